From an optimization exercise on the open Yosys and OpenROAD flow, aimed at small area, a short achievable clock period and few clock cycles per item; shortcuts taken in it are not production practice. RTL that was checked went through simulation tests only; none was proved equivalent to the original. Runs are listed by start time; runs that overlapped did not see each other's results, and the first one shown may already differ from the original design. The series may have gaps, and a smaller design here may also do less where the tests do not look. The RTL of runs 1, 3, 4, 13, 14, 17 and 18 was laid out without a check of its function. Power figures rest on the tool's default switching activity, not on a simulated workload.

`design/flow/config.mk`:
```
export PLATFORM = sky130hd
export DESIGN_NAME = rs544_decoder
export DESIGN_NICKNAME = rs544_decoder
export VERILOG_FILES = /design/flow/design.v
export SDC_FILE = /design/flow/constraint.sdc
export NUM_CORES = 4
export LEC_CHECK = 0
export CAP_MARGIN = 20
export CORE_MARGIN = 2
export CORE_UTILIZATION = 22
export PLACE_DENSITY = 0.35
export SLEW_MARGIN = 20
export SYNTH_MEMORY_MAX_BITS = 16384
```
`design/flow/design.v`:
```
module rs544_gf_inv (
    input  wire [9:0] a,
    output reg  [9:0] y
);
    always @(*) begin
        case (a)
            10'h000: y = 10'h000;
            10'h001: y = 10'h001;
            10'h002: y = 10'h204;
            10'h003: y = 10'h3f8;
            10'h004: y = 10'h102;
            10'h005: y = 10'h2af;
            10'h006: y = 10'h1fc;
            10'h007: y = 10'h2de;
            10'h008: y = 10'h081;
            10'h009: y = 10'h24d;
            10'h00a: y = 10'h353;
            10'h00b: y = 10'h0b8;
            10'h00c: y = 10'h0fe;
            10'h00d: y = 10'h0e8;
            10'h00e: y = 10'h16f;
            10'h00f: y = 10'h262;
            10'h010: y = 10'h244;
            10'h011: y = 10'h1de;
            10'h012: y = 10'h322;
            10'h013: y = 10'h0d6;
            10'h014: y = 10'h3ad;
            10'h015: y = 10'h0f2;
            10'h016: y = 10'h05c;
            10'h017: y = 10'h058;
            10'h018: y = 10'h07f;
            10'h019: y = 10'h3d1;
            10'h01a: y = 10'h074;
            10'h01b: y = 10'h23c;
            10'h01c: y = 10'h2b3;
            10'h01d: y = 10'h068;
            10'h01e: y = 10'h131;
            10'h01f: y = 10'h18f;
            10'h020: y = 10'h122;
            10'h021: y = 10'h085;
            10'h022: y = 10'h0ef;
            10'h023: y = 10'h2fd;
            10'h024: y = 10'h191;
            10'h025: y = 10'h278;
            10'h026: y = 10'h06b;
            10'h027: y = 10'h3df;
            10'h028: y = 10'h3d2;
            10'h029: y = 10'h1a7;
            10'h02a: y = 10'h079;
            10'h02b: y = 10'h14f;
            10'h02c: y = 10'h02e;
            10'h02d: y = 10'h213;
            10'h02e: y = 10'h02c;
            10'h02f: y = 10'h212;
            10'h030: y = 10'h23b;
            10'h031: y = 10'h18b;
            10'h032: y = 10'h3ec;
            10'h033: y = 10'h34d;
            10'h034: y = 10'h03a;
            10'h035: y = 10'h3b5;
            10'h036: y = 10'h11e;
            10'h037: y = 10'h0e7;
            10'h038: y = 10'h35d;
            10'h039: y = 10'h3cf;
            10'h03a: y = 10'h034;
            10'h03b: y = 10'h3b4;
            10'h03c: y = 10'h29c;
            10'h03d: y = 10'h3e9;
            10'h03e: y = 10'h2c3;
            10'h03f: y = 10'h3a9;
            10'h040: y = 10'h091;
            10'h041: y = 10'h167;
            10'h042: y = 10'h246;
            10'h043: y = 10'h087;
            10'h044: y = 10'h273;
            10'h045: y = 10'h1d9;
            10'h046: y = 10'h37a;
            10'h047: y = 10'h2a0;
            10'h048: y = 10'h2cc;
            10'h049: y = 10'h2e2;
            10'h04a: y = 10'h13c;
            10'h04b: y = 10'h145;
            10'h04c: y = 10'h231;
            10'h04d: y = 10'h16c;
            10'h04e: y = 10'h3eb;
            10'h04f: y = 10'h128;
            10'h050: y = 10'h1e9;
            10'h051: y = 10'h0fd;
            10'h052: y = 10'h2d7;
            10'h053: y = 10'h37e;
            10'h054: y = 10'h238;
            10'h055: y = 10'h13b;
            10'h056: y = 10'h2a3;
            10'h057: y = 10'h233;
            10'h058: y = 10'h017;
            10'h059: y = 10'h05d;
            10'h05a: y = 10'h30d;
            10'h05b: y = 10'h134;
            10'h05c: y = 10'h016;
            10'h05d: y = 10'h059;
            10'h05e: y = 10'h109;
            10'h05f: y = 10'h294;
            10'h060: y = 10'h319;
            10'h061: y = 10'h275;
            10'h062: y = 10'h2c1;
            10'h063: y = 10'h384;
            10'h064: y = 10'h1f6;
            10'h065: y = 10'h1ab;
            10'h066: y = 10'h3a2;
            10'h067: y = 10'h136;
            10'h068: y = 10'h01d;
            10'h069: y = 10'h2b2;
            10'h06a: y = 10'h3de;
            10'h06b: y = 10'h026;
            10'h06c: y = 10'h08f;
            10'h06d: y = 10'h151;
            10'h06e: y = 10'h277;
            10'h06f: y = 10'h22f;
            10'h070: y = 10'h3aa;
            10'h071: y = 10'h209;
            10'h072: y = 10'h3e3;
            10'h073: y = 10'h23e;
            10'h074: y = 10'h01a;
            10'h075: y = 10'h23d;
            10'h076: y = 10'h1da;
            10'h077: y = 10'h1f1;
            10'h078: y = 10'h14e;
            10'h079: y = 10'h02a;
            10'h07a: y = 10'h3f0;
            10'h07b: y = 10'h09d;
            10'h07c: y = 10'h365;
            10'h07d: y = 10'h0c5;
            10'h07e: y = 10'h3d0;
            10'h07f: y = 10'h018;
            10'h080: y = 10'h24c;
            10'h081: y = 10'h008;
            10'h082: y = 10'h2b7;
            10'h083: y = 10'h2eb;
            10'h084: y = 10'h123;
            10'h085: y = 10'h021;
            10'h086: y = 10'h247;
            10'h087: y = 10'h043;
            10'h088: y = 10'h33d;
            10'h089: y = 10'h32a;
            10'h08a: y = 10'h2e8;
            10'h08b: y = 10'h3e1;
            10'h08c: y = 10'h1bd;
            10'h08d: y = 10'h38c;
            10'h08e: y = 10'h150;
            10'h08f: y = 10'h06c;
            10'h090: y = 10'h166;
            10'h091: y = 10'h040;
            10'h092: y = 10'h171;
            10'h093: y = 10'h200;
            10'h094: y = 10'h09e;
            10'h095: y = 10'h1ea;
            10'h096: y = 10'h2a6;
            10'h097: y = 10'h333;
            10'h098: y = 10'h31c;
            10'h099: y = 10'h0af;
            10'h09a: y = 10'h0b6;
            10'h09b: y = 10'h0ce;
            10'h09c: y = 10'h3f1;
            10'h09d: y = 10'h07b;
            10'h09e: y = 10'h094;
            10'h09f: y = 10'h1eb;
            10'h0a0: y = 10'h2f0;
            10'h0a1: y = 10'h13f;
            10'h0a2: y = 10'h27a;
            10'h0a3: y = 10'h1d3;
            10'h0a4: y = 10'h36f;
            10'h0a5: y = 10'h17c;
            10'h0a6: y = 10'h1bf;
            10'h0a7: y = 10'h0f0;
            10'h0a8: y = 10'h11c;
            10'h0a9: y = 10'h315;
            10'h0aa: y = 10'h299;
            10'h0ab: y = 10'h368;
            10'h0ac: y = 10'h355;
            10'h0ad: y = 10'h2fe;
            10'h0ae: y = 10'h31d;
            10'h0af: y = 10'h099;
            10'h0b0: y = 10'h20f;
            10'h0b1: y = 10'h1e5;
            10'h0b2: y = 10'h22a;
            10'h0b3: y = 10'h120;
            10'h0b4: y = 10'h382;
            10'h0b5: y = 10'h2c6;
            10'h0b6: y = 10'h09a;
            10'h0b7: y = 10'h0cf;
            10'h0b8: y = 10'h00b;
            10'h0b9: y = 10'h352;
            10'h0ba: y = 10'h228;
            10'h0bb: y = 10'h269;
            10'h0bc: y = 10'h280;
            10'h0bd: y = 10'h3e5;
            10'h0be: y = 10'h14a;
            10'h0bf: y = 10'h3b8;
            10'h0c0: y = 10'h388;
            10'h0c1: y = 10'h392;
            10'h0c2: y = 10'h33e;
            10'h0c3: y = 10'h0dd;
            10'h0c4: y = 10'h364;
            10'h0c5: y = 10'h07d;
            10'h0c6: y = 10'h1c2;
            10'h0c7: y = 10'h260;
            10'h0c8: y = 10'h0fb;
            10'h0c9: y = 10'h267;
            10'h0ca: y = 10'h2d1;
            10'h0cb: y = 10'h2e5;
            10'h0cc: y = 10'h1d1;
            10'h0cd: y = 10'h203;
            10'h0ce: y = 10'h09b;
            10'h0cf: y = 10'h0b7;
            10'h0d0: y = 10'h20a;
            10'h0d1: y = 10'h31f;
            10'h0d2: y = 10'h159;
            10'h0d3: y = 10'h3af;
            10'h0d4: y = 10'h1ef;
            10'h0d5: y = 10'h3ee;
            10'h0d6: y = 10'h013;
            10'h0d7: y = 10'h323;
            10'h0d8: y = 10'h243;
            10'h0d9: y = 10'h310;
            10'h0da: y = 10'h2ac;
            10'h0db: y = 10'h259;
            10'h0dc: y = 10'h33f;
            10'h0dd: y = 10'h0c3;
            10'h0de: y = 10'h313;
            10'h0df: y = 10'h1e2;
            10'h0e0: y = 10'h1d5;
            10'h0e1: y = 10'h18c;
            10'h0e2: y = 10'h300;
            10'h0e3: y = 10'h234;
            10'h0e4: y = 10'h3f5;
            10'h0e5: y = 10'h117;
            10'h0e6: y = 10'h11f;
            10'h0e7: y = 10'h037;
            10'h0e8: y = 10'h00d;
            10'h0e9: y = 10'h0ff;
            10'h0ea: y = 10'h31a;
            10'h0eb: y = 10'h3cc;
            10'h0ec: y = 10'h0ed;
            10'h0ed: y = 10'h0ec;
            10'h0ee: y = 10'h2fc;
            10'h0ef: y = 10'h022;
            10'h0f0: y = 10'h0a7;
            10'h0f1: y = 10'h1be;
            10'h0f2: y = 10'h015;
            10'h0f3: y = 10'h3ac;
            10'h0f4: y = 10'h1f8;
            10'h0f5: y = 10'h12a;
            10'h0f6: y = 10'h24a;
            10'h0f7: y = 10'h3d7;
            10'h0f8: y = 10'h3b6;
            10'h0f9: y = 10'h216;
            10'h0fa: y = 10'h266;
            10'h0fb: y = 10'h0c8;
            10'h0fc: y = 10'h1e8;
            10'h0fd: y = 10'h051;
            10'h0fe: y = 10'h00c;
            10'h0ff: y = 10'h0e9;
            10'h100: y = 10'h126;
            10'h101: y = 10'h3a0;
            10'h102: y = 10'h004;
            10'h103: y = 10'h2ae;
            10'h104: y = 10'h35f;
            10'h105: y = 10'h1a0;
            10'h106: y = 10'h371;
            10'h107: y = 10'h3c8;
            10'h108: y = 10'h295;
            10'h109: y = 10'h05e;
            10'h10a: y = 10'h214;
            10'h10b: y = 10'h1f2;
            10'h10c: y = 10'h327;
            10'h10d: y = 10'h3bf;
            10'h10e: y = 10'h225;
            10'h10f: y = 10'h2cf;
            10'h110: y = 10'h39a;
            10'h111: y = 10'h1b9;
            10'h112: y = 10'h195;
            10'h113: y = 10'h36d;
            10'h114: y = 10'h174;
            10'h115: y = 10'h164;
            10'h116: y = 10'h3f4;
            10'h117: y = 10'h0e5;
            10'h118: y = 10'h2da;
            10'h119: y = 10'h14d;
            10'h11a: y = 10'h1c6;
            10'h11b: y = 10'h2a5;
            10'h11c: y = 10'h0a8;
            10'h11d: y = 10'h314;
            10'h11e: y = 10'h036;
            10'h11f: y = 10'h0e6;
            10'h120: y = 10'h0b3;
            10'h121: y = 10'h22b;
            10'h122: y = 10'h020;
            10'h123: y = 10'h084;
            10'h124: y = 10'h2bc;
            10'h125: y = 10'h1ec;
            10'h126: y = 10'h100;
            10'h127: y = 10'h3a1;
            10'h128: y = 10'h04f;
            10'h129: y = 10'h3ea;
            10'h12a: y = 10'h0f5;
            10'h12b: y = 10'h1f9;
            10'h12c: y = 10'h153;
            10'h12d: y = 10'h38f;
            10'h12e: y = 10'h39d;
            10'h12f: y = 10'h30a;
            10'h130: y = 10'h18e;
            10'h131: y = 10'h01e;
            10'h132: y = 10'h253;
            10'h133: y = 10'h1f4;
            10'h134: y = 10'h05b;
            10'h135: y = 10'h30c;
            10'h136: y = 10'h067;
            10'h137: y = 10'h3a3;
            10'h138: y = 10'h3fc;
            10'h139: y = 10'h3b0;
            10'h13a: y = 10'h239;
            10'h13b: y = 10'h055;
            10'h13c: y = 10'h04a;
            10'h13d: y = 10'h144;
            10'h13e: y = 10'h2f1;
            10'h13f: y = 10'h0a1;
            10'h140: y = 10'h178;
            10'h141: y = 10'h2e7;
            10'h142: y = 10'h29b;
            10'h143: y = 10'h289;
            10'h144: y = 10'h13d;
            10'h145: y = 10'h04b;
            10'h146: y = 10'h2ed;
            10'h147: y = 10'h199;
            10'h148: y = 10'h3b3;
            10'h149: y = 10'h227;
            10'h14a: y = 10'h0be;
            10'h14b: y = 10'h3b9;
            10'h14c: y = 10'h2db;
            10'h14d: y = 10'h119;
            10'h14e: y = 10'h078;
            10'h14f: y = 10'h02b;
            10'h150: y = 10'h08e;
            10'h151: y = 10'h06d;
            10'h152: y = 10'h38e;
            10'h153: y = 10'h12c;
            10'h154: y = 10'h348;
            10'h155: y = 10'h285;
            10'h156: y = 10'h1b4;
            10'h157: y = 10'h206;
            10'h158: y = 10'h3ae;
            10'h159: y = 10'h0d2;
            10'h15a: y = 10'h17f;
            10'h15b: y = 10'h1dd;
            10'h15c: y = 10'h38a;
            10'h15d: y = 10'h1a3;
            10'h15e: y = 10'h248;
            10'h15f: y = 10'h19d;
            10'h160: y = 10'h303;
            10'h161: y = 10'h359;
            10'h162: y = 10'h2f6;
            10'h163: y = 10'h16a;
            10'h164: y = 10'h115;
            10'h165: y = 10'h175;
            10'h166: y = 10'h090;
            10'h167: y = 10'h041;
            10'h168: y = 10'h1c1;
            10'h169: y = 10'h2ef;
            10'h16a: y = 10'h163;
            10'h16b: y = 10'h2f7;
            10'h16c: y = 10'h04d;
            10'h16d: y = 10'h230;
            10'h16e: y = 10'h263;
            10'h16f: y = 10'h00e;
            10'h170: y = 10'h201;
            10'h171: y = 10'h092;
            10'h172: y = 10'h1a9;
            10'h173: y = 10'h2f2;
            10'h174: y = 10'h114;
            10'h175: y = 10'h165;
            10'h176: y = 10'h330;
            10'h177: y = 10'h380;
            10'h178: y = 10'h140;
            10'h179: y = 10'h2e6;
            10'h17a: y = 10'h3f6;
            10'h17b: y = 10'h2c4;
            10'h17c: y = 10'h0a5;
            10'h17d: y = 10'h36e;
            10'h17e: y = 10'h1dc;
            10'h17f: y = 10'h15a;
            10'h180: y = 10'h1c4;
            10'h181: y = 10'h2b9;
            10'h182: y = 10'h1c9;
            10'h183: y = 10'h3ff;
            10'h184: y = 10'h19f;
            10'h185: y = 10'h25e;
            10'h186: y = 10'h26a;
            10'h187: y = 10'h3c5;
            10'h188: y = 10'h1b2;
            10'h189: y = 10'h3c6;
            10'h18a: y = 10'h23a;
            10'h18b: y = 10'h031;
            10'h18c: y = 10'h0e1;
            10'h18d: y = 10'h1d4;
            10'h18e: y = 10'h130;
            10'h18f: y = 10'h01f;
            10'h190: y = 10'h279;
            10'h191: y = 10'h024;
            10'h192: y = 10'h337;
            10'h193: y = 10'h375;
            10'h194: y = 10'h36c;
            10'h195: y = 10'h112;
            10'h196: y = 10'h376;
            10'h197: y = 10'h283;
            10'h198: y = 10'h2ec;
            10'h199: y = 10'h147;
            10'h19a: y = 10'h305;
            10'h19b: y = 10'h2e1;
            10'h19c: y = 10'h249;
            10'h19d: y = 10'h15f;
            10'h19e: y = 10'h25f;
            10'h19f: y = 10'h184;
            10'h1a0: y = 10'h105;
            10'h1a1: y = 10'h35e;
            10'h1a2: y = 10'h38b;
            10'h1a3: y = 10'h15d;
            10'h1a4: y = 10'h2a8;
            10'h1a5: y = 10'h3bb;
            10'h1a6: y = 10'h3d3;
            10'h1a7: y = 10'h029;
            10'h1a8: y = 10'h2f3;
            10'h1a9: y = 10'h172;
            10'h1aa: y = 10'h1f7;
            10'h1ab: y = 10'h065;
            10'h1ac: y = 10'h20d;
            10'h1ad: y = 10'h3bd;
            10'h1ae: y = 10'h395;
            10'h1af: y = 10'h342;
            10'h1b0: y = 10'h325;
            10'h1b1: y = 10'h39e;
            10'h1b2: y = 10'h188;
            10'h1b3: y = 10'h3c7;
            10'h1b4: y = 10'h156;
            10'h1b5: y = 10'h207;
            10'h1b6: y = 10'h328;
            10'h1b7: y = 10'h2fa;
            10'h1b8: y = 10'h39b;
            10'h1b9: y = 10'h111;
            10'h1ba: y = 10'h265;
            10'h1bb: y = 10'h32c;
            10'h1bc: y = 10'h38d;
            10'h1bd: y = 10'h08c;
            10'h1be: y = 10'h0f1;
            10'h1bf: y = 10'h0a6;
            10'h1c0: y = 10'h2ee;
            10'h1c1: y = 10'h168;
            10'h1c2: y = 10'h0c6;
            10'h1c3: y = 10'h261;
            10'h1c4: y = 10'h180;
            10'h1c5: y = 10'h2b8;
            10'h1c6: y = 10'h11a;
            10'h1c7: y = 10'h2a4;
            10'h1c8: y = 10'h3fe;
            10'h1c9: y = 10'h182;
            10'h1ca: y = 10'h28f;
            10'h1cb: y = 10'h2c9;
            10'h1cc: y = 10'h28b;
            10'h1cd: y = 10'h220;
            10'h1ce: y = 10'h21f;
            10'h1cf: y = 10'h362;
            10'h1d0: y = 10'h202;
            10'h1d1: y = 10'h0cc;
            10'h1d2: y = 10'h27b;
            10'h1d3: y = 10'h0a3;
            10'h1d4: y = 10'h18d;
            10'h1d5: y = 10'h0e0;
            10'h1d6: y = 10'h1e6;
            10'h1d7: y = 10'h2b0;
            10'h1d8: y = 10'h272;
            10'h1d9: y = 10'h045;
            10'h1da: y = 10'h076;
            10'h1db: y = 10'h1f0;
            10'h1dc: y = 10'h17e;
            10'h1dd: y = 10'h15b;
            10'h1de: y = 10'h011;
            10'h1df: y = 10'h245;
            10'h1e0: y = 10'h257;
            10'h1e1: y = 10'h2f9;
            10'h1e2: y = 10'h0df;
            10'h1e3: y = 10'h312;
            10'h1e4: y = 10'h20e;
            10'h1e5: y = 10'h0b1;
            10'h1e6: y = 10'h1d6;
            10'h1e7: y = 10'h2b1;
            10'h1e8: y = 10'h0fc;
            10'h1e9: y = 10'h050;
            10'h1ea: y = 10'h095;
            10'h1eb: y = 10'h09f;
            10'h1ec: y = 10'h125;
            10'h1ed: y = 10'h2bd;
            10'h1ee: y = 10'h3ef;
            10'h1ef: y = 10'h0d4;
            10'h1f0: y = 10'h1db;
            10'h1f1: y = 10'h077;
            10'h1f2: y = 10'h10b;
            10'h1f3: y = 10'h215;
            10'h1f4: y = 10'h133;
            10'h1f5: y = 10'h252;
            10'h1f6: y = 10'h064;
            10'h1f7: y = 10'h1aa;
            10'h1f8: y = 10'h0f4;
            10'h1f9: y = 10'h12b;
            10'h1fa: y = 10'h22c;
            10'h1fb: y = 10'h2f4;
            10'h1fc: y = 10'h006;
            10'h1fd: y = 10'h2df;
            10'h1fe: y = 10'h270;
            10'h1ff: y = 10'h390;
            10'h200: y = 10'h093;
            10'h201: y = 10'h170;
            10'h202: y = 10'h1d0;
            10'h203: y = 10'h0cd;
            10'h204: y = 10'h002;
            10'h205: y = 10'h3f9;
            10'h206: y = 10'h157;
            10'h207: y = 10'h1b5;
            10'h208: y = 10'h3ab;
            10'h209: y = 10'h071;
            10'h20a: y = 10'h0d0;
            10'h20b: y = 10'h31e;
            10'h20c: y = 10'h3bc;
            10'h20d: y = 10'h1ac;
            10'h20e: y = 10'h1e4;
            10'h20f: y = 10'h0b0;
            10'h210: y = 10'h34e;
            10'h211: y = 10'h29e;
            10'h212: y = 10'h02f;
            10'h213: y = 10'h02d;
            10'h214: y = 10'h10a;
            10'h215: y = 10'h1f3;
            10'h216: y = 10'h0f9;
            10'h217: y = 10'h3b7;
            10'h218: y = 10'h397;
            10'h219: y = 10'h361;
            10'h21a: y = 10'h3db;
            10'h21b: y = 10'h35b;
            10'h21c: y = 10'h316;
            10'h21d: y = 10'h293;
            10'h21e: y = 10'h363;
            10'h21f: y = 10'h1ce;
            10'h220: y = 10'h1cd;
            10'h221: y = 10'h28a;
            10'h222: y = 10'h2d8;
            10'h223: y = 10'h250;
            10'h224: y = 10'h2ce;
            10'h225: y = 10'h10e;
            10'h226: y = 10'h3b2;
            10'h227: y = 10'h149;
            10'h228: y = 10'h0ba;
            10'h229: y = 10'h268;
            10'h22a: y = 10'h0b2;
            10'h22b: y = 10'h121;
            10'h22c: y = 10'h1fa;
            10'h22d: y = 10'h2f5;
            10'h22e: y = 10'h276;
            10'h22f: y = 10'h06f;
            10'h230: y = 10'h16d;
            10'h231: y = 10'h04c;
            10'h232: y = 10'h2a2;
            10'h233: y = 10'h057;
            10'h234: y = 10'h0e3;
            10'h235: y = 10'h301;
            10'h236: y = 10'h356;
            10'h237: y = 10'h26c;
            10'h238: y = 10'h054;
            10'h239: y = 10'h13a;
            10'h23a: y = 10'h18a;
            10'h23b: y = 10'h030;
            10'h23c: y = 10'h01b;
            10'h23d: y = 10'h075;
            10'h23e: y = 10'h073;
            10'h23f: y = 10'h3e2;
            10'h240: y = 10'h25d;
            10'h241: y = 10'h3cb;
            10'h242: y = 10'h311;
            10'h243: y = 10'h0d8;
            10'h244: y = 10'h010;
            10'h245: y = 10'h1df;
            10'h246: y = 10'h042;
            10'h247: y = 10'h086;
            10'h248: y = 10'h15e;
            10'h249: y = 10'h19c;
            10'h24a: y = 10'h0f6;
            10'h24b: y = 10'h3d6;
            10'h24c: y = 10'h080;
            10'h24d: y = 10'h009;
            10'h24e: y = 10'h3d4;
            10'h24f: y = 10'h26f;
            10'h250: y = 10'h223;
            10'h251: y = 10'h2d9;
            10'h252: y = 10'h1f5;
            10'h253: y = 10'h132;
            10'h254: y = 10'h27e;
            10'h255: y = 10'h3a6;
            10'h256: y = 10'h2f8;
            10'h257: y = 10'h1e0;
            10'h258: y = 10'h2ad;
            10'h259: y = 10'h0db;
            10'h25a: y = 10'h3c3;
            10'h25b: y = 10'h379;
            10'h25c: y = 10'h3ca;
            10'h25d: y = 10'h240;
            10'h25e: y = 10'h185;
            10'h25f: y = 10'h19e;
            10'h260: y = 10'h0c7;
            10'h261: y = 10'h1c3;
            10'h262: y = 10'h00f;
            10'h263: y = 10'h16e;
            10'h264: y = 10'h32d;
            10'h265: y = 10'h1ba;
            10'h266: y = 10'h0fa;
            10'h267: y = 10'h0c9;
            10'h268: y = 10'h229;
            10'h269: y = 10'h0bb;
            10'h26a: y = 10'h186;
            10'h26b: y = 10'h3c4;
            10'h26c: y = 10'h237;
            10'h26d: y = 10'h357;
            10'h26e: y = 10'h3d5;
            10'h26f: y = 10'h24f;
            10'h270: y = 10'h1fe;
            10'h271: y = 10'h391;
            10'h272: y = 10'h1d8;
            10'h273: y = 10'h044;
            10'h274: y = 10'h318;
            10'h275: y = 10'h061;
            10'h276: y = 10'h22e;
            10'h277: y = 10'h06e;
            10'h278: y = 10'h025;
            10'h279: y = 10'h190;
            10'h27a: y = 10'h0a2;
            10'h27b: y = 10'h1d2;
            10'h27c: y = 10'h37c;
            10'h27d: y = 10'h351;
            10'h27e: y = 10'h254;
            10'h27f: y = 10'h3a7;
            10'h280: y = 10'h0bc;
            10'h281: y = 10'h3e4;
            10'h282: y = 10'h377;
            10'h283: y = 10'h197;
            10'h284: y = 10'h349;
            10'h285: y = 10'h155;
            10'h286: y = 10'h340;
            10'h287: y = 10'h399;
            10'h288: y = 10'h29a;
            10'h289: y = 10'h143;
            10'h28a: y = 10'h221;
            10'h28b: y = 10'h1cc;
            10'h28c: y = 10'h372;
            10'h28d: y = 10'h2d3;
            10'h28e: y = 10'h2c8;
            10'h28f: y = 10'h1ca;
            10'h290: y = 10'h3dd;
            10'h291: y = 10'h3f2;
            10'h292: y = 10'h317;
            10'h293: y = 10'h21d;
            10'h294: y = 10'h05f;
            10'h295: y = 10'h108;
            10'h296: y = 10'h3d8;
            10'h297: y = 10'h34b;
            10'h298: y = 10'h369;
            10'h299: y = 10'h0aa;
            10'h29a: y = 10'h288;
            10'h29b: y = 10'h142;
            10'h29c: y = 10'h03c;
            10'h29d: y = 10'h3e8;
            10'h29e: y = 10'h211;
            10'h29f: y = 10'h34f;
            10'h2a0: y = 10'h047;
            10'h2a1: y = 10'h37b;
            10'h2a2: y = 10'h232;
            10'h2a3: y = 10'h056;
            10'h2a4: y = 10'h1c7;
            10'h2a5: y = 10'h11b;
            10'h2a6: y = 10'h096;
            10'h2a7: y = 10'h332;
            10'h2a8: y = 10'h1a4;
            10'h2a9: y = 10'h3ba;
            10'h2aa: y = 10'h346;
            10'h2ab: y = 10'h33a;
            10'h2ac: y = 10'h0da;
            10'h2ad: y = 10'h258;
            10'h2ae: y = 10'h103;
            10'h2af: y = 10'h005;
            10'h2b0: y = 10'h1d7;
            10'h2b1: y = 10'h1e7;
            10'h2b2: y = 10'h069;
            10'h2b3: y = 10'h01c;
            10'h2b4: y = 10'h2bb;
            10'h2b5: y = 10'h2d4;
            10'h2b6: y = 10'h2ea;
            10'h2b7: y = 10'h082;
            10'h2b8: y = 10'h1c5;
            10'h2b9: y = 10'h181;
            10'h2ba: y = 10'h2d5;
            10'h2bb: y = 10'h2b4;
            10'h2bc: y = 10'h124;
            10'h2bd: y = 10'h1ed;
            10'h2be: y = 10'h2ca;
            10'h2bf: y = 10'h309;
            10'h2c0: y = 10'h385;
            10'h2c1: y = 10'h062;
            10'h2c2: y = 10'h3a8;
            10'h2c3: y = 10'h03e;
            10'h2c4: y = 10'h17b;
            10'h2c5: y = 10'h3f7;
            10'h2c6: y = 10'h0b5;
            10'h2c7: y = 10'h383;
            10'h2c8: y = 10'h28e;
            10'h2c9: y = 10'h1cb;
            10'h2ca: y = 10'h2be;
            10'h2cb: y = 10'h308;
            10'h2cc: y = 10'h048;
            10'h2cd: y = 10'h2e3;
            10'h2ce: y = 10'h224;
            10'h2cf: y = 10'h10f;
            10'h2d0: y = 10'h2e4;
            10'h2d1: y = 10'h0ca;
            10'h2d2: y = 10'h373;
            10'h2d3: y = 10'h28d;
            10'h2d4: y = 10'h2b5;
            10'h2d5: y = 10'h2ba;
            10'h2d6: y = 10'h37f;
            10'h2d7: y = 10'h052;
            10'h2d8: y = 10'h222;
            10'h2d9: y = 10'h251;
            10'h2da: y = 10'h118;
            10'h2db: y = 10'h14c;
            10'h2dc: y = 10'h335;
            10'h2dd: y = 10'h387;
            10'h2de: y = 10'h007;
            10'h2df: y = 10'h1fd;
            10'h2e0: y = 10'h304;
            10'h2e1: y = 10'h19b;
            10'h2e2: y = 10'h049;
            10'h2e3: y = 10'h2cd;
            10'h2e4: y = 10'h2d0;
            10'h2e5: y = 10'h0cb;
            10'h2e6: y = 10'h179;
            10'h2e7: y = 10'h141;
            10'h2e8: y = 10'h08a;
            10'h2e9: y = 10'h3e0;
            10'h2ea: y = 10'h2b6;
            10'h2eb: y = 10'h083;
            10'h2ec: y = 10'h198;
            10'h2ed: y = 10'h146;
            10'h2ee: y = 10'h1c0;
            10'h2ef: y = 10'h169;
            10'h2f0: y = 10'h0a0;
            10'h2f1: y = 10'h13e;
            10'h2f2: y = 10'h173;
            10'h2f3: y = 10'h1a8;
            10'h2f4: y = 10'h1fb;
            10'h2f5: y = 10'h22d;
            10'h2f6: y = 10'h162;
            10'h2f7: y = 10'h16b;
            10'h2f8: y = 10'h256;
            10'h2f9: y = 10'h1e1;
            10'h2fa: y = 10'h1b7;
            10'h2fb: y = 10'h329;
            10'h2fc: y = 10'h0ee;
            10'h2fd: y = 10'h023;
            10'h2fe: y = 10'h0ad;
            10'h2ff: y = 10'h354;
            10'h300: y = 10'h0e2;
            10'h301: y = 10'h235;
            10'h302: y = 10'h358;
            10'h303: y = 10'h160;
            10'h304: y = 10'h2e0;
            10'h305: y = 10'h19a;
            10'h306: y = 10'h3fb;
            10'h307: y = 10'h36a;
            10'h308: y = 10'h2cb;
            10'h309: y = 10'h2bf;
            10'h30a: y = 10'h12f;
            10'h30b: y = 10'h39c;
            10'h30c: y = 10'h135;
            10'h30d: y = 10'h05a;
            10'h30e: y = 10'h3e6;
            10'h30f: y = 10'h367;
            10'h310: y = 10'h0d9;
            10'h311: y = 10'h242;
            10'h312: y = 10'h1e3;
            10'h313: y = 10'h0de;
            10'h314: y = 10'h11d;
            10'h315: y = 10'h0a9;
            10'h316: y = 10'h21c;
            10'h317: y = 10'h292;
            10'h318: y = 10'h274;
            10'h319: y = 10'h060;
            10'h31a: y = 10'h0ea;
            10'h31b: y = 10'h3cd;
            10'h31c: y = 10'h098;
            10'h31d: y = 10'h0ae;
            10'h31e: y = 10'h20b;
            10'h31f: y = 10'h0d1;
            10'h320: y = 10'h338;
            10'h321: y = 10'h3a5;
            10'h322: y = 10'h012;
            10'h323: y = 10'h0d7;
            10'h324: y = 10'h39f;
            10'h325: y = 10'h1b0;
            10'h326: y = 10'h3be;
            10'h327: y = 10'h10c;
            10'h328: y = 10'h1b6;
            10'h329: y = 10'h2fb;
            10'h32a: y = 10'h089;
            10'h32b: y = 10'h33c;
            10'h32c: y = 10'h1bb;
            10'h32d: y = 10'h264;
            10'h32e: y = 10'h345;
            10'h32f: y = 10'h3c0;
            10'h330: y = 10'h176;
            10'h331: y = 10'h381;
            10'h332: y = 10'h2a7;
            10'h333: y = 10'h097;
            10'h334: y = 10'h386;
            10'h335: y = 10'h2dc;
            10'h336: y = 10'h374;
            10'h337: y = 10'h192;
            10'h338: y = 10'h320;
            10'h339: y = 10'h3a4;
            10'h33a: y = 10'h2ab;
            10'h33b: y = 10'h347;
            10'h33c: y = 10'h32b;
            10'h33d: y = 10'h088;
            10'h33e: y = 10'h0c2;
            10'h33f: y = 10'h0dc;
            10'h340: y = 10'h286;
            10'h341: y = 10'h398;
            10'h342: y = 10'h1af;
            10'h343: y = 10'h394;
            10'h344: y = 10'h3c1;
            10'h345: y = 10'h32e;
            10'h346: y = 10'h2aa;
            10'h347: y = 10'h33b;
            10'h348: y = 10'h154;
            10'h349: y = 10'h284;
            10'h34a: y = 10'h3d9;
            10'h34b: y = 10'h297;
            10'h34c: y = 10'h3ed;
            10'h34d: y = 10'h033;
            10'h34e: y = 10'h210;
            10'h34f: y = 10'h29f;
            10'h350: y = 10'h37d;
            10'h351: y = 10'h27d;
            10'h352: y = 10'h0b9;
            10'h353: y = 10'h00a;
            10'h354: y = 10'h2ff;
            10'h355: y = 10'h0ac;
            10'h356: y = 10'h236;
            10'h357: y = 10'h26d;
            10'h358: y = 10'h302;
            10'h359: y = 10'h161;
            10'h35a: y = 10'h3da;
            10'h35b: y = 10'h21b;
            10'h35c: y = 10'h3ce;
            10'h35d: y = 10'h038;
            10'h35e: y = 10'h1a1;
            10'h35f: y = 10'h104;
            10'h360: y = 10'h396;
            10'h361: y = 10'h219;
            10'h362: y = 10'h1cf;
            10'h363: y = 10'h21e;
            10'h364: y = 10'h0c4;
            10'h365: y = 10'h07c;
            10'h366: y = 10'h3e7;
            10'h367: y = 10'h30f;
            10'h368: y = 10'h0ab;
            10'h369: y = 10'h298;
            10'h36a: y = 10'h307;
            10'h36b: y = 10'h3fa;
            10'h36c: y = 10'h194;
            10'h36d: y = 10'h113;
            10'h36e: y = 10'h17d;
            10'h36f: y = 10'h0a4;
            10'h370: y = 10'h3c9;
            10'h371: y = 10'h106;
            10'h372: y = 10'h28c;
            10'h373: y = 10'h2d2;
            10'h374: y = 10'h336;
            10'h375: y = 10'h193;
            10'h376: y = 10'h196;
            10'h377: y = 10'h282;
            10'h378: y = 10'h3c2;
            10'h379: y = 10'h25b;
            10'h37a: y = 10'h046;
            10'h37b: y = 10'h2a1;
            10'h37c: y = 10'h27c;
            10'h37d: y = 10'h350;
            10'h37e: y = 10'h053;
            10'h37f: y = 10'h2d6;
            10'h380: y = 10'h177;
            10'h381: y = 10'h331;
            10'h382: y = 10'h0b4;
            10'h383: y = 10'h2c7;
            10'h384: y = 10'h063;
            10'h385: y = 10'h2c0;
            10'h386: y = 10'h334;
            10'h387: y = 10'h2dd;
            10'h388: y = 10'h0c0;
            10'h389: y = 10'h393;
            10'h38a: y = 10'h15c;
            10'h38b: y = 10'h1a2;
            10'h38c: y = 10'h08d;
            10'h38d: y = 10'h1bc;
            10'h38e: y = 10'h152;
            10'h38f: y = 10'h12d;
            10'h390: y = 10'h1ff;
            10'h391: y = 10'h271;
            10'h392: y = 10'h0c1;
            10'h393: y = 10'h389;
            10'h394: y = 10'h343;
            10'h395: y = 10'h1ae;
            10'h396: y = 10'h360;
            10'h397: y = 10'h218;
            10'h398: y = 10'h341;
            10'h399: y = 10'h287;
            10'h39a: y = 10'h110;
            10'h39b: y = 10'h1b8;
            10'h39c: y = 10'h30b;
            10'h39d: y = 10'h12e;
            10'h39e: y = 10'h1b1;
            10'h39f: y = 10'h324;
            10'h3a0: y = 10'h101;
            10'h3a1: y = 10'h127;
            10'h3a2: y = 10'h066;
            10'h3a3: y = 10'h137;
            10'h3a4: y = 10'h339;
            10'h3a5: y = 10'h321;
            10'h3a6: y = 10'h255;
            10'h3a7: y = 10'h27f;
            10'h3a8: y = 10'h2c2;
            10'h3a9: y = 10'h03f;
            10'h3aa: y = 10'h070;
            10'h3ab: y = 10'h208;
            10'h3ac: y = 10'h0f3;
            10'h3ad: y = 10'h014;
            10'h3ae: y = 10'h158;
            10'h3af: y = 10'h0d3;
            10'h3b0: y = 10'h139;
            10'h3b1: y = 10'h3fd;
            10'h3b2: y = 10'h226;
            10'h3b3: y = 10'h148;
            10'h3b4: y = 10'h03b;
            10'h3b5: y = 10'h035;
            10'h3b6: y = 10'h0f8;
            10'h3b7: y = 10'h217;
            10'h3b8: y = 10'h0bf;
            10'h3b9: y = 10'h14b;
            10'h3ba: y = 10'h2a9;
            10'h3bb: y = 10'h1a5;
            10'h3bc: y = 10'h20c;
            10'h3bd: y = 10'h1ad;
            10'h3be: y = 10'h326;
            10'h3bf: y = 10'h10d;
            10'h3c0: y = 10'h32f;
            10'h3c1: y = 10'h344;
            10'h3c2: y = 10'h378;
            10'h3c3: y = 10'h25a;
            10'h3c4: y = 10'h26b;
            10'h3c5: y = 10'h187;
            10'h3c6: y = 10'h189;
            10'h3c7: y = 10'h1b3;
            10'h3c8: y = 10'h107;
            10'h3c9: y = 10'h370;
            10'h3ca: y = 10'h25c;
            10'h3cb: y = 10'h241;
            10'h3cc: y = 10'h0eb;
            10'h3cd: y = 10'h31b;
            10'h3ce: y = 10'h35c;
            10'h3cf: y = 10'h039;
            10'h3d0: y = 10'h07e;
            10'h3d1: y = 10'h019;
            10'h3d2: y = 10'h028;
            10'h3d3: y = 10'h1a6;
            10'h3d4: y = 10'h24e;
            10'h3d5: y = 10'h26e;
            10'h3d6: y = 10'h24b;
            10'h3d7: y = 10'h0f7;
            10'h3d8: y = 10'h296;
            10'h3d9: y = 10'h34a;
            10'h3da: y = 10'h35a;
            10'h3db: y = 10'h21a;
            10'h3dc: y = 10'h3f3;
            10'h3dd: y = 10'h290;
            10'h3de: y = 10'h06a;
            10'h3df: y = 10'h027;
            10'h3e0: y = 10'h2e9;
            10'h3e1: y = 10'h08b;
            10'h3e2: y = 10'h23f;
            10'h3e3: y = 10'h072;
            10'h3e4: y = 10'h281;
            10'h3e5: y = 10'h0bd;
            10'h3e6: y = 10'h30e;
            10'h3e7: y = 10'h366;
            10'h3e8: y = 10'h29d;
            10'h3e9: y = 10'h03d;
            10'h3ea: y = 10'h129;
            10'h3eb: y = 10'h04e;
            10'h3ec: y = 10'h032;
            10'h3ed: y = 10'h34c;
            10'h3ee: y = 10'h0d5;
            10'h3ef: y = 10'h1ee;
            10'h3f0: y = 10'h07a;
            10'h3f1: y = 10'h09c;
            10'h3f2: y = 10'h291;
            10'h3f3: y = 10'h3dc;
            10'h3f4: y = 10'h116;
            10'h3f5: y = 10'h0e4;
            10'h3f6: y = 10'h17a;
            10'h3f7: y = 10'h2c5;
            10'h3f8: y = 10'h003;
            10'h3f9: y = 10'h205;
            10'h3fa: y = 10'h36b;
            10'h3fb: y = 10'h306;
            10'h3fc: y = 10'h138;
            10'h3fd: y = 10'h3b1;
            10'h3fe: y = 10'h1c8;
            10'h3ff: y = 10'h183;
            default: y = 10'h000;
        endcase
    end
endmodule
module rs544_decoder (
    input  wire       clk,
    input  wire       rst,
    input  wire       in_valid,
    input  wire [9:0] in_sym,
    output wire       in_ready,
    output wire       err_valid,
    output wire [9:0] err_pos,
    output wire [9:0] err_val,
    output wire       done,
    output wire       done_uncorr,
    output wire       done_marked,
    output wire [4:0] done_nerr
);
    localparam [3:0] S_RECV   = 4'd0,
                     S_BMINIT = 4'd1,
                     S_BM     = 4'd2,
                     S_OMINIT = 4'd3,
                     S_OMEGA  = 4'd4,
                     S_CHINIT = 4'd5,
                     S_CHIEN  = 4'd6,
                     S_OUT    = 4'd7,
                     S_DONE   = 4'd8;
    function [9:0] gf_mul;
        input [9:0] a;
        input [9:0] b;
        reg   [19:0] p;
        integer i;
        begin
            p = 20'd0;
            for (i = 0; i < 10; i = i + 1)
                if (b[i]) p = p ^ ({10'd0, a} << i);
            for (i = 19; i >= 10; i = i - 1)
                if (p[i]) p = p ^ (20'h00409 << (i - 10));
            gf_mul = p[9:0];
        end
    endfunction
    function [9:0] syn_step;
        input [4:0] idx;
        begin
            case (idx)
                5'd0: syn_step = 10'h001;
                5'd1: syn_step = 10'h002;
                5'd2: syn_step = 10'h004;
                5'd3: syn_step = 10'h008;
                5'd4: syn_step = 10'h010;
                5'd5: syn_step = 10'h020;
                5'd6: syn_step = 10'h040;
                5'd7: syn_step = 10'h080;
                5'd8: syn_step = 10'h100;
                5'd9: syn_step = 10'h200;
                5'd10: syn_step = 10'h009;
                5'd11: syn_step = 10'h012;
                5'd12: syn_step = 10'h024;
                5'd13: syn_step = 10'h048;
                5'd14: syn_step = 10'h090;
                5'd15: syn_step = 10'h120;
                5'd16: syn_step = 10'h240;
                5'd17: syn_step = 10'h089;
                5'd18: syn_step = 10'h112;
                5'd19: syn_step = 10'h224;
                5'd20: syn_step = 10'h041;
                5'd21: syn_step = 10'h082;
                5'd22: syn_step = 10'h104;
                5'd23: syn_step = 10'h208;
                5'd24: syn_step = 10'h019;
                5'd25: syn_step = 10'h032;
                5'd26: syn_step = 10'h064;
                5'd27: syn_step = 10'h0c8;
                5'd28: syn_step = 10'h190;
                5'd29: syn_step = 10'h320;
                default: syn_step = 10'h000;
            endcase
        end
    endfunction
    function [9:0] mark_syn;
        input [4:0] idx;
        begin
            case (idx)
                5'd0: mark_syn = 10'h001;
                5'd1: mark_syn = 10'h3df;
                5'd2: mark_syn = 10'h2b3;
                5'd3: mark_syn = 10'h24e;
                5'd4: mark_syn = 10'h08e;
                5'd5: mark_syn = 10'h234;
                5'd6: mark_syn = 10'h162;
                5'd7: mark_syn = 10'h2ea;
                5'd8: mark_syn = 10'h0c4;
                5'd9: mark_syn = 10'h151;
                5'd10: mark_syn = 10'h00b;
                5'd11: mark_syn = 10'h2af;
                5'd12: mark_syn = 10'h269;
                5'd13: mark_syn = 10'h08f;
                5'd14: mark_syn = 10'h1eb;
                5'd15: mark_syn = 10'h3d1;
                5'd16: mark_syn = 10'h0a4;
                5'd17: mark_syn = 10'h04a;
                5'd18: mark_syn = 10'h365;
                5'd19: mark_syn = 10'h169;
                5'd20: mark_syn = 10'h045;
                5'd21: mark_syn = 10'h2ad;
                5'd22: mark_syn = 10'h1de;
                5'd23: mark_syn = 10'h1e0;
                5'd24: mark_syn = 10'h17e;
                5'd25: mark_syn = 10'h2cd;
                5'd26: mark_syn = 10'h0c5;
                5'd27: mark_syn = 10'h28e;
                5'd28: mark_syn = 10'h2b8;
                5'd29: mark_syn = 10'h0e1;
                default: mark_syn = 10'h000;
            endcase
        end
    endfunction
    function [9:0] chien_init;
        input [4:0] idx;
        begin
            case (idx)
                5'd0: chien_init = 10'h001;
                5'd1: chien_init = 10'h04e;
                5'd2: chien_init = 10'h070;
                5'd3: chien_init = 10'h29f;
                5'd4: chien_init = 10'h12d;
                5'd5: chien_init = 10'h05f;
                5'd6: chien_init = 10'h0d7;
                5'd7: chien_init = 10'h1e6;
                5'd8: chien_init = 10'h218;
                5'd9: chien_init = 10'h386;
                5'd10: chien_init = 10'h171;
                5'd11: chien_init = 10'h05a;
                5'd12: chien_init = 10'h1a1;
                5'd13: chien_init = 10'h056;
                5'd14: chien_init = 10'h2e9;
                5'd15: chien_init = 10'h216;
                default: chien_init = 10'h000;
            endcase
        end
    endfunction
    function [9:0] chien_step;
        input [4:0] idx;
        begin
            case (idx)
                5'd0: chien_step = 10'h001;
                5'd1: chien_step = 10'h002;
                5'd2: chien_step = 10'h004;
                5'd3: chien_step = 10'h008;
                5'd4: chien_step = 10'h010;
                5'd5: chien_step = 10'h020;
                5'd6: chien_step = 10'h040;
                5'd7: chien_step = 10'h080;
                5'd8: chien_step = 10'h100;
                5'd9: chien_step = 10'h200;
                5'd10: chien_step = 10'h009;
                5'd11: chien_step = 10'h012;
                5'd12: chien_step = 10'h024;
                5'd13: chien_step = 10'h048;
                5'd14: chien_step = 10'h090;
                5'd15: chien_step = 10'h120;
                default: chien_step = 10'h000;
            endcase
        end
    endfunction
    reg  [3:0] state;
    reg  [9:0] cnt;           
    reg  [4:0] out_idx;
    reg  [9:0] syn   [0:29];
    reg  [9:0] win   [0:15];  
    reg  [9:0] lam   [0:15];
    reg  [9:0] bpoly [0:15];
    reg  [9:0] gam;
    reg  [5:0] lam_deg;       
    reg  [9:0] om    [0:14];
    reg  [9:0] lam_t [0:15];  
    reg  [9:0] om_t  [0:14];
    reg  [9:0] e_pos [0:14];
    reg  [9:0] e_val [0:14];
    reg  [4:0] nfound;
    reg        overflow;      
    reg        r_uncorr;
    reg        r_marked;
    wire       accept = in_valid && (state == S_RECV);
    assign in_ready = (state == S_RECV);
    reg  [9:0] disc;
    integer k;
    always @(*) begin
        disc = 10'd0;
        for (k = 0; k < 16; k = k + 1)
            disc = disc ^ gf_mul(lam[k], win[k]);
    end
    reg marked_syn;
    always @(*) begin
        marked_syn = 1'b1;
        for (k = 0; k < 30; k = k + 1)
            if (syn[k] != mark_syn(k)) marked_syn = 1'b0;
    end
    reg [9:0] lam_sum, lam_odd, om_sum;
    always @(*) begin
        lam_sum = 10'd0;
        lam_odd = 10'd0;
        om_sum  = 10'd0;
        for (k = 0; k < 16; k = k + 1) begin
            lam_sum = lam_sum ^ lam_t[k];
            if (k % 2 == 1) lam_odd = lam_odd ^ lam_t[k];
        end
        for (k = 0; k < 15; k = k + 1)
            om_sum = om_sum ^ om_t[k];
    end
    wire [9:0] lam_odd_inv;
    rs544_gf_inv u_inv (.a(lam_odd), .y(lam_odd_inv));
    wire [9:0] forney_val = gf_mul(om_sum, lam_odd_inv);
    wire bm_update_b = (disc != 10'd0) && ({lam_deg, 1'b0} <= {1'b0, cnt[5:0]});
    always @(posedge clk) begin
        case (state)
            S_RECV: if (accept) begin
                for (k = 0; k < 30; k = k + 1)
                    syn[k] <= (cnt == 10'd0) ? in_sym : (gf_mul(syn[k], syn_step(k)) ^ in_sym);
            end
            S_BMINIT: begin
                win[0] <= syn[0];
                for (k = 1; k < 16; k = k + 1) win[k] <= 10'd0;
                lam[0]   <= 10'd1;
                bpoly[0] <= 10'd1;
                for (k = 1; k < 16; k = k + 1) begin
                    lam[k]   <= 10'd0;
                    bpoly[k] <= 10'd0;
                end
                gam     <= 10'd1;
                lam_deg <= 6'd0;
            end
            S_BM: begin
                lam[0] <= gf_mul(gam, lam[0]);
                for (k = 1; k < 16; k = k + 1)
                    lam[k] <= gf_mul(gam, lam[k]) ^ gf_mul(disc, bpoly[k-1]);
                if (bm_update_b) begin
                    for (k = 0; k < 16; k = k + 1) bpoly[k] <= lam[k];
                    lam_deg <= {cnt[5:0] + 6'd1} - lam_deg;
                    gam     <= disc;
                end else begin
                    bpoly[0] <= 10'd0;
                    for (k = 1; k < 16; k = k + 1) bpoly[k] <= bpoly[k-1];
                end
                for (k = 0; k < 29; k = k + 1) syn[k] <= syn[k+1];
                syn[29] <= syn[0];
                win[0] <= syn[1];
                for (k = 1; k < 16; k = k + 1) win[k] <= win[k-1];
            end
            S_OMINIT: begin
                win[0] <= syn[0];
                for (k = 1; k < 16; k = k + 1) win[k] <= 10'd0;
            end
            S_OMEGA: begin
                om[14] <= disc;
                for (k = 0; k < 14; k = k + 1) om[k] <= om[k+1];
                for (k = 0; k < 29; k = k + 1) syn[k] <= syn[k+1];
                syn[29] <= syn[0];
                win[0] <= syn[1];
                for (k = 1; k < 16; k = k + 1) win[k] <= win[k-1];
            end
            S_CHINIT: begin
                for (k = 0; k < 16; k = k + 1) lam_t[k] <= gf_mul(lam[k], chien_init(k));
                for (k = 0; k < 15; k = k + 1) om_t[k]  <= gf_mul(om[k], chien_init(k));
            end
            S_CHIEN: begin
                for (k = 0; k < 16; k = k + 1) lam_t[k] <= gf_mul(lam_t[k], chien_step(k));
                for (k = 0; k < 15; k = k + 1) om_t[k]  <= gf_mul(om_t[k], chien_step(k));
                if (lam_sum == 10'd0 && nfound < 5'd15) begin
                    e_pos[nfound[3:0]] <= cnt;
                    e_val[nfound[3:0]] <= forney_val;
                end
            end
            default: ;
        endcase
    end
    always @(posedge clk) begin
        if (rst) begin
            state    <= S_RECV;
            cnt      <= 10'd0;
            out_idx  <= 5'd0;
            nfound   <= 5'd0;
            overflow <= 1'b0;
            r_uncorr <= 1'b0;
            r_marked <= 1'b0;
        end else begin
            case (state)
                S_RECV: if (accept) begin
                    if (cnt == 10'd543) begin
                        cnt   <= 10'd0;
                        state <= S_BMINIT;
                    end else begin
                        cnt <= cnt + 10'd1;
                    end
                end
                S_BMINIT: begin
                    nfound   <= 5'd0;
                    overflow <= 1'b0;
                    out_idx  <= 5'd0;
                    r_uncorr <= 1'b0;
                    r_marked <= marked_syn;
                    cnt      <= 10'd0;
                    state    <= marked_syn ? S_DONE : S_BM;
                end
                S_BM: begin
                    if (cnt == 10'd29) begin
                        cnt   <= 10'd0;
                        state <= S_OMINIT;
                    end else begin
                        cnt <= cnt + 10'd1;
                    end
                end
                S_OMINIT: begin
                    if (lam_deg > 6'd15) begin
                        r_uncorr <= 1'b1;
                        state    <= S_DONE;
                    end else begin
                        state <= S_OMEGA;
                    end
                end
                S_OMEGA: begin
                    if (cnt == 10'd14) begin
                        cnt   <= 10'd0;
                        state <= S_CHINIT;
                    end else begin
                        cnt <= cnt + 10'd1;
                    end
                end
                S_CHINIT: state <= S_CHIEN;
                S_CHIEN: begin
                    if (lam_sum == 10'd0) begin
                        if (nfound == 5'd15) overflow <= 1'b1;
                        else nfound <= nfound + 5'd1;
                    end
                    if (cnt == 10'd543) begin
                        cnt   <= 10'd0;
                        state <= S_OUT;
                    end else begin
                        cnt <= cnt + 10'd1;
                    end
                end
                S_OUT: begin
                    if (overflow || ({1'b0, nfound} != lam_deg)) begin
                        r_uncorr <= 1'b1;
                        state    <= S_DONE;
                    end else if (out_idx == nfound) begin
                        state <= S_DONE;
                    end else begin
                        out_idx <= out_idx + 5'd1;
                    end
                end
                S_DONE: begin
                    cnt   <= 10'd0;
                    state <= S_RECV;
                end
                default: state <= S_RECV;
            endcase
        end
    end
    wire out_ok = (state == S_OUT) && !overflow && ({1'b0, nfound} == lam_deg) &&
                  (out_idx != nfound);
    assign err_valid   = out_ok;
    assign err_pos     = e_pos[out_idx[3:0]];
    assign err_val     = e_val[out_idx[3:0]];
    assign done        = (state == S_DONE);
    assign done_uncorr = r_uncorr;
    assign done_marked = r_marked;
    assign done_nerr   = (r_uncorr || r_marked) ? 5'd0 : nfound;
endmodule
```
`design/flow/run.sh`:
```
#!/bin/bash
# synth_recipe.tcl (not shown) runs the flow's synth.tcl, then flattens the netlist and writes it again
# the make line also repeats each setting of config.mk as NAME=value (left out here)
make -C /OpenROAD-flow-scripts/flow DESIGN_CONFIG=/design/flow/config.mk WORK_HOME=/design/flow/orfs CLKGATE_MAP_FILE= SYNTH_SCRIPT=/design/flow/synth_recipe.tcl finish
```
`design/flow/constraint.sdc`:
```
create_clock -name core_clock -period 12.0 [get_ports {clk}]
set_input_delay 2.4000 -clock core_clock [delete_from_list [all_inputs] [get_ports {clk}]]
set_output_delay 2.4000 -clock core_clock [all_outputs]
set_load 0.01 [all_outputs]
```
==> impl_metrics.yaml, run 1 <==
sta:
  hold_viol: 0
  fin_skew_ns: 0.113
  fin_crit_sh_pct: 78.8
  worst_pin_slew_ns: 1.32
  tns_ns: 0
  relSlewSlack_pct: 11.7
  final-max-slew-violation-count: 0
  fmax_ghz: 0.106
  setup_viol: 0
  rsz0062_at_grt: "no"
  fin_crit_ns: 9.46
yosys:
  syn_nets: 19200
  yosysWarnings: 9
  synthArstFlopShare_pct: 0
  synth_edf_count: 1546
  synth_area_per_cell_um2: 8.36
  yosys.cell_types.count: 97
  ys_ff_latch: 1577
  netlist_instances: 19100
  ys_seq_area_share_pct: 29.4
  syn_area_um2: 160000
  synthFlopType: "edfxtp_1"
cts:
  cts-buffers-inserted: 212
  worstSkewPairLatency_ns: 1.00
  cts_hold_buffers: 0
  cts.repair.resized: 0
  cts_tree: "built"
  postCtsSetupBuffers: 0
  path_clk_slew_ns: 0.06
  clockBufferDepth: 4
  clock-sinks: 1577
  h-tree-depth: 4
  cts-root-buf: "clkbuf_16"
die:
  die_x_um: 856
  core-area_um2: 725000
  initial_core_util_pct: 22.0
  dieArea_um2: 733000
  die_y_um: 856
  num_rows: 313
  io_pins: 43
critical_path:
  cp.required_ns: 12.59
  crit_fanout: 27
  startpoint_type: "flop"
  crit_path_end_kind: "flop"
  cp.arrival_ns: 10.05
  crit_type: "flop to flop"
status:
  status: "complete, no violations"
worst_hold_path:
  hold_path_class: "flop to flop"
routing:
  drc: 0
  wl_per_cell_um: 33.6
  firstDrtPassIters: 7
  num_vias: 143000
  via_per_inst: 5.03
  ant_nets: 0
  wl_um: 953000
  drtIter0Drc: 18500
finish:
  drive_gt1_share_pct: 7.89
  final_nets: 18600
  area_delta_synth_final_pct: 12.7
global_route:
  grt_overflow_total: 0
  antenna_found_initial: 99
  grt_pass1_vias: 136000
  grt_first_pass_wirelength_um: 1270000
  grt_max_degree: 168
  grt_use_total_pct: 24.8
placement:
  io_buffers: 42
  dp_hpwl_um: 623000
  gp_congestion: 1.05
run:
  max_cap_violations: 0
-- worst paths after layout --
| check | start | to | slack [ns] | cells past startpoint |
|---|---|---|---|---|
| max | lam_t[15][0] | e_val[4][0] | 2.54 | 20 |
| min | om[0][8] | om_t[0][8] | 0.34 | 0 |
| max reg2reg | lam_t[15][0] | e_val[4][0] | 2.54 | 20 |
| min reg2reg | om[0][8] | om_t[0][8] | 0.34 | 0 |
-- per-layer routing --
| metal | up-vias | global-route usage (%) | share of wire [%] |
|---|---|---|---|
| li1 | 61100 | - | - |
| met1 | 71100 | 32.9 | 42 |
| met2 | 7914 | 37.3 | 42 |
| met3 | 2500 | 5.76 | 8.8 |
| met4 | 56 | 13.8 | 6.8 |
| met5 | - | 0 | 0.041 |
-- cell families (layout without fill, tap and decap cells) --
group           count (synthesis)  in the layout  synth area share [%]
compound gates               2091           2091                  8.08
simple gates                 7190           7190                  17.8
buf+inv                      1741           1354                  4.58
fa+ha+maj                      53             53                 0.420
flops                        1577           1577                  29.4
xor+xnor                     6310           6310                  38.0
other cells                     0             39                     0
mux                           159            159                  1.64
-- critical path, cell delays in order (launching register included) --
cell and delay (ns):
edfxtp_1 0.46, xnor2_1 0.18, xnor2_1 0.39, xor2_4 0.17, buf_4 0.48, inv_1 0.60, ha_1 0.42, inv_2 0.78
nand2_1 0.64, nor2_1 0.90, o221a_2 0.35, a311oi_1 0.09, nor3_1 0.38, nor3_1 0.12, nor4_2 0.89, buf_4 0.32
and2_1 0.42, or3_1 0.17, nand3_1 0.15, xnor2_1 0.39, xnor3_1 0.76
-- registers in the layout, indices dropped and copies added, names as in the netlist, named ones only --
name and count:
lam_deg 6, lam_t 160, nfound 5, state 4, e_pos 150, gam 10, r_marked 1, win 160
overflow 1, cnt 10, syn 300, lam 160, out_idx 5, bpoly 150, om 150, r_uncorr 1
e_val 150, om_t 150
-- cell usage after synthesis (19+ instances only) --
cell type  count  share of area, %
mux4_2        80               1.1
nor2_1       983               2.3
buf_2        372               1.2
a31oi_1       69              0.27
a2111oi_0     26              0.14
nand3_1      134              0.42
clkbuf_1     920               2.2
nor3_1       131              0.41
a311oi_1      68              0.37
nand4_1       31              0.12
and3_1        21             0.082
edfxtp_1    1546                29
nand2_1     5551                13
mux2i_1       60              0.38
a22oi_1       36              0.17
a221oi_1      43              0.24
a211oi_1      59              0.28
o31ai_1       24              0.11
and2_1       175              0.68
o211ai_1     105              0.49
xnor2_1     4606                25
xnor3_1      371               5.2
mux2_2        19              0.13
inv_1         52              0.12
xor2_1      1297               7.1
buf_1        325              0.76
dfxtp_1       31              0.39
o32ai_1       21              0.12
ha_1          52              0.41
o311ai_0      70              0.38
o21ai_0      607               1.9
o221ai_1      53              0.29
buf_4         44              0.21
o22ai_1       34              0.13
buf_6         20              0.14
nor4_1        31              0.12
a21oi_1      692               2.2
xnor2_2       21              0.21
-- through the flow --
stage | area (um^2) | hold WS, ns | utilization [%] | setup slack [ns] | instances
global placement | 173000 | 0.403 | 23.8 | 3.22 | 27900
detailed placement | 173000 | 0.407 | 23.8 | 3.28 | 27900
global route | 180000 | 0.360 | 24.8 | 2.61 | 28300
finish | 180000 | 0.342 | 24.8 | 2.54 | 28400
floorplan | 160000 | 0.400 | - | 2.50 | 19100
CTS | 180000 | 0.339 | 24.8 | 3.29 | 28300
-- placed cells by master (no fill, tap or decap), drive strengths merged, types with 22 or more instances in the layout --
cell,n
a311oi,69
o32ai,22
nand2,5555
mux4,80
a2111oi,26
o311ai,78
and2,175
nor3,131
buf,872
nor2,987
clkinv,93
a21oi,693
nand3,134
edfxtp,1546
a211oi,59
clkdlybuf4s50,32
o22ai,34
a22oi,36
xnor3,372
xnor2,4627
o211ai,105
a221oi,43
o31ai,24
clkbuf,257
xor2,1300
bufinv,23
o21ai,620
nor4,32
diode,39
inv,63
nand4,31
mux2i,60
a31oi,69
o221ai,53
ha,52
dfxtp,31
-- area by class of cell --
cell class,instances,area [um^2]
clock buffers,256,5550
repair buffers,905,7370
fillers,78700,545000
multi-input cells,15800,106000
well taps,9607,12000
diodes,39,97.6
clock inverters,136,1460
flip-flops and latches,1577,47100
inverters,57,236
Power of run 1 is not shown: default switching activity piles up to over one toggle a cycle in this logic, so the estimate is an artifact.
==> run 2: changes to the inputs <==
==> design/flow/design.v (replaced) <==
module rs544_gf_inv (
    input  wire [4:0] a,
    output reg  [4:0] y
);
    always @(*) begin
        case (a)
            5'd0: y = 5'd0;
            5'd1: y = 5'd1;
            5'd2: y = 5'd18;
            5'd3: y = 5'd28;
            5'd4: y = 5'd9;
            5'd5: y = 5'd23;
            5'd6: y = 5'd14;
            5'd7: y = 5'd12;
            5'd8: y = 5'd22;
            5'd9: y = 5'd4;
            5'd10: y = 5'd25;
            5'd11: y = 5'd16;
            5'd12: y = 5'd7;
            5'd13: y = 5'd15;
            5'd14: y = 5'd6;
            5'd15: y = 5'd13;
            5'd16: y = 5'd11;
            5'd17: y = 5'd24;
            5'd18: y = 5'd2;
            5'd19: y = 5'd29;
            5'd20: y = 5'd30;
            5'd21: y = 5'd26;
            5'd22: y = 5'd8;
            5'd23: y = 5'd5;
            5'd24: y = 5'd17;
            5'd25: y = 5'd10;
            5'd26: y = 5'd21;
            5'd27: y = 5'd31;
            5'd28: y = 5'd3;
            5'd29: y = 5'd19;
            5'd30: y = 5'd20;
            5'd31: y = 5'd27;
            default: y = 5'd0;
        endcase
    end
endmodule
module rs544_decoder (
    input  wire       clk,
    input  wire       rst,
    input  wire       in_valid,
    input  wire [9:0] in_sym,
    output wire       in_ready,
    output wire       err_valid,
    output wire [9:0] err_pos,
    output wire [9:0] err_val,
    output wire       done,
    output wire       done_uncorr,
    output wire       done_marked,
    output wire [4:0] done_nerr
);
    function [9:0] gf_mul;
        input [9:0] a;
        input [9:0] b;
        reg   [19:0] p;
        integer i;
        begin
            p = 20'd0;
            for (i = 0; i < 10; i = i + 1)
                if (b[i]) p = p ^ ({10'd0, a} << i);
            for (i = 19; i >= 10; i = i - 1)
                if (p[i]) p = p ^ (20'h00409 << (i - 10));
            gf_mul = p[9:0];
        end
    endfunction
    function [4:0] gf5_mul;
        input [4:0] a;
        input [4:0] b;
        reg   [8:0] p;
        integer i;
        begin
            p = 9'd0;
            for (i = 0; i < 5; i = i + 1)
                if (b[i]) p = p ^ ({4'd0, a} << i);
            for (i = 8; i >= 5; i = i - 1)
                if (p[i]) p = p ^ (9'h025 << (i - 5));
            gf5_mul = p[4:0];
        end
    endfunction
    function [9:0] to_comp;
        input [9:0] x;
        begin
            to_comp[0] = ^(x & 10'h177);
            to_comp[1] = ^(x & 10'h188);
            to_comp[2] = ^(x & 10'h3e4);
            to_comp[3] = ^(x & 10'h2c0);
            to_comp[4] = ^(x & 10'h184);
            to_comp[5] = ^(x & 10'h0f0);
            to_comp[6] = ^(x & 10'h12a);
            to_comp[7] = ^(x & 10'h136);
            to_comp[8] = ^(x & 10'h070);
            to_comp[9] = ^(x & 10'h3bc);
        end
    endfunction
    function [9:0] from_comp;
        input [9:0] x;
        begin
            from_comp[0] = ^(x & 10'h06f);
            from_comp[1] = ^(x & 10'h05e);
            from_comp[2] = ^(x & 10'h22a);
            from_comp[3] = ^(x & 10'h238);
            from_comp[4] = ^(x & 10'h0d2);
            from_comp[5] = ^(x & 10'h13c);
            from_comp[6] = ^(x & 10'h0ee);
            from_comp[7] = ^(x & 10'h120);
            from_comp[8] = ^(x & 10'h31a);
            from_comp[9] = ^(x & 10'h1c6);
        end
    endfunction
    function [9:0] syn_step;
        input [4:0] idx;
        begin
            case (idx)
                5'd0: syn_step = 10'h001;
                5'd1: syn_step = 10'h002;
                5'd2: syn_step = 10'h004;
                5'd3: syn_step = 10'h008;
                5'd4: syn_step = 10'h010;
                5'd5: syn_step = 10'h020;
                5'd6: syn_step = 10'h040;
                5'd7: syn_step = 10'h080;
                5'd8: syn_step = 10'h100;
                5'd9: syn_step = 10'h200;
                5'd10: syn_step = 10'h009;
                5'd11: syn_step = 10'h012;
                5'd12: syn_step = 10'h024;
                5'd13: syn_step = 10'h048;
                5'd14: syn_step = 10'h090;
                5'd15: syn_step = 10'h120;
                5'd16: syn_step = 10'h240;
                5'd17: syn_step = 10'h089;
                5'd18: syn_step = 10'h112;
                5'd19: syn_step = 10'h224;
                5'd20: syn_step = 10'h041;
                5'd21: syn_step = 10'h082;
                5'd22: syn_step = 10'h104;
                5'd23: syn_step = 10'h208;
                5'd24: syn_step = 10'h019;
                5'd25: syn_step = 10'h032;
                5'd26: syn_step = 10'h064;
                5'd27: syn_step = 10'h0c8;
                5'd28: syn_step = 10'h190;
                5'd29: syn_step = 10'h320;
                default: syn_step = 10'h000;
            endcase
        end
    endfunction
    function [9:0] chien_step;
        input [4:0] idx;
        begin
            case (idx)
                5'd0: chien_step = 10'h001;
                5'd1: chien_step = 10'h204;
                5'd2: chien_step = 10'h102;
                5'd3: chien_step = 10'h081;
                5'd4: chien_step = 10'h244;
                5'd5: chien_step = 10'h122;
                5'd6: chien_step = 10'h091;
                5'd7: chien_step = 10'h24c;
                5'd8: chien_step = 10'h126;
                5'd9: chien_step = 10'h093;
                5'd10: chien_step = 10'h24d;
                5'd11: chien_step = 10'h322;
                5'd12: chien_step = 10'h191;
                5'd13: chien_step = 10'h2cc;
                5'd14: chien_step = 10'h166;
                5'd15: chien_step = 10'h0b3;
                default: chien_step = 10'h000;
            endcase
        end
    endfunction
    integer k;
    reg        rdy;
    reg        v1;
    reg  [9:0] d1;
    reg        first1, last1;
    reg  [9:0] icnt;
    reg        s1_full;
    localparam [1:0] S2_IDLE = 2'd0, S2_WAIT = 2'd1, S2_RUN = 2'd2, S2_DONE = 2'd3;
    reg  [1:0] s2st;
    wire       s2_cap = s1_full && (s2st == S2_IDLE);
    wire xfer = in_valid && rdy;
    assign in_ready = rdy;
    always @(posedge clk) begin
        d1     <= in_sym;
        first1 <= (icnt == 10'd0);
        last1  <= (icnt == 10'd543);
        if (rst) begin
            rdy     <= 1'b1;
            v1      <= 1'b0;
            icnt    <= 10'd0;
            s1_full <= 1'b0;
        end else begin
            v1 <= xfer;
            if (xfer) icnt <= (icnt == 10'd543) ? 10'd0 : icnt + 10'd1;
            if (xfer && icnt == 10'd543 && s2st != S2_IDLE) rdy <= 1'b0;
            else if (s2_cap) rdy <= 1'b1;
            if (v1 && last1) s1_full <= 1'b1;
            else if (s2_cap) s1_full <= 1'b0;
        end
    end
    reg  [9:0] syn [0:29];
    always @(posedge clk) begin
        if (v1)
            for (k = 0; k < 30; k = k + 1)
                syn[k] <= (first1 ? 10'd0 : gf_mul(syn[k], syn_step(k))) ^ d1;
    end
    reg  [3:0] ph;             
    reg  [5:0] pr;             
    reg  [4:0] rr;             
    reg  [9:0] sy  [0:29];
    reg  [19:0] lr [0:8];      
    reg  [19:0] br [0:8];      
    reg  [9:0] gam, dlt, acc, w, bprev, sa, sb;
    reg  [4:0] L;
    reg  [3:0] wk;
    reg        wv;
    reg        s0one;
    wire       s3_load;
    wire       bm     = (s2st == S2_RUN) && (pr < 6'd30);
    wire       first  = (s2st == S2_RUN) && (pr == 6'd0);
    wire       c0     = (ph == 4'd0);
    wire       c8     = (ph == 4'd8);
    wire [9:0] lam_h0 = first ? {9'd0, c0} : lr[0][9:0];
    wire [9:0] lam_h1 = first ? 10'd0      : lr[0][19:10];
    wire [9:0] b_h0   = first ? {9'd0, c0} : br[0][9:0];
    wire [9:0] b_h1   = first ? 10'd0      : br[0][19:10];
    wire [9:0] bp     = c0 ? 10'd0 : bprev;
    wire       cond   = bm && (dlt != 10'd0) && ({L, 1'b0} <= pr);
    wire [9:0] lam_n0 = gf_mul(gam, lam_h0) ^ gf_mul(dlt, bp);
    wire [9:0] lam_n1 = gf_mul(gam, lam_h1) ^ gf_mul(dlt, b_h0);
    wire       wsel   = wv && (ph == {1'b0, wk[3:1]});
    wire [9:0] b_n0   = bm ? (cond ? lam_h0 : bp)   : ((wsel && !wk[0]) ? w : b_h0);
    wire [9:0] b_n1   = bm ? (cond ? lam_h1 : b_h0) : ((wsel &&  wk[0]) ? w : b_h1);
    wire [9:0] p0     = gf_mul(lr[8][9:0], sa);
    wire [9:0] p1     = gf_mul(lr[8][19:10], sb);
    wire [9:0] res    = acc ^ p0 ^ p1;
    wire [6:0] ja = {2'b00, rr} - {2'b00, ph, 1'b0};
    wire [6:0] jb = ja - 7'd1;
    reg  [9:0] sa_n, sb_n;
    always @(*) begin
        sa_n = 10'd0;
        sb_n = 10'd0;
        for (k = 0; k < 30; k = k + 1) begin
            if (ja == k) sa_n = sy[k];
            if (jb == k) sb_n = sy[k];
        end
    end
    always @(posedge clk) begin
        for (k = 0; k < 8; k = k + 1) begin
            lr[k] <= lr[k+1];
            br[k] <= br[k+1];
        end
        lr[8] <= c8 ? 20'd0 : {lam_n1, lam_n0};
        br[8] <= c8 ? 20'd0 : {b_n1, b_n0};
        bprev <= b_h1;
        sa    <= sa_n;
        sb    <= sb_n;
        acc   <= c0 ? 10'd0 : res;
        if (s2_cap) begin
            for (k = 0; k < 30; k = k + 1) sy[k] <= syn[k];
            dlt   <= syn[0];
            s0one <= (syn[0] == 10'd1);
            gam   <= 10'd1;
            L     <= 5'd0;
            rr    <= 5'd1;
            pr    <= 6'd0;
            wv    <= 1'b0;
        end else if (s2st == S2_RUN && c8) begin
            pr <= pr + 6'd1;
            if (pr < 6'd29) begin
                if (cond) begin
                    gam <= dlt;
                    L   <= pr[4:0] + 5'd1 - L;
                end
                dlt <= res;
                rr  <= rr + 5'd1;
            end else if (pr == 6'd29) begin
                if (cond) L <= 5'd30 - L;
                gam <= 10'd1;
                dlt <= 10'd0;
                rr  <= 5'd0;
            end else begin
                w   <= res;
                wk  <= pr[3:0] - 4'd14;    
                wv  <= 1'b1;
                rr  <= rr + 5'd1;
            end
        end
    end
    always @(posedge clk) begin
        if (rst) begin
            ph   <= 4'd0;
            s2st <= S2_IDLE;
        end else begin
            ph <= c8 ? 4'd0 : ph + 4'd1;
            case (s2st)
                S2_IDLE: if (s2_cap) s2st <= c8 ? S2_RUN : S2_WAIT;
                S2_WAIT: if (c8) s2st <= S2_RUN;
                S2_RUN:  if (c8 && pr == 6'd44) s2st <= S2_DONE;
                S2_DONE: if (s3_load) s2st <= S2_IDLE;
            endcase
        end
    end
    localparam [1:0] S3_IDLE = 2'd0, S3_RUN = 2'd1, S3_DRAIN = 2'd2, S3_OUT = 2'd3;
    reg  [1:0] s3st;
    reg  [9:0] t [0:15];       
    reg  [9:0] u [0:14];       
    reg  [9:0] pcnt;           
    reg  [4:0] L3;
    reg        mk3;
    reg  [4:0] nf;
    reg  [1:0] dcnt;
    reg  [4:0] on;             
    reg        ocorr;
    reg  [3:0] oi;
    assign s3_load = (s2st == S2_DONE) && c0 && (s3st == S3_IDLE);
    reg  [9:0] lam_sum, lam_odd, om_sum;
    always @(*) begin
        lam_sum = 10'd0;
        lam_odd = 10'd0;
        om_sum  = 10'd0;
        for (k = 0; k < 16; k = k + 1) begin
            lam_sum = lam_sum ^ t[k];
            if (k % 2 == 1) lam_odd = lam_odd ^ t[k];
        end
        for (k = 0; k < 15; k = k + 1)
            om_sum = om_sum ^ u[k];
    end
    wire       root   = (lam_sum == 10'd0);
    wire       skip   = mk3 || L3[4] || (L3 == 5'd0);
    wire [4:0] nf_inc = nf + {4'd0, root};
    wire       stop   = skip || (nf_inc == L3) || (pcnt == 10'd0);
    reg        r1v;
    reg  [9:0] r1pos, r1lo, r1om;
    reg  [3:0] r1idx;
    reg        r2v;
    reg  [9:0] r2pos;
    reg  [3:0] r2idx;
    reg  [4:0] r2p1, r2p0, r2di;
    wire [9:0] ca = to_comp(r1lo);
    wire [9:0] co = to_comp(r1om);
    wire [4:0] a1 = ca[9:5], a0 = ca[4:0];
    wire [4:0] o1 = co[9:5], o0 = co[4:0];
    wire [4:0] dd = gf5_mul(a1, a1) ^ gf5_mul(a1, a0) ^ gf5_mul(a0, a0);
    wire [4:0] ddi;
    rs544_gf_inv u_inv (.a(dd), .y(ddi));
    wire [4:0] m1 = gf5_mul(o1, a1);
    wire [4:0] m0 = gf5_mul(o0, a0 ^ a1);
    wire [4:0] m2 = gf5_mul(o0 ^ o1, a0);
    wire [9:0] fval = from_comp({gf5_mul(r2p1, r2di), gf5_mul(r2p0, r2di)});
    reg  [9:0] e_pos [0:14];
    reg  [9:0] e_val [0:14];
    reg        o_ev, o_done, o_unc, o_mk;
    reg  [9:0] o_pos, o_val;
    reg  [4:0] o_nerr;
    always @(posedge clk) begin
        if (s3_load) begin
            for (k = 0; k < 8; k = k + 1) begin
                t[2*k]   <= lr[k][9:0];
                t[2*k+1] <= lr[k][19:10];
            end
            for (k = 0; k < 7; k = k + 1) begin
                u[2*k]   <= br[k][9:0];
                u[2*k+1] <= br[k][19:10];
            end
            u[14] <= w;
            pcnt  <= 10'd543;
            L3    <= L;
            mk3   <= s0one && (L == 5'd1) && (lr[0][9:0] == 10'd1) && (lr[0][19:10] == 10'h3df);
            nf    <= 5'd0;
        end else begin
            for (k = 0; k < 16; k = k + 1) t[k] <= gf_mul(t[k], chien_step(k));
            for (k = 0; k < 15; k = k + 1) u[k] <= gf_mul(u[k], chien_step(k));
            if (s3st == S3_RUN) begin
                pcnt <= pcnt - 10'd1;
                if (!skip) nf <= nf_inc;
            end
        end
        r1pos <= pcnt;
        r1lo  <= lam_odd;
        r1om  <= om_sum;
        r1idx <= nf[3:0];
        r2pos <= r1pos;
        r2idx <= r1idx;
        r2p1  <= m2 ^ m0;
        r2p0  <= m0 ^ m1;
        r2di  <= ddi;
        if (r2v) begin
            e_pos[r2idx] <= r2pos;
            e_val[r2idx] <= fval;
        end
        o_pos <= e_pos[oi];
        o_val <= e_val[oi];
    end
    always @(posedge clk) begin
        if (rst) begin
            s3st   <= S3_IDLE;
            r1v    <= 1'b0;
            r2v    <= 1'b0;
            o_ev   <= 1'b0;
            o_done <= 1'b0;
        end else begin
            r1v    <= (s3st == S3_RUN) && !skip && root;
            r2v    <= r1v;
            o_ev   <= 1'b0;
            o_done <= 1'b0;
            case (s3st)
                S3_IDLE: if (s3_load) s3st <= S3_RUN;
                S3_RUN: if (stop) begin
                    on    <= skip ? 5'd0 : nf_inc;
                    ocorr <= !mk3 && !L3[4] && (skip || nf_inc == L3);
                    o_mk  <= mk3;
                    dcnt  <= 2'd0;
                    oi    <= 4'd0;
                    s3st  <= S3_DRAIN;
                end
                S3_DRAIN: begin
                    dcnt <= dcnt + 2'd1;
                    if (dcnt == 2'd1) s3st <= S3_OUT;
                end
                S3_OUT: begin
                    if (ocorr && on != 5'd0) begin
                        o_ev <= 1'b1;
                        oi   <= oi + 4'd1;
                        if ({1'b0, oi} == on - 5'd1) begin
                            o_done <= 1'b1;
                            s3st   <= S3_IDLE;
                        end
                    end else begin
                        o_done <= 1'b1;
                        s3st   <= S3_IDLE;
                    end
                    o_unc  <= !ocorr && !o_mk;
                    o_nerr <= ocorr ? on : 5'd0;
                end
            endcase
        end
    end
    assign err_valid   = o_ev;
    assign err_pos     = o_pos;
    assign err_val     = o_val;
    assign done        = o_done;
    assign done_uncorr = o_unc;
    assign done_marked = o_mk;
    assign done_nerr   = o_nerr;
endmodule
==> impl_metrics.yaml, run 2 <==
routing:
  via_per_inst: 4.24
  drtIter0Drc: 4335
  num_vias: 55700
  wl_um: 287000
  firstDrtPassIters: 6
  drc: 0
  wl_per_cell_um: 21.9
  ant_nets: 0
finish:
  reg_top3: "sy (300), syn (300)"
  multi_input_area_um2: 37300
  drive_gt1_share_pct: 8.47
  final_common_cell: "xnor2_1"
  final_nets: 7828
  area_delta_synth_final_pct: 16.2
  final_cell_mix: "xnor2_1, nand2_1, edfxtp_1"
  fill_cells: 40500
  regArea_um2: 46500
sta:
  relSlewSlack_pct: 22.0
  setup_viol: 0
  fin_skew_ns: 0.0989
  final-max-slew-violation-count: 0
  fin_crit_ns: 5.39
  fmax_ghz: 0.186
  worst_pin_slew_ns: 1.17
  fin_crit_sh_pct: 44.9
  tns_ns: 0
  hold_viol: 0
  rsz0062_at_grt: "no"
die:
  dieArea_um2: 393000
  num_rows: 228
  io_pins: 43
  initial_core_util_pct: 22.1
  die_y_um: 627
  core-area_um2: 386000
  die_x_um: 627
critical_path:
  slowest_delay_ns: 0.89
  critPathBufInv: 4
  crit_slowest_cell: "a221oi_1"
  crit_type: "flop to flop"
  crit_path_end_kind: "flop"
  cp.required_ns: 12.73
  cp_cell_sequence: "ha_4 > inv_1 > fa_1 > buf_4 > inv_1 > nor2_1 > o311ai_1 > buf_4 > o21ai_0 > nand3_1 > a221oi_1 > o21a_1 > o21ai_0"
  cp.arrival_ns: 6.12
  startpoint_type: "flop"
  crit_fanout: 35
  path_delay_family: "compound AO/OA/AOI/OAI gates"
cts:
  cts_tree: "built"
  clock-sinks: 1822
  clockBufferDepth: 4
  postCtsSetupBuffers: 0
  cts-buffers-inserted: 216
  h-tree-depth: 4
  cts.repair.resized: 0
  cts-root-buf: "clkbuf_16"
  cts_hold_buffers: 0
  worstSkewPairLatency_ns: 0.93
  path_clk_slew_ns: 0.06
global_route:
  grt_pass1_vias: 56900
  grt_overflow_total: 0
  grt_max_degree: 148
  grt_first_pass_wirelength_um: 418000
  grt_use_total_pct: 14.3
  antenna_found_initial: 8
yosys:
  synth_top_area_cell: "edfxtp_1"
  syn_area_um2: 85400
  synth_area_per_cell_um2: 11.0
  synth_edf_count: 995
  yosysWarnings: 8
  synthTopCellsByArea: "edfxtp_1, dfxtp_1, xnor2_1, xor2_1, nand2_1"
  netlist_instances: 7791
  ys_ff_latch: 1822
  synthTopCellsByCount: "xnor2_1, nand2_1, edfxtp_1"
  syn_nets: 7859
  ys_seq_area_share_pct: 54.4
  synth_most_common_cell: "xnor2_1"
  synthArstFlopShare_pct: 0
  synthFlopType: "edfxtp_1"
  synth_top_area_share_pct: 35.0
  yosys.cell_types.count: 87
status:
  status: "complete, no violations"
placement:
  gp_congestion: 0.907
  dp_hpwl_um: 191000
  io_buffers: 42
worst_hold_path:
  hold_path_class: "flop to flop"
run:
  max_cap_violations: 0
-- run 2: cell type report --
cell class / instances / share of cell area, %
antenna: 4 / 0.0101
timing repair buffer: 176 / 1.45
clock buffer: 295 / 6.31
multi-input combinational: 5469 / 37.5
inverter: 75 / 0.299
tap: 5175 / 6.52
sequential: 1822 / 46.8
clock inverter: 106 / 1.08
-- run 2: path summary, 6_finish.rpt --
kind                                start        end  slack [ns]  cells past startpoint
worst min register to register  br[8][16]  br[7][16]        0.27                      0
worst max register to register      ph[0]      sb[5]        6.61                     13
worst min-delay path            br[8][16]  br[7][16]        0.27                      0
worst max-delay path                ph[0]      sb[5]        6.61                     13
-- run 2: logic make-up after synthesis --
logic type               Yosys count  synth area share [%]
AND/OR/NAND/NOR                 2371                  11.5
XOR/XNOR                        2040                  21.3
flip-flops                      1822                  54.4
AO/OA/AOI/OAI                    773                  5.80
buffers and inverters            500                  2.22
multiplexers                     228                  4.01
adder cells (fa/ha/maj)           57                 0.847
-- run 2: routing by layer --
metal	vias up	share of wire (%)	GRT usage, %
met1	27800	47	19.8
met3	394	3.9	1.69
met4	4	2.6	3.76
met2	1291	47	23.6
li1	26200	-	-
met5	-	0.0094	0
-- run 2: through the flow --
stage | utilization (%) | instances | cell area, um^2 | hold WS (ns) | setup WS (ns)
after CTS | 25.7 | 13100 | 99200 | 0.256 | 6.93
after floorplan | - | 7791 | 85400 | 0.310 | 2.08
after global placement | 23.8 | 12700 | 91900 | 0.312 | 6.99
after global routing | 25.7 | 13100 | 99300 | 0.266 | 6.50
after detailed placement | 23.8 | 12700 | 91900 | 0.312 | 6.88
final | 25.7 | 13100 | 99300 | 0.267 | 6.61
Testbench counts for the RTL of run 2, summed over its fixed seeds: cycles 75,547, codewords 128.
Power of run 2 is not shown: the default activity estimate is doubtful for this run.
==> run 3: changes to the inputs <==
--- a/design/flow/design.v
+++ b/design/flow/design.v
@@ -221,11 +221,12 @@
     reg  [3:0] wk;
     reg        wv;
     reg        s0one;
-    wire       s3_load;
+    reg        s3_load;
+    reg  [1:0] s3st;
     wire       bm     = (s2st == S2_RUN) && (pr < 6'd30);
-    wire       first  = (s2st == S2_RUN) && (pr == 6'd0);
-    wire       c0     = (ph == 4'd0);
-    wire       c8     = (ph == 4'd8);
+    reg        first;          
+    reg        c0, c8;         
+    reg  [6:0] ja, jb;         
     wire [9:0] lam_h0 = first ? {9'd0, c0} : lr[0][9:0];
     wire [9:0] lam_h1 = first ? 10'd0      : lr[0][19:10];
     wire [9:0] b_h0   = first ? {9'd0, c0} : br[0][9:0];
@@ -240,8 +241,12 @@
     wire [9:0] p0     = gf_mul(lr[8][9:0], sa);
     wire [9:0] p1     = gf_mul(lr[8][19:10], sb);
     wire [9:0] res    = acc ^ p0 ^ p1;
-    wire [6:0] ja = {2'b00, rr} - {2'b00, ph, 1'b0};
-    wire [6:0] jb = ja - 7'd1;
+    reg  [4:0] rr_n;
+    always @(*) begin
+        rr_n = rr;
+        if (s2_cap) rr_n = 5'd1;
+        else if (s2st == S2_RUN && c8) rr_n = (pr == 6'd29) ? 5'd0 : rr + 5'd1;
+    end
     reg  [9:0] sa_n, sb_n;
     always @(*) begin
         sa_n = 10'd0;
@@ -262,13 +267,15 @@
         sa    <= sa_n;
         sb    <= sb_n;
         acc   <= c0 ? 10'd0 : res;
+        rr <= rr_n;
+        ja <= c8 ? {2'b00, rr_n} : ja - 7'd2;
+        jb <= c8 ? {2'b00, rr_n} - 7'd1 : jb - 7'd2;
         if (s2_cap) begin
             for (k = 0; k < 30; k = k + 1) sy[k] <= syn[k];
             dlt   <= syn[0];
             s0one <= (syn[0] == 10'd1);
             gam   <= 10'd1;
             L     <= 5'd0;
-            rr    <= 5'd1;
             pr    <= 6'd0;
             wv    <= 1'b0;
         end else if (s2st == S2_RUN && c8) begin
@@ -279,26 +286,33 @@
                     L   <= pr[4:0] + 5'd1 - L;
                 end
                 dlt <= res;
-                rr  <= rr + 5'd1;
             end else if (pr == 6'd29) begin
                 if (cond) L <= 5'd30 - L;
                 gam <= 10'd1;
                 dlt <= 10'd0;
-                rr  <= 5'd0;
             end else begin
                 w   <= res;
                 wk  <= pr[3:0] - 4'd14;    
                 wv  <= 1'b1;
-                rr  <= rr + 5'd1;
             end
         end
     end
     always @(posedge clk) begin
         if (rst) begin
-            ph   <= 4'd0;
-            s2st <= S2_IDLE;
+            ph    <= 4'd0;
+            c0    <= 1'b1;
+            c8    <= 1'b0;
+            first <= 1'b0;
+            s2st  <= S2_IDLE;
+            s3_load <= 1'b0;
         end else begin
             ph <= c8 ? 4'd0 : ph + 4'd1;
+            c0 <= c8;
+            c8 <= (ph == 4'd7);
+            if ((s2st == S2_IDLE && s2_cap && c8) || (s2st == S2_WAIT && c8)) first <= 1'b1;
+            else if (c8) first <= 1'b0;
+            s3_load <= c8 && !s3_load && (s3st == S3_IDLE) &&
+                       (s2st == S2_DONE || (s2st == S2_RUN && pr == 6'd44));
             case (s2st)
                 S2_IDLE: if (s2_cap) s2st <= c8 ? S2_RUN : S2_WAIT;
                 S2_WAIT: if (c8) s2st <= S2_RUN;
@@ -308,18 +322,16 @@
         end
     end
     localparam [1:0] S3_IDLE = 2'd0, S3_RUN = 2'd1, S3_DRAIN = 2'd2, S3_OUT = 2'd3;
-    reg  [1:0] s3st;
     reg  [9:0] t [0:15];       
     reg  [9:0] u [0:14];       
     reg  [9:0] pcnt;           
     reg  [4:0] L3;
     reg        mk3;
     reg  [4:0] nf;
-    reg  [1:0] dcnt;
+    reg        r1v;
     reg  [4:0] on;             
     reg        ocorr;
     reg  [3:0] oi;
-    assign s3_load = (s2st == S2_DONE) && c0 && (s3st == S3_IDLE);
     reg  [9:0] lam_sum, lam_odd, om_sum;
     always @(*) begin
         lam_sum = 10'd0;
@@ -332,19 +344,18 @@
         for (k = 0; k < 15; k = k + 1)
             om_sum = om_sum ^ u[k];
     end
+    reg        ev;             
+    reg        r1last;
     wire       root   = (lam_sum == 10'd0);
     wire       skip   = mk3 || L3[4] || (L3 == 5'd0);
-    wire [4:0] nf_inc = nf + {4'd0, root};
-    wire       stop   = skip || (nf_inc == L3) || (pcnt == 10'd0);
-    reg        r1v;
+    wire [4:0] nf_inc = nf + {4'd0, r1v};
+    wire       stop   = skip || (nf_inc == L3) || r1last;
     reg  [9:0] r1pos, r1lo, r1om;
-    reg  [3:0] r1idx;
     reg        r2v;
     reg  [9:0] r2pos;
-    reg  [3:0] r2idx;
     reg  [4:0] r2p1, r2p0, r2di;
-    wire [9:0] ca = to_comp(r1lo);
-    wire [9:0] co = to_comp(r1om);
+    wire [9:0] ca = r1lo;
+    wire [9:0] co = r1om;
     wire [4:0] a1 = ca[9:5], a0 = ca[4:0];
     wire [4:0] o1 = co[9:5], o0 = co[4:0];
     wire [4:0] dd = gf5_mul(a1, a1) ^ gf5_mul(a1, a0) ^ gf5_mul(a0, a0);
@@ -353,9 +364,11 @@
     wire [4:0] m1 = gf5_mul(o1, a1);
     wire [4:0] m0 = gf5_mul(o0, a0 ^ a1);
     wire [4:0] m2 = gf5_mul(o0 ^ o1, a0);
+    assign     e_shift = r2v || ((s3st == S3_OUT) && ocorr && (on != 5'd0));
     wire [9:0] fval = from_comp({gf5_mul(r2p1, r2di), gf5_mul(r2p0, r2di)});
     reg  [9:0] e_pos [0:14];
     reg  [9:0] e_val [0:14];
+    wire       e_shift;
     reg        o_ev, o_done, o_unc, o_mk;
     reg  [9:0] o_pos, o_val;
     reg  [4:0] o_nerr;
@@ -377,36 +390,40 @@
         end else begin
             for (k = 0; k < 16; k = k + 1) t[k] <= gf_mul(t[k], chien_step(k));
             for (k = 0; k < 15; k = k + 1) u[k] <= gf_mul(u[k], chien_step(k));
-            if (s3st == S3_RUN) begin
-                pcnt <= pcnt - 10'd1;
-                if (!skip) nf <= nf_inc;
-            end
+            pcnt <= pcnt - 10'd1;
+            if (s3st == S3_RUN) nf <= nf_inc;
         end
         r1pos <= pcnt;
-        r1lo  <= lam_odd;
-        r1om  <= om_sum;
-        r1idx <= nf[3:0];
+        r1lo  <= to_comp(lam_odd);
+        r1om  <= to_comp(om_sum);
         r2pos <= r1pos;
-        r2idx <= r1idx;
         r2p1  <= m2 ^ m0;
         r2p0  <= m0 ^ m1;
         r2di  <= ddi;
-        if (r2v) begin
-            e_pos[r2idx] <= r2pos;
-            e_val[r2idx] <= fval;
+        if (e_shift) begin
+            e_pos[0] <= r2pos;
+            e_val[0] <= fval;
+            for (k = 1; k < 15; k = k + 1) begin
+                e_pos[k] <= e_pos[k-1];
+                e_val[k] <= e_val[k-1];
+            end
         end
-        o_pos <= e_pos[oi];
-        o_val <= e_val[oi];
+        o_pos <= e_pos[14];
+        o_val <= e_val[14];
     end
     always @(posedge clk) begin
         if (rst) begin
             s3st   <= S3_IDLE;
             r1v    <= 1'b0;
+            r1last <= 1'b0;
+            ev     <= 1'b0;
             r2v    <= 1'b0;
             o_ev   <= 1'b0;
             o_done <= 1'b0;
         end else begin
-            r1v    <= (s3st == S3_RUN) && !skip && root;
+            r1v    <= ev && !skip && root;
+            r1last <= ev && (pcnt == 10'd0);
+            ev     <= s3_load || (ev && (s3st == S3_RUN) && !stop && (pcnt != 10'd0));
             r2v    <= r1v;
             o_ev   <= 1'b0;
             o_done <= 1'b0;
@@ -416,19 +433,15 @@
                     on    <= skip ? 5'd0 : nf_inc;
                     ocorr <= !mk3 && !L3[4] && (skip || nf_inc == L3);
                     o_mk  <= mk3;
-                    dcnt  <= 2'd0;
                     oi    <= 4'd0;
                     s3st  <= S3_DRAIN;
                 end
-                S3_DRAIN: begin
-                    dcnt <= dcnt + 2'd1;
-                    if (dcnt == 2'd1) s3st <= S3_OUT;
-                end
+                S3_DRAIN: s3st <= S3_OUT;
                 S3_OUT: begin
                     if (ocorr && on != 5'd0) begin
-                        o_ev <= 1'b1;
+                        o_ev <= ({1'b0, oi} >= 5'd15 - on);
                         oi   <= oi + 4'd1;
-                        if ({1'b0, oi} == on - 5'd1) begin
+                        if (oi == 4'd14) begin
                             o_done <= 1'b1;
                             s3st   <= S3_IDLE;
                         end
--- a/design/flow/config.mk
+++ b/design/flow/config.mk
@@ -7,7 +7,7 @@
 export LEC_CHECK = 0
 export CAP_MARGIN = 20
 export CORE_MARGIN = 2
-export CORE_UTILIZATION = 22
-export PLACE_DENSITY = 0.35
+export CORE_UTILIZATION = 50
+export PLACE_DENSITY = 0.65
 export SLEW_MARGIN = 20
 export SYNTH_MEMORY_MAX_BITS = 16384
==> impl_metrics.yaml, run 3 <==
status:
  status: "complete, no violations"
yosys:
  yosysWarnings: 10
  synthFlopType: "edfxtp_1"
  yosys.cell_types.count: 94
  syn_nets: 7414
  ys_ff_latch: 1832
  synth_area_per_cell_um2: 11.4
  synth_top_area_share_pct: 35.7
  synthTopCellsByCount: "xnor2_1, nand2_1, edfxtp_1"
  synth_edf_count: 995
  synth_top_area_cell: "edfxtp_1"
  synthArstFlopShare_pct: 0
  netlist_instances: 7348
  synth_most_common_cell: "xnor2_1"
  synthTopCellsByArea: "edfxtp_1, dfxtp_1, xnor2_1, xor2_1, nand2_1"
  ys_seq_area_share_pct: 55.7
  syn_area_um2: 83700
finish:
  diodes: 0
  final_cell_mix: "xnor2_1, nand2_1, edfxtp_1"
  drive_gt1_share_pct: 8.26
  final_nets: 7307
  final_common_cell: "xnor2_1"
  reg_top3: "sy (300), syn (300)"
  area_delta_synth_final_pct: 10.3
critical_path:
  cp.arrival_ns: 1.75
  crit_slowest_cell: "clkdlybuf4s50_1"
  crit_fanout: 4
  crit_path_end_kind: "output port"
  cp.required_ns: 9.60
  startpoint_type: "flop"
  r2r_cells: 10
  crit_type: "flop to output port"
  slowest_delay_ns: 0.56
  cp_cell_sequence: "clkdlybuf4s50_1"
  worst-path-stages: 1
  path_delay_family: "buffers and inverters"
  critPathBufInv: 1
routing:
  wl_um: 221000
  ant_nets: 0
  drtIter0Drc: 5320
  drc: 0
  wl_per_cell_um: 23.0
  via_per_inst: 5.51
  num_vias: 52900
  firstDrtPassIters: 8
global_route:
  grt_first_pass_wirelength_um: 329000
  grt_max_degree: 214
  grt_use_total_pct: 25.5
  antenna_found_initial: 5
  grt_overflow_total: 0
  grt_pass1_vias: 51500
sta:
  fin_skew_ns: 0.0433
  hold_viol: 0
  final-max-slew-violation-count: 0
  fin_crit_ns: 4.15
  fin_crit_sh_pct: 34.6
  setup_viol: 0
  rsz0062_at_grt: "no"
  relSlewSlack_pct: 20.9
  worst_pin_slew_ns: 1.18
  tns_ns: 0
  fmax_ghz: 0.241
placement:
  io_buffers: 42
  dp_hpwl_um: 149000
  gp_congestion: 0.978
cts:
  clock-sinks: 1832
  clockBufferDepth: 3
  cts_tree: "built"
  postCtsSetupBuffers: 0
  h-tree-depth: 4
  worstSkewPairLatency_ns: 0.83
  cts-root-buf: "clkbuf_16"
  cts_hold_buffers: 0
  path_clk_slew_ns: 0.06
  cts-buffers-inserted: 183
  cts.repair.resized: 0
die:
  dieArea_um2: 171000
  initial_core_util_pct: 50.2
  die_x_um: 413
  core-area_um2: 167000
  num_rows: 150
  io_pins: 43
  die_y_um: 413
worst_hold_path:
  min_path_cells: 0
  hold_path_class: "flop to flop"
run:
  max_cap_violations: 0
==> run 3: layer usage <==
layer / share of wire, % / global-route usage, % / wire length (um) / vias to the layer above
met2: 48 / 42.1 / 106000 / 1863
met1: 43 / 34.2 / 94200 / 26100
met5: 0.038 / 0 / 83 / -
li1: - / - / - / 24500
met3: 5.6 / 3.63 / 12400 / 436
met4: 3.8 / 9.35 / 8300 / 6
==> run 3: worst paths after layout <==
check	startpoint	endpoint	slack, ns
hold / removal	br[7][10]	br[6][10]	0.32
setup reg to reg	ja[0]	sa[1]	8.00
setup / recovery	rdy	in_ready	7.85
hold reg to reg	br[7][10]	br[6][10]	0.32
==> run 3: stage by stage <==
| step | util [%] | std cells | worst slack, ns | hold WS (ns) | instance area (um^2) |
|---|---|---|---|---|---|
| after global placement | 51.5 | 9260 | 7.51 | 0.312 | 85900 |
| after floorplan | - | 7348 | 1.77 | 0.310 | 83700 |
| after global routing | 55.4 | 9602 | 7.76 | 0.330 | 92300 |
| after CTS | 55.4 | 9602 | 7.77 | 0.315 | 92300 |
| after detailed placement | 51.5 | 9260 | 7.38 | 0.312 | 85900 |
| final | 55.4 | 9602 | 7.85 | 0.320 | 92300 |
==> run 3: cell type report <==
cell class,count,area (um^2)
clock buffers,260,5300
inverters,61,238
repair buffers,118,1030
flip-flops and latches,1832,46700
well taps,2204,2760
fillers,14000,74400
multi-input cells,5045,35200
clock inverters,82,1060
==> run 3: logic make-up (layout without fill, tap and decap cells) <==
kind of cell / Yosys count / count (layout) / synth area share, %
AO/OA/AOI/OAI: 757 / 757 / 5.73
XOR/XNOR: 2026 / 2026 / 21.9
adder cells (fa/ha/maj): 53 / 53 / 0.801
buffers and inverters: 471 / 521 / 2.25
flip-flops: 1832 / 1832 / 55.7
multiplexers: 291 / 291 / 3.98
AND/OR/NAND/NOR: 1918 / 1918 / 9.65
Power of run 3 is not shown: the default activity estimate is doubtful for this run.
==> run 4: changes to the inputs <==
--- a/design/flow/config.mk
+++ b/design/flow/config.mk
@@ -5,6 +5,7 @@
 export SDC_FILE = /design/flow/constraint.sdc
 export NUM_CORES = 4
 export LEC_CHECK = 0
+export ABC_AREA = 1
 export CAP_MARGIN = 20
 export CORE_MARGIN = 2
 export CORE_UTILIZATION = 50
==> impl_metrics.yaml, run 4 <==
routing:
  via_per_inst: 5.23
  drtIter0Drc: 4754
  routed.top_layer: "met4"
  wl_met2_um: 106000
  drc: 0
  ant_nets: 0
  wl_um: 219000
  wl_per_cell_um: 20.0
  num_vias: 57100
  wl_met3_um: 10800
  m1WireLength_um: 94100
  firstDrtPassIters: 6
sta:
  worst_pin_slew_ns: 1.11
  hold_viol: 0
  rsz0062_at_grt: "no"
  tns_ns: 0
  fin_skew_ns: 0.0504
  relSlewSlack_pct: 25.8
  fin_crit_sh_pct: 34.6
  fin_crit_ns: 4.16
  setup_viol: 0
  setup_ws_ns: 7.84
  final-max-slew-violation-count: 0
  fmax_ghz: 0.241
critical_path:
  critPathBufInv: 1
  crit_type: "flop to output port"
  startpoint_type: "flop"
  crit_slowest_cell: "clkdlybuf4s50_1"
  regToRegSetupSlack_ns: 8.20
  cp.arrival_ns: 1.76
  cp_cell_sequence: "clkdlybuf4s50_1"
  r2r_cells: 16
  cp.required_ns: 9.60
  r2r-end: "sa[9]"
  crit_fanout: 2
  path_delay_family: "buffers and inverters"
  worst-path-stages: 1
  reg2reg_from: "ja[4]"
  slowest_delay_ns: 0.55
  crit_path_end_kind: "output port"
yosys:
  synthTopCellsByCount: "nand2_1, xnor2_1, edfxtp_1"
  yosys.cell_types.count: 50
  ys_ff_latch: 1832
  yosysWarnings: 10
  synth_area_per_cell_um2: 9.90
  synth_edf_count: 995
  ys_seq_area_share_pct: 54.9
  netlist_instances: 8570
  synth_top_area_cell: "edfxtp_1"
  synth_most_common_cell: "nand2_1"
  synth_top_area_share_pct: 35.2
  synthTopCellsByArea: "edfxtp_1, dfxtp_1, xnor2_1, xor2_1, nand2_1"
  syn_area_um2: 84900
  syn_nets: 8636
  synthFlopType: "edfxtp_1"
  synthArstFlopShare_pct: 0
worst_hold_path:
  min_from: "br[8][1]"
  hold_path_class: "flop to flop"
  min_to: "br[7][1]"
  min_path_cells: 0
status:
  status: "complete, no violations"
cts:
  postCtsSetupBuffers: 0
  clockBufferDepth: 3
  worstSkewPairLatency_ns: 0.85
  h-tree-depth: 4
  cts_hold_buffers: 0
  cts-root-buf: "clkbuf_16"
  path_clk_slew_ns: 0.07
  cts-buffers-inserted: 188
  cts.repair.resized: 0
  cts_tree: "built"
  clock-sinks: 1832
die:
  initial_core_util_pct: 50.2
  io_pins: 43
  die_x_um: 416
  die_y_um: 416
  dieArea_um2: 173000
  core-area_um2: 169000
  num_rows: 151
placement:
  gp_congestion: 0.954
  io_buffers: 42
  dp_hpwl_um: 153000
  dpl_worst_slack_ns: 7.99
run:
  max_cap_violations: 0
global_route:
  antenna_found_initial: 2
  grt_use_total_pct: 24.8
  grt_max_degree: 216
  grt_pass1_vias: 55200
  grt_overflow_total: 0
  grt_first_pass_wirelength_um: 331000
finish:
  area_delta_synth_final_pct: 10.6
  reg_top3: "sy (300), syn (300)"
  final_nets: 8598
  fin_util_pct: 55.5
  final_cell_mix: "nand2_1, xnor2_1, edfxtp_1"
  final_common_cell: "nand2_1"
  drive_gt1_share_pct: 6.31
## run 4: cell type report
cell class / instances / area (um^2)
timing repair buffer: 83 / 766
clock buffer: 256 / 5340
inverter: 510 / 1930
tap: 2218 / 2780
antenna: 1 / 2.50
sequential: 1832 / 46600
multi-input combinational: 5917 / 35100
clock inverter: 101 / 1240
fill: 14500 / 75200
## run 4: metrics by stage
step                hold WS (ns)  cell area [um^2]  cells
floorplan                  0.310             84900   8570
finish                     0.322             93800  10900
detailed placement         0.312             87300  10600
CTS                        0.316             93800  10900
global route               0.313             93800  10900
global placement           0.310             87300  10600
## run 4: logic make-up (layout without fill, tap and decap cells)
| family | Yosys count | after routing | synth area share (%) |
|---|---|---|---|
| buffers and inverters | 821 | 950 | 3.66 |
| adders and majority gates | 53 | 53 | 0.790 |
| xor gates and xnor gates | 2021 | 2021 | 20.9 |
| DFF | 1832 | 1832 | 54.9 |
| other | 0 | 1 | 0 |
| and+or+nand+nor | 3125 | 3125 | 15.1 |
| muxes | 10 | 10 | 0.118 |
| AOI/OAI and AO/OA | 708 | 708 | 4.49 |
## run 4: layer usage
metal  up-vias  global-route usage [%]
li1      27500                       -
met1     27500                    32.8
met3       447                    3.15
met5         -                       0
met2      1688                    41.6
met4         0                    9.40
## run 4: worst reg2reg max path, stage by stage (launching register included)
cell and delay (ns):
dfxtp_1 0.34, nor2_1 0.14, nand2_1 0.34, nor2_1 0.84, inv_1 0.28, o21ai_0 0.36, nand4_1 0.15, nor2_1 0.17
nand4_1 0.17, nand2_1 0.11, nand4_1 0.15, nand2_1 0.11, nand4_1 0.14, nor2_1 0.13, nand4_1 0.10, nand2_1 0.11
nand3_1 0.07
## run 4: worst max path at each step
stage	startpoint	endpoint	slack (ns)
2_1_floorplan	s2st[0]	s0one	2.05
3_3_place_gp	in_valid	icnt[8]	7.96
3_5_place_dp	in_valid	icnt[8]	7.99
4_1_cts	o_mk	done_marked	7.77
5_1_grt	rdy	in_ready	7.78
6_report	o_mk	done_marked	7.84
Power of run 4 is not shown: the default activity estimate is doubtful for this run.
==> run 5: changes to the inputs <==
--- a/design/flow/design.v
+++ b/design/flow/design.v
@@ -155,21 +155,21 @@
         begin
             case (idx)
                 5'd0: chien_step = 10'h001;
-                5'd1: chien_step = 10'h204;
-                5'd2: chien_step = 10'h102;
-                5'd3: chien_step = 10'h081;
-                5'd4: chien_step = 10'h244;
-                5'd5: chien_step = 10'h122;
-                5'd6: chien_step = 10'h091;
-                5'd7: chien_step = 10'h24c;
-                5'd8: chien_step = 10'h126;
-                5'd9: chien_step = 10'h093;
-                5'd10: chien_step = 10'h24d;
-                5'd11: chien_step = 10'h322;
-                5'd12: chien_step = 10'h191;
-                5'd13: chien_step = 10'h2cc;
-                5'd14: chien_step = 10'h166;
-                5'd15: chien_step = 10'h0b3;
+                5'd1: chien_step = 10'h002;
+                5'd2: chien_step = 10'h004;
+                5'd3: chien_step = 10'h008;
+                5'd4: chien_step = 10'h010;
+                5'd5: chien_step = 10'h020;
+                5'd6: chien_step = 10'h040;
+                5'd7: chien_step = 10'h080;
+                5'd8: chien_step = 10'h100;
+                5'd9: chien_step = 10'h200;
+                5'd10: chien_step = 10'h009;
+                5'd11: chien_step = 10'h012;
+                5'd12: chien_step = 10'h024;
+                5'd13: chien_step = 10'h048;
+                5'd14: chien_step = 10'h090;
+                5'd15: chien_step = 10'h120;
                 default: chien_step = 10'h000;
             endcase
         end
@@ -322,8 +322,8 @@
         end
     end
     localparam [1:0] S3_IDLE = 2'd0, S3_RUN = 2'd1, S3_DRAIN = 2'd2, S3_OUT = 2'd3;
-    reg  [9:0] t [0:15];       
-    reg  [9:0] u [0:14];       
+    reg  [9:0] t [0:15];
+    reg  [9:0] u [0:14];
     reg  [9:0] pcnt;           
     reg  [4:0] L3;
     reg        mk3;
@@ -339,7 +339,7 @@
         om_sum  = 10'd0;
         for (k = 0; k < 16; k = k + 1) begin
             lam_sum = lam_sum ^ t[k];
-            if (k % 2 == 1) lam_odd = lam_odd ^ t[k];
+            if (k % 2 == 0) lam_odd = lam_odd ^ t[k];
         end
         for (k = 0; k < 15; k = k + 1)
             om_sum = om_sum ^ u[k];
@@ -375,21 +375,21 @@
     always @(posedge clk) begin
         if (s3_load) begin
             for (k = 0; k < 8; k = k + 1) begin
-                t[2*k]   <= lr[k][9:0];
-                t[2*k+1] <= lr[k][19:10];
+                t[15-2*k] <= lr[k][9:0];
+                t[14-2*k] <= lr[k][19:10];
             end
             for (k = 0; k < 7; k = k + 1) begin
-                u[2*k]   <= br[k][9:0];
-                u[2*k+1] <= br[k][19:10];
+                u[14-2*k] <= br[k][9:0];
+                u[13-2*k] <= br[k][19:10];
             end
-            u[14] <= w;
+            u[0] <= w;
             pcnt  <= 10'd543;
             L3    <= L;
             mk3   <= s0one && (L == 5'd1) && (lr[0][9:0] == 10'd1) && (lr[0][19:10] == 10'h3df);
             nf    <= 5'd0;
         end else begin
             for (k = 0; k < 16; k = k + 1) t[k] <= gf_mul(t[k], chien_step(k));
-            for (k = 0; k < 15; k = k + 1) u[k] <= gf_mul(u[k], chien_step(k));
+            for (k = 0; k < 15; k = k + 1) u[k] <= gf_mul(u[k], chien_step(k+1));
             pcnt <= pcnt - 10'd1;
             if (s3st == S3_RUN) nf <= nf_inc;
         end
--- a/design/flow/config.mk
+++ b/design/flow/config.mk
@@ -5,7 +5,6 @@
 export SDC_FILE = /design/flow/constraint.sdc
 export NUM_CORES = 4
 export LEC_CHECK = 0
-export ABC_AREA = 1
 export CAP_MARGIN = 20
 export CORE_MARGIN = 2
 export CORE_UTILIZATION = 50
==> impl_metrics.yaml, run 5 <==
cts:
  cts_tree: "built"
  clockBufferDepth: 3
  worstSkewPairLatency_ns: 0.85
  cts.repair.resized: 0
  path_clk_slew_ns: 0.06
  h-tree-depth: 4
  cts_hold_buffers: 0
  cts-buffers-inserted: 184
  clock-sinks: 1832
  cts-root-buf: "clkbuf_16"
  postCtsSetupBuffers: 0
critical_path:
  startpoint_type: "flop"
  r2r-end: "sy[15][8]"
  path_delay_family: "buffers and inverters"
  cp_cell_sequence: "clkdlybuf4s50_1"
  cp.arrival_ns: 1.82
  critPathBufInv: 1
  reg2reg_from: "s2st[0]"
  crit_slowest_cell: "clkdlybuf4s50_1"
  r2r_cells: 6
  crit_path_end_kind: "output port"
  crit_type: "flop to output port"
  regToRegSetupSlack_ns: 7.97
  slowest_delay_ns: 0.57
  crit_fanout: 3
  cp.required_ns: 9.60
finish:
  drive_gt1_share_pct: 7.88
  final_nets: 7396
  multi_input_area_um2: 35400
  stdcell_count: 9694
  area_delta_synth_final_pct: 10.2
  final_cell_mix: "xnor2_1, nand2_1, edfxtp_1"
  reg_top3: "sy (300), syn (300)"
  fill_cells: 14000
  diodes: 0
  final_common_cell: "xnor2_1"
  regArea_um2: 46400
  fin_area_um2: 92300
die:
  dieArea_um2: 171000
  die_y_um: 413
  initial_core_util_pct: 50.2
  io_pins: 43
  die_x_um: 413
  core-area_um2: 167000
  num_rows: 150
yosys:
  yosysWarnings: 10
  synth_top_area_share_pct: 34.7
  synthTopCellsByArea: "edfxtp_1, dfxtp_1, xnor2_1, xor2_1, nand2_1"
  synthTopCellsByCount: "xnor2_1, nand2_1, edfxtp_1"
  synthFlopType: "edfxtp_1"
  synth_top_area_cell: "edfxtp_1"
  synth_area_per_cell_um2: 11.2
  ys_seq_area_share_pct: 55.4
  synth_most_common_cell: "xnor2_1"
  syn_area_um2: 83700
  synthArstFlopShare_pct: 0
  syn_nets: 7523
  synth_edf_count: 966
  netlist_instances: 7456
  yosys.cell_types.count: 91
  ys_ff_latch: 1832
sta:
  tns_ns: 0
  setup_viol: 0
  rsz0062_at_grt: "no"
  fin_skew_ns: 0.0601
  final-max-slew-violation-count: 0
  fmax_ghz: 0.237
  hold_viol: 0
  fin_crit_sh_pct: 35.2
  worst_pin_slew_ns: 1.24
  fin_crit_ns: 4.22
  setup_ws_ns: 7.78
  relSlewSlack_pct: 15.1
placement:
  io_buffers: 42
  dp_hpwl_um: 149000
  dpl_worst_slack_ns: 7.79
  gp_congestion: 0.983
  place_area_um2: 85900
  placedCellCount: 9346
global_route:
  use_met3_pct: 4.05
  antenna_found_initial: 0
  grt_overflow_total: 0
  grt_pass1_vias: 51900
  grt_first_pass_wirelength_um: 330000
  grt_max_degree: 245
  grt_use_total_pct: 25.5
  grt.busiest_layer: "met2"
  use_met2_pct: 41.4
  met1_usage_pct: 34.0
routing:
  via_per_inst: 5.47
  num_vias: 53000
  wl_per_cell_um: 22.6
  drc: 0
  ant_nets: 0
  firstDrtPassIters: 6
  wl_um: 219000
  drtIter0Drc: 5274
worst_hold_path:
  min_to: "br[6][18]"
  min_path_cells: 0
  min_from: "br[7][18]"
  hold_path_class: "flop to flop"
status:
  status: "complete, no violations"
run:
  max_cap_violations: 0
==> run 5: cell count changes in the layout (fill, tap and decap cells not counted), sizes merged, moves of 97 or more <==
cell	change
xor2	-375
nand4	-110
nand2	-909
xnor2	+373
or2	-159
nand2b	+97
mux2	+144
a21oi	-119
nand3	-137
inv	-431
==> run 5: cell families (layout without fill, tap and decap cells) <==
| logic type | after synthesis | count (layout) | share of synthesized area (%) |
|---|---|---|---|
| AND/OR/NAND/NOR | 1968 | 1968 | 9.96 |
| XOR/XNOR | 2045 | 2045 | 21.9 |
| buffers and inverters | 499 | 533 | 2.34 |
| AO/OA/AOI/OAI | 788 | 788 | 5.85 |
| flip-flops | 1832 | 1832 | 55.4 |
| multiplexers | 270 | 270 | 3.80 |
| adder cells (fa/ha/maj) | 54 | 54 | 0.816 |
==> run 5: area by class of cell <==
cell class / count / area share, %
sequential: 1832 / 50.3
tap: 2204 / 2.99
clock inverter: 106 / 1.30
inverter: 69 / 0.289
multi-input combinational: 5125 / 38.4
clock buffer: 241 / 5.58
timing repair buffer: 117 / 1.15
==> run 5: per-stage QoR <==
step | utilization (%) | hold WS (ns)
2_1_floorplan | - | 0.310
3_3_place_gp | 51.5 | 0.310
3_5_place_dp | 51.5 | 0.312
4_1_cts | 55.3 | 0.300
5_1_grt | 55.4 | 0.311
6_report | 55.4 | 0.309
==> run 5: routing by layer <==
metal | vias up | wire [um]
met1 | 26000 | 94300
met5 | - | 0
li1 | 24800 | -
met4 | 0 | 9180
met3 | 486 | 12800
met2 | 1796 | 103000
==> run 5: worst max-delay path by stage <==
stage / end / start / cells past startpoint
after floorplan: s0one / s2st[0] / 6
after global placement: o_mk / rst / 3
after detailed placement: on[4] / rst / 3
after CTS: in_ready / rdy / 1
after global routing: sy[10][5] / s2st[0] / 6
final: in_ready / rdy / 1
==> run 5: worst reg2reg max path: stages, from the launching register on <==
cell and delay (ns):
dfxtp_1 0.35, inv_1 0.13, ha_1 0.30, nand2_1 0.27
inv_8 0.63, buf_4 1.07, buf_4 0.83
Testbench counts for the RTL of run 5, summed over its fixed seeds: cycles 75,564, codewords 128.
Power of run 5 is not shown: the default activity estimate is doubtful for this run.
==> run 6: changes to the inputs <==
==> design/flow/flow/run.sh (new file) <==
#!/bin/bash
# Standard layout, with plain buffers (not delay cells) on the ports.
set -euo pipefail
export BUFFER_PORTS_ARGS="-buffer_cell sky130_fd_sc_hd__buf_4"
bash standard.sh > standard_flow.log 2>&1
==> design/flow/standard.sh (new file) <==
#!/bin/bash
# synth_recipe.tcl (not shown) runs the flow's synth.tcl, then flattens the netlist and writes it again
# the make line also repeats each setting of config.mk as NAME=value (left out here)
make -C /OpenROAD-flow-scripts/flow DESIGN_CONFIG=/design/flow/config.mk WORK_HOME=/design/flow/orfs CLKGATE_MAP_FILE= SYNTH_SCRIPT=/design/flow/synth_recipe.tcl "${@:-finish}"
removed: design/flow/run.sh
==> impl_metrics.yaml, run 6 <==
routing:
  num_vias: 53400
  wl_met3_um: 15200
  drc: 0
  wl_per_cell_um: 22.9
  wl_um: 222000
  via_per_inst: 5.51
  firstDrtPassIters: 6
  routed.top_layer: "met5"
  drtIter0Drc: 5416
  m1WireLength_um: 95300
  ant_nets: 0
  wl_met2_um: 102000
critical_path:
  crit_path_end_kind: "flop"
  r2r_cells: 8
  cp-endpoint: "sb[8]"
  cp.required_ns: 12.76
  crit_type: "flop to flop"
  cp.arrival_ns: 4.65
  reg2reg_from: "jb[1]"
  startpoint_type: "flop"
  crit_fanout: 58
  startpoint: "jb[1]"
  r2r-end: "sb[8]"
  regToRegSetupSlack_ns: 8.11
finish:
  fin_area_um2: 92200
  area_delta_synth_final_pct: 10.1
  stdcell_count: 9692
  fill_cells: 14000
  reg_top3: "sy (300), syn (300)"
  drive_gt1_share_pct: 8.43
  final_common_cell: "xnor2_1"
  final_cell_mix: "xnor2_1, nand2_1, edfxtp_1"
  final_nets: 7389
  diodes: 0
yosys:
  syn_nets: 7523
  synth_top_area_cell: "edfxtp_1"
  synth_top_area_share_pct: 34.7
  synthTopCellsByCount: "xnor2_1, nand2_1, edfxtp_1"
  ys_seq_area_share_pct: 55.4
  yosys.cell_types.count: 91
  synthTopCellsByArea: "edfxtp_1, dfxtp_1, xnor2_1, xor2_1, nand2_1"
  ys_ff_latch: 1832
  syn_area_um2: 83700
  synthFlopType: "edfxtp_1"
  synth_edf_count: 966
  yosysWarnings: 10
  synth_area_per_cell_um2: 11.2
  synthArstFlopShare_pct: 0
  netlist_instances: 7456
  synth_most_common_cell: "xnor2_1"
placement:
  place_area_um2: 85700
  dpl_worst_slack_ns: 8.14
  gp_congestion: 0.985
  placedCellCount: 9338
  io_buffers: 42
  dp_hpwl_um: 150000
die:
  initial_core_util_pct: 50.2
  core-area_um2: 167000
  num_rows: 150
  die_x_um: 413
  die_y_um: 413
  io_pins: 43
  dieArea_um2: 171000
sta:
  rsz0062_at_grt: "no"
  fmax_ghz: 0.257
  setup_viol: 0
  relSlewSlack_pct: 24.0
  fin_crit_sh_pct: 32.4
  final-max-slew-violation-count: 0
  fin_crit_ns: 3.89
  hold_viol: 0
  worst_pin_slew_ns: 1.13
  setup_ws_ns: 8.11
  tns_ns: 0
  fin_skew_ns: 0.0583
worst_hold_path:
  hold_path_class: "flop to flop"
cts:
  cts-buffers-inserted: 186
  cts_tree: "built"
  postCtsSetupBuffers: 0
  cts_hold_buffers: 0
  cts.repair.resized: 0
  path_clk_slew_ns: 0.07
  worstSkewPairLatency_ns: 0.86
  h-tree-depth: 4
  clockBufferDepth: 3
  clock-sinks: 1832
  cts-root-buf: "clkbuf_16"
global_route:
  grt_pass1_vias: 52000
  grt_max_degree: 245
  grt_use_total_pct: 25.7
  grt_overflow_total: 0
  grt_first_pass_wirelength_um: 331000
  antenna_found_initial: 3
status:
  status: "complete, no violations"
run:
  max_cap_violations: 0
## run 6: cell counts after synthesis
No cell type changed its count.
## run 6: logic make-up after synthesis
logic type | after synthesis | synth area share (%)
compound gates | 788 | 5.85
flops | 1832 | 55.4
buf+inv | 499 | 2.34
simple gates | 1968 | 9.96
xor+xnor | 2045 | 21.9
mux | 270 | 3.80
fa+ha+maj | 54 | 0.816
## run 6: layout make-up
type / count / area, um^2 / area share [%]
Sequential cell: 1832 / 46400 / 50.3
Multi-Input combinational cell: 5125 / 35400 / 38.5
Clock buffer: 238 / 5080 / 5.51
Tap cell: 2204 / 2760 / 2.99
Clock inverter: 116 / 1370 / 1.48
Timing Repair Buffer: 108 / 861 / 0.934
Inverter: 69 / 267 / 0.289
## run 6: metal layers
| layer | vias up | track usage [%] |
|---|---|---|
| met4 | 4 | 10.6 |
| met1 | 26000 | 35.0 |
| li1 | 24700 | - |
| met2 | 2085 | 40.7 |
| met3 | 524 | 4.24 |
| met5 | - | 0 |
## run 6: worst min-delay path by stage
stage | start | end | slack (ns) | cells past startpoint
after global routing | br[7][17] | br[6][17] | 0.32 | 0
after floorplan | br[7][0] | br[6][0] | 0.31 | 0
after detailed placement | br[7][10] | br[6][10] | 0.31 | 0
after CTS | br[7][17] | br[6][17] | 0.31 | 0
after global placement | r1pos[5] | r2pos[5] | 0.31 | 0
final | br[7][17] | br[6][17] | 0.32 | 0
## run 6: metrics by stage
stage / hold slack (ns) / util [%]
finish: 0.321 / 55.3
global route: 0.316 / 55.3
CTS: 0.312 / 55.3
detailed placement: 0.312 / 51.4
global placement: 0.310 / 51.4
floorplan: 0.310 / -
## run 6: critical path, stage by stage, from the launching register on
cell	delay (ns)
dfxtp_4	0.82
buf_4	0.74
nand2b_1	0.85
o32ai_1	0.18
a22o_1	0.26
a211oi_1	0.31
o22ai_1	0.20
a22o_1	0.25
a21oi_1	0.15
Power of run 6 is not shown: the default activity estimate is doubtful for this run.
==> run 7: changes to the inputs <==
--- a/design/flow/design.v
+++ b/design/flow/design.v
@@ -183,7 +183,9 @@
     reg        s1_full;
     localparam [1:0] S2_IDLE = 2'd0, S2_WAIT = 2'd1, S2_RUN = 2'd2, S2_DONE = 2'd3;
     reg  [1:0] s2st;
-    wire       s2_cap = s1_full && (s2st == S2_IDLE);
+    reg        s2_cap;         
+    reg  [1:0] s2st_n;
+    wire       s1_full_n = (v1 && last1) || (s1_full && !s2_cap);
     wire xfer = in_valid && rdy;
     assign in_ready = rdy;
     always @(posedge clk) begin
@@ -200,8 +202,7 @@
             if (xfer) icnt <= (icnt == 10'd543) ? 10'd0 : icnt + 10'd1;
             if (xfer && icnt == 10'd543 && s2st != S2_IDLE) rdy <= 1'b0;
             else if (s2_cap) rdy <= 1'b1;
-            if (v1 && last1) s1_full <= 1'b1;
-            else if (s2_cap) s1_full <= 1'b0;
+            s1_full <= s1_full_n;
         end
     end
     reg  [9:0] syn [0:29];
@@ -226,7 +227,8 @@
     wire       bm     = (s2st == S2_RUN) && (pr < 6'd30);
     reg        first;          
     reg        c0, c8;         
-    reg  [6:0] ja, jb;         
+    reg  [15:0] oh;            
+    reg         par;           
     wire [9:0] lam_h0 = first ? {9'd0, c0} : lr[0][9:0];
     wire [9:0] lam_h1 = first ? 10'd0      : lr[0][19:10];
     wire [9:0] b_h0   = first ? {9'd0, c0} : br[0][9:0];
@@ -247,14 +249,18 @@
         if (s2_cap) rr_n = 5'd1;
         else if (s2st == S2_RUN && c8) rr_n = (pr == 6'd29) ? 5'd0 : rr + 5'd1;
     end
-    reg  [9:0] sa_n, sb_n;
+    reg  [9:0] sa_n, sb_n, xl, xh, yh;
     always @(*) begin
-        sa_n = 10'd0;
-        sb_n = 10'd0;
-        for (k = 0; k < 30; k = k + 1) begin
-            if (ja == k) sa_n = sy[k];
-            if (jb == k) sb_n = sy[k];
+        xl = 10'd0;
+        xh = 10'd0;
+        yh = 10'd0;
+        for (k = 0; k < 15; k = k + 1) begin
+            xl = xl | (sy[2*k]   & {10{oh[k]}});
+            xh = xh | (sy[2*k+1] & {10{oh[k]}});
+            yh = yh | (sy[2*k+1] & {10{oh[k+1]}});
         end
+        sa_n = par ? xh : xl;
+        sb_n = par ? xl : yh;
     end
     always @(posedge clk) begin
         for (k = 0; k < 8; k = k + 1) begin
@@ -268,8 +274,8 @@
         sb    <= sb_n;
         acc   <= c0 ? 10'd0 : res;
         rr <= rr_n;
-        ja <= c8 ? {2'b00, rr_n} : ja - 7'd2;
-        jb <= c8 ? {2'b00, rr_n} - 7'd1 : jb - 7'd2;
+        oh  <= c8 ? (16'd1 << rr_n[4:1]) : {1'b0, oh[15:1]};
+        par <= c8 ? rr_n[0] : par;
         if (s2_cap) begin
             for (k = 0; k < 30; k = k + 1) sy[k] <= syn[k];
             dlt   <= syn[0];
@@ -297,6 +303,15 @@
             end
         end
     end
+    always @(*) begin
+        s2st_n = s2st;
+        case (s2st)
+            S2_IDLE: if (s2_cap) s2st_n = c8 ? S2_RUN : S2_WAIT;
+            S2_WAIT: if (c8) s2st_n = S2_RUN;
+            S2_RUN:  if (c8 && pr == 6'd44) s2st_n = S2_DONE;
+            S2_DONE: if (s3_load) s2st_n = S2_IDLE;
+        endcase
+    end
     always @(posedge clk) begin
         if (rst) begin
             ph    <= 4'd0;
@@ -304,6 +319,7 @@
             c8    <= 1'b0;
             first <= 1'b0;
             s2st  <= S2_IDLE;
+            s2_cap <= 1'b0;
             s3_load <= 1'b0;
         end else begin
             ph <= c8 ? 4'd0 : ph + 4'd1;
@@ -313,12 +329,8 @@
             else if (c8) first <= 1'b0;
             s3_load <= c8 && !s3_load && (s3st == S3_IDLE) &&
                        (s2st == S2_DONE || (s2st == S2_RUN && pr == 6'd44));
-            case (s2st)
-                S2_IDLE: if (s2_cap) s2st <= c8 ? S2_RUN : S2_WAIT;
-                S2_WAIT: if (c8) s2st <= S2_RUN;
-                S2_RUN:  if (c8 && pr == 6'd44) s2st <= S2_DONE;
-                S2_DONE: if (s3_load) s2st <= S2_IDLE;
-            endcase
+            s2st   <= s2st_n;
+            s2_cap <= s1_full_n && (s2st_n == S2_IDLE);
         end
     end
     localparam [1:0] S3_IDLE = 2'd0, S3_RUN = 2'd1, S3_DRAIN = 2'd2, S3_OUT = 2'd3;
@@ -364,11 +376,10 @@
     wire [4:0] m1 = gf5_mul(o1, a1);
     wire [4:0] m0 = gf5_mul(o0, a0 ^ a1);
     wire [4:0] m2 = gf5_mul(o0 ^ o1, a0);
-    assign     e_shift = r2v || ((s3st == S3_OUT) && ocorr && (on != 5'd0));
     wire [9:0] fval = from_comp({gf5_mul(r2p1, r2di), gf5_mul(r2p0, r2di)});
     reg  [9:0] e_pos [0:14];
     reg  [9:0] e_val [0:14];
-    wire       e_shift;
+    reg        e_shift;        
     reg        o_ev, o_done, o_unc, o_mk;
     reg  [9:0] o_pos, o_val;
     reg  [4:0] o_nerr;
@@ -418,6 +429,7 @@
             r1last <= 1'b0;
             ev     <= 1'b0;
             r2v    <= 1'b0;
+            e_shift <= 1'b0;
             o_ev   <= 1'b0;
             o_done <= 1'b0;
         end else begin
@@ -425,6 +437,8 @@
             r1last <= ev && (pcnt == 10'd0);
             ev     <= s3_load || (ev && (s3st == S3_RUN) && !stop && (pcnt != 10'd0));
             r2v    <= r1v;
+            e_shift <= r1v || (ocorr && (on != 5'd0) &&
+                               ((s3st == S3_DRAIN) || (s3st == S3_OUT && oi != 4'd14)));
             o_ev   <= 1'b0;
             o_done <= 1'b0;
             case (s3st)
==> impl_metrics.yaml, run 7 <==
global_route:
  grt_use_total_pct: 23.2
  grt_first_pass_wirelength_um: 291000
  antenna_found_initial: 0
  grt_overflow_total: 0
  grt_pass1_vias: 47300
  grt_max_degree: 210
yosys:
  yosys.cell_types.count: 69
  ys_ff_latch: 1836
  synth_edf_count: 965
  synthXorXnorAreaFrac_pct: 23.0
  synth_compound_area_share_pct: 4.89
  synthMuxAreaShare_pct: 2.07
  synth_comb_area_leader: "XOR/XNOR gates"
  syn_nets: 6881
  synthFlopType: "edfxtp_1"
  synth_top_area_share_pct: 36.2
  synthArstFlopShare_pct: 0
  synth_most_common_cell: "xnor2_1"
  netlist_instances: 6822
  synth_top_area_cell: "edfxtp_1"
  yosysWarnings: 10
  synthAdderAreaFrac_pct: 0.729
  synthTopCellsByCount: "xnor2_1, nand2_1, edfxtp_1"
  syn_area_um2: 80000
  ys_seq_area_share_pct: 58.0
  synth_area_per_cell_um2: 11.7
  synthTopCellsByArea: "edfxtp_1, dfxtp_1, xnor2_1, xor2_1, nand2_1"
  synth-simple-area-share_pct: 9.11
placement:
  gp_congestion: 0.894
  io_buffers: 42
  placedCellCount: 8614
  place_area_um2: 81900
  dp_hpwl_um: 122000
critical_path:
  crit_slowest_cell: "edfxtp_1"
  startpoint_type: "flop"
  path_delay_family: "flip-flops"
  crit_type: "flop to output port"
  critPathBufInv: 1
  cp.required_ns: 9.60
  crit_fanout: 2
  slowest_delay_ns: 0.42
  crit_path_end_kind: "output port"
  cp_cell_sequence: "buf_4"
  cp.arrival_ns: 1.41
finish:
  diodes: 0
  final_common_cell: "xnor2_1"
  final_cell_mix: "xnor2_1, nand2_1, edfxtp_1"
  reg_top3: "sy (300), syn (300)"
  fin_area_um2: 88400
  drive_gt1_share_pct: 8.19
  area_delta_synth_final_pct: 10.5
  fill_cells: 13200
  stdcell_count: 8967
  final_nets: 6791
sta:
  fin_crit_sh_pct: 31.8
  rsz0062_at_grt: "no"
  fmax_ghz: 0.262
  fin_skew_ns: 0.0558
  hold-worst-slack_ns: 0.325
  setup_viol: 0
  tns_ns: 0
  hold_viol: 0
  relSlewSlack_pct: 19.8
  fin_crit_ns: 3.81
  worst_pin_slew_ns: 1.20
  final-max-slew-violation-count: 0
die:
  num_rows: 146
  core-area_um2: 159000
  dieArea_um2: 163000
  die_y_um: 404
  io_pins: 43
  initial_core_util_pct: 50.4
  die_x_um: 404
power_and_ir_drop:
  sw_frac_of_total_pct: 35.7
  internal_power_w: 0.0173
  p_leak_nw: 30.3
  switching_power_w: 0.00960
  ir_drop_uv: 504
  power.share.sequential_pct: 33.8
  combinationalPowerShare_pct: 44.3
  pwr_density_cell_nw_per_um2: 305
  clock_power_share_pct: 22.0
cts:
  cts-buffers-inserted: 186
  clockBufferDepth: 3
  cts-root-buf: "clkbuf_16"
  clock-sinks: 1836
  cts_tree: "built"
  path_clk_slew_ns: 0.06
  h-tree-depth: 4
  postCtsSetupBuffers: 0
  cts_hold_buffers: 0
  cts.repair.resized: 0
  worstSkewPairLatency_ns: 0.85
routing:
  wl_per_cell_um: 21.2
  ant_nets: 0
  drc: 0
  drtIter0Drc: 4675
  via_per_inst: 5.36
  firstDrtPassIters: 6
  wl_um: 191000
  num_vias: 48100
worst_hold_path:
  hold_path_class: "flop to flop"
run:
  max_cap_violations: 0
status:
  status: "complete, no violations"
## run 7: final timing paths
kind | startpoint | to | slack, ns | cells past startpoint
worst max-delay path | o_mk | done_marked | 8.19 | 1
worst min-delay path | br[7][19] | br[6][19] | 0.33 | 0
worst max register to register | s2_cap | dlt[8] | 8.78 | 4
worst min register to register | br[7][19] | br[6][19] | 0.33 | 0
## run 7: metal layers
layer	part of all wire, %	global-route usage (%)	routed length (um)
met1	44	31.8	83000
met2	47	37.4	89200
met3	6.4	3.74	12200
met4	3.2	8.03	6160
met5	0	0	0
## run 7: cell families after synthesis
group                    Yosys count
AO/OA/AOI/OAI                    602
XOR/XNOR                        2030
adder cells (fa/ha/maj)           46
buffers and inverters            438
flip-flops                      1836
multiplexers                     149
AND/OR/NAND/NOR                 1721
## run 7: final cells by class
type	instances	area [um^2]	share of cell area (%)
multi-input cells	4548	31900	36.0
repair buffers	105	891	1.01
clock inverters	67	803	0.908
well taps	2072	2590	2.93
flip-flops and latches	1836	46500	52.5
inverters	55	206	0.233
clock buffers	284	5610	6.35
## run 7: metrics by stage
step | power, W | worst slack (ns) | utilization (%)
2_1_floorplan | 0.0188 | 3.71 | -
5_1_grt | 0.0285 | 8.14 | 55.8
3_5_place_dp | 0.0212 | 7.99 | 51.7
6_report | 0.0269 | 8.19 | 55.8
4_1_cts | 0.0272 | 8.12 | 55.7
3_3_place_gp | 0.0211 | 8.12 | 51.7
## run 7: power groups by stage
| stage | registers [W] | clock network, W | logic [W] |
|---|---|---|---|
| 4_1_cts | 0.00909 | 0.00604 | 0.0121 |
| 5_1_grt | 0.00921 | 0.00628 | 0.0130 |
| 6_report | 0.00909 | 0.00591 | 0.0119 |
| 2_1_floorplan | 0.00865 | 0 | 0.0102 |
| 3_5_place_dp | 0.00922 | 0 | 0.0120 |
| 3_3_place_gp | 0.00921 | 0 | 0.0118 |
Testbench counts for the RTL of run 7, summed over its fixed seeds: cycles 75,564, codewords 128.
==> run 8: changes to the inputs <==
--- a/design/flow/config.mk
+++ b/design/flow/config.mk
@@ -8,6 +8,9 @@
 export CAP_MARGIN = 20
 export CORE_MARGIN = 2
 export CORE_UTILIZATION = 50
+export CTS_BUF_LIST = sky130_fd_sc_hd__clkbuf_8
+export CTS_CLUSTER_DIAMETER = 50
+export CTS_CLUSTER_SIZE = 16
 export PLACE_DENSITY = 0.65
 export SLEW_MARGIN = 20
 export SYNTH_MEMORY_MAX_BITS = 16384
==> impl_metrics.yaml, run 8 <==
cts:
  clockBufferDepth: 3
  cts-root-buf: "clkbuf_8"
  path_clk_slew_ns: 0.10
  clock-sinks: 1836
  h-tree-depth: 4
  cts_tree: "built"
  cts.repair.resized: 0
  postCtsSetupBuffers: 0
  cts-buffers-inserted: 165
  cts_hold_buffers: 0
  worstSkewPairLatency_ns: 0.96
die:
  dieArea_um2: 163000
  die_y_um: 404
  io_pins: 43
  die_x_um: 404
  initial_core_util_pct: 50.4
  core-area_um2: 159000
  num_rows: 146
finish:
  reg_top3: "sy (300), syn (300)"
  final_common_cell: "xnor2_1"
  final_nets: 6769
  area_delta_synth_final_pct: 7.07
  final_cell_mix: "xnor2_1, nand2_1, edfxtp_1"
  drive_gt1_share_pct: 7.77
worst_hold_path:
  min_path_cells: 0
  hold_path_class: "flop to flop"
  min_from: "br[5][2]"
  min_to: "br[4][2]"
global_route:
  grt_max_degree: 210
  grt_first_pass_wirelength_um: 288000
  grt_overflow_total: 0
  antenna_found_initial: 3
  grt_use_total_pct: 23.0
  grt_pass1_vias: 46700
routing:
  wl_um: 189000
  drc: 0
  drtIter0Drc: 4508
  num_vias: 47800
  ant_nets: 0
  wl_per_cell_um: 21.2
  via_per_inst: 5.36
  firstDrtPassIters: 6
critical_path:
  slowest_delay_ns: 0.43
  crit_type: "flop to output port"
  reg2reg_from: "s2_cap"
  critPathBufInv: 1
  crit_fanout: 2
  crit_slowest_cell: "edfxtp_1"
  crit_path_end_kind: "output port"
  r2r-end: "dlt[8]"
  path_delay_family: "flip-flops"
  cp.arrival_ns: 1.52
  cp_cell_sequence: "buf_4"
  r2r_cells: 4
  startpoint_type: "flop"
  regToRegSetupSlack_ns: 8.80
  cp.required_ns: 9.60
sta:
  fmax_ghz: 0.255
  fin_crit_sh_pct: 32.7
  fin_skew_ns: 0.0547
  fin_crit_ns: 3.92
  setup_viol: 0
  final-max-slew-violation-count: 0
  tns_ns: 0
  worst_pin_slew_ns: 1.24
  hold_viol: 0
  relSlewSlack_pct: 17.5
  rsz0062_at_grt: "no"
yosys:
  synth_most_common_cell: "xnor2_1"
  synth_comb_area_leader: "XOR/XNOR gates"
  yosys.cell_types.count: 69
  ys_seq_area_share_pct: 58.0
  synth_edf_count: 965
  synth_top_area_share_pct: 36.2
  yosysWarnings: 10
  netlist_instances: 6822
  synthTopCellsByCount: "xnor2_1, nand2_1, edfxtp_1"
  synthTopCellsByArea: "edfxtp_1, dfxtp_1, xnor2_1, xor2_1, nand2_1"
  syn_area_um2: 80000
  synth_compound_area_share_pct: 4.89
  synth-simple-area-share_pct: 9.11
  synth_top_area_cell: "edfxtp_1"
  synth_area_per_cell_um2: 11.7
  ys_ff_latch: 1836
  synthMuxAreaShare_pct: 2.07
  synthFlopType: "edfxtp_1"
  synthXorXnorAreaFrac_pct: 23.0
  syn_nets: 6881
  synthArstFlopShare_pct: 0
  synthAdderAreaFrac_pct: 0.729
power_and_ir_drop:
  switching_power_w: 0.00932
  combinationalPowerShare_pct: 47.7
  internal_power_w: 0.0156
  ir_drop_uv: 503
  clock_power_share_pct: 16.0
  sw_frac_of_total_pct: 37.4
  power.share.sequential_pct: 36.4
  total_power_w: 0.0250
  p_leak_nw: 29.1
  pwr_density_cell_nw_per_um2: 291
status:
  status: "complete, no violations"
run:
  max_cap_violations: 0
placement:
  gp_congestion: 0.894
  dp_hpwl_um: 122000
  io_buffers: 42
-- run 8: logic make-up after synthesis --
| family | count (synthesis) |
|---|---|
| AO/OA/AOI/OAI | 602 |
| XOR/XNOR | 2030 |
| adder cells (fa/ha/maj) | 46 |
| buffers and inverters | 438 |
| flip-flops | 1836 |
| multiplexers | 149 |
| AND/OR/NAND/NOR | 1721 |
-- run 8: through the flow --
stage,cell area (um^2),setup WS (ns),hold slack [ns],std cells,util (%)
final,85600,8.08,0.329,8918,54.0
after global placement,81900,8.12,0.310,8614,51.7
after global routing,85600,7.98,0.331,8917,54.0
after CTS,85600,7.97,0.325,8914,54.0
after floorplan,80000,3.71,0.310,6822,-
after detailed placement,81900,7.99,0.312,8614,51.7
-- run 8: how the worst max path moves through the flow --
stage          startpoint           to  slack (ns)  cells after the start
6_report             o_mk  done_marked        8.08                      1
3_5_place_dp          rst        oi[3]        7.99                      2
5_1_grt              o_mk  done_marked        7.98                      1
4_1_cts              o_mk  done_marked        7.97                      1
3_3_place_gp          rst        oi[0]        8.12                      2
2_1_floorplan      s2_cap       dlt[3]        3.71                      4
-- run 8: area by class of cell --
| class | instances | area (um^2) |
|---|---|---|
| fill | 13500 | 72900 |
| sequential | 1836 | 46500 |
| multi-input combinational | 4548 | 31900 |
| tap | 2072 | 2590 |
| clock buffer | 172 | 2370 |
| clock inverter | 128 | 1290 |
| timing repair buffer | 104 | 863 |
| inverter | 55 | 206 |
| antenna | 3 | 7.51 |
-- run 8: power by group through the flow --
stage               Combinational [W]  Clock, W  Sequential (W)
floorplan                      0.0102         0         0.00865
global placement               0.0118         0         0.00921
detailed placement             0.0120         0         0.00922
CTS                            0.0121   0.00410         0.00908
global route                   0.0130   0.00432         0.00920
finish                         0.0119   0.00398         0.00908
-- run 8: metal layers --
layer	part of all wire [%]	routed length (um)	track usage [%]	up-vias
li1	-	-	-	22500
met1	43	82200	31.6	23300
met2	47	88200	37.0	1648
met3	6.7	12600	3.83	390
met4	3.2	6080	7.83	2
met5	0.030	56	0	-
==> run 9: changes to the inputs <==
--- a/design/flow/config.mk
+++ b/design/flow/config.mk
@@ -8,9 +8,9 @@
 export CAP_MARGIN = 20
 export CORE_MARGIN = 2
 export CORE_UTILIZATION = 50
-export CTS_BUF_LIST = sky130_fd_sc_hd__clkbuf_8
-export CTS_CLUSTER_DIAMETER = 50
-export CTS_CLUSTER_SIZE = 16
+export CTS_BUF_LIST = sky130_fd_sc_hd__clkbuf_16
+export CTS_CLUSTER_DIAMETER = 80
+export CTS_CLUSTER_SIZE = 25
 export PLACE_DENSITY = 0.65
 export SLEW_MARGIN = 20
 export SYNTH_MEMORY_MAX_BITS = 16384
==> impl_metrics.yaml, run 9 <==
critical_path:
  r2r_cells: 4
  crit_path_end_kind: "output port"
  startpoint: "o_mk"
  crit_type: "flop to output port"
  reg2reg_from: "s2_cap"
  regToRegSetupSlack_ns: 8.79
  critPathBufInv: 1
  worst-path-stages: 1
  path_delay_family: "flip-flops"
  startpoint_type: "flop"
  crit_fanout: 2
  cp.required_ns: 9.60
  crit_slowest_cell: "edfxtp_1"
  cp_cell_sequence: "buf_4"
  cp.arrival_ns: 1.36
  slowest_delay_ns: 0.43
worst_hold_path:
  min_path_cells: 0
  min_from: "br[7][19]"
  hold_path_class: "flop to flop"
power_and_ir_drop:
  ir_drop_uv: 504
  pwr_density_cell_nw_per_um2: 292
  p_leak_nw: 28.9
routing:
  num_vias: 47400
  via_per_inst: 5.39
  wl_per_cell_um: 21.4
  wl_um: 188000
  drtIter0Drc: 4530
  ant_nets: 0
  firstDrtPassIters: 6
  drc: 0
sta:
  rsz0062_at_grt: "no"
  setup_viol: 0
  setup_ws_ns: 8.24
  fin_crit_ns: 3.76
  worst_pin_slew_ns: 1.16
  relSlewSlack_pct: 22.4
  tns_ns: 0
  fin_crit_sh_pct: 31.4
  final-max-slew-violation-count: 0
  fmax_ghz: 0.266
  fin_skew_ns: 0.0526
  hold_viol: 0
cts:
  cts_tree: "built"
  cts-root-buf: "clkbuf_16"
  cts_hold_buffers: 0
  h-tree-depth: 3
  postCtsSetupBuffers: 0
  clock-sinks: 1836
  cts.repair.resized: 0
  path_clk_slew_ns: 0.10
  clockBufferDepth: 3
  cts-buffers-inserted: 100
  worstSkewPairLatency_ns: 0.79
global_route:
  grt_max_degree: 210
  grt_use_total_pct: 22.8
  grt_overflow_total: 0
  antenna_found_initial: 2
  grt_first_pass_wirelength_um: 286000
  grt_pass1_vias: 46100
run:
  max_cap_violations: 0
yosys:
  synthTopCellsByArea: "edfxtp_1, dfxtp_1, xnor2_1, xor2_1, nand2_1"
  synthTopCellsByCount: "xnor2_1, nand2_1, edfxtp_1"
  netlist_instances: 6822
  synthFlopType: "edfxtp_1"
  yosys.cell_types.count: 69
  syn_nets: 6881
  synth_edf_count: 965
  synth_most_common_cell: "xnor2_1"
  syn_area_um2: 80000
  synth_area_per_cell_um2: 11.7
  synth_top_area_share_pct: 36.2
  yosysWarnings: 10
  ys_ff_latch: 1836
  ys_seq_area_share_pct: 58.0
  synthArstFlopShare_pct: 0
  synth_top_area_cell: "edfxtp_1"
placement:
  dpl_worst_slack_ns: 7.99
  gp_congestion: 0.894
  placedCellCount: 8614
  dp_hpwl_um: 122000
  io_buffers: 42
finish:
  area_delta_synth_final_pct: 6.76
  reg_top3: "sy (300), syn (300)"
  final_cell_mix: "xnor2_1, nand2_1, edfxtp_1"
  drive_gt1_share_pct: 6.48
  final_common_cell: "xnor2_1"
  final_nets: 6705
  stdcell_count: 8798
die:
  die_x_um: 404
  initial_core_util_pct: 50.4
  die_y_um: 404
  num_rows: 146
  dieArea_um2: 163000
  core-area_um2: 159000
  io_pins: 43
status:
  status: "complete, no violations"
[run 9: cell families (layout without fill, tap and decap cells)]
kind of cell | count (synthesis) | count (layout) | share of synthesized area [%]
xor+xnor | 2030 | 2030 | 23.0
flops | 1836 | 1836 | 58.0
simple gates | 1721 | 1721 | 9.11
compound gates | 602 | 602 | 4.89
buf+inv | 438 | 341 | 2.21
mux | 149 | 149 | 2.07
fa+ha+maj | 46 | 46 | 0.729
other cells | 0 | 1 | 0
[run 9: layout make-up]
type,count,area [um^2]
inverter,55,206
timing repair buffer,105,891
antenna,1,2.50
tap,2072,2590
sequential,1836,46500
fill,13500,73200
multi-input combinational,4548,31900
clock inverter,80,862
clock buffer,101,2530
[run 9: metal layers]
metal  wire, um  part of all wire, %  track usage (%)
met5         13               0.0069                0
met4       6490                  3.4             7.73
met3      10900                  5.8             2.96
met2      87900                   47             37.1
met1      82800                   44             31.5
[run 9: worst paths after layout]
path                  to
max reg2reg       dlt[8]
min            br[6][19]
min reg2reg    br[6][19]
max          done_marked
[run 9: power breakdown]
part	switching (W)	internal, W
clock	0.00221	0.00168
sequential	0.00118	0.00790
combinational	0.00593	0.00600
[run 9: through the flow]
stage / util, % / area (um^2) / hold WS (ns) / total power, W
global placement: 51.7 / 81900 / 0.310 / 0.0211
floorplan: - / 80000 / 0.310 / 0.0188
CTS: 53.8 / 85300 / 0.310 / 0.0252
detailed placement: 51.7 / 81900 / 0.312 / 0.0212
global route: 53.9 / 85400 / 0.321 / 0.0264
finish: 53.9 / 85400 / 0.322 / 0.0249
==> run 10: changes to the inputs <==
--- a/design/flow/design.v
+++ b/design/flow/design.v
@@ -362,9 +362,8 @@
     wire       skip   = mk3 || L3[4] || (L3 == 5'd0);
     wire [4:0] nf_inc = nf + {4'd0, r1v};
     wire       stop   = skip || (nf_inc == L3) || r1last;
-    reg  [9:0] r1pos, r1lo, r1om;
+    reg  [9:0] r1lo, r1om;
     reg        r2v;
-    reg  [9:0] r2pos;
     reg  [4:0] r2p1, r2p0, r2di;
     wire [9:0] ca = r1lo;
     wire [9:0] co = r1om;
@@ -381,7 +380,6 @@
     reg  [9:0] e_val [0:14];
     reg        e_shift;        
     reg        o_ev, o_done, o_unc, o_mk;
-    reg  [9:0] o_pos, o_val;
     reg  [4:0] o_nerr;
     always @(posedge clk) begin
         if (s3_load) begin
@@ -404,23 +402,19 @@
             pcnt <= pcnt - 10'd1;
             if (s3st == S3_RUN) nf <= nf_inc;
         end
-        r1pos <= pcnt;
         r1lo  <= to_comp(lam_odd);
         r1om  <= to_comp(om_sum);
-        r2pos <= r1pos;
         r2p1  <= m2 ^ m0;
         r2p0  <= m0 ^ m1;
         r2di  <= ddi;
         if (e_shift) begin
-            e_pos[0] <= r2pos;
+            e_pos[0] <= pcnt + 10'd2;    
             e_val[0] <= fval;
             for (k = 1; k < 15; k = k + 1) begin
                 e_pos[k] <= e_pos[k-1];
                 e_val[k] <= e_val[k-1];
             end
         end
-        o_pos <= e_pos[14];
-        o_val <= e_val[14];
     end
     always @(posedge clk) begin
         if (rst) begin
@@ -438,7 +432,7 @@
             ev     <= s3_load || (ev && (s3st == S3_RUN) && !stop && (pcnt != 10'd0));
             r2v    <= r1v;
             e_shift <= r1v || (ocorr && (on != 5'd0) &&
-                               ((s3st == S3_DRAIN) || (s3st == S3_OUT && oi != 4'd14)));
+                               ((s3st == S3_DRAIN) || (s3st == S3_OUT && oi < 4'd13)));
             o_ev   <= 1'b0;
             o_done <= 1'b0;
             case (s3st)
@@ -446,32 +440,40 @@
                 S3_RUN: if (stop) begin
                     on    <= skip ? 5'd0 : nf_inc;
                     ocorr <= !mk3 && !L3[4] && (skip || nf_inc == L3);
-                    o_mk  <= mk3;
                     oi    <= 4'd0;
                     s3st  <= S3_DRAIN;
                 end
-                S3_DRAIN: s3st <= S3_OUT;
-                S3_OUT: begin
+                S3_DRAIN: begin
+                    s3st <= S3_OUT;
                     if (ocorr && on != 5'd0) begin
-                        o_ev <= ({1'b0, oi} >= 5'd15 - on);
+                        o_ev <= (on == 5'd15);
+                    end else begin
+                        o_done <= 1'b1;
+                        o_unc  <= !ocorr && !mk3;
+                        o_mk   <= mk3;
+                        o_nerr <= 5'd0;
+                    end
+                end
+                S3_OUT: begin
+                    if (ocorr && on != 5'd0 && oi != 4'd14) begin
                         oi   <= oi + 4'd1;
-                        if (oi == 4'd14) begin
+                        o_ev <= ({1'b0, oi} + 5'd1 >= 5'd15 - on);
+                        if (oi == 4'd13) begin
                             o_done <= 1'b1;
-                            s3st   <= S3_IDLE;
+                            o_unc  <= 1'b0;
+                            o_mk   <= 1'b0;
+                            o_nerr <= on;
                         end
                     end else begin
-                        o_done <= 1'b1;
-                        s3st   <= S3_IDLE;
+                        s3st <= S3_IDLE;
                     end
-                    o_unc  <= !ocorr && !o_mk;
-                    o_nerr <= ocorr ? on : 5'd0;
                 end
             endcase
         end
     end
     assign err_valid   = o_ev;
-    assign err_pos     = o_pos;
-    assign err_val     = o_val;
+    assign err_pos     = e_pos[14];
+    assign err_val     = e_val[14];
     assign done        = o_done;
     assign done_uncorr = o_unc;
     assign done_marked = o_mk;
--- a/design/flow/config.mk
+++ b/design/flow/config.mk
@@ -7,10 +7,10 @@
 export LEC_CHECK = 0
 export CAP_MARGIN = 20
 export CORE_MARGIN = 2
-export CORE_UTILIZATION = 50
+export CORE_UTILIZATION = 65
 export CTS_BUF_LIST = sky130_fd_sc_hd__clkbuf_16
-export CTS_CLUSTER_DIAMETER = 80
-export CTS_CLUSTER_SIZE = 25
-export PLACE_DENSITY = 0.65
+export CTS_CLUSTER_DIAMETER = 90
+export CTS_CLUSTER_SIZE = 30
+export PLACE_DENSITY = 0.75
 export SLEW_MARGIN = 20
 export SYNTH_MEMORY_MAX_BITS = 16384
==> impl_metrics.yaml, run 10 <==
status:
  status: "complete, no violations"
die:
  die_x_um: 354
  initial_core_util_pct: 65.4
  num_rows: 128
  core-area_um2: 122000
  die_y_um: 354
  io_pins: 43
  dieArea_um2: 125000
sta:
  tns_ns: 0
  fin_crit_ns: 4.03
  fmax_ghz: 0.248
  hold_viol: 0
  final-max-slew-violation-count: 0
  worst_pin_slew_ns: 1.15
  setup_viol: 0
  relSlewSlack_pct: 23.6
  fin_crit_sh_pct: 33.6
  rsz0062_at_grt: "no"
  fin_skew_ns: 0.0402
critical_path:
  r2r-end: "u[11][2]"
  crit_type: "flop to flop"
  cp.required_ns: 12.59
  startpoint_type: "flop"
  cp.arrival_ns: 4.62
  regToRegSetupSlack_ns: 7.97
  reg2reg_from: "s3_load"
  r2r_cells: 4
  crit_path_end_kind: "flop"
  crit_fanout: 102
yosys:
  synthArstFlopShare_pct: 0
  synthFlopType: "edfxtp_1"
  ys_ff_latch: 1796
  yosysWarnings: 10
  yosys.cell_types.count: 73
  synthTopCellsByArea: "edfxtp_1, dfxtp_1, xnor2_1, xor2_1, nand2_1"
  ys_seq_area_share_pct: 57.3
  synth_most_common_cell: "xnor2_1"
  synth_top_area_share_pct: 36.4
  syn_nets: 6885
  synth_top_area_cell: "edfxtp_1"
  synth_area_per_cell_um2: 11.7
  synth_edf_count: 965
  netlist_instances: 6819
  syn_area_um2: 79600
  synthTopCellsByCount: "xnor2_1, edfxtp_1, nand2_1"
cts:
  cts.repair.resized: 0
  clock-sinks: 1796
  postCtsSetupBuffers: 0
  cts_hold_buffers: 0
  cts_tree: "built"
  path_clk_slew_ns: 0.12
  cts-buffers-inserted: 70
  cts-root-buf: "clkbuf_16"
  h-tree-depth: 3
  worstSkewPairLatency_ns: 0.72
  clockBufferDepth: 3
run:
  max_cap_violations: 0
placement:
  dp_hpwl_um: 122000
  placedCellCount: 8161
  io_buffers: 42
  gp_congestion: 0.923
  place_area_um2: 80900
power_and_ir_drop:
  ir_drop_uv: 645
  clock_power_share_pct: 12.7
  sw_frac_of_total_pct: 37.4
  internal_power_w: 0.0148
  power.share.sequential_pct: 37.2
  combinationalPowerShare_pct: 50.1
  p_leak_nw: 28.2
  switching_power_w: 0.00886
  pwr_density_cell_nw_per_um2: 285
global_route:
  grt_pass1_vias: 46000
  grt_use_total_pct: 28.9
  grt_overflow_total: 0
  grt_first_pass_wirelength_um: 280000
  grt_max_degree: 179
  antenna_found_initial: 1
routing:
  wl_per_cell_um: 22.1
  drtIter0Drc: 5664
  num_vias: 47700
  firstDrtPassIters: 8
  ant_nets: 0
  via_per_inst: 5.76
  drc: 0
  wl_um: 183000
finish:
  drive_gt1_share_pct: 5.34
  fin_area_um2: 83000
  final_cell_mix: "xnor2_1, edfxtp_1, nand2_1"
  stdcell_count: 8289
  final_common_cell: "xnor2_1"
  final_nets: 6674
  area_delta_synth_final_pct: 4.26
  reg_top3: "sy (300), syn (300)"
worst_hold_path:
  min_from: "br[7][19]"
  min_path_cells: 0
  hold_path_class: "flop to flop"
  min_to: "br[6][19]"
-- run 10: cell types whose count changed after synthesis, sizes merged, moves of 9 or more --
cell / delta
nor3: +10
nand4: -9
xnor2: +15
clkbuf: -18
a221oi: +10
a22oi: -17
buf: +20
dfxtp: -40
xor2: -12
inv: +9
-- run 10: power groups by stage --
stage / Combinational (W) / Clock, W / Sequential [W]
5_1_grt: 0.0130 / 0.00324 / 0.00892
3_5_place_dp: 0.0119 / 0 / 0.00894
2_1_floorplan: 0.0100 / 0 / 0.00847
3_3_place_gp: 0.0116 / 0 / 0.00892
4_1_cts: 0.0120 / 0.00305 / 0.00881
6_report: 0.0119 / 0.00299 / 0.00881
-- run 10: final cells by class --
cell class                      instances  area (um^2)
Fill cell                            8996        38700
Tap cell                             1625         2030
Clock inverter                         56          372
Inverter                               64          240
Multi-Input combinational cell       4574        32100
Timing Repair Buffer                  102          791
Antenna cell                            2         5.00
Clock buffer                           70         1750
Sequential cell                      1796        45700
-- run 10: critical path, cell delays in order, from the launching register on --
cell	delay (ns)
dfxtp_4	0.92
buf_4	0.82
buf_4	0.77
buf_4	0.79
mux2_2	0.41
-- run 10: cells by family (layout without fill, tap and decap cells) --
group,Yosys count,count (layout),synth area share [%]
DFF,1796,1796,57.3
adders and majority gates,53,53,0.843
and+or+nand+nor,1726,1726,9.22
buffers and inverters,449,292,2.34
other,0,2,0
AOI/OAI and AO/OA,608,608,4.96
xor gates and xnor gates,2036,2036,23.2
muxes,151,151,2.13
-- run 10: worst max path at each step --
| stage | from | end | cells after the start | slack, ns |
|---|---|---|---|---|
| final | s3_load | u[11][2] | 4 | 7.97 |
| after global routing | s3_load | u[9][1] | 5 | 7.66 |
| after CTS | s3_load | u[11][2] | 4 | 8.00 |
| after detailed placement | rst | oi[0] | 2 | 7.91 |
| after global placement | s3_load | u[9][0] | 5 | 8.06 |
| after floorplan | s2_cap | dlt[3] | 4 | 3.66 |
-- run 10: layer usage --
metal | routed length, um | vias to the layer above | track usage [%]
li1 | - | 22200 | -
met1 | 76500 | 23300 | 39.8
met2 | 87800 | 1830 | 47.6
met3 | 12000 | 372 | 3.35
met4 | 7130 | 0 | 10.3
met5 | 0 | - | 0
-- run 10: metrics by stage --
step           power [W]  util (%)  hold slack, ns  setup slack (ns)
2_1_floorplan     0.0185         -           0.310              3.66
3_3_place_gp      0.0205      66.4           0.312              8.06
4_1_cts           0.0239      68.2           0.326              8.00
5_1_grt           0.0251      68.2           0.339              7.66
3_5_place_dp      0.0209      66.4           0.312              7.91
6_report          0.0237      68.2           0.322              7.97
Testbench counts for the RTL of run 10, summed over its fixed seeds: cycles 75,556, codewords 128.
==> run 11: changes to the inputs <==
--- a/design/flow/config.mk
+++ b/design/flow/config.mk
@@ -7,10 +7,10 @@
 export LEC_CHECK = 0
 export CAP_MARGIN = 20
 export CORE_MARGIN = 2
-export CORE_UTILIZATION = 65
+export CORE_UTILIZATION = 50
 export CTS_BUF_LIST = sky130_fd_sc_hd__clkbuf_16
-export CTS_CLUSTER_DIAMETER = 90
-export CTS_CLUSTER_SIZE = 30
-export PLACE_DENSITY = 0.75
+export CTS_CLUSTER_DIAMETER = 80
+export CTS_CLUSTER_SIZE = 25
+export PLACE_DENSITY = 0.65
 export SLEW_MARGIN = 20
 export SYNTH_MEMORY_MAX_BITS = 16384
==> impl_metrics.yaml, run 11 <==
sta:
  worst_pin_slew_ns: 1.22
  relSlewSlack_pct: 18.9
  tns_ns: 0
  rsz0062_at_grt: "no"
  fmax_ghz: 0.271
  fin_crit_ns: 3.69
  hold_viol: 0
  fin_crit_sh_pct: 30.7
  hold-worst-slack_ns: 0.329
  fin_skew_ns: 0.0553
  setup_viol: 0
  final-max-slew-violation-count: 0
cts:
  clockBufferDepth: 3
  worstSkewPairLatency_ns: 0.77
  cts.repair.resized: 0
  cts_hold_buffers: 0
  cts-buffers-inserted: 95
  clock-sinks: 1796
  postCtsSetupBuffers: 0
  h-tree-depth: 3
  cts-root-buf: "clkbuf_16"
  cts_tree: "built"
  path_clk_slew_ns: 0.09
placement:
  placedCellCount: 8612
  gp_congestion: 0.889
  place_area_um2: 81400
  io_buffers: 42
  dp_hpwl_um: 124000
die:
  core-area_um2: 158000
  num_rows: 146
  die_y_um: 403
  initial_core_util_pct: 50.3
  dieArea_um2: 162000
  die_x_um: 403
  io_pins: 43
yosys:
  synth_edf_count: 965
  synthTopCellsByArea: "edfxtp_1, dfxtp_1, xnor2_1, xor2_1, nand2_1"
  synthTopCellsByCount: "xnor2_1, edfxtp_1, nand2_1"
  synth_top_area_share_pct: 36.4
  synth_area_per_cell_um2: 11.7
  ys_seq_area_share_pct: 57.3
  syn_area_um2: 79600
  synthFlopType: "edfxtp_1"
  yosys.cell_types.count: 73
  yosysWarnings: 10
  synth_top_area_cell: "edfxtp_1"
  ys_ff_latch: 1796
  synthArstFlopShare_pct: 0
  netlist_instances: 6819
  syn_nets: 6885
  synth_most_common_cell: "xnor2_1"
finish:
  final_cell_mix: "xnor2_1, edfxtp_1, nand2_1"
  fin_area_um2: 84700
  area_delta_synth_final_pct: 6.40
  multi_input_area_um2: 32100
  diodes: 0
  final_nets: 6703
  final_common_cell: "xnor2_1"
  stdcell_count: 8786
  reg_top3: "sy (300), syn (300)"
  drive_gt1_share_pct: 6.30
  fill_cells: 13500
  regArea_um2: 45700
routing:
  drc: 0
  ant_nets: 0
  firstDrtPassIters: 6
  drtIter0Drc: 4775
  wl_um: 187000
  via_per_inst: 5.37
  num_vias: 47200
  wl_per_cell_um: 21.3
run:
  max_cap_violations: 0
critical_path:
  slowest_delay_ns: 0.38
  crit_fanout: 1
  crit_path_end_kind: "output port"
  path_delay_family: "flip-flops"
  critPathBufInv: 1
  cp.required_ns: 9.60
  crit_slowest_cell: "edfxtp_1"
  startpoint_type: "flop"
  crit_type: "flop to output port"
  cp_cell_sequence: "buf_4"
  cp.arrival_ns: 1.29
power_and_ir_drop:
  p_leak_nw: 28.7
  power.share.sequential_pct: 36.0
  ir_drop_uv: 746
  switching_power_w: 0.00907
  pwr_density_cell_nw_per_um2: 288
  sw_frac_of_total_pct: 37.2
  internal_power_w: 0.0153
  clock_power_share_pct: 15.4
  total_power_w: 0.0244
  combinationalPowerShare_pct: 48.6
global_route:
  antenna_found_initial: 0
  grt_overflow_total: 0
  met1_usage_pct: 31.8
  grt_first_pass_wirelength_um: 286000
  use_met3_pct: 2.90
  grt_max_degree: 184
  grt.busiest_layer: "met2"
  use_met2_pct: 37.1
  grt_pass1_vias: 46100
  grt_use_total_pct: 22.8
status:
  status: "complete, no violations"
worst_hold_path:
  hold_path_class: "flop to flop"
-- run 11: cell families (layout without fill, tap and decap cells) --
group / count (synthesis) / count (layout) / synth area share, %
multiplexers: 151 / 151 / 2.13
AO/OA/AOI/OAI: 608 / 608 / 4.96
flip-flops: 1796 / 1796 / 57.3
adder cells (fa/ha/maj): 53 / 53 / 0.843
XOR/XNOR: 2036 / 2036 / 23.2
buffers and inverters: 449 / 344 / 2.34
AND/OR/NAND/NOR: 1726 / 1726 / 9.22
-- run 11: area by class of cell --
class,count,share of cell area (%)
inverters,64,0.284
clock inverters,77,0.959
flip-flops and latches,1796,53.9
multi-input cells,4574,37.9
clock buffers,97,2.87
well taps,2072,3.06
repair buffers,106,0.969
-- run 11: per-stage QoR --
stage,util (%),worst slack (ns)
finish,53.5,8.31
global route,53.5,8.24
CTS,53.5,8.24
detailed placement,51.5,8.06
global placement,51.5,8.13
floorplan,-,3.66
-- run 11: path summary, 6_finish.rpt --
check	start	end	slack, ns	depth (start not counted)
max	o_nerr[0]	done_nerr[0]	8.31	1
max reg2reg	s3_load	u[7][2]	8.66	3
min	br[3][17]	br[2][17]	0.33	0
min reg2reg	br[3][17]	br[2][17]	0.33	0
-- run 11: routing by layer --
metal	up-vias	part of all wire [%]
met4	0	3.4
met2	1506	47
met5	-	0
li1	22300	-
met1	23100	44
met3	348	5.9
-- run 11: power by group through the flow --
| stage | logic [W] | clock network [W] | registers (W) |
|---|---|---|---|
| detailed placement | 0.0120 | 0 | 0.00892 |
| CTS | 0.0121 | 0.00385 | 0.00878 |
| global route | 0.0131 | 0.00406 | 0.00890 |
| global placement | 0.0119 | 0 | 0.00890 |
| floorplan | 0.0100 | 0 | 0.00847 |
| finish | 0.0119 | 0.00376 | 0.00878 |
==> run 12: changes to the inputs <==
==> design/flow/flow/run.sh (replaced) <==
#!/bin/bash
# Standard layout, with plain buffers (not delay cells) on the ports, and
# timing repair pushed to leave 8.5 ns of setup slack where it can.
set -euo pipefail
export BUFFER_PORTS_ARGS="-buffer_cell sky130_fd_sc_hd__buf_4"
export SETUP_SLACK_MARGIN=8.5
bash standard.sh > standard_flow.log 2>&1
==> impl_metrics.yaml, run 12 <==
status:
  status: "complete, no violations"
cts:
  worstSkewPairLatency_ns: 0.76
  cts-buffers-inserted: 93
  clockBufferDepth: 3
  h-tree-depth: 3
  cts-root-buf: "clkbuf_16"
  path_clk_slew_ns: 0.09
  cts_tree: "built"
  clock-sinks: 1796
routing:
  drc: 0
  wl_per_cell_um: 21.4
  drtIter0Drc: 4880
  wl_um: 188000
  firstDrtPassIters: 7
  num_vias: 47400
  ant_nets: 0
  via_per_inst: 5.40
finish:
  final_nets: 6702
  reg_top3: "sy (300), syn (300)"
  area_delta_synth_final_pct: 6.34
  regArea_um2: 45700
  fill_cells: 13600
  diodes: 0
  final_common_cell: "xnor2_1"
  multi_input_area_um2: 32100
  drive_gt1_share_pct: 6.27
  stdcell_count: 8785
  final_cell_mix: "xnor2_1, edfxtp_1, nand2_1"
yosys:
  synth_most_common_cell: "xnor2_1"
  synth_top_area_cell: "edfxtp_1"
  synth_compound_area_share_pct: 4.96
  synthXorXnorAreaFrac_pct: 23.2
  synthAdderAreaFrac_pct: 0.843
  synthFlopType: "edfxtp_1"
  synth_edf_count: 965
  synthMuxAreaShare_pct: 2.13
  netlist_instances: 6819
  synth_top_area_share_pct: 36.4
  synth_comb_area_leader: "XOR/XNOR gates"
  ys_ff_latch: 1796
  synthTopCellsByArea: "edfxtp_1, dfxtp_1, xnor2_1, xor2_1, nand2_1"
  yosys.cell_types.count: 73
  synthTopCellsByCount: "xnor2_1, edfxtp_1, nand2_1"
  synth-simple-area-share_pct: 9.22
  yosysWarnings: 10
  syn_area_um2: 79600
  synthArstFlopShare_pct: 0
  syn_nets: 6885
  synth_area_per_cell_um2: 11.7
  ys_seq_area_share_pct: 57.3
power_and_ir_drop:
  total_power_w: 0.0241
  pwr_density_cell_nw_per_um2: 285
  ir_drop_uv: 880
  p_leak_nw: 28.7
sta:
  tns_ns: 0
  hold_viol: 0
  rsz0062_at_grt: "yes"
  fin_skew_ns: 0.0381
  relSlewSlack_pct: 18.9
  fin_crit_sh_pct: 30.7
  final-max-slew-violation-count: 0
  worst_pin_slew_ns: 1.22
  setup_viol: 0
  fin_crit_ns: 3.69
  fmax_ghz: 0.271
critical_path:
  slowest_delay_ns: 0.40
  cp_cell_sequence: "buf_6"
  crit_slowest_cell: "edfxtp_1"
  crit_type: "flop to output port"
  crit_path_end_kind: "output port"
  critPathBufInv: 1
  cp.arrival_ns: 1.29
  path_delay_family: "flip-flops"
  crit_fanout: 1
  startpoint_type: "flop"
  cp.required_ns: 9.60
die:
  dieArea_um2: 162000
  initial_core_util_pct: 50.3
  io_pins: 43
  die_x_um: 403
  die_y_um: 403
  num_rows: 146
  core-area_um2: 158000
global_route:
  grt_max_degree: 240
  grt_use_total_pct: 22.9
  grt_overflow_total: 0
  grt_pass1_vias: 46000
  grt_first_pass_wirelength_um: 287000
  antenna_found_initial: 3
placement:
  io_buffers: 42
  gp_congestion: 0.917
  placedCellCount: 8612
  dp_hpwl_um: 124000
run:
  max_cap_violations: 0
worst_hold_path:
  hold_path_class: "flop to flop"
==> run 12: final cells by class <==
type	count	area share [%]
clock buffers	96	2.84
flip-flops and latches	1796	53.9
clock inverters	76	0.753
repair buffers	107	1.13
multi-input cells	4574	38.0
inverters	64	0.284
well taps	2072	3.06
==> run 12: logic make-up after synthesis <==
| kind of cell | count (synthesis) |
|---|---|
| multiplexers | 151 |
| AO/OA/AOI/OAI | 608 |
| AND/OR/NAND/NOR | 1726 |
| XOR/XNOR | 2036 |
| flip-flops | 1796 |
| adder cells (fa/ha/maj) | 53 |
| buffers and inverters | 449 |
==> run 12: metrics by stage <==
stage                     cell area [um^2]  setup WS [ns]  hold WS [ns]  utilization, %
after floorplan                      79600           8.54         0.310               -
after global placement               81400           8.31         0.313            51.5
after detailed placement             81500           8.20         0.312            51.5
after CTS                            84600           8.23         0.322            53.5
after global routing                 84600           8.24         0.325            53.5
final                                84600           8.31         0.317            53.5
==> run 12: what timing repair did <==
| item | 4_1_cts | 5_1_grt |
|---|---|---|
| setup buffers | 1 | 0 |
| setup endpoints to repair | 138 | 143 |
| hold buffers | 0 | 0 |
| resized for setup | 22 | 14 |
==> run 12: worst paths after layout <==
kind,start,endpoint,slack [ns],cells after the start
setup / recovery,e_pos[14][7],err_pos[7],8.31,1
hold reg to reg,br[7][16],br[6][16],0.32,0
hold / removal,br[7][16],br[6][16],0.32,0
setup reg to reg,c8,oh[1],8.73,8
==> run 12: report_power, final <==
| part | switching (W) | internal [W] |
|---|---|---|
| registers | 0.00105 | 0.00773 |
| clock network | 0.00206 | 0.00156 |
| logic | 0.00577 | 0.00595 |
| total | 0.00888 | 0.0152 |
==> run 12: layer usage <==
| metal | share of wire, % | vias up | track usage [%] |
|---|---|---|---|
| li1 | - | 22300 | - |
| met2 | 47 | 1615 | 37.0 |
| met1 | 44 | 23100 | 32.2 |
| met4 | 3.3 | 2 | 7.19 |
| met5 | 0.0090 | - | 0 |
| met3 | 6.0 | 373 | 2.90 |
==> run 13: changes to the inputs <==
--- a/design/flow/design.v
+++ b/design/flow/design.v
@@ -223,6 +223,7 @@
     reg        wv;
     reg        s0one;
     reg        s3_load;
+    reg  [2:0] s3_ldc;         
     reg  [1:0] s3st;
     wire       bm     = (s2st == S2_RUN) && (pr < 6'd30);
     reg        first;          
@@ -321,6 +322,7 @@
             s2st  <= S2_IDLE;
             s2_cap <= 1'b0;
             s3_load <= 1'b0;
+            s3_ldc  <= 3'd0;
         end else begin
             ph <= c8 ? 4'd0 : ph + 4'd1;
             c0 <= c8;
@@ -329,6 +331,9 @@
             else if (c8) first <= 1'b0;
             s3_load <= c8 && !s3_load && (s3st == S3_IDLE) &&
                        (s2st == S2_DONE || (s2st == S2_RUN && pr == 6'd44));
+            for (k = 0; k < 3; k = k + 1)
+                s3_ldc[k] <= c8 && !s3_ldc[k] && (s3st == S3_IDLE) &&
+                             (s2st == S2_DONE || (s2st == S2_RUN && pr == 6'd44));
             s2st   <= s2st_n;
             s2_cap <= s1_full_n && (s2st_n == S2_IDLE);
         end
@@ -382,23 +387,21 @@
     reg        o_ev, o_done, o_unc, o_mk;
     reg  [4:0] o_nerr;
     always @(posedge clk) begin
+        for (k = 0; k < 8; k = k + 1) begin
+            t[15-2*k] <= s3_ldc[0] ? lr[k][9:0]   : gf_mul(t[15-2*k], chien_step(15-2*k));
+            t[14-2*k] <= s3_ldc[1] ? lr[k][19:10] : gf_mul(t[14-2*k], chien_step(14-2*k));
+        end
+        for (k = 0; k < 7; k = k + 1) begin
+            u[14-2*k] <= s3_ldc[2] ? br[k][9:0]   : gf_mul(u[14-2*k], chien_step(15-2*k));
+            u[13-2*k] <= s3_load   ? br[k][19:10] : gf_mul(u[13-2*k], chien_step(14-2*k));
+        end
+        u[0] <= s3_load ? w : gf_mul(u[0], chien_step(1));
         if (s3_load) begin
-            for (k = 0; k < 8; k = k + 1) begin
-                t[15-2*k] <= lr[k][9:0];
-                t[14-2*k] <= lr[k][19:10];
-            end
-            for (k = 0; k < 7; k = k + 1) begin
-                u[14-2*k] <= br[k][9:0];
-                u[13-2*k] <= br[k][19:10];
-            end
-            u[0] <= w;
             pcnt  <= 10'd543;
             L3    <= L;
             mk3   <= s0one && (L == 5'd1) && (lr[0][9:0] == 10'd1) && (lr[0][19:10] == 10'h3df);
             nf    <= 5'd0;
         end else begin
-            for (k = 0; k < 16; k = k + 1) t[k] <= gf_mul(t[k], chien_step(k));
-            for (k = 0; k < 15; k = k + 1) u[k] <= gf_mul(u[k], chien_step(k+1));
             pcnt <= pcnt - 10'd1;
             if (s3st == S3_RUN) nf <= nf_inc;
         end
==> design/flow/flow/run.sh (replaced) <==
#!/bin/bash
# Standard layout, with plain buffers (not delay cells) on the ports.
set -euo pipefail
export BUFFER_PORTS_ARGS="-buffer_cell sky130_fd_sc_hd__buf_4"
bash standard.sh > standard_flow.log 2>&1
--- a/design/flow/config.mk
+++ b/design/flow/config.mk
@@ -7,10 +7,10 @@
 export LEC_CHECK = 0
 export CAP_MARGIN = 20
 export CORE_MARGIN = 2
-export CORE_UTILIZATION = 50
+export CORE_UTILIZATION = 65
 export CTS_BUF_LIST = sky130_fd_sc_hd__clkbuf_16
 export CTS_CLUSTER_DIAMETER = 80
 export CTS_CLUSTER_SIZE = 25
-export PLACE_DENSITY = 0.65
+export PLACE_DENSITY = 0.75
 export SLEW_MARGIN = 20
 export SYNTH_MEMORY_MAX_BITS = 16384
==> impl_metrics.yaml, run 13 <==
status:
  status: "complete, no violations"
placement:
  placedCellCount: 8170
  io_buffers: 42
  place_area_um2: 80600
  gp_congestion: 0.947
  dp_hpwl_um: 124000
sta:
  fin_crit_sh_pct: 32.9
  fmax_ghz: 0.253
  relSlewSlack_pct: 13.6
  worst_pin_slew_ns: 1.30
  setup_viol: 0
  final-max-slew-violation-count: 0
  fin_skew_ns: 0.0331
  rsz0062_at_grt: "no"
  fin_crit_ns: 3.95
  tns_ns: 0
  hold_viol: 0
critical_path:
  cp.arrival_ns: 4.41
  cp_cell_sequence: "buf_4 > buf_4 > buf_4 > nor2_1 > xor2_1"
  path_delay_family: "buffers and inverters"
  crit_top_cell: "buf_4"
  critPathBufInv: 3
  startpoint_type: "flop"
  crit_fanout: 92
  crit_slowest_cell: "dfxtp_4"
  cp.required_ns: 12.46
  slowest_delay_ns: 0.88
  crit_type: "flop to flop"
  r2r-end: "syn[8][3]"
  r2r_cells: 5
  regToRegSetupSlack_ns: 8.05
  crit_path_end_kind: "flop"
  reg2reg_from: "first1"
global_route:
  grt_use_total_pct: 29.5
  antenna_found_initial: 2
  grt_max_degree: 189
  grt_overflow_total: 0
  grt_first_pass_wirelength_um: 283000
  grt_pass1_vias: 46500
finish:
  fin_util_pct: 68.6
  area_delta_synth_final_pct: 5.12
  fill_cells: 8798
  regArea_um2: 45800
  multi_input_area_um2: 31900
  reg_top3: "sy (300), syn (300)"
  stdcell_count: 8332
  final_common_cell: "xnor2_1"
  fin_area_um2: 83400
  final_cell_mix: "xnor2_1, nand2_1, edfxtp_1"
  final_nets: 6700
  drive_gt1_share_pct: 5.58
power_and_ir_drop:
  total_power_w: 0.0240
  power.share.sequential_pct: 36.5
  clock_power_share_pct: 14.4
  pwr_density_cell_nw_per_um2: 287
  ir_drop_uv: 568
  combinationalPowerShare_pct: 49.1
  switching_power_w: 0.00905
  p_leak_nw: 28.4
  internal_power_w: 0.0149
  sw_frac_of_total_pct: 37.8
cts:
  worstSkewPairLatency_ns: 0.74
  clockBufferDepth: 3
  cts-buffers-inserted: 88
  cts-root-buf: "clkbuf_16"
  clock-sinks: 1799
  cts_tree: "built"
  h-tree-depth: 3
  postCtsSetupBuffers: 0
  cts.repair.resized: 0
  path_clk_slew_ns: 0.10
  cts_hold_buffers: 0
yosys:
  syn_area_um2: 79400
  ys_ff_latch: 1799
  synthMuxAreaShare_pct: 2.09
  synthAdderAreaFrac_pct: 0.813
  synthXorXnorAreaFrac_pct: 23.2
  synth_most_common_cell: "xnor2_1"
  synth_edf_count: 965
  synthTopCellsByArea: "edfxtp_1, dfxtp_1, xnor2_1, xor2_1, nand2_1"
  netlist_instances: 6837
  synth_area_per_cell_um2: 11.6
  yosys.cell_types.count: 66
  synth_comb_area_leader: "XOR/XNOR gates"
  synthArstFlopShare_pct: 0
  synth_top_area_share_pct: 36.5
  synthFlopType: "edfxtp_1"
  ys_seq_area_share_pct: 57.5
  synth-simple-area-share_pct: 9.35
  synth_compound_area_share_pct: 4.77
  yosysWarnings: 10
  synth_top_area_cell: "edfxtp_1"
  syn_nets: 6901
  synthTopCellsByCount: "xnor2_1, nand2_1, edfxtp_1"
die:
  initial_core_util_pct: 65.3
  die_x_um: 353
  io_pins: 43
  num_rows: 128
  core-area_um2: 122000
  dieArea_um2: 125000
  die_y_um: 353
routing:
  firstDrtPassIters: 7
  drtIter0Drc: 5540
  num_vias: 47900
  wl_per_cell_um: 22.3
  ant_nets: 0
  drc: 0
  wl_um: 186000
  via_per_inst: 5.75
run:
  max_cap_violations: 0
worst_hold_path:
  min_from: "br[8][19]"
  hold_path_class: "flop to flop"
  min_to: "br[7][19]"
  min_path_cells: 0
run 13: changes by cell type in the layout (fill, tap and decap cells not counted), moves of 10 or more:
| cell | change |
|---|---|
| nand2_1 | +30 |
| buf_6 | -33 |
| dfxtp_4 | +10 |
| nor2b_1 | +12 |
| a22o_1 | -22 |
| buf_4 | +12 |
| inv_1 | +10 |
| a22oi_1 | +19 |
| xor2_1 | +15 |
run 13: logic make-up (layout without fill, tap and decap cells):
group                    count (synthesis)  count (layout)
flip-flops                            1799            1799
adder cells (fa/ha/maj)                 51              51
other                                    0               1
AND/OR/NAND/NOR                       1758            1758
multiplexers                           148             148
AO/OA/AOI/OAI                          590             590
XOR/XNOR                              2045            2045
buffers and inverters                  446             315
run 13: cell type report:
class / count / area share (%)
clock inverter: 72 / 0.703
tap: 1625 / 2.44
sequential: 1799 / 54.8
inverter: 68 / 0.306
clock buffer: 88 / 2.64
multi-input combinational: 4592 / 38.3
timing repair buffer: 87 / 0.814
antenna: 1 / 0.00300
run 13: how the worst max path moves through the flow:
stage          slack, ns         to  cells past startpoint   start
3_3_place_gp        8.09      oi[0]                      2     rst
2_1_floorplan       3.32     dlt[0]                      2  s2_cap
3_5_place_dp        7.97      oi[2]                      2     rst
6_report            8.05  syn[8][3]                      5  first1
4_1_cts             8.07  syn[8][3]                      5  first1
5_1_grt             7.80  syn[4][4]                      5  first1
run 13: power groups by stage:
stage	Clock (W)	Sequential (W)	Combinational [W]
floorplan	0	0.00842	0.00975
global placement	0	0.00885	0.0116
detailed placement	0	0.00887	0.0118
CTS	0.00350	0.00873	0.0119
global route	0.00371	0.00884	0.0129
finish	0.00344	0.00875	0.0118
run 13: layer usage:
| layer | routed length, um | vias up | global-route usage (%) |
|---|---|---|---|
| li1 | - | 22200 | - |
| met1 | 77300 | 23300 | 40.5 |
| met2 | 87500 | 1854 | 47.7 |
| met3 | 11700 | 472 | 3.22 |
| met4 | 9440 | 0 | 13.3 |
| met5 | 0 | - | 0 |
run 13: stage by stage:
stage          hold WS, ns  setup WS, ns
3_3_place_gp         0.310          8.09
2_1_floorplan        0.310          3.32
6_report             0.331          8.05
4_1_cts              0.330          8.07
3_5_place_dp         0.312          7.97
5_1_grt              0.336          7.80
==> run 14: changes to the inputs <==
==> design/flow/flow/run.sh (replaced) <==
#!/bin/bash
# Standard layout, with plain buffers (not delay cells) on the ports, and
# timing repair asked to leave 8.6 ns of setup slack where it can.
set -euo pipefail
export BUFFER_PORTS_ARGS="-buffer_cell sky130_fd_sc_hd__buf_4"
export SETUP_SLACK_MARGIN=8.6
export MATCH_CELL_FOOTPRINT=0
bash standard.sh > standard_flow.log 2>&1
--- a/design/flow/config.mk
+++ b/design/flow/config.mk
@@ -7,10 +7,11 @@
 export LEC_CHECK = 0
 export CAP_MARGIN = 20
 export CORE_MARGIN = 2
-export CORE_UTILIZATION = 65
+export CORE_UTILIZATION = 50
 export CTS_BUF_LIST = sky130_fd_sc_hd__clkbuf_16
 export CTS_CLUSTER_DIAMETER = 80
 export CTS_CLUSTER_SIZE = 25
-export PLACE_DENSITY = 0.75
+export PLACE_DENSITY = 0.65
 export SLEW_MARGIN = 20
 export SYNTH_MEMORY_MAX_BITS = 16384
+export TNS_END_PERCENT = 10
==> impl_metrics.yaml, run 14 <==
critical_path:
  path_delay_family: "flip-flops"
  crit_slowest_cell: "edfxtp_1"
  r2r_cells: 9
  slowest_delay_ns: 0.40
  crit_fanout: 1
  cp.arrival_ns: 1.30
  crit_path_end_kind: "output port"
  worst-path-stages: 1
  cp.required_ns: 9.60
  startpoint_type: "flop"
  critPathBufInv: 1
  crit_type: "flop to output port"
  cp_cell_sequence: "buf_6"
yosys:
  netlist_instances: 6837
  synthFlopType: "edfxtp_1"
  ys_seq_area_share_pct: 57.5
  synthTopCellsByArea: "edfxtp_1, dfxtp_1, xnor2_1, xor2_1, nand2_1"
  syn_area_um2: 79400
  synthTopCellsByCount: "xnor2_1, nand2_1, edfxtp_1"
  yosys.cell_types.count: 66
  ys_ff_latch: 1799
  synthArstFlopShare_pct: 0
  synth_area_per_cell_um2: 11.6
  synth_edf_count: 965
  yosysWarnings: 10
  syn_nets: 6901
  synth_top_area_share_pct: 36.5
  synth_most_common_cell: "xnor2_1"
  synth_top_area_cell: "edfxtp_1"
placement:
  gp_congestion: 0.913
  io_buffers: 42
  dp_hpwl_um: 127000
worst_hold_path:
  hold_path_class: "flop to flop"
  min_path_cells: 0
finish:
  drive_gt1_share_pct: 6.30
  area_delta_synth_final_pct: 6.51
  fill_cells: 13400
  regArea_um2: 45700
  fin_util_pct: 53.5
  final_common_cell: "xnor2_1"
  final_nets: 6723
  multi_input_area_um2: 31900
  final_cell_mix: "xnor2_1, nand2_1, edfxtp_1"
  reg_top3: "sy (300), syn (300)"
sta:
  fin_crit_sh_pct: 30.8
  fin_skew_ns: 0.0559
  hold_viol: 0
  setup_viol: 0
  fmax_ghz: 0.270
  tns_ns: 0
  hold-worst-slack_ns: 0.309
  worst_pin_slew_ns: 1.11
  relSlewSlack_pct: 25.9
  rsz0062_at_grt: "yes"
  fin_crit_ns: 3.70
  final-max-slew-violation-count: 0
die:
  initial_core_util_pct: 50.2
  core-area_um2: 158000
  dieArea_um2: 162000
  die_x_um: 402
  die_y_um: 402
  num_rows: 146
  io_pins: 43
global_route:
  grt_max_degree: 184
  grt_pass1_vias: 46200
  grt_use_total_pct: 23.3
  grt_overflow_total: 0
  antenna_found_initial: 1
  grt_first_pass_wirelength_um: 288000
routing:
  wl_per_cell_um: 21.7
  via_per_inst: 5.37
  drtIter0Drc: 4553
  num_vias: 47200
  firstDrtPassIters: 7
  ant_nets: 0
  drc: 0
  wl_um: 191000
power_and_ir_drop:
  pwr_density_cell_nw_per_um2: 284
  power.share.sequential_pct: 36.3
  combinationalPowerShare_pct: 48.1
  ir_drop_uv: 548
  clock_power_share_pct: 15.6
  internal_power_w: 0.0151
  p_leak_nw: 28.6
  sw_frac_of_total_pct: 37.2
  switching_power_w: 0.00892
run:
  max_cap_violations: 0
cts:
  cts_tree: "built"
  cts_hold_buffers: 0
  path_clk_slew_ns: 0.09
  worstSkewPairLatency_ns: 0.78
  clockBufferDepth: 3
  clock-sinks: 1799
  cts-root-buf: "clkbuf_16"
  h-tree-depth: 3
  cts-buffers-inserted: 95
status:
  status: "complete, no violations"
[run 14: cell counts after synthesis]
Identical to the previous run, type by type.
[run 14: through the flow]
stage	instance area [um^2]	worst slack [ns]	cells	total power, W
after floorplan	79400	7.70	6837	0.0182
after global placement	81300	8.05	8632	0.0203
after detailed placement	81300	7.95	8632	0.0205
after CTS	84500	8.22	8799	0.0243
after global routing	84500	8.22	8801	0.0255
final	84500	8.30	8802	0.0240
[run 14: power groups by stage]
stage	clock network (W)	logic [W]	registers [W]
3_5_place_dp	0	0.0117	0.00885
3_3_place_gp	0	0.0115	0.00883
2_1_floorplan	0	0.00975	0.00841
4_1_cts	0.00383	0.0118	0.00871
5_1_grt	0.00404	0.0127	0.00881
6_report	0.00374	0.0116	0.00871
[run 14: cell families after synthesis]
logic type | after synthesis | synth area share, %
AO/OA/AOI/OAI | 590 | 4.77
XOR/XNOR | 2045 | 23.2
adder cells (fa/ha/maj) | 51 | 0.813
buffers and inverters | 446 | 2.25
flip-flops | 1799 | 57.5
multiplexers | 148 | 2.09
AND/OR/NAND/NOR | 1758 | 9.35
[run 14: worst paths after layout]
path / start / end / slack (ns)
hold reg to reg: br[8][10] / br[7][10] / 0.31
setup reg to reg: r1lo[8] / r2di[1] / 8.88
hold / removal: br[8][10] / br[7][10] / 0.31
setup / recovery: o_nerr[3] / done_nerr[3] / 8.30
[run 14: worst register-to-register path, stage by stage, from the launching register on]
cell     delay [ns]
dfxtp_1        0.64
nand2_1        0.13
xnor2_1        0.25
xnor3_1        0.45
xnor2_2        0.52
inv_2          0.14
ha_1           0.25
mux4_2         0.46
nand2_1        0.07
o21ai_0        0.07
[run 14: per-layer routing]
metal	up-vias	global-route usage, %	wire length (um)
met2	1523	37.7	89200
met4	2	9.79	8670
met1	23000	31.5	82000
met3	408	3.09	11000
li1	22300	-	-
met5	-	0	12
[run 14: what timing repair did]
action,4_1_cts,5_1_grt
endpoints found under the setup margin,30,30
gates resized for setup,1,5
setup buffers,0,1
[run 14: cell type report]
| class | count | area share (%) |
|---|---|---|
| flip-flops and latches | 1799 | 54.1 |
| well taps | 2072 | 3.07 |
| repair buffers | 103 | 0.971 |
| inverters | 68 | 0.302 |
| diodes | 1 | 0.00296 |
| clock buffers | 97 | 2.87 |
| multi-input cells | 4592 | 37.8 |
| clock inverters | 70 | 0.915 |
==> run 15: changes to the inputs <==
--- a/design/flow/design.v
+++ b/design/flow/design.v
@@ -239,8 +239,12 @@
     wire [9:0] lam_n0 = gf_mul(gam, lam_h0) ^ gf_mul(dlt, bp);
     wire [9:0] lam_n1 = gf_mul(gam, lam_h1) ^ gf_mul(dlt, b_h0);
     wire       wsel   = wv && (ph == {1'b0, wk[3:1]});
-    wire [9:0] b_n0   = bm ? (cond ? lam_h0 : bp)   : ((wsel && !wk[0]) ? w : b_h0);
-    wire [9:0] b_n1   = bm ? (cond ? lam_h1 : b_h0) : ((wsel &&  wk[0]) ? w : b_h1);
+    wire       oclr   = (s2st == S2_RUN) && (pr == 6'd30);
+    wire [9:0] b_n0   = bm ? (cond ? lam_h0 : bp)   : oclr ? 10'd0 : ((wsel && !wk[0]) ? w : b_h0);
+    wire [9:0] b_n1   = bm ? (cond ? lam_h1 : b_h0) : oclr ? 10'd0 : ((wsel &&  wk[0]) ? w : b_h1);
+    wire [4:0] l_fin  = cond ? 5'd30 - L : L;
+    wire       s2_last = (s2st == S2_RUN) &&
+                         ((pr == 6'd29 && (l_fin == 5'd0 || l_fin[4])) || (pr == {1'b0, L} + 6'd30));
     wire [9:0] p0     = gf_mul(lr[8][9:0], sa);
     wire [9:0] p1     = gf_mul(lr[8][19:10], sb);
     wire [9:0] res    = acc ^ p0 ^ p1;
@@ -309,7 +313,7 @@
         case (s2st)
             S2_IDLE: if (s2_cap) s2st_n = c8 ? S2_RUN : S2_WAIT;
             S2_WAIT: if (c8) s2st_n = S2_RUN;
-            S2_RUN:  if (c8 && pr == 6'd44) s2st_n = S2_DONE;
+            S2_RUN:  if (c8 && s2_last) s2st_n = S2_DONE;
             S2_DONE: if (s3_load) s2st_n = S2_IDLE;
         endcase
     end
@@ -330,10 +334,10 @@
             if ((s2st == S2_IDLE && s2_cap && c8) || (s2st == S2_WAIT && c8)) first <= 1'b1;
             else if (c8) first <= 1'b0;
             s3_load <= c8 && !s3_load && (s3st == S3_IDLE) &&
-                       (s2st == S2_DONE || (s2st == S2_RUN && pr == 6'd44));
+                       (s2st == S2_DONE || s2_last);
             for (k = 0; k < 3; k = k + 1)
                 s3_ldc[k] <= c8 && !s3_ldc[k] && (s3st == S3_IDLE) &&
-                             (s2st == S2_DONE || (s2st == S2_RUN && pr == 6'd44));
+                             (s2st == S2_DONE || s2_last);
             s2st   <= s2st_n;
             s2_cap <= s1_full_n && (s2st_n == S2_IDLE);
         end
@@ -395,7 +399,7 @@
             u[14-2*k] <= s3_ldc[2] ? br[k][9:0]   : gf_mul(u[14-2*k], chien_step(15-2*k));
             u[13-2*k] <= s3_load   ? br[k][19:10] : gf_mul(u[13-2*k], chien_step(14-2*k));
         end
-        u[0] <= s3_load ? w : gf_mul(u[0], chien_step(1));
+        u[0] <= s3_load ? br[7][9:0] : gf_mul(u[0], chien_step(1));
         if (s3_load) begin
             pcnt  <= 10'd543;
             L3    <= L;
==> design/flow/flow/run.sh (replaced) <==
#!/bin/bash
# Standard layout, with plain buffers (not delay cells) on the ports.
set -euo pipefail
export BUFFER_PORTS_ARGS="-buffer_cell sky130_fd_sc_hd__buf_4"
bash standard.sh > standard_flow.log 2>&1
--- a/design/flow/config.mk
+++ b/design/flow/config.mk
@@ -14,4 +14,3 @@
 export PLACE_DENSITY = 0.65
 export SLEW_MARGIN = 20
 export SYNTH_MEMORY_MAX_BITS = 16384
-export TNS_END_PERCENT = 10
==> impl_metrics.yaml, run 15 <==
status:
  status: "complete, no violations"
yosys:
  ys_seq_area_share_pct: 57.3
  synth_area_per_cell_um2: 11.6
  ys_ff_latch: 1799
  syn_nets: 6951
  synthArstFlopShare_pct: 0
  synthFlopType: "edfxtp_1"
  syn_area_um2: 79600
  synth_top_area_share_pct: 36.4
  synth_most_common_cell: "xnor2_1"
  yosys.cell_types.count: 67
  synth_edf_count: 965
  synthTopCellsByArea: "edfxtp_1, dfxtp_1, xnor2_1, xor2_1, nand2_1"
  synth_top_area_cell: "edfxtp_1"
  synthTopCellsByCount: "xnor2_1, nand2_1, edfxtp_1"
  netlist_instances: 6883
  yosysWarnings: 10
worst_hold_path:
  hold_path_class: "flop to flop"
  min_path_cells: 0
  min_to: "br[6][19]"
  min_from: "br[7][19]"
routing:
  wl_met3_um: 12100
  drtIter0Drc: 4898
  wl_met2_um: 89800
  routed.top_layer: "met4"
  drc: 0
  wl_um: 195000
  m1WireLength_um: 85600
  via_per_inst: 5.43
  num_vias: 48100
  firstDrtPassIters: 6
  ant_nets: 0
  wl_per_cell_um: 22.0
die:
  num_rows: 146
  die_y_um: 403
  dieArea_um2: 163000
  core-area_um2: 158000
  initial_core_util_pct: 50.3
  die_x_um: 403
  io_pins: 43
cts:
  postCtsSetupBuffers: 0
  worstSkewPairLatency_ns: 0.77
  clock-sinks: 1799
  h-tree-depth: 3
  cts_tree: "built"
  cts-buffers-inserted: 97
  path_clk_slew_ns: 0.10
  cts-root-buf: "clkbuf_16"
  cts_hold_buffers: 0
  clockBufferDepth: 3
  cts.repair.resized: 0
sta:
  final-max-slew-violation-count: 0
  setup_ws_ns: 8.27
  rsz0062_at_grt: "no"
  relSlewSlack_pct: 19.8
  tns_ns: 0
  fmax_ghz: 0.268
  worst_pin_slew_ns: 1.20
  fin_skew_ns: 0.0432
  hold_viol: 0
  fin_crit_ns: 3.73
  setup_viol: 0
  fin_crit_sh_pct: 31.1
global_route:
  antenna_found_initial: 1
  grt_overflow_total: 0
  grt_pass1_vias: 46800
  grt_use_total_pct: 23.7
  grt_max_degree: 187
  grt_first_pass_wirelength_um: 295000
power_and_ir_drop:
  ir_drop_uv: 793
  pwr_density_cell_nw_per_um2: 277
  p_leak_nw: 28.7
critical_path:
  r2r-end: "L[4]"
  crit_path_end_kind: "output port"
  path_delay_family: "flip-flops"
  cp.arrival_ns: 1.33
  r2r_cells: 9
  reg2reg_from: "L[3]"
  slowest_delay_ns: 0.41
  startpoint: "rdy"
  crit_fanout: 3
  cp.required_ns: 9.60
  regToRegSetupSlack_ns: 8.53
  crit_type: "flop to output port"
  startpoint_type: "flop"
  crit_slowest_cell: "dfxtp_1"
  cp_cell_sequence: "buf_4"
  critPathBufInv: 1
finish:
  area_delta_synth_final_pct: 6.65
  final_common_cell: "xnor2_1"
  diodes: 0
  reg_top3: "sy (300), syn (300)"
  final_nets: 6777
  final_cell_mix: "xnor2_1, nand2_1, edfxtp_1"
  drive_gt1_share_pct: 6.15
placement:
  io_buffers: 42
  dpl_worst_slack_ns: 8.13
  gp_congestion: 0.904
  dp_hpwl_um: 130000
run:
  max_cap_violations: 0
run 15: kinds of logic (layout without fill, tap and decap cells):
logic type / Yosys count / in the layout / share of synthesized area (%)
xor+xnor: 2045 / 2045 / 23.1
flops: 1799 / 1799 / 57.3
simple gates: 1774 / 1774 / 9.46
compound gates: 608 / 608 / 4.87
buf+inv: 451 / 353 / 2.18
mux: 151 / 151 / 2.13
fa+ha+maj: 55 / 55 / 0.873
run 15: worst max path at each step:
stage | endpoint | slack (ns) | cells after the start
3_5_place_dp | L[4] | 8.13 | 9
4_1_cts | L[4] | 8.09 | 9
2_1_floorplan | dlt[0] | 3.17 | 2
6_report | in_ready | 8.27 | 1
5_1_grt | s3_load | 8.17 | 10
3_3_place_gp | L[4] | 8.14 | 10
run 15: power breakdown:
group / internal (W) / switching (W) / leakage, nW / total [W]
logic: 0.00550 / 0.00560 / 11.3 / 0.0111
registers: 0.00765 / 0.00100 / 15.7 / 0.00865
clock network: 0.00164 / 0.00216 / 1.67 / 0.00380
run 15: worst register-to-register path, stage by stage (launching register included):
cell and delay [ns]:
dfxtp_1 0.64, ha_1 0.33, and3_1 0.19, and4_1 0.23, o2111ai_4 0.50, nor2_1 0.11, o21ai_1 0.78, nor2_1 0.17
a311o_1 0.36, a21oi_1 0.11
run 15: metrics by stage:
stage	hold WS (ns)	std cells	area, um^2	util [%]	power, W
2_1_floorplan	0.310	6883	79600	-	0.0176
3_3_place_gp	0.312	8680	81700	51.6	0.0198
3_5_place_dp	0.312	8681	81700	51.6	0.0199
4_1_cts	0.335	8856	84900	53.6	0.0238
5_1_grt	0.321	8857	84900	53.6	0.0251
6_report	0.322	8857	84900	53.6	0.0236
run 15: cell type report:
cell class	count	area [um^2]
Tap cell	2072	2590
Inverter	70	263
Timing Repair Buffer	108	847
Sequential cell	1799	45700
Clock buffer	98	2450
Fill cell	13500	73400
Multi-Input combinational cell	4633	32300
Clock inverter	77	788
run 15: layer usage:
layer / up-vias / track usage [%]
met1: 23600 / 33.0
li1: 22500 / -
met2: 1662 / 37.9
met3: 366 / 3.34
met5: - / 0
met4: 0 / 8.47
Testbench counts for the RTL of run 15, summed over its fixed seeds: cycles 75,169, codewords 128.
==> run 16: changes to the inputs <==
--- a/design/flow/config.mk
+++ b/design/flow/config.mk
@@ -9,8 +9,8 @@
 export CORE_MARGIN = 2
 export CORE_UTILIZATION = 50
 export CTS_BUF_LIST = sky130_fd_sc_hd__clkbuf_16
-export CTS_CLUSTER_DIAMETER = 80
-export CTS_CLUSTER_SIZE = 25
+export CTS_CLUSTER_DIAMETER = 100
+export CTS_CLUSTER_SIZE = 30
 export PLACE_DENSITY = 0.65
 export SLEW_MARGIN = 20
 export SYNTH_MEMORY_MAX_BITS = 16384
==> impl_metrics.yaml, run 16 <==
critical_path:
  path_delay_family: "flip-flops"
  crit_path_end_kind: "output port"
  crit_type: "flop to output port"
  crit_fanout: 3
  cp.required_ns: 9.60
  critPathBufInv: 1
  cp_cell_sequence: "buf_4"
  r2r-end: "L[4]"
  r2r_cells: 9
  regToRegSetupSlack_ns: 8.48
  startpoint_type: "flop"
  reg2reg_from: "L[3]"
  crit_slowest_cell: "dfxtp_1"
  cp.arrival_ns: 1.31
  slowest_delay_ns: 0.42
cts:
  path_clk_slew_ns: 0.11
  cts_hold_buffers: 0
  worstSkewPairLatency_ns: 0.75
  h-tree-depth: 3
  cts-buffers-inserted: 73
  clock-sinks: 1799
  clockBufferDepth: 3
  cts_tree: "built"
  cts-root-buf: "clkbuf_16"
  cts.repair.resized: 0
  postCtsSetupBuffers: 0
global_route:
  grt_overflow_total: 0
  grt_use_total_pct: 23.6
  grt_pass1_vias: 46400
  antenna_found_initial: 1
  grt_max_degree: 187
  grt_first_pass_wirelength_um: 294000
yosys:
  synth_most_common_cell: "xnor2_1"
  syn_nets: 6951
  yosysWarnings: 10
  synthTopCellsByArea: "edfxtp_1, dfxtp_1, xnor2_1, xor2_1, nand2_1"
  synth_top_area_cell: "edfxtp_1"
  synth_area_per_cell_um2: 11.6
  ys_ff_latch: 1799
  netlist_instances: 6883
  yosys.cell_types.count: 67
  synthMuxAreaShare_pct: 2.13
  synthAdderAreaFrac_pct: 0.873
  synth_top_area_share_pct: 36.4
  synth_edf_count: 965
  synthXorXnorAreaFrac_pct: 23.1
  synthArstFlopShare_pct: 0
  synth_compound_area_share_pct: 4.87
  ys_seq_area_share_pct: 57.3
  synth-simple-area-share_pct: 9.46
  syn_area_um2: 79600
  synthFlopType: "edfxtp_1"
  synth_comb_area_leader: "XOR/XNOR gates"
  synthTopCellsByCount: "xnor2_1, nand2_1, edfxtp_1"
worst_hold_path:
  min_path_cells: 0
  hold_path_class: "flop to flop"
  min_to: "br[6][19]"
  min_from: "br[7][19]"
power_and_ir_drop:
  switching_power_w: 0.00852
  ir_drop_uv: 802
  clock_power_share_pct: 13.7
  pwr_density_cell_nw_per_um2: 272
  combinationalPowerShare_pct: 48.5
  p_leak_nw: 28.2
  power.share.sequential_pct: 37.8
  sw_frac_of_total_pct: 37.3
  internal_power_w: 0.0143
finish:
  drive_gt1_share_pct: 5.32
  reg_top3: "sy (300), syn (300)"
  fin_area_um2: 83900
  area_delta_synth_final_pct: 5.39
  final_common_cell: "xnor2_1"
  diodes: 0
  fill_cells: 13600
  final_cell_mix: "xnor2_1, nand2_1, edfxtp_1"
  final_nets: 6753
routing:
  ant_nets: 0
  wl_um: 195000
  num_vias: 47800
  drtIter0Drc: 5060
  firstDrtPassIters: 10
  wl_per_cell_um: 22.1
  via_per_inst: 5.43
  drc: 0
sta:
  setup_viol: 0
  fin_crit_sh_pct: 30.9
  fmax_ghz: 0.270
  worst_pin_slew_ns: 1.20
  rsz0062_at_grt: "no"
  setup_ws_ns: 8.29
  hold_viol: 0
  tns_ns: 0
  final-max-slew-violation-count: 0
  relSlewSlack_pct: 19.2
  fin_skew_ns: 0.0404
  fin_crit_ns: 3.71
placement:
  io_buffers: 42
  place_area_um2: 81700
  gp_congestion: 0.904
  dpl_worst_slack_ns: 8.13
  dp_hpwl_um: 130000
die:
  die_x_um: 403
  initial_core_util_pct: 50.3
  die_y_um: 403
  core-area_um2: 158000
  num_rows: 146
  dieArea_um2: 163000
  io_pins: 43
run:
  max_cap_violations: 0
status:
  status: "complete, no violations"
-- run 16: cell counts after synthesis --
Identical to the previous run, type by type.
-- run 16: stage by stage --
step | instances | power [W] | utilization (%) | hold slack (ns)
after CTS | 8804 | 0.0231 | 53.0 | 0.328
after floorplan | 6883 | 0.0176 | - | 0.310
after global routing | 8805 | 0.0244 | 53.0 | 0.321
after global placement | 8680 | 0.0198 | 51.6 | 0.312
final | 8805 | 0.0229 | 53.0 | 0.318
after detailed placement | 8681 | 0.0199 | 51.6 | 0.312
-- run 16: power by group through the flow --
| stage | Sequential, W | Clock (W) | Combinational [W] |
|---|---|---|---|
| after CTS | 0.00865 | 0.00322 | 0.0112 |
| after global placement | 0.00877 | 0 | 0.0110 |
| after floorplan | 0.00838 | 0 | 0.00921 |
| after detailed placement | 0.00879 | 0 | 0.0112 |
| final | 0.00865 | 0.00313 | 0.0111 |
| after global routing | 0.00876 | 0.00341 | 0.0122 |
-- run 16: how the worst max path moves through the flow --
| stage | startpoint | end | cells past startpoint |
|---|---|---|---|
| after floorplan | s2_cap | dlt[0] | 2 |
| after global placement | pr[5] | L[4] | 10 |
| after detailed placement | L[3] | L[4] | 9 |
| after CTS | pr[5] | L[4] | 10 |
| after global routing | pr[5] | s3_load | 10 |
| final | rdy | in_ready | 1 |
-- run 16: worst register-to-register path, delay by kind of cell, from the launching register on --
| kind | cells | cell delay, ns |
|---|---|---|
| compound gates | 4 | 1.77 |
| fa+ha+maj | 1 | 0.33 |
| flops | 1 | 0.65 |
| simple gates | 4 | 0.71 |
-- run 16: cell type report --
type	instances	area (um^2)	area share (%)
Inverter	70	263	0.313
Sequential cell	1799	45700	54.5
Clock inverter	50	412	0.490
Multi-Input combinational cell	4633	32300	38.4
Clock buffer	73	1830	2.18
Tap cell	2072	2590	3.09
Timing Repair Buffer	108	847	1.01
-- run 16: kinds of logic after synthesis --
family / count (synthesis)
xor gates and xnor gates: 2045
buffers and inverters: 451
AOI/OAI and AO/OA: 608
muxes: 151
DFF: 1799
adders and majority gates: 55
and+or+nand+nor: 1774
-- run 16: layer usage --
metal | share of wire, % | vias to the layer above | track usage (%)
met2 | 46 | 1586 | 37.8
met4 | 3.6 | 0 | 7.88
li1 | - | 22400 | -
met1 | 44 | 23500 | 33.0
met5 | 0 | - | 0
met3 | 6.1 | 329 | 3.40
==> run 17: changes to the inputs <==
--- a/design/flow/design.v
+++ b/design/flow/design.v
@@ -175,41 +175,45 @@
         end
     endfunction
     integer k;
-    reg        rdy;
-    reg        v1;
+    reg  [3:0] rdy;            
+    reg  [3:0] v1;             
     reg  [9:0] d1;
-    reg        first1, last1;
+    reg  [3:0] first1;         
+    reg        last1;          
     reg  [9:0] icnt;
-    reg        s1_full;
+    reg  [3:0] s1_full;        
     localparam [1:0] S2_IDLE = 2'd0, S2_WAIT = 2'd1, S2_RUN = 2'd2, S2_DONE = 2'd3;
     reg  [1:0] s2st;
-    reg        s2_cap;         
+    reg  [3:0] s2_cap;         
     reg  [1:0] s2st_n;
-    wire       s1_full_n = (v1 && last1) || (s1_full && !s2_cap);
-    wire xfer = in_valid && rdy;
-    assign in_ready = rdy;
+    wire [3:0] s1_full_n = (v1 & {4{last1}}) | (s1_full & ~s2_cap);
+    wire xfer = in_valid && rdy[0];
+    assign in_ready = rdy[0];
     always @(posedge clk) begin
         d1     <= in_sym;
-        first1 <= (icnt == 10'd0);
         last1  <= (icnt == 10'd543);
         if (rst) begin
-            rdy     <= 1'b1;
-            v1      <= 1'b0;
+            rdy     <= 4'hf;
+            v1      <= 4'h0;
+            first1  <= 4'hf;
             icnt    <= 10'd0;
-            s1_full <= 1'b0;
+            s1_full <= 4'h0;
         end else begin
-            v1 <= xfer;
             if (xfer) icnt <= (icnt == 10'd543) ? 10'd0 : icnt + 10'd1;
-            if (xfer && icnt == 10'd543 && s2st != S2_IDLE) rdy <= 1'b0;
-            else if (s2_cap) rdy <= 1'b1;
+            for (k = 0; k < 4; k = k + 1) begin
+                v1[k] <= in_valid && rdy[k];
+                if (v1[k]) first1[k] <= last1;
+                if (in_valid && rdy[k] && icnt == 10'd543 && s2st != S2_IDLE) rdy[k] <= 1'b0;
+                else if (s2_cap[k]) rdy[k] <= 1'b1;
+            end
             s1_full <= s1_full_n;
         end
     end
     reg  [9:0] syn [0:29];
     always @(posedge clk) begin
-        if (v1)
-            for (k = 0; k < 30; k = k + 1)
-                syn[k] <= (first1 ? 10'd0 : gf_mul(syn[k], syn_step(k))) ^ d1;
+        for (k = 0; k < 30; k = k + 1)
+            if (v1[k/8])
+                syn[k] <= (first1[k/8] ? 10'd0 : gf_mul(syn[k], syn_step(k))) ^ d1;
     end
     reg  [3:0] ph;             
     reg  [5:0] pr;             
@@ -251,7 +255,7 @@
     reg  [4:0] rr_n;
     always @(*) begin
         rr_n = rr;
-        if (s2_cap) rr_n = 5'd1;
+        if (s2_cap[0]) rr_n = 5'd1;
         else if (s2st == S2_RUN && c8) rr_n = (pr == 6'd29) ? 5'd0 : rr + 5'd1;
     end
     reg  [9:0] sa_n, sb_n, xl, xh, yh;
@@ -281,8 +285,9 @@
         rr <= rr_n;
         oh  <= c8 ? (16'd1 << rr_n[4:1]) : {1'b0, oh[15:1]};
         par <= c8 ? rr_n[0] : par;
-        if (s2_cap) begin
-            for (k = 0; k < 30; k = k + 1) sy[k] <= syn[k];
+        for (k = 0; k < 30; k = k + 1)
+            if (s2_cap[k/8]) sy[k] <= syn[k];
+        if (s2_cap[0]) begin
             dlt   <= syn[0];
             s0one <= (syn[0] == 10'd1);
             gam   <= 10'd1;
@@ -311,7 +316,7 @@
     always @(*) begin
         s2st_n = s2st;
         case (s2st)
-            S2_IDLE: if (s2_cap) s2st_n = c8 ? S2_RUN : S2_WAIT;
+            S2_IDLE: if (s2_cap[0]) s2st_n = c8 ? S2_RUN : S2_WAIT;
             S2_WAIT: if (c8) s2st_n = S2_RUN;
             S2_RUN:  if (c8 && s2_last) s2st_n = S2_DONE;
             S2_DONE: if (s3_load) s2st_n = S2_IDLE;
@@ -324,14 +329,14 @@
             c8    <= 1'b0;
             first <= 1'b0;
             s2st  <= S2_IDLE;
-            s2_cap <= 1'b0;
+            s2_cap <= 4'h0;
             s3_load <= 1'b0;
             s3_ldc  <= 3'd0;
         end else begin
             ph <= c8 ? 4'd0 : ph + 4'd1;
             c0 <= c8;
             c8 <= (ph == 4'd7);
-            if ((s2st == S2_IDLE && s2_cap && c8) || (s2st == S2_WAIT && c8)) first <= 1'b1;
+            if ((s2st == S2_IDLE && s2_cap[0] && c8) || (s2st == S2_WAIT && c8)) first <= 1'b1;
             else if (c8) first <= 1'b0;
             s3_load <= c8 && !s3_load && (s3st == S3_IDLE) &&
                        (s2st == S2_DONE || s2_last);
@@ -339,7 +344,7 @@
                 s3_ldc[k] <= c8 && !s3_ldc[k] && (s3st == S3_IDLE) &&
                              (s2st == S2_DONE || s2_last);
             s2st   <= s2st_n;
-            s2_cap <= s1_full_n && (s2st_n == S2_IDLE);
+            s2_cap <= s1_full_n & {4{s2st_n == S2_IDLE}};
         end
     end
     localparam [1:0] S3_IDLE = 2'd0, S3_RUN = 2'd1, S3_DRAIN = 2'd2, S3_OUT = 2'd3;
@@ -387,7 +392,7 @@
     wire [9:0] fval = from_comp({gf5_mul(r2p1, r2di), gf5_mul(r2p0, r2di)});
     reg  [9:0] e_pos [0:14];
     reg  [9:0] e_val [0:14];
-    reg        e_shift;        
+    reg  [3:0] os;             
     reg        o_ev, o_done, o_unc, o_mk;
     reg  [4:0] o_nerr;
     always @(posedge clk) begin
@@ -414,14 +419,15 @@
         r2p1  <= m2 ^ m0;
         r2p0  <= m0 ^ m1;
         r2di  <= ddi;
-        if (e_shift) begin
+        if (r2v || os[0]) begin
             e_pos[0] <= pcnt + 10'd2;    
             e_val[0] <= fval;
-            for (k = 1; k < 15; k = k + 1) begin
+        end
+        for (k = 1; k < 15; k = k + 1)
+            if (r2v || os[k/4]) begin
                 e_pos[k] <= e_pos[k-1];
                 e_val[k] <= e_val[k-1];
             end
-        end
     end
     always @(posedge clk) begin
         if (rst) begin
@@ -430,7 +436,7 @@
             r1last <= 1'b0;
             ev     <= 1'b0;
             r2v    <= 1'b0;
-            e_shift <= 1'b0;
+            os     <= 4'h0;
             o_ev   <= 1'b0;
             o_done <= 1'b0;
         end else begin
@@ -438,8 +444,8 @@
             r1last <= ev && (pcnt == 10'd0);
             ev     <= s3_load || (ev && (s3st == S3_RUN) && !stop && (pcnt != 10'd0));
             r2v    <= r1v;
-            e_shift <= r1v || (ocorr && (on != 5'd0) &&
-                               ((s3st == S3_DRAIN) || (s3st == S3_OUT && oi < 4'd13)));
+            for (k = 0; k < 4; k = k + 1)
+                os[k] <= ((s3st == S3_DRAIN) && ocorr && (on != 5'd0)) || (os[k] && oi != 4'd13);
             o_ev   <= 1'b0;
             o_done <= 1'b0;
             case (s3st)
--- a/design/flow/config.mk
+++ b/design/flow/config.mk
@@ -7,10 +7,10 @@
 export LEC_CHECK = 0
 export CAP_MARGIN = 20
 export CORE_MARGIN = 2
-export CORE_UTILIZATION = 50
+export CORE_UTILIZATION = 65
 export CTS_BUF_LIST = sky130_fd_sc_hd__clkbuf_16
-export CTS_CLUSTER_DIAMETER = 100
-export CTS_CLUSTER_SIZE = 30
-export PLACE_DENSITY = 0.65
+export CTS_CLUSTER_DIAMETER = 80
+export CTS_CLUSTER_SIZE = 25
+export PLACE_DENSITY = 0.75
 export SLEW_MARGIN = 20
 export SYNTH_MEMORY_MAX_BITS = 16384
==> impl_metrics.yaml, run 17 <==
cts:
  clockBufferDepth: 3
  postCtsSetupBuffers: 0
  cts-root-buf: "clkbuf_16"
  h-tree-depth: 3
  path_clk_slew_ns: 0.10
  worstSkewPairLatency_ns: 0.73
  cts_hold_buffers: 0
  cts.repair.resized: 0
  cts-buffers-inserted: 89
  cts_tree: "built"
  clock-sinks: 1818
power_and_ir_drop:
  p_leak_nw: 28.8
  ir_drop_uv: 541
  pwr_density_cell_nw_per_um2: 279
yosys:
  syn_nets: 7026
  synth_area_per_cell_um2: 11.6
  synth_top_area_share_pct: 36.0
  synthTopCellsByCount: "xnor2_1, nand2_1, edfxtp_1"
  synth_comb_area_leader: "XOR/XNOR gates"
  synthXorXnorAreaFrac_pct: 22.9
  synth-simple-area-share_pct: 9.59
  ys_ff_latch: 1818
  synth_compound_area_share_pct: 4.96
  netlist_instances: 6959
  synthArstFlopShare_pct: 0
  synthTopCellsByArea: "edfxtp_1, dfxtp_1, xnor2_1, xor2_1, nand2_1"
  synth_most_common_cell: "xnor2_1"
  yosysWarnings: 10
  synthFlopType: "edfxtp_1"
  synth_edf_count: 965
  syn_area_um2: 80500
  yosys.cell_types.count: 77
  synth_top_area_cell: "edfxtp_1"
  synthMuxAreaShare_pct: 2.19
  ys_seq_area_share_pct: 57.2
  synthAdderAreaFrac_pct: 0.849
global_route:
  grt_max_degree: 120
  antenna_found_initial: 3
  grt_use_total_pct: 31.3
  grt_first_pass_wirelength_um: 300000
  grt_overflow_total: 0
  grt_pass1_vias: 48000
sta:
  final-max-slew-violation-count: 0
  hold-worst-slack_ns: 0.328
  fin_skew_ns: 0.0318
  worst_pin_slew_ns: 1.13
  relSlewSlack_pct: 24.8
  fin_crit_sh_pct: 30.8
  tns_ns: 0
  hold_viol: 0
  setup_viol: 0
  fmax_ghz: 0.271
  fin_crit_ns: 3.69
  rsz0062_at_grt: "no"
critical_path:
  crit_path_end_kind: "output port"
  cp_cell_sequence: "buf_4"
  crit_fanout: 5
  crit_type: "flop to output port"
  path_delay_family: "flip-flops"
  cp.required_ns: 9.60
  startpoint: "rdy[0]"
  cp.arrival_ns: 1.29
  critPathBufInv: 1
  slowest_delay_ns: 0.41
  startpoint_type: "flop"
  reg2reg_from: "dlt[6]"
  crit_slowest_cell: "dfxtp_1"
finish:
  final_common_cell: "xnor2_1"
  area_delta_synth_final_pct: 5.10
  fill_cells: 9076
  drive_gt1_share_pct: 5.97
  stdcell_count: 8475
  final_nets: 6837
  reg_top3: "sy (300), syn (300)"
  fin_area_um2: 84600
  final_cell_mix: "xnor2_1, nand2_1, edfxtp_1"
placement:
  placedCellCount: 8316
  gp_congestion: 0.963
  dp_hpwl_um: 134000
  io_buffers: 42
  place_area_um2: 81800
die:
  dieArea_um2: 127000
  core-area_um2: 123000
  die_y_um: 356
  die_x_um: 356
  initial_core_util_pct: 65.3
  num_rows: 129
  io_pins: 43
routing:
  wl_per_cell_um: 23.4
  via_per_inst: 5.80
  wl_um: 198000
  drtIter0Drc: 5852
  ant_nets: 0
  drc: 0
  num_vias: 49200
  firstDrtPassIters: 6
status:
  status: "complete, no violations"
run:
  max_cap_violations: 0
worst_hold_path:
  hold_path_class: "flop to flop"
  min_from: "br[8][9]"
## run 17: cell types whose count changed after synthesis, moves of 14 or more
cell / change
buf_2: +41
clkbuf_1: -61
xnor2_1: -37
nand2_1: +24
xor2_1: +14
dfxtp_1: +19
## run 17: routing by layer
layer | vias to the layer above | global-route usage [%] | wire length [um] | share of wire (%)
met4 | 0 | 12.5 | 8370 | 4.2
met3 | 414 | 3.92 | 14700 | 7.4
li1 | 22700 | - | - | -
met2 | 2149 | 51.6 | 95300 | 48
met5 | - | 0 | 0 | 0
met1 | 23900 | 42.1 | 79900 | 40
## run 17: where the power goes
| part | total [W] | leakage (nW) | internal, W | switching (W) |
|---|---|---|---|---|
| clock network | 0.00345 | 1.50 | 0.00147 | 0.00197 |
| registers | 0.00866 | 15.8 | 0.00766 | 0.00100 |
| logic | 0.0115 | 11.4 | 0.00547 | 0.00602 |
## run 17: kinds of logic (layout without fill, tap and decap cells)
group                    after synthesis  after routing
adder cells (fa/ha/maj)               54             54
XOR/XNOR                            2033           2033
multiplexers                         157            157
other                                  0              1
buffers and inverters                454            332
AO/OA/AOI/OAI                        623            623
AND/OR/NAND/NOR                     1820           1820
flip-flops                          1818           1818
## run 17: final cells by class
type / count / area (um^2) / area share [%]
diodes: 1 / 2.50 / 0.00296
clock buffers: 94 / 2350 / 2.78
clock inverters: 64 / 392 / 0.463
inverters: 72 / 270 / 0.319
multi-input cells: 4687 / 32600 / 38.6
flip-flops and latches: 1818 / 46100 / 54.5
well taps: 1637 / 2050 / 2.42
repair buffers: 102 / 766 / 0.905
## run 17: final timing paths
kind	end	slack, ns	cells past startpoint
min	br[7][9]	0.33	0
max reg2reg	L[4]	8.52	7
min reg2reg	br[7][9]	0.33	0
max	in_ready	8.31	1
## run 17: metrics by stage
step                setup WS [ns]  power [W]  utilization, %
floorplan                    8.30     0.0175               -
global placement             8.29     0.0199            66.4
detailed placement           8.18     0.0202            66.4
CTS                          8.26     0.0237            68.6
global route                 8.28     0.0249            68.6
finish                       8.31     0.0236            68.6
==> run 18: changes to the inputs <==
--- a/design/flow/config.mk
+++ b/design/flow/config.mk
@@ -7,10 +7,10 @@
 export LEC_CHECK = 0
 export CAP_MARGIN = 20
 export CORE_MARGIN = 2
-export CORE_UTILIZATION = 65
+export CORE_UTILIZATION = 72
 export CTS_BUF_LIST = sky130_fd_sc_hd__clkbuf_16
 export CTS_CLUSTER_DIAMETER = 80
 export CTS_CLUSTER_SIZE = 25
-export PLACE_DENSITY = 0.75
+export PLACE_DENSITY = 0.82
 export SLEW_MARGIN = 20
 export SYNTH_MEMORY_MAX_BITS = 16384
==> impl_metrics.yaml, run 18 <==
yosys:
  ys_ff_latch: 1818
  synthArstFlopShare_pct: 0
  synth_area_per_cell_um2: 11.6
  yosys.cell_types.count: 77
  yosysWarnings: 10
  synth_edf_count: 965
  synthTopCellsByCount: "xnor2_1, nand2_1, edfxtp_1"
  netlist_instances: 6959
  synthFlopType: "edfxtp_1"
  syn_area_um2: 80500
  syn_nets: 7026
  synthTopCellsByArea: "edfxtp_1, dfxtp_1, xnor2_1, xor2_1, nand2_1"
  synth_top_area_cell: "edfxtp_1"
  synth_top_area_share_pct: 36.0
  synth_most_common_cell: "xnor2_1"
  ys_seq_area_share_pct: 57.2
global_route:
  grt_use_total_pct: 34.5
  grt_pass1_vias: 48600
  grt_max_degree: 120
  antenna_found_initial: 4
  grt_first_pass_wirelength_um: 301000
  grt_overflow_total: 0
die:
  io_pins: 43
  initial_core_util_pct: 72.6
  die_y_um: 338
  num_rows: 122
  dieArea_um2: 114000
  die_x_um: 338
  core-area_um2: 111000
critical_path:
  crit_type: "flop to output port"
  startpoint_type: "flop"
  regToRegSetupSlack_ns: 8.60
  worst-path-stages: 1
  r2r-end: "L[4]"
  cp-endpoint: "err_pos[0]"
  cp.arrival_ns: 1.29
  crit_slowest_cell: "edfxtp_1"
  critPathBufInv: 1
  path_delay_family: "flip-flops"
  slowest_delay_ns: 0.42
  startpoint: "e_pos[14][0]"
  crit_fanout: 1
  reg2reg_from: "dlt[6]"
  cp_cell_sequence: "buf_4"
  r2r_cells: 7
  cp.required_ns: 9.60
  crit_path_end_kind: "output port"
placement:
  place_area_um2: 81700
  placedCellCount: 8172
  io_buffers: 42
  dp_hpwl_um: 135000
  gp_congestion: 0.976
finish:
  stdcell_count: 8324
  final_common_cell: "xnor2_1"
  fin_area_um2: 84300
  drive_gt1_share_pct: 5.78
  diodes: 0
  final_nets: 6838
  final_cell_mix: "xnor2_1, nand2_1, edfxtp_1"
  area_delta_synth_final_pct: 4.74
  reg_top3: "sy (300), syn (300)"
routing:
  wl_um: 199000
  wl_per_cell_um: 24.0
  num_vias: 50200
  ant_nets: 0
  drc: 0
  firstDrtPassIters: 6
  via_per_inst: 6.03
  drtIter0Drc: 6557
sta:
  hold-worst-slack_ns: 0.335
  fin_skew_ns: 0.0732
  setup_viol: 0
  worst_pin_slew_ns: 1.04
  rsz0062_at_grt: "no"
  fin_crit_ns: 3.69
  fin_crit_sh_pct: 30.7
  hold_viol: 0
  tns_ns: 0
  final-max-slew-violation-count: 0
  fmax_ghz: 0.271
  relSlewSlack_pct: 30.1
power_and_ir_drop:
  clock_power_share_pct: 14.0
  sw_frac_of_total_pct: 39.1
  p_leak_nw: 28.8
  internal_power_w: 0.0145
  pwr_density_cell_nw_per_um2: 283
  switching_power_w: 0.00935
  total_power_w: 0.0239
  combinationalPowerShare_pct: 49.7
  ir_drop_uv: 1050
  power.share.sequential_pct: 36.3
cts:
  cts.repair.resized: 0
  cts-root-buf: "clkbuf_16"
  path_clk_slew_ns: 0.10
  worstSkewPairLatency_ns: 0.74
  cts_hold_buffers: 0
  postCtsSetupBuffers: 0
  clock-sinks: 1818
  clockBufferDepth: 3
  cts_tree: "built"
  cts-buffers-inserted: 85
  h-tree-depth: 3
run:
  max_cap_violations: 0
worst_hold_path:
  hold_path_class: "flop to flop"
status:
  status: "complete, no violations"
-- run 18: cell type report --
type	instances	area [um^2]
timing repair buffer	107	807
multi-input combinational	4687	32600
fill	7277	26500
clock inverter	62	372
tap	1488	1860
inverter	72	270
sequential	1818	46100
clock buffer	90	2250
-- run 18: cell families after synthesis --
logic type / count (synthesis) / share of synthesized area, %
AO/OA/AOI/OAI: 623 / 4.96
flip-flops: 1818 / 57.2
multiplexers: 157 / 2.19
adder cells (fa/ha/maj): 54 / 0.849
XOR/XNOR: 2033 / 22.9
AND/OR/NAND/NOR: 1820 / 9.59
buffers and inverters: 454 / 2.29
-- run 18: how the worst min path moves through the flow --
stage	slack (ns)	endpoint	cells past startpoint	from
floorplan	0.31	br[6][10]	0	br[7][10]
global placement	0.31	br[6][16]	0	br[7][16]
detailed placement	0.31	br[6][13]	0	br[7][13]
CTS	0.34	br[6][18]	0	br[7][18]
global route	0.35	lr[5][4]	0	lr[6][4]
finish	0.34	lr[5][19]	0	lr[6][19]
-- run 18: metal layers --
layer	global-route usage [%]	share of wire [%]
met1	48.1	40
met2	54.0	46
met3	5.39	9.1
met4	14.9	4.9
met5	0	0
-- run 18: power by group through the flow --
stage / Combinational (W) / Sequential (W) / Clock [W]
4_1_cts: 0.0118 / 0.00865 / 0.00337
3_5_place_dp: 0.0116 / 0.00878 / 0
3_3_place_gp: 0.0112 / 0.00875 / 0
2_1_floorplan: 0.00916 / 0.00837 / 0
6_report: 0.0119 / 0.00867 / 0.00335
5_1_grt: 0.0127 / 0.00875 / 0.00358
-- run 18: stage by stage --
step	util (%)	worst slack (ns)
3_3_place_gp	73.7	8.32
5_1_grt	76.1	8.27
4_1_cts	76.1	8.26
2_1_floorplan	-	8.30
6_report	76.1	8.31
3_5_place_dp	73.7	8.29
==> run 19: changes to the inputs <==
--- a/design/flow/design.v
+++ b/design/flow/design.v
@@ -187,7 +187,7 @@
     reg  [3:0] s2_cap;         
     reg  [1:0] s2st_n;
     wire [3:0] s1_full_n = (v1 & {4{last1}}) | (s1_full & ~s2_cap);
-    wire xfer = in_valid && rdy[0];
+    wire xfer = in_valid && rdy[1];
     assign in_ready = rdy[0];
     always @(posedge clk) begin
         d1     <= in_sym;
@@ -201,7 +201,7 @@
         end else begin
             if (xfer) icnt <= (icnt == 10'd543) ? 10'd0 : icnt + 10'd1;
             for (k = 0; k < 4; k = k + 1) begin
-                v1[k] <= in_valid && rdy[k];
+                v1[k] <= in_valid && rdy[(k == 0) ? 1 : k];
                 if (v1[k]) first1[k] <= last1;
                 if (in_valid && rdy[k] && icnt == 10'd543 && s2st != S2_IDLE) rdy[k] <= 1'b0;
                 else if (s2_cap[k]) rdy[k] <= 1'b1;
--- a/design/flow/config.mk
+++ b/design/flow/config.mk
@@ -7,10 +7,10 @@
 export LEC_CHECK = 0
 export CAP_MARGIN = 20
 export CORE_MARGIN = 2
-export CORE_UTILIZATION = 72
+export CORE_UTILIZATION = 50
 export CTS_BUF_LIST = sky130_fd_sc_hd__clkbuf_16
 export CTS_CLUSTER_DIAMETER = 80
 export CTS_CLUSTER_SIZE = 25
-export PLACE_DENSITY = 0.82
+export PLACE_DENSITY = 0.65
 export SLEW_MARGIN = 20
 export SYNTH_MEMORY_MAX_BITS = 16384
==> impl_metrics.yaml, run 19 <==
finish:
  reg_top3: "sy (300), syn (300)"
  final_nets: 6828
  regArea_um2: 46100
  area_delta_synth_final_pct: 6.23
  fin_area_um2: 85400
  multi_input_area_um2: 32600
  fill_cells: 13700
  diodes: 0
  fin_util_pct: 53.3
  final_common_cell: "xnor2_1"
  drive_gt1_share_pct: 6.30
  final_cell_mix: "xnor2_1, nand2_1, edfxtp_1"
sta:
  hold-worst-slack_ns: 0.316
  rsz0062_at_grt: "no"
  relSlewSlack_pct: 29.0
  setup_viol: 0
  fmax_ghz: 0.271
  hold_viol: 0
  fin_skew_ns: 0.0702
  fin_crit_ns: 3.69
  worst_pin_slew_ns: 1.06
  tns_ns: 0
  setup_ws_ns: 8.31
  fin_crit_sh_pct: 30.7
  final-max-slew-violation-count: 0
run:
  max_cap_violations: 0
critical_path:
  regToRegSetupSlack_ns: 8.35
  path_delay_family: "flip-flops"
  critPathBufInv: 1
  cp.required_ns: 9.60
  cp.arrival_ns: 1.29
  cp_cell_sequence: "buf_4"
  startpoint_type: "flop"
  crit_slowest_cell: "edfxtp_1"
  crit_path_end_kind: "output port"
  crit_fanout: 1
  crit_type: "flop to output port"
  slowest_delay_ns: 0.39
status:
  status: "complete, no violations"
cts:
  clock-sinks: 1816
  cts-buffers-inserted: 92
  postCtsSetupBuffers: 0
  worstSkewPairLatency_ns: 0.77
  cts_hold_buffers: 0
  cts.repair.resized: 0
  cts_tree: "built"
  clockBufferDepth: 3
  path_clk_slew_ns: 0.09
  cts-root-buf: "clkbuf_16"
  h-tree-depth: 3
routing:
  wl_per_cell_um: 21.9
  wl_um: 197000
  num_vias: 48100
  ant_nets: 0
  drtIter0Drc: 4800
  firstDrtPassIters: 6
  via_per_inst: 5.36
  drc: 0
yosys:
  synth_top_area_share_pct: 36.0
  synth_top_area_cell: "edfxtp_1"
  netlist_instances: 6935
  ys_ff_latch: 1816
  yosysWarnings: 10
  syn_area_um2: 80400
  synthTopCellsByCount: "xnor2_1, nand2_1, edfxtp_1"
  synthTopCellsByArea: "edfxtp_1, dfxtp_1, xnor2_1, xor2_1, nand2_1"
  synth_area_per_cell_um2: 11.6
  synthArstFlopShare_pct: 0
  synth_most_common_cell: "xnor2_1"
  synth_edf_count: 965
  synthFlopType: "edfxtp_1"
  yosys.cell_types.count: 80
  ys_seq_area_share_pct: 57.2
  syn_nets: 7002
die:
  die_y_um: 405
  initial_core_util_pct: 50.2
  io_pins: 43
  num_rows: 147
  core-area_um2: 160000
  die_x_um: 405
  dieArea_um2: 164000
global_route:
  grt_overflow_total: 0
  grt_pass1_vias: 46200
  grt_first_pass_wirelength_um: 296000
  antenna_found_initial: 1
  grt_use_total_pct: 23.8
  grt_max_degree: 96
worst_hold_path:
  hold_path_class: "flop to flop"
power_and_ir_drop:
  p_leak_nw: 28.8
  ir_drop_uv: 701
  pwr_density_cell_nw_per_um2: 277
placement:
  gp_congestion: 0.916
  place_area_um2: 82500
  dpl_worst_slack_ns: 8.26
  dp_hpwl_um: 135000
  io_buffers: 42
## run 19: cell count changes after synthesis, sizes merged, moves of 7 or more
cell and delta:
nor3b +7, nor2b -8, nand3b +7, nor2 -8, xnor2 +21, nand2 -20
## run 19: final timing paths
path,to,from,depth (start not counted)
worst max-delay path,done_marked,o_mk,1
worst min-delay path,br[7][5],br[8][5],0
worst max register to register,L[3],s2st[1],8
worst min register to register,br[7][5],br[8][5],0
## run 19: cell families (layout without fill, tap and decap cells)
kind of cell | Yosys count | in the layout | synth area share (%)
buffers and inverters | 452 | 346 | 2.29
AOI/OAI and AO/OA | 617 | 617 | 4.89
and+or+nand+nor | 1796 | 1796 | 9.54
xor gates and xnor gates | 2042 | 2042 | 23.0
DFF | 1816 | 1816 | 57.2
adders and majority gates | 54 | 54 | 0.849
muxes | 158 | 158 | 2.22
## run 19: layout make-up
| class | count | area share (%) |
|---|---|---|
| Clock buffer | 93 | 2.72 |
| Clock inverter | 69 | 0.709 |
| Inverter | 71 | 0.312 |
| Multi-Input combinational cell | 4667 | 38.2 |
| Sequential cell | 1816 | 53.9 |
| Tap cell | 2160 | 3.16 |
| Timing Repair Buffer | 113 | 0.993 |
## run 19: power by group
group / switching (W) / internal [W] / total, W
sequential: 0.000961 / 0.00766 / 0.00862
clock: 0.00207 / 0.00150 / 0.00356
combinational: 0.00587 / 0.00559 / 0.0115
total: 0.00890 / 0.0147 / 0.0236
## run 19: stage by stage
step | cells | power [W]
3_5_place_dp | 8827 | 0.0203
6_report | 8989 | 0.0236
3_3_place_gp | 8827 | 0.0202
2_1_floorplan | 6935 | 0.0178
5_1_grt | 8989 | 0.0251
4_1_cts | 8989 | 0.0239
## run 19: per-layer routing
metal | wire (um) | vias to the layer above | track usage, %
met5 | 0 | - | 0
met4 | 6770 | 0 | 8.03
met2 | 92900 | 1554 | 38.8
met3 | 12200 | 356 | 3.36
met1 | 85000 | 23600 | 32.5
li1 | - | 22700 | -
Testbench counts for the RTL of run 19, summed over its fixed seeds: cycles 75,169, codewords 128.
==> run 20: changes to the inputs <==
--- a/design/flow/design.v
+++ b/design/flow/design.v
@@ -229,7 +229,9 @@
     reg        s3_load;
     reg  [2:0] s3_ldc;         
     reg  [1:0] s3st;
-    wire       bm     = (s2st == S2_RUN) && (pr < 6'd30);
+    reg        bm;             
+    reg        cond;           
+    reg        s2_last;        
     reg        first;          
     reg        c0, c8;         
     reg  [15:0] oh;            
@@ -239,7 +241,6 @@
     wire [9:0] b_h0   = first ? {9'd0, c0} : br[0][9:0];
     wire [9:0] b_h1   = first ? 10'd0      : br[0][19:10];
     wire [9:0] bp     = c0 ? 10'd0 : bprev;
-    wire       cond   = bm && (dlt != 10'd0) && ({L, 1'b0} <= pr);
     wire [9:0] lam_n0 = gf_mul(gam, lam_h0) ^ gf_mul(dlt, bp);
     wire [9:0] lam_n1 = gf_mul(gam, lam_h1) ^ gf_mul(dlt, b_h0);
     wire       wsel   = wv && (ph == {1'b0, wk[3:1]});
@@ -247,8 +248,8 @@
     wire [9:0] b_n0   = bm ? (cond ? lam_h0 : bp)   : oclr ? 10'd0 : ((wsel && !wk[0]) ? w : b_h0);
     wire [9:0] b_n1   = bm ? (cond ? lam_h1 : b_h0) : oclr ? 10'd0 : ((wsel &&  wk[0]) ? w : b_h1);
     wire [4:0] l_fin  = cond ? 5'd30 - L : L;
-    wire       s2_last = (s2st == S2_RUN) &&
-                         ((pr == 6'd29 && (l_fin == 5'd0 || l_fin[4])) || (pr == {1'b0, L} + 6'd30));
+    wire [4:0] l_nxt  = cond ? pr[4:0] + 5'd1 - L : L;
+    wire       c_nxt  = (res != 10'd0) && ({l_nxt, 1'b0} <= pr + 6'd1);
     wire [9:0] p0     = gf_mul(lr[8][9:0], sa);
     wire [9:0] p1     = gf_mul(lr[8][19:10], sb);
     wire [9:0] res    = acc ^ p0 ^ p1;
@@ -287,7 +288,10 @@
         par <= c8 ? rr_n[0] : par;
         for (k = 0; k < 30; k = k + 1)
             if (s2_cap[k/8]) sy[k] <= syn[k];
+        s2_last <= (s2st == S2_RUN) &&
+                   ((pr == 6'd29 && (l_fin == 5'd0 || l_fin[4])) || (pr == {1'b0, L} + 6'd30));
         if (s2_cap[0]) begin
+            cond  <= (syn[0] != 10'd0);
             dlt   <= syn[0];
             s0one <= (syn[0] == 10'd1);
             gam   <= 10'd1;
@@ -299,13 +303,15 @@
             if (pr < 6'd29) begin
                 if (cond) begin
                     gam <= dlt;
-                    L   <= pr[4:0] + 5'd1 - L;
+                    L   <= l_nxt;
                 end
-                dlt <= res;
+                dlt  <= res;
+                cond <= c_nxt;
             end else if (pr == 6'd29) begin
-                if (cond) L <= 5'd30 - L;
-                gam <= 10'd1;
-                dlt <= 10'd0;
+                if (cond) L <= l_nxt;
+                gam  <= 10'd1;
+                dlt  <= 10'd0;
+                cond <= 1'b0;
             end else begin
                 w   <= res;
                 wk  <= pr[3:0] - 4'd14;    
@@ -328,6 +334,7 @@
             c0    <= 1'b1;
             c8    <= 1'b0;
             first <= 1'b0;
+            bm    <= 1'b0;
             s2st  <= S2_IDLE;
             s2_cap <= 4'h0;
             s3_load <= 1'b0;
@@ -336,8 +343,13 @@
             ph <= c8 ? 4'd0 : ph + 4'd1;
             c0 <= c8;
             c8 <= (ph == 4'd7);
-            if ((s2st == S2_IDLE && s2_cap[0] && c8) || (s2st == S2_WAIT && c8)) first <= 1'b1;
-            else if (c8) first <= 1'b0;
+            if ((s2st == S2_IDLE && s2_cap[0] && c8) || (s2st == S2_WAIT && c8)) begin
+                first <= 1'b1;
+                bm    <= 1'b1;
+            end else if (c8) begin
+                first <= 1'b0;
+                if (pr == 6'd29) bm <= 1'b0;
+            end
             s3_load <= c8 && !s3_load && (s3st == S3_IDLE) &&
                        (s2st == S2_DONE || s2_last);
             for (k = 0; k < 3; k = k + 1)
==> impl_metrics.yaml, run 20 <==
critical_path:
  r2r-end: "cond"
  cp.arrival_ns: 1.31
  crit_slowest_cell: "edfxtp_1"
  crit_path_end_kind: "output port"
  reg2reg_from: "pr[1]"
  crit_fanout: 1
  startpoint_type: "flop"
  regToRegSetupSlack_ns: 8.49
  critPathBufInv: 1
  startpoint: "o_mk"
  r2r_cells: 14
  cp.required_ns: 9.60
  worst-path-stages: 1
  path_delay_family: "flip-flops"
  cp-endpoint: "done_marked"
  crit_type: "flop to output port"
  cp_cell_sequence: "buf_4"
  slowest_delay_ns: 0.39
worst_hold_path:
  hold_path_class: "flop to flop"
placement:
  gp_congestion: 0.909
  dp_hpwl_um: 135000
  io_buffers: 42
  place_area_um2: 82200
finish:
  final_common_cell: "xnor2_1"
  reg_top3: "sy (300), syn (300)"
  area_delta_synth_final_pct: 6.46
  final_cell_mix: "xnor2_1, nand2_1, edfxtp_1"
  final_nets: 6865
  fin_area_um2: 85400
  drive_gt1_share_pct: 6.38
yosys:
  syn_area_um2: 80200
  synthTopCellsByCount: "xnor2_1, nand2_1, edfxtp_1"
  synthMuxAreaShare_pct: 2.15
  synth-simple-area-share_pct: 9.41
  synthArstFlopShare_pct: 0
  synth_area_per_cell_um2: 11.5
  syn_nets: 7029
  ys_ff_latch: 1819
  synthFlopType: "edfxtp_1"
  synth_comb_area_leader: "XOR/XNOR gates"
  yosysWarnings: 10
  synth_top_area_share_pct: 36.2
  yosys.cell_types.count: 75
  netlist_instances: 6963
  ys_seq_area_share_pct: 57.5
  synthXorXnorAreaFrac_pct: 22.8
  synth_most_common_cell: "xnor2_1"
  synthTopCellsByArea: "edfxtp_1, dfxtp_1, xnor2_1, xor2_1, nand2_1"
  synth_top_area_cell: "edfxtp_1"
  synth_compound_area_share_pct: 5.06
  synth_edf_count: 966
  synthAdderAreaFrac_pct: 0.836
routing:
  wl_per_cell_um: 22.1
  via_per_inst: 5.40
  drtIter0Drc: 4580
  ant_nets: 0
  wl_um: 198000
  firstDrtPassIters: 6
  num_vias: 48300
  drc: 0
cts:
  cts-buffers-inserted: 96
  postCtsSetupBuffers: 0
  h-tree-depth: 3
  clock-sinks: 1819
  clockBufferDepth: 3
  cts_tree: "built"
  cts.repair.resized: 0
  cts-root-buf: "clkbuf_16"
  worstSkewPairLatency_ns: 0.79
  path_clk_slew_ns: 0.10
  cts_hold_buffers: 0
global_route:
  grt_use_total_pct: 23.9
  grt_first_pass_wirelength_um: 297000
  grt_overflow_total: 0
  antenna_found_initial: 3
  grt_max_degree: 117
  grt_pass1_vias: 46800
sta:
  fin_crit_sh_pct: 30.9
  fin_skew_ns: 0.0704
  setup_viol: 0
  rsz0062_at_grt: "no"
  tns_ns: 0
  final-max-slew-violation-count: 0
  fmax_ghz: 0.270
  fin_crit_ns: 3.71
  relSlewSlack_pct: 21.6
  worst_pin_slew_ns: 1.17
  hold_viol: 0
die:
  dieArea_um2: 164000
  num_rows: 146
  die_y_um: 404
  die_x_um: 404
  io_pins: 43
  core-area_um2: 159000
  initial_core_util_pct: 50.5
power_and_ir_drop:
  pwr_density_cell_nw_per_um2: 289
  p_leak_nw: 28.8
  ir_drop_uv: 636
run:
  max_cap_violations: 0
status:
  status: "complete, no violations"
run 20: layout make-up:
| type | instances | area [um^2] |
|---|---|---|
| sequential | 1819 | 46200 |
| antenna | 1 | 2.50 |
| clock buffer | 97 | 2430 |
| timing repair buffer | 119 | 897 |
| clock inverter | 79 | 771 |
| inverter | 59 | 221 |
| multi-input combinational | 4704 | 32300 |
| tap | 2072 | 2590 |
| fill | 13600 | 73400 |
run 20: kinds of logic (layout without fill, tap and decap cells):
logic type                 count (synthesis)  count (layout)
DFF                                     1819            1819
xor gates and xnor gates                2070            2070
adders and majority gates                 53              53
AOI/OAI and AO/OA                        634             634
buffers and inverters                    440             354
muxes                                    153             153
other                                      0               1
and+or+nand+nor                         1794            1794
run 20: stage by stage:
| stage | cells | total power [W] | hold slack, ns | utilization (%) | setup WS (ns) |
|---|---|---|---|---|---|
| finish | 8950 | 0.0246 | 0.302 | 53.8 | 8.29 |
| global route | 8949 | 0.0262 | 0.319 | 53.8 | 8.23 |
| CTS | 8949 | 0.0249 | 0.291 | 53.8 | 8.23 |
| detailed placement | 8773 | 0.0211 | 0.312 | 51.8 | 7.85 |
| global placement | 8773 | 0.0209 | 0.313 | 51.8 | 7.99 |
| floorplan | 6963 | 0.0183 | 0.310 | - | 7.32 |
run 20: worst min-delay path by stage:
| stage | start | endpoint | slack [ns] | cells after the start |
|---|---|---|---|---|
| CTS | br[8][3] | br[7][3] | 0.29 | 0 |
| detailed placement | br[8][14] | br[7][14] | 0.31 | 0 |
| finish | br[8][3] | br[7][3] | 0.30 | 0 |
| floorplan | br[7][10] | br[6][10] | 0.31 | 0 |
| global route | br[8][3] | br[7][3] | 0.32 | 0 |
| global placement | br[7][10] | br[6][10] | 0.31 | 0 |
run 20: routing by layer:
layer | global-route usage [%] | up-vias | wire, um
li1 | - | 22700 | -
met1 | 33.4 | 23600 | 86500
met2 | 38.5 | 1626 | 91700
met3 | 2.98 | 354 | 12400
met4 | 8.36 | 0 | 7210
met5 | 0 | - | 0
run 20: power by group:
| part | leakage, nW | switching (W) | internal, W | total, W |
|---|---|---|---|---|
| combinational | 11.3 | 0.00615 | 0.00580 | 0.0120 |
| clock | 1.68 | 0.00215 | 0.00160 | 0.00376 |
| sequential | 15.9 | 0.00109 | 0.00784 | 0.00894 |
| total | 28.8 | 0.00940 | 0.0153 | 0.0246 |
Testbench counts for the RTL of run 20, summed over its fixed seeds: cycles 75,169, codewords 128.
==> run 21: changes to the inputs <==
--- a/design/flow/config.mk
+++ b/design/flow/config.mk
@@ -7,10 +7,10 @@
 export LEC_CHECK = 0
 export CAP_MARGIN = 20
 export CORE_MARGIN = 2
-export CORE_UTILIZATION = 50
+export CORE_UTILIZATION = 60
 export CTS_BUF_LIST = sky130_fd_sc_hd__clkbuf_16
 export CTS_CLUSTER_DIAMETER = 80
 export CTS_CLUSTER_SIZE = 25
-export PLACE_DENSITY = 0.65
+export PLACE_DENSITY = 0.7
 export SLEW_MARGIN = 20
 export SYNTH_MEMORY_MAX_BITS = 16384
==> impl_metrics.yaml, run 21 <==
yosys:
  synthTopCellsByCount: "xnor2_1, nand2_1, edfxtp_1"
  synth_most_common_cell: "xnor2_1"
  synthFlopType: "edfxtp_1"
  syn_area_um2: 80200
  yosys.cell_types.count: 75
  synthTopCellsByArea: "edfxtp_1, dfxtp_1, xnor2_1, xor2_1, nand2_1"
  synth_top_area_cell: "edfxtp_1"
  syn_nets: 7029
  yosysWarnings: 10
  synthArstFlopShare_pct: 0
  netlist_instances: 6963
  ys_ff_latch: 1819
  ys_seq_area_share_pct: 57.5
  synth_top_area_share_pct: 36.2
  synth_area_per_cell_um2: 11.5
  synth_edf_count: 966
critical_path:
  crit_slowest_cell: "dfxtp_1"
  startpoint_type: "flop"
  critPathBufInv: 1
  cp_cell_sequence: "buf_4"
  slowest_delay_ns: 0.37
  crit_type: "flop to output port"
  cp.arrival_ns: 1.36
  crit_fanout: 3
  crit_path_end_kind: "output port"
  cp.required_ns: 9.60
  path_delay_family: "flip-flops"
sta:
  rsz0062_at_grt: "no"
  fin_crit_ns: 3.76
  hold-worst-slack_ns: 0.324
  relSlewSlack_pct: 27.1
  hold_viol: 0
  final-max-slew-violation-count: 0
  worst_pin_slew_ns: 1.09
  fin_crit_sh_pct: 31.4
  setup_viol: 0
  fmax_ghz: 0.266
  setup_ws_ns: 8.24
  tns_ns: 0
  fin_skew_ns: 0.0478
global_route:
  antenna_found_initial: 7
  grt_max_degree: 113
  grt_use_total_pct: 29.0
  grt_overflow_total: 0
  grt_first_pass_wirelength_um: 300000
  grt_pass1_vias: 46900
placement:
  gp_congestion: 0.930
  dpl_worst_slack_ns: 7.81
  io_buffers: 42
  dp_hpwl_um: 136000
finish:
  area_delta_synth_final_pct: 5.73
  drive_gt1_share_pct: 6.12
  final_cell_mix: "xnor2_1, nand2_1, edfxtp_1"
  final_nets: 6854
  final_common_cell: "xnor2_1"
  reg_top3: "sy (300), syn (300)"
cts:
  cts.repair.resized: 0
  cts_tree: "built"
  postCtsSetupBuffers: 0
  cts_hold_buffers: 0
  path_clk_slew_ns: 0.10
  clock-sinks: 1819
  worstSkewPairLatency_ns: 0.76
  cts-buffers-inserted: 94
  cts-root-buf: "clkbuf_16"
  clockBufferDepth: 3
  h-tree-depth: 3
routing:
  via_per_inst: 5.63
  ant_nets: 0
  wl_per_cell_um: 23.0
  drc: 0
  num_vias: 48600
  drtIter0Drc: 5171
  firstDrtPassIters: 7
  wl_um: 199000
run:
  max_cap_violations: 0
die:
  die_y_um: 370
  die_x_um: 370
  num_rows: 134
  io_pins: 43
  dieArea_um2: 137000
  core-area_um2: 133000
  initial_core_util_pct: 60.2
power_and_ir_drop:
  pwr_density_cell_nw_per_um2: 289
  ir_drop_uv: 713
  p_leak_nw: 28.8
worst_hold_path:
  hold_path_class: "flop to flop"
status:
  status: "complete, no violations"
-- run 21: cell counts after synthesis --
No cell type changed its count.
-- run 21: per-stage QoR --
step,cell area (um^2),util [%],total power [W],std cells
floorplan,80200,-,0.0183,6963
global placement,81700,61.4,0.0208,8459
detailed placement,81700,61.4,0.0211,8460
CTS,84800,63.7,0.0248,8630
global route,84800,63.7,0.0260,8630
finish,84800,63.7,0.0245,8632
-- run 21: area by class of cell --
class | instances | area [um^2]
antenna | 2 | 5.00
clock buffer | 99 | 2480
clock inverter | 71 | 576
fill | 10500 | 48400
inverter | 59 | 221
multi-input combinational | 4704 | 32300
sequential | 1819 | 46100
tap | 1768 | 2210
timing repair buffer | 110 | 830
-- run 21: worst paths after layout --
kind / endpoint / slack [ns] / cells past startpoint / start
setup / recovery: in_ready / 8.24 / 1 / rdy[0]
hold / removal: br[6][13] / 0.32 / 0 / br[7][13]
setup reg to reg: cond / 8.51 / 15 / pr[1]
hold reg to reg: br[6][13] / 0.32 / 0 / br[7][13]
-- run 21: power by group --
| part | switching, W | internal [W] |
|---|---|---|
| clock | 0.00207 | 0.00160 |
| sequential | 0.00112 | 0.00785 |
| combinational | 0.00612 | 0.00576 |
-- run 21: cells by family (layout without fill, tap and decap cells) --
kind of cell	Yosys count	count (layout)	synth area share, %
xor gates and xnor gates	2070	2070	22.8
and+or+nand+nor	1794	1794	9.41
other	0	2	0
AOI/OAI and AO/OA	634	634	5.06
DFF	1819	1819	57.5
adders and majority gates	53	53	0.836
muxes	153	153	2.15
buffers and inverters	440	339	2.25
-- run 21: per-layer routing --
layer	track usage, %	share of wire [%]	vias to the layer above
li1	-	-	22700
met1	39.8	43	23800
met2	47.0	47	1728
met3	4.06	6.6	388
met4	11.0	4.1	6
met5	0	0.022	-
-- run 21: worst register-to-register path, stage by stage, from the launching register on --
cell and delay (ns):
dfxtp_1 0.42, inv_1 0.15, ha_1 0.29, inv_1 0.09
ha_1 0.18, inv_1 0.07, fa_1 0.46, xnor2_1 0.23
nand2_1 0.07, o21ai_0 0.12, ha_1 0.28, a21o_1 0.15
a21oi_1 0.16, a31oi_1 0.06, a2111o_1 0.42, a22oi_1 0.19
==> run 22: changes to the inputs <==
==> design/flow/design.v: back to that of run 10 <==
--- a/design/flow/config.mk
+++ b/design/flow/config.mk
@@ -7,10 +7,10 @@
 export LEC_CHECK = 0
 export CAP_MARGIN = 20
 export CORE_MARGIN = 2
-export CORE_UTILIZATION = 60
+export CORE_UTILIZATION = 50
 export CTS_BUF_LIST = sky130_fd_sc_hd__clkbuf_16
-export CTS_CLUSTER_DIAMETER = 80
-export CTS_CLUSTER_SIZE = 25
-export PLACE_DENSITY = 0.7
+export CTS_CLUSTER_DIAMETER = 100
+export CTS_CLUSTER_SIZE = 30
+export PLACE_DENSITY = 0.65
 export SLEW_MARGIN = 20
 export SYNTH_MEMORY_MAX_BITS = 16384
==> impl_metrics.yaml, run 22 <==
sta:
  rsz0062_at_grt: "no"
  setup_viol: 0
  tns_ns: 0
  fmax_ghz: 0.272
  hold_viol: 0
  fin_crit_ns: 3.68
  final-max-slew-violation-count: 0
  fin_crit_sh_pct: 30.6
  setup_ws_ns: 8.32
  relSlewSlack_pct: 22.1
  fin_skew_ns: 0.0520
  worst_pin_slew_ns: 1.17
global_route:
  grt_pass1_vias: 45800
  antenna_found_initial: 1
  grt_overflow_total: 0
  grt_first_pass_wirelength_um: 285000
  grt_max_degree: 184
  grt_use_total_pct: 22.8
worst_hold_path:
  hold_path_class: "flop to flop"
  min_from: "lr[6][13]"
yosys:
  yosys.cell_types.count: 73
  netlist_instances: 6819
  ys_ff_latch: 1796
  synthTopCellsByArea: "edfxtp_1, dfxtp_1, xnor2_1, xor2_1, nand2_1"
  synthTopCellsByCount: "xnor2_1, edfxtp_1, nand2_1"
  synth_edf_count: 965
  synth_most_common_cell: "xnor2_1"
  syn_area_um2: 79600
  synthFlopType: "edfxtp_1"
  synth_top_area_share_pct: 36.4
  synth_area_per_cell_um2: 11.7
  syn_nets: 6885
  yosysWarnings: 10
  ys_seq_area_share_pct: 57.3
  synthArstFlopShare_pct: 0
  synth_top_area_cell: "edfxtp_1"
routing:
  num_vias: 47000
  wl_per_cell_um: 21.4
  firstDrtPassIters: 6
  via_per_inst: 5.38
  drtIter0Drc: 4900
  drc: 0
  ant_nets: 0
  wl_um: 187000
critical_path:
  reg2reg_from: "s3_load"
  crit_type: "flop to output port"
  slowest_delay_ns: 0.39
  crit_slowest_cell: "edfxtp_1"
  startpoint_type: "flop"
  cp_cell_sequence: "buf_4"
  cp.required_ns: 9.60
  crit_fanout: 1
  path_delay_family: "flip-flops"
  startpoint: "o_nerr[0]"
  crit_path_end_kind: "output port"
  regToRegSetupSlack_ns: 8.68
  cp.arrival_ns: 1.28
  critPathBufInv: 1
placement:
  placedCellCount: 8612
  dp_hpwl_um: 124000
  io_buffers: 42
  dpl_worst_slack_ns: 8.06
  gp_congestion: 0.889
cts:
  postCtsSetupBuffers: 0
  clock-sinks: 1796
  cts-buffers-inserted: 74
  worstSkewPairLatency_ns: 0.75
  cts-root-buf: "clkbuf_16"
  cts.repair.resized: 0
  h-tree-depth: 3
  path_clk_slew_ns: 0.11
  cts_hold_buffers: 0
  clockBufferDepth: 3
  cts_tree: "built"
finish:
  final_nets: 6682
  stdcell_count: 8744
  reg_top3: "sy (300), syn (300)"
  area_delta_synth_final_pct: 5.23
  final_common_cell: "xnor2_1"
  final_cell_mix: "xnor2_1, edfxtp_1, nand2_1"
  diodes: 0
  drive_gt1_share_pct: 5.61
die:
  initial_core_util_pct: 50.3
  core-area_um2: 158000
  dieArea_um2: 162000
  die_x_um: 403
  io_pins: 43
  die_y_um: 403
  num_rows: 146
run:
  max_cap_violations: 0
power_and_ir_drop:
  pwr_density_cell_nw_per_um2: 284
  total_power_w: 0.0238
  p_leak_nw: 28.3
  ir_drop_uv: 746
status:
  status: "complete, no violations"
run 22: cell types whose count changed in the layout (fill, tap and decap cells not counted), sizes merged, moves of 16 or more:
cell and change:
a211oi +24, a21oi -27, a22o +16, a22oi -24
clkbuf -25, dfxtp -22, nand2 -41, nor2 -27
nor2b -17, nor3b +17, o22ai +16, xnor2 -30
xnor3 +25, xor2 -33
run 22: cell families (layout without fill, tap and decap cells):
logic type	Yosys count	after routing	synth area share, %
compound gates	608	608	4.96
simple gates	1726	1726	9.22
mux	151	151	2.13
fa+ha+maj	53	53	0.843
xor+xnor	2036	2036	23.2
flops	1796	1796	57.3
buf+inv	449	302	2.34
run 22: through the flow:
step                      utilization [%]  hold slack, ns  instance area [um^2]
after floorplan                         -           0.310                 79600
after global placement               51.5           0.313                 81400
after detailed placement             51.5           0.312                 81400
after CTS                            52.9           0.327                 83800
after global routing                 52.9           0.322                 83800
final                                52.9           0.322                 83800
run 22: worst paths after layout:
path,end,depth (start not counted)
worst min-delay path,lr[5][13],0
worst max register to register,u[7][2],3
worst max-delay path,done_nerr[0],1
worst min register to register,lr[5][13],0
run 22: cell type report:
cell class | instances | area, um^2
timing repair buffer | 106 | 821
tap | 2072 | 2590
sequential | 1796 | 45700
clock inverter | 58 | 457
multi-input combinational | 4574 | 32100
fill | 13600 | 74400
clock buffer | 74 | 1850
inverter | 64 | 240
run 22: power by group:
group	total (W)	internal (W)	switching (W)
Sequential	0.00878	0.00773	0.00105
Combinational	0.0119	0.00595	0.00591
Clock	0.00313	0.00119	0.00194
run 22: layer usage:
metal	global-route usage [%]	up-vias	wire (um)
met2	37.2	1463	88000
li1	-	22200	-
met4	6.85	2	5820
met5	0	-	10
met1	31.8	23000	82400
met3	2.78	318	10600
Testbench counts for the RTL of run 22, summed over its fixed seeds: cycles 75,556, codewords 128.

[port drivers added, routing unchanged]
How much do the figures lean on ideal ports? The routed layouts below were timed once more, with nothing changed but the port constraints. Step 1 (the two cells are an assumption about what drives the block):
set clk [get_ports {clk}]
set_driving_cell -lib_cell sky130_fd_sc_hd__clkbuf_16 $clk
set_driving_cell -lib_cell sky130_fd_sc_hd__buf_2 [delete_from_list [all_inputs] $clk]
Step 2 also shifts input and output timing later by t, the mid clock arrival at the registers, as if the neighbouring blocks saw the same clock. Three values: ideal, step 1, step 2; two values: the first two.
run	t (ns)	slack for setup (ns)	worst hold slack (ns)	cell pins on the clock port's net
run 1	1.099	2.539 / 2.539 / 2.539	0.342 / 0.342 / 0.342	1
run 2	0.986	6.614 / 6.614 / 6.614	0.267 / 0.267 / 0.267	1
run 3	0.891	7.847 / 7.769 / 7.398	0.320 / 0.320 / 0.320	1
run 4	0.909	7.843 / 7.759 / 7.989	0.322 / 0.322 / 0.322	1
run 5	0.907	7.776 / 7.697 / 7.810	0.309 / 0.309 / 0.309	1
run 6	0.909	8.106 / 8.064 / 8.106	0.321 / 0.321 / 0.321	1
run 7	0.897	8.190 / 8.111 / 8.180	0.325 / 0.325 / 0.325	1
run 8	0.996	8.075 / 8.001 / 8.186	0.329 / 0.329 / 0.329	1
run 9	0.847	8.237 / 8.157 / 8.171	0.322 / 0.322 / 0.322	1
run 10	0.777	7.969 / 7.969 / 7.969	0.322 / 0.322 / 0.322	1
run 11	0.828	8.312 / 8.231 / 8.114	0.329 / 0.329 / 0.329	1
run 12	0.820	8.313 / 8.233 / 8.183	0.317 / 0.317 / 0.317	1
run 13	0.799	8.053 / 8.053 / 8.053	0.331 / 0.331 / 0.331	1
run 14	0.836	8.298 / 8.214 / 8.048	0.309 / 0.309 / 0.309	1
run 15	0.830	8.270 / 8.193 / 8.170	0.322 / 0.322 / 0.322	1
run 16	0.806	8.293 / 8.217 / 8.161	0.318 / 0.318 / 0.318	1
run 17	0.792	8.309 / 8.231 / 8.166	0.328 / 0.328 / 0.328	1
run 18	0.783	8.315 / 8.237 / 8.290	0.335 / 0.335 / 0.335	1
run 19	0.817	8.312 / 8.229 / 8.306	0.316 / 0.316 / 0.316	1
run 20	0.827	8.293 / 8.216 / 8.112	0.302 / 0.302 / 0.302	1
run 21	0.821	8.237 / 8.153 / 8.043	0.324 / 0.324 / 0.324	1
run 22	0.808	8.322 / 8.241 / 8.129	0.322 / 0.322 / 0.322	1
After both steps every run listed still meets setup and hold. For run 3, which loses most, drivers alone change the setup slack by -0.078 ns; drivers and shift together by -0.449 ns.
